This is an optimization exercise on Yosys and OpenROAD, whose aim is small area, a short achievable clock period and few clock cycles per item, not a production implementation. At most, simulation tests tie the RTL to the original design; equivalence was not proved. Order is by start time. A run may have started before the one above it ended, and the first run may already hold edits. The series may have gaps, and a smaller design here may also do less where the tests do not look. For runs 2, 5 to 7 and 10, only the layout was checked, not whether the RTL still works. Power and IR drop assume default switching activity.

$ cat flow/constraint.sdc
create_clock -name core_clock -period 50.0 [get_ports {clk}]
set_input_delay 10.0000 -clock core_clock [delete_from_list [all_inputs] [get_ports {clk}]]
set_output_delay 10.0000 -clock core_clock [all_outputs]
set_load 0.01 [all_outputs]
$ cat flow/design.v
module kd_fadd (
    input  wire [31:0] a,
    input  wire [31:0] b,
    output reg  [31:0] y
);
    wire        sa = a[31];
    wire        sb = b[31];
    wire [7:0]  ea = a[30:23];
    wire [7:0]  eb = b[30:23];
    wire        a_nan = (ea == 8'hFF) && (a[22:0] != 0);
    wire        b_nan = (eb == 8'hFF) && (b[22:0] != 0);
    wire        a_inf = (ea == 8'hFF) && (a[22:0] == 0);
    wire        b_inf = (eb == 8'hFF) && (b[22:0] == 0);
    wire [23:0] ma  = {ea != 0, a[22:0]};
    wire [23:0] mb  = {eb != 0, b[22:0]};
    wire [7:0]  eaf = (ea == 0) ? 8'd1 : ea;
    wire [7:0]  ebf = (eb == 0) ? 8'd1 : eb;
    wire        a_big = (a[30:0] >= b[30:0]);
    wire        sx  = a_big ? sa  : sb;
    wire        sy  = a_big ? sb  : sa;
    wire [7:0]  ex  = a_big ? eaf : ebf;
    wire [7:0]  ey  = a_big ? ebf : eaf;
    wire [23:0] mx  = a_big ? ma  : mb;
    wire [23:0] my  = a_big ? mb  : ma;
    wire [7:0]  d   = ex - ey;
    reg  [26:0] my_sh;
    reg  [26:0] lost;
    always @* begin
        lost = 27'd0;
        if (d >= 8'd27) begin
            my_sh = {26'd0, my != 0};
        end else begin
            my_sh = {my, 3'b000} >> d;
            lost  = ({my, 3'b000} << (8'd27 - d));
            my_sh[0] = my_sh[0] | (lost != 0);
        end
    end
    wire        sub = sx ^ sy;
    wire [27:0] sum = sub ? ({1'b0, mx, 3'b000} - {1'b0, my_sh})
                          : ({1'b0, mx, 3'b000} + {1'b0, my_sh});
    reg  [4:0] lz;
    integer i;
    always @* begin
        lz = 5'd27;
        for (i = 0; i < 27; i = i + 1)
            if (sum[i]) lz = 5'd26 - i[4:0];
    end
    reg  [26:0] m;
    reg  [9:0]  e;
    reg  [4:0]  sh;
    wire [7:0]  sh_max = ex - 8'd1;
    reg  [30:0] packed_r;
    reg         inc;
    always @* begin
        m = 27'd0;
        e = 10'd0;
        sh = 5'd0;
        if (sum[27]) begin
            m = {sum[27:2], sum[1] | sum[0]};
            e = {2'b00, ex} + 10'd1;
        end else begin
            sh = ({3'b000, lz} > ex - 8'd1) ? sh_max[4:0] : lz;
            m  = sum[26:0] << sh;
            e  = {2'b00, ex} - {5'd0, sh};
        end
        inc = m[2] & (m[1] | m[0] | m[3]);
        packed_r = {(m[26] ? e[7:0] : 8'd0), m[25:3]} + {30'd0, inc};
        if (a_nan || b_nan || (a_inf && b_inf && (sa != sb)))
            y = 32'h7FC0_0000;
        else if (a_inf)
            y = a;
        else if (b_inf)
            y = b;
        else if (sum == 0)
            y = {sa & sb, 31'd0};
        else if (e >= 10'd255)
            y = {sx, 8'hFF, 23'd0};
        else
            y = {sx, packed_r};
    end
endmodule
module kd_alarm_eval (
    input  wire        clk,
    input  wire        rst,
    input  wire [6:0]  cfg_limit_enable,
    input  wire [31:0] cfg_ll,
    input  wire [31:0] cfg_l,
    input  wire [31:0] cfg_h,
    input  wire [31:0] cfg_hh,
    input  wire [31:0] cfg_deadband,
    input  wire [19:0] cfg_on_delay,
    input  wire [19:0] cfg_off_delay,
    input  wire [19:0] cfg_flt_on_delay,
    input  wire [19:0] cfg_flt_off_delay,
    input  wire        cfg_limits_on_bad,
    input  wire [11:0] cfg_shelve_max_min,
    input  wire        ev_valid,
    output wire        ev_ready,
    input  wire [31:0] ev_time,
    input  wire [31:0] ev_value,
    input  wire [2:0]  ev_quality,
    input  wire        ev_hold,
    input  wire [31:0] ev_action,
    output reg         res_valid,
    output reg  [31:0] res_state,
    output reg  [15:0] res_seq,
    output reg  [3:0]  res_pw_event,
    output reg  [19:0] res_ev_a,
    output reg  [19:0] res_ev_b
);
    localparam [3:0] E_NONE = 4'h0, E_ONSET = 4'h1, E_RETURN = 4'h2, E_ACK = 4'h3,
                     E_SHELVE = 4'h4, E_UNSHELVE = 4'h5, E_OOS_ON = 4'h6, E_OOS_OFF = 4'h7;
    localparam [2:0] Q_STALE = 3'd2, Q_BAD = 3'd3, Q_INTEGRITY = 3'd4;
    function automatic is_nan(input [31:0] x);
        is_nan = (x[30:23] == 8'hFF) && (x[22:0] != 0);
    endfunction
    function automatic f_lt(input [31:0] x, input [31:0] y);
        reg both_zero;
        begin
            both_zero = (x[30:0] == 0) && (y[30:0] == 0);
            if (is_nan(x) || is_nan(y) || both_zero)
                f_lt = 1'b0;
            else if (x[31] != y[31])
                f_lt = x[31];
            else if (!x[31])
                f_lt = x[30:0] < y[30:0];
            else
                f_lt = x[30:0] > y[30:0];
        end
    endfunction
    function automatic f_le(input [31:0] x, input [31:0] y);
        begin
            if (is_nan(x) || is_nan(y))
                f_le = 1'b0;
            else
                f_le = f_lt(x, y) || (x == y) || ((x[30:0] == 0) && (y[30:0] == 0));
        end
    endfunction
    wire [31:0] neg_db = {~cfg_deadband[31], cfg_deadband[30:0]};
    wire [31:0] ll_clr, l_clr, h_clr, hh_clr;
    kd_fadd u_add_ll (.a(cfg_ll), .b(cfg_deadband), .y(ll_clr));
    kd_fadd u_add_l  (.a(cfg_l),  .b(cfg_deadband), .y(l_clr));
    kd_fadd u_sub_h  (.a(cfg_h),  .b(neg_db),       .y(h_clr));
    kd_fadd u_sub_hh (.a(cfg_hh), .b(neg_db),       .y(hh_clr));
    reg        oos, shelved;
    reg [31:0] shelve_end;
    reg [4:0]  raw, act, unack;
    reg [15:0] tseq;
    reg [31:0] tm_acc  [0:4];
    reg [31:0] tm_last [0:4];
    reg        tm_run  [0:4];
    reg        tm_held [0:4];
    reg        busy;
    reg [31:0] rq_time, rq_value, rq_action;
    reg [2:0]  rq_quality;
    reg        rq_hold;
    assign ev_ready = !busy;
    always @(posedge clk) begin
        if (rst) begin
            busy <= 1'b0;
        end else if (!busy) begin
            if (ev_valid) begin
                busy       <= 1'b1;
                rq_time    <= ev_time;
                rq_value   <= ev_value;
                rq_quality <= ev_quality;
                rq_hold    <= ev_hold;
                rq_action  <= ev_action;
            end
        end else begin
            busy <= 1'b0;
        end
    end
    reg        n_oos, n_shelved;
    reg [31:0] n_shelve_end;
    reg [4:0]  n_raw, n_act, n_unack;
    reg [15:0] n_tseq;
    reg [31:0] n_acc  [0:4];
    reg [31:0] n_last [0:4];
    reg        n_run  [0:4];
    reg        n_held [0:4];
    reg [3:0]  pw_ev;
    reg [3:0]  ev_a [0:4];
    reg [3:0]  ev_b [0:4];
    reg [4:0]  en, old_act, set_t, clr_t;
    reg        proc_held, flt_raw;
    reg [3:0]  action;
    reg [11:0] minutes;
    reg [31:0] elapsed, sum_acc;
    reg [19:0] dly;
    reg [3:0]  n_events;
    reg [16:0] seq_sum, seq_wrap;
    integer    k;
    always @* begin
        n_oos        = oos;
        n_shelved    = shelved;
        n_shelve_end = shelve_end;
        n_raw        = raw;
        n_act        = act;
        n_unack      = unack;
        n_tseq       = tseq;
        pw_ev        = E_NONE;
        for (k = 0; k < 5; k = k + 1) begin
            n_acc[k]  = tm_acc[k];
            n_last[k] = tm_last[k];
            n_run[k]  = tm_run[k];
            n_held[k] = tm_held[k];
            ev_a[k]   = E_NONE;
            ev_b[k]   = E_NONE;
        end
        en       = {cfg_limit_enable[6], cfg_limit_enable[3:0]};
        action   = rq_action[3:0];
        minutes  = rq_action[15:4];
        old_act  = act;
        set_t    = 5'd0;
        clr_t    = 5'd0;
        flt_raw  = 1'b0;
        proc_held = 1'b0;
        elapsed  = 32'd0;
        sum_acc  = 32'd0;
        dly      = 20'd0;
        n_events = 4'd0;
        seq_sum  = 17'd0;
        seq_wrap = 17'd0;
        if (rq_quality == Q_INTEGRITY) begin
            for (k = 0; k < 5; k = k + 1)
                n_held[k] = 1'b1;
        end else begin
            case (action)
                4'h1: begin  
                    if (rq_action[31:16] == 16'hFFFF || rq_action[31:16] == tseq) begin
                        for (k = 0; k < 5; k = k + 1)
                            if (n_unack[k]) begin
                                n_unack[k] = 1'b0;
                                ev_a[k] = E_ACK;
                            end
                    end
                end
                4'h2: begin  
                    if (cfg_shelve_max_min != 0 && minutes != 0 && minutes <= cfg_shelve_max_min
                        && !n_oos) begin
                        n_shelved    = 1'b1;
                        n_unack      = 5'd0;
                        n_shelve_end = rq_time + minutes * 32'd60000;
                        pw_ev        = E_SHELVE;
                    end
                end
                4'h3: begin  
                    if (n_shelved) begin
                        n_shelved = 1'b0;
                        pw_ev     = E_UNSHELVE;
                        for (k = 0; k < 5; k = k + 1)
                            if (n_act[k]) begin
                                n_unack[k] = 1'b1;
                                ev_a[k] = E_ONSET;
                            end
                    end
                end
                4'h4: begin  
                    n_oos     = 1'b1;
                    n_shelved = 1'b0;
                    n_raw     = 5'd0;
                    n_act     = 5'd0;
                    n_unack   = 5'd0;
                    for (k = 0; k < 5; k = k + 1) begin
                        n_acc[k]  = 32'd0;
                        n_last[k] = 32'd0;
                        n_run[k]  = 1'b0;
                        n_held[k] = 1'b0;
                    end
                    pw_ev = E_OOS_ON;
                end
                4'h5: begin  
                    if (n_oos) begin
                        n_oos = 1'b0;
                        pw_ev = E_OOS_OFF;
                    end
                end
                default: ;
            endcase
            if (n_shelved && rq_time >= n_shelve_end) begin
                n_shelved = 1'b0;
                pw_ev     = E_UNSHELVE;
                for (k = 0; k < 5; k = k + 1)
                    if (n_act[k]) begin
                        n_unack[k] = 1'b1;
                        ev_a[k] = E_ONSET;
                    end
            end
            old_act = n_act;
            if (!n_oos) begin
                set_t[0] = f_le(rq_value, cfg_ll);
                clr_t[0] = f_lt(ll_clr, rq_value);
                set_t[1] = f_le(rq_value, cfg_l);
                clr_t[1] = f_lt(l_clr, rq_value);
                set_t[2] = f_le(cfg_h, rq_value);
                clr_t[2] = f_lt(rq_value, h_clr);
                set_t[3] = f_le(cfg_hh, rq_value);
                clr_t[3] = f_lt(rq_value, hh_clr);
                flt_raw  = (rq_quality == Q_BAD);
                proc_held = rq_hold || (rq_quality >= Q_STALE && !cfg_limits_on_bad);
                if (!proc_held) begin
                    for (k = 0; k < 4; k = k + 1) begin
                        if (set_t[k])
                            n_raw[k] = 1'b1;
                        else if (clr_t[k])
                            n_raw[k] = 1'b0;
                    end
                end
                n_raw[4] = flt_raw;
                n_raw = n_raw & en;
                for (k = 0; k < 5; k = k + 1) begin
                    if (!en[k]) begin
                        n_act[k]  = 1'b0;
                        n_acc[k]  = 32'd0;
                        n_last[k] = 32'd0;
                        n_run[k]  = 1'b0;
                        n_held[k] = 1'b0;
                    end else if (k < 4 && proc_held) begin
                        n_held[k] = 1'b1;
                    end else if (n_raw[k] == n_act[k]) begin
                        n_acc[k]  = 32'd0;
                        n_last[k] = 32'd0;
                        n_run[k]  = 1'b0;
                        n_held[k] = 1'b0;
                    end else begin
                        if (!n_run[k]) begin
                            n_acc[k] = 32'd0;
                        end else if (!n_held[k]) begin
                            elapsed = rq_time - n_last[k];
                            sum_acc = n_acc[k] + elapsed;
                            n_acc[k] = (sum_acc < n_acc[k]) ? 32'hFFFF_FFFF : sum_acc;
                        end
                        n_last[k] = rq_time;
                        n_held[k] = 1'b0;
                        n_run[k]  = 1'b1;
                        if (k == 4)
                            dly = n_raw[k] ? cfg_flt_on_delay : cfg_flt_off_delay;
                        else
                            dly = n_raw[k] ? cfg_on_delay : cfg_off_delay;
                        if (n_acc[k] >= {12'd0, dly}) begin
                            n_act[k]  = n_raw[k];
                            n_acc[k]  = 32'd0;
                            n_last[k] = 32'd0;
                            n_run[k]  = 1'b0;
                        end
                    end
                end
                if (!n_shelved) begin
                    for (k = 0; k < 5; k = k + 1) begin
                        if (n_act[k] != old_act[k]) begin
                            if (n_act[k]) begin
                                n_unack[k] = 1'b1;
                                ev_b[k] = E_ONSET;
                            end else begin
                                ev_b[k] = E_RETURN;
                            end
                        end
                    end
                end
            end
            n_events = (pw_ev != E_NONE) ? 4'd1 : 4'd0;
            for (k = 0; k < 5; k = k + 1) begin
                if (ev_a[k] != E_NONE) n_events = n_events + 4'd1;
                if (ev_b[k] != E_NONE) n_events = n_events + 4'd1;
            end
            seq_sum = {1'b0, tseq} + {13'd0, n_events};
            seq_wrap = seq_sum - 17'd65535;
            n_tseq  = (seq_sum >= 17'd65535) ? seq_wrap[15:0] : seq_sum[15:0];
        end
    end
    always @(posedge clk) begin
        if (rst) begin
            oos        <= 1'b0;
            shelved    <= 1'b0;
            shelve_end <= 32'd0;
            raw        <= 5'd0;
            act        <= 5'd0;
            unack      <= 5'd0;
            tseq       <= 16'd0;
            for (k = 0; k < 5; k = k + 1) begin
                tm_acc[k]  <= 32'd0;
                tm_last[k] <= 32'd0;
                tm_run[k]  <= 1'b0;
                tm_held[k] <= 1'b0;
            end
            res_valid    <= 1'b0;
            res_state    <= 32'd0;
            res_seq      <= 16'd0;
            res_pw_event <= 4'd0;
            res_ev_a     <= 20'd0;
            res_ev_b     <= 20'd0;
        end else begin
            res_valid <= busy;
            if (busy) begin
                oos        <= n_oos;
                shelved    <= n_shelved;
                shelve_end <= n_shelve_end;
                raw        <= n_raw;
                act        <= n_act;
                unack      <= n_unack;
                tseq       <= n_tseq;
                for (k = 0; k < 5; k = k + 1) begin
                    tm_acc[k]  <= n_acc[k];
                    tm_last[k] <= n_last[k];
                    tm_run[k]  <= n_run[k];
                    tm_held[k] <= n_held[k];
                end
                res_state <= {n_oos, n_shelved, 2'b00, 5'd0,
                              n_unack[4], 2'b00, n_unack[3:0], 1'b0,
                              n_act[4], 2'b00, n_act[3:0], 1'b0,
                              n_raw[4], 2'b00, n_raw[3:0]};
                res_seq      <= n_tseq;
                res_pw_event <= pw_ev;
                res_ev_a     <= {ev_a[4], ev_a[3], ev_a[2], ev_a[1], ev_a[0]};
                res_ev_b     <= {ev_b[4], ev_b[3], ev_b[2], ev_b[1], ev_b[0]};
            end
        end
    end
endmodule
$ cat flow/config.mk
export PLATFORM = sky130hd
export DESIGN_NAME = kd_alarm_eval
export DESIGN_NICKNAME = kd_alarm_eval
export VERILOG_FILES = /design/flow/design.v
export SDC_FILE = /design/flow/constraint.sdc
export NUM_CORES = 4
export LEC_CHECK = 0
export CAP_MARGIN = 20
export CORE_MARGIN = 2
export CORE_UTILIZATION = 40
export SLEW_MARGIN = 20
$ cat flow/run.sh
#!/bin/bash
# synth_recipe.tcl (not shown) runs the flow's synth.tcl, then flattens the netlist and writes it again
# the make line also repeats each setting of config.mk as NAME=value (left out here)
make -C /OpenROAD-flow-scripts/flow DESIGN_CONFIG=/design/flow/config.mk WORK_HOME=/design/flow/orfs CLKGATE_MAP_FILE= SYNTH_SCRIPT=/design/flow/synth_recipe.tcl finish
==> notes.md, run 1 <==
- Outcome: timing/DRC/antenna clean
- All-Layer GR Usage: 0.334
- Setup slack, reg-to-reg: 27.00 ns
- Core Region: 259000 um2
- Wire length of the first global-routing pass: 677000 um
- Cells after Synth: 14313
- IO Port Bufs: 418
- Die W: 514 um
- Final Non-Filler Cells: 17816
- Met1 wire length: 196000 um
- Resize count post-CTS: 0
- Tmin final: 46.68 ns
- Final Skew: 0.0405 ns
- PwrDens: 32.2 nW/um2
- Worst reg-to-reg path cell count: 109
- GRT overflow: 0
- Fillcell total: 26776
- Post-synth top area share: 0.149
- DP HPWL: 358000 um
- Yosys Warn Count: 12
- DRC viols: 0
- Most common cell in the synthesized netlist: nand2_1
- Synth cell types: 147
- Fmax: 0.0214 GHz
- Fraction of final layout cells sized beyond drive strength 1: 0.0598
- FF/Latch Area: 11400 um2
- Arrival @ worst endpoint: 47.20 ns
- Die area: 264000 um2
- Die Y: 514 um
- Setup TNS: 0 ns
- Sequential area share after synthesis: 0.110
- Slowest stage delay, CP: 0.98 ns
- Startpoint types: input pin
- Crit path max fanout: 32
- Pins Over Slew Limit: 0
- Post-synthesis async set-or-reset flop share: 0
- Worst setup path endpoint: tseq[9]
- Max_cap viols: 0
- IO Pins: 457
- Post-DR vias/cell: 6.41
- Longest Clk Path Bufs: 3
- Initial antenna violation count: 56
- Area of the multi-input gates: 85300 um2
- Leakage: 48.7 nW
- DP Cell Count: 17645
- Req. time, crit path: 50.52 ns
- Setup bufs post-CTS: 0
- Synth top area cells: ha_1 (15%), dfxtp_1 (8.1%), a21oi_1 (5.4%), nand2_1 (5.1%), fa_1 (4.0%)
- Top Metal Used: met5
- Final Cycle Share: 0.934
- 1st-iter DRT viols: 14753
- Total number of vias: 114224
- Worst Setup SP: cfg_deadband[18]
- H-tree depth: 3
- Clock Sinks: 520
- Worst min path class: flip-flop to flip-flop
- FP Rows: 187
- Routed met3 length: 54900 um
- Commonest cells in the netlist: nand2_1 (1414), ha_1 (1241), a21oi_1 (1131), inv_1 (1103), nor2_1 (1043)
- Final hold violations: 0
- Drt wl/cell: 25.9 um
- Critical path type: input pin to flip-flop
- CTS tree: done
- Peak VDD IR: 0.0292 mV
- CP dominant cell by count: a21oi_1
- DP Worst Slack: 3.53 ns
- Worst setup EP type: flip-flop
- Max transition margin: 0.0652
- Endpoint of the worst register-to-register path: tseq[9]
- Root Driver: clkbuf_16
- RSZ-0062 raised after global routing: false
- Biggest area consumer among synthesized cells: ha_1
- Worst Hold Slack: 0.442 ns
- Slowest CP cell: nor4b_1
- Syn Std Cell Area: 104000 um2
- Routed wire length: 462000 um
- # nets final: 16126
- Final-report setup violation count: 0
- Number of global-route vias before repair: 101791
- P&R area growth vs syn: 9.66%
- Ys flop type: dfxtp_1
- WL met2: 182000 um
- Total CTS buffers: 66
- Largest net degree at the start of global routing: 88
- Syn_area_per_cell: 7.28 um2
- DRT Pass-1 Iters: 7
- GPL Wtd Cong: 1.05
- Starting Density: 0.402
- Clock Latency Late Sink: 0.70 ns
- Pwr Total: 3.67 mW
- Least-Margin Pin Slew: 1.39 ns
- Cts hold-fix bufs: 0
- Antenna viol nets, final: 0
- CTS clk-pin slew, worst paths: 0.06 ns
- EDFF count, synth: 100
- Seq cells post-synth: 520
- Final worst slack: 3.32 ns
- R2r startpoint: rq_action[0]
==> sequential cells by signal, summed over array words and instances (netlist names), 3 cells and up <==
register      flops
res_state         4
shelve_end       32
tm_last         160
unack             4
tm_held           5
tm_acc          160
res_pw_event      3
raw               4
rq_action        32
res_ev_a         10
act               4
tm_run            5
rq_value         32
tseq             16
res_ev_b         10
rq_time          32
rq_quality        3
==> stage by stage <==
stage	instance area, um2	utilization
floorplan	104000	-
global route	114000	0.440
CTS	114000	0.440
global placement	112000	0.431
finish	114000	0.441
detailed placement	112000	0.431
==> final cells by class <==
cell class                 count  area share
inverter                    1142      0.0376
antenna                       50     0.00110
clock buffer                  87      0.0162
multi-input combinational  11872       0.747
sequential                   520      0.0999
tap                         3402      0.0373
clock inverter                33     0.00470
timing repair buffer         710      0.0561
==> power breakdown <==
part           internal (mW)  total (mW)  switching (mW)  leakage (nW)
logic                  0.940        2.69            1.75          43.2
registers              0.434       0.447          0.0134          4.32
clock network          0.318       0.537           0.219          1.16
total                   1.69        3.67            1.98          48.7
==> per-layer routing <==
metal,GRT usage,up-vias
met3,0.0884,1179
li1,-,52706
met1,0.465,53810
met2,0.464,6501
met5,0,-
met4,0.176,28
==> worst min-delay path by stage <==
stage	startpoint	end	slack, ns	cells after the start
CTS	tm_last[0][19]	tm_last[0][19]	0.45	2
global placement	tm_last[2][25]	tm_last[2][25]	0.43	2
detailed placement	tm_last[0][19]	tm_last[0][19]	0.44	2
finish	tm_last[0][28]	tm_last[0][28]	0.44	2
floorplan	tm_last[0][0]	tm_last[0][0]	0.42	2
global route	tm_last[0][26]	tm_last[0][26]	0.46	2
==> placed cells by master (no fill, tap or decap), drive strengths merged, types with 183 or more instances in the layout <==
master         Yosys  routed
o21a             183     183
buf              297     294
clkdlybuf4s50      0     416
o21ai            825     825
a211oi           253     253
inv             1120    1128
nand4            255     255
nand3            379     379
nand2           1422    1422
ha              1241    1241
nor2            1050    1050
nor3             334     334
xnor2            358     358
a21o             301     301
a21oi           1139    1139
dfxtp            420     420
mux2i            407     407
fa               210     210
nor2b            324     324
==> cell families (layout without fill, tap and decap cells) <==
| kind of cell | after synthesis | count (layout) | synth area share |
|---|---|---|---|
| and+or+nand+nor | 4904 | 4904 | 0.235 |
| AOI/OAI and AO/OA | 4487 | 4487 | 0.294 |
| buffers and inverters | 1956 | 1972 | 0.0759 |
| adders and majority gates | 1453 | 1453 | 0.190 |
| DFF | 520 | 520 | 0.110 |
| muxes | 517 | 517 | 0.0553 |
| xor gates and xnor gates | 475 | 475 | 0.0406 |
| other | 1 | 86 | 0.0000360 |
==> worst max-delay path, delay by kind of cell <==
kind | cells | cell delay [ns]
AND/OR/NAND/NOR | 50 | 10.13
XOR/XNOR | 5 | 0.70
buffers and inverters | 15 | 4.59
multiplexers | 4 | 1.45
adder cells (fa/ha/maj) | 13 | 4.59
AO/OA/AOI/OAI | 71 | 15.56
Testbench counts, summed over its fixed seeds: cycles 48,008, items 24,000.
==> inputs of run 2 (changes only) <==
==> flow/design.v (replaced) <==
module kd_fadd (
    input  wire [31:0] a,
    input  wire [31:0] b,
    output reg  [31:0] y
);
    wire        sa = a[31];
    wire        sb = b[31];
    wire [7:0]  ea = a[30:23];
    wire [7:0]  eb = b[30:23];
    wire        a_nan = (ea == 8'hFF) && (a[22:0] != 0);
    wire        b_nan = (eb == 8'hFF) && (b[22:0] != 0);
    wire        a_inf = (ea == 8'hFF) && (a[22:0] == 0);
    wire        b_inf = (eb == 8'hFF) && (b[22:0] == 0);
    wire [23:0] ma  = {ea != 0, a[22:0]};
    wire [23:0] mb  = {eb != 0, b[22:0]};
    wire [7:0]  eaf = (ea == 0) ? 8'd1 : ea;
    wire [7:0]  ebf = (eb == 0) ? 8'd1 : eb;
    wire        a_big = (a[30:0] >= b[30:0]);
    wire        sx  = a_big ? sa  : sb;
    wire        sy  = a_big ? sb  : sa;
    wire [7:0]  ex  = a_big ? eaf : ebf;
    wire [7:0]  ey  = a_big ? ebf : eaf;
    wire [23:0] mx  = a_big ? ma  : mb;
    wire [23:0] my  = a_big ? mb  : ma;
    wire [7:0]  d   = ex - ey;
    reg  [26:0] my_sh;
    reg  [26:0] lost;
    always @* begin
        lost = 27'd0;
        if (d >= 8'd27) begin
            my_sh = {26'd0, my != 0};
        end else begin
            my_sh = {my, 3'b000} >> d;
            lost  = ({my, 3'b000} << (8'd27 - d));
            my_sh[0] = my_sh[0] | (lost != 0);
        end
    end
    wire        sub = sx ^ sy;
    wire [27:0] sum = sub ? ({1'b0, mx, 3'b000} - {1'b0, my_sh})
                          : ({1'b0, mx, 3'b000} + {1'b0, my_sh});
    reg  [4:0] lz;
    integer i;
    always @* begin
        lz = 5'd27;
        for (i = 0; i < 27; i = i + 1)
            if (sum[i]) lz = 5'd26 - i[4:0];
    end
    reg  [26:0] m;
    reg  [9:0]  e;
    reg  [4:0]  sh;
    wire [7:0]  sh_max = ex - 8'd1;
    reg  [30:0] packed_r;
    reg         inc;
    always @* begin
        m = 27'd0;
        e = 10'd0;
        sh = 5'd0;
        if (sum[27]) begin
            m = {sum[27:2], sum[1] | sum[0]};
            e = {2'b00, ex} + 10'd1;
        end else begin
            sh = ({3'b000, lz} > ex - 8'd1) ? sh_max[4:0] : lz;
            m  = sum[26:0] << sh;
            e  = {2'b00, ex} - {5'd0, sh};
        end
        inc = m[2] & (m[1] | m[0] | m[3]);
        packed_r = {(m[26] ? e[7:0] : 8'd0), m[25:3]} + {30'd0, inc};
        if (a_nan || b_nan || (a_inf && b_inf && (sa != sb)))
            y = 32'h7FC0_0000;
        else if (a_inf)
            y = a;
        else if (b_inf)
            y = b;
        else if (sum == 0)
            y = {sa & sb, 31'd0};
        else if (e >= 10'd255)
            y = {sx, 8'hFF, 23'd0};
        else
            y = {sx, packed_r};
    end
endmodule
module kd_alarm_eval (
    input  wire        clk,
    input  wire        rst,
    input  wire [6:0]  cfg_limit_enable,
    input  wire [31:0] cfg_ll,
    input  wire [31:0] cfg_l,
    input  wire [31:0] cfg_h,
    input  wire [31:0] cfg_hh,
    input  wire [31:0] cfg_deadband,
    input  wire [19:0] cfg_on_delay,
    input  wire [19:0] cfg_off_delay,
    input  wire [19:0] cfg_flt_on_delay,
    input  wire [19:0] cfg_flt_off_delay,
    input  wire        cfg_limits_on_bad,
    input  wire [11:0] cfg_shelve_max_min,
    input  wire        ev_valid,
    output wire        ev_ready,
    input  wire [31:0] ev_time,
    input  wire [31:0] ev_value,
    input  wire [2:0]  ev_quality,
    input  wire        ev_hold,
    input  wire [31:0] ev_action,
    output reg         res_valid,
    output wire [31:0] res_state,
    output wire [15:0] res_seq,
    output wire [3:0]  res_pw_event,
    output wire [19:0] res_ev_a,
    output wire [19:0] res_ev_b
);
    localparam [3:0] E_NONE = 4'h0, E_ONSET = 4'h1, E_RETURN = 4'h2, E_ACK = 4'h3,
                     E_SHELVE = 4'h4, E_UNSHELVE = 4'h5, E_OOS_ON = 4'h6, E_OOS_OFF = 4'h7;
    localparam [2:0] Q_STALE = 3'd2, Q_BAD = 3'd3, Q_INTEGRITY = 3'd4;
    function automatic is_nan(input [31:0] x);
        is_nan = (x[30:23] == 8'hFF) && (x[22:0] != 0);
    endfunction
    function automatic f_lt(input [31:0] x, input [31:0] y);
        reg both_zero;
        begin
            both_zero = (x[30:0] == 0) && (y[30:0] == 0);
            if (is_nan(x) || is_nan(y) || both_zero)
                f_lt = 1'b0;
            else if (x[31] != y[31])
                f_lt = x[31];
            else if (!x[31])
                f_lt = x[30:0] < y[30:0];
            else
                f_lt = x[30:0] > y[30:0];
        end
    endfunction
    function automatic f_le(input [31:0] x, input [31:0] y);
        begin
            if (is_nan(x) || is_nan(y))
                f_le = 1'b0;
            else
                f_le = f_lt(x, y) || (x == y) || ((x[30:0] == 0) && (y[30:0] == 0));
        end
    endfunction
    reg [4:0]  c_en;
    reg [31:0] c_ll, c_l, c_h, c_hh, c_db;
    reg [19:0] c_on, c_off, c_fon, c_foff;
    reg        c_lob;
    reg [11:0] c_smax;
    always @(posedge clk) begin
        c_en   <= {cfg_limit_enable[6], cfg_limit_enable[3:0]};
        c_ll   <= cfg_ll;
        c_l    <= cfg_l;
        c_h    <= cfg_h;
        c_hh   <= cfg_hh;
        c_db   <= cfg_deadband;
        c_on   <= cfg_on_delay;
        c_off  <= cfg_off_delay;
        c_fon  <= cfg_flt_on_delay;
        c_foff <= cfg_flt_off_delay;
        c_lob  <= cfg_limits_on_bad;
        c_smax <= cfg_shelve_max_min;
    end
    reg        s_valid;           
    reg [31:0] s_time, s_value, s_action;
    reg [2:0]  s_quality;
    reg        s_hold;
    reg        warm;              
    reg [2:0]  fill;              
    wire       go = s_valid && warm;    
    assign ev_ready = !s_valid || warm;
    always @(posedge clk) begin
        if (ev_ready) begin
            s_time    <= ev_time;
            s_value   <= ev_value;
            s_action  <= ev_action;
            s_quality <= ev_quality;
            s_hold    <= ev_hold;
        end
    end
    reg  [31:0] thr [0:3];
    reg  [31:0] fa_a;
    wire [31:0] fa_b = {c_db[31] ^ fill[1], c_db[30:0]};
    wire [31:0] fa_y;
    always @* begin
        case (fill[1:0])
            2'd0: fa_a = c_ll;
            2'd1: fa_a = c_l;
            2'd2: fa_a = c_h;
            default: fa_a = c_hh;
        endcase
    end
    kd_fadd u_add (.a(fa_a), .b(fa_b), .y(fa_y));
    always @(posedge clk) begin
        if (rst) begin
            s_valid <= 1'b0;
            warm    <= 1'b0;
            fill    <= 3'd0;
        end else begin
            s_valid <= ev_ready ? ev_valid : s_valid;
            if ((ev_ready ? ev_valid : s_valid) || go) begin
                if (!warm && s_valid) begin
                    if (fill == 3'd7) warm <= 1'b1;
                    fill <= (fill == 3'd0) ? 3'd4 : fill + 3'd1;
                end
            end else begin
                warm <= 1'b0;
                fill <= 3'd0;
            end
        end
    end
    always @(posedge clk) begin
        if (!warm && s_valid && fill[2])
            thr[fill[1:0]] <= fa_y;
    end
    reg        oos, shelved;
    reg [31:0] shelve_end;
    reg [4:0]  raw, act, unack;
    reg [15:0] tseq;
    reg [19:0] tm_acc [0:4];      
    reg [4:0]  tm_run, tm_held;
    reg [31:0] prev_time;         
    reg [2:0]  o_pw;
    reg [4:0]  o_a_any, o_a_ack, o_b_on, o_b_ret;
    reg        n_oos, n_shelved;
    reg [31:0] n_shelve_end;
    reg [4:0]  n_raw, n_act, n_unack;
    reg [15:0] n_tseq;
    reg [19:0] n_acc [0:4];
    reg [4:0]  n_run, n_held;
    reg [3:0]  pw_ev;
    reg [4:0]  a_any, a_ack, b_on, b_ret;
    reg [4:0]  en, old_act, set_t, clr_t;
    reg        proc_held, expired, unshelve, end_wrap;
    reg [3:0]  action;
    reg [11:0] minutes;
    reg [31:0] elapsed;
    reg        el_big;
    reg [20:0] sum;
    reg [19:0] dly;
    reg        fire;
    reg [3:0]  n_events;
    reg [16:0] seq_sum;
    integer    k;
    wire [31:0] shelve_len = {4'd0, minutes, 16'd0} - {8'd0, minutes, 12'd0}
                           - {12'd0, minutes, 8'd0} - {14'd0, minutes, 6'd0}
                           + {15'd0, minutes, 5'd0};    
    always @* begin
        n_oos        = oos;
        n_shelved    = shelved;
        n_shelve_end = shelve_end;
        n_raw        = raw;
        n_act        = act;
        n_unack      = unack;
        n_tseq       = tseq;
        n_run        = tm_run;
        n_held       = tm_held;
        for (k = 0; k < 5; k = k + 1)
            n_acc[k] = tm_acc[k];
        pw_ev    = E_NONE;
        a_any    = 5'd0;
        a_ack    = 5'd0;
        b_on     = 5'd0;
        b_ret    = 5'd0;
        en       = c_en;
        action   = s_action[3:0];
        minutes  = s_action[15:4];
        old_act  = act;
        set_t    = 5'd0;
        clr_t    = 5'd0;
        proc_held = 1'b0;
        expired  = 1'b0;
        end_wrap = 1'b0;
        unshelve = 1'b0;
        elapsed  = s_time - prev_time;
        el_big   = elapsed[31:20] != 12'd0;
        sum      = 21'd0;
        dly      = 20'd0;
        fire     = 1'b0;
        n_events = 4'd0;
        seq_sum  = 17'd0;
        if (s_quality == Q_INTEGRITY) begin
            n_held = 5'b11111;
        end else begin
            case (action)
                4'h1: begin  
                    if (s_action[31:16] == 16'hFFFF || s_action[31:16] == tseq) begin
                        a_any   = unack;
                        a_ack   = unack;
                        n_unack = 5'd0;
                    end
                end
                4'h2: begin  
                    if (c_smax != 0 && minutes != 0 && minutes <= c_smax && !oos) begin
                        n_shelved    = 1'b1;
                        n_unack      = 5'd0;
                        {end_wrap, n_shelve_end} = {1'b0, s_time} + {1'b0, shelve_len};
                        pw_ev        = E_SHELVE;
                    end
                end
                4'h3: begin  
                    if (shelved) unshelve = 1'b1;
                end
                4'h4: begin  
                    n_oos     = 1'b1;
                    n_shelved = 1'b0;
                    n_raw     = 5'd0;
                    n_act     = 5'd0;
                    n_unack   = 5'd0;
                    n_run     = 5'd0;
                    n_held    = 5'd0;
                    pw_ev     = E_OOS_ON;
                end
                4'h5: begin  
                    if (oos) begin
                        n_oos = 1'b0;
                        pw_ev = E_OOS_OFF;
                    end
                end
                default: ;
            endcase
            if (n_shelved && (pw_ev == E_SHELVE ? end_wrap : s_time >= shelve_end))
                unshelve = 1'b1;
            if (unshelve) begin
                n_shelved = 1'b0;
                pw_ev     = E_UNSHELVE;
                n_unack   = n_unack | act;
                a_any     = a_any | act;
                a_ack     = a_ack & ~act;
            end
            old_act = n_act;
            if (!n_oos) begin
                set_t[0] = f_le(s_value, c_ll);
                clr_t[0] = f_lt(thr[0], s_value);
                set_t[1] = f_le(s_value, c_l);
                clr_t[1] = f_lt(thr[1], s_value);
                set_t[2] = f_le(c_h, s_value);
                clr_t[2] = f_lt(s_value, thr[2]);
                set_t[3] = f_le(c_hh, s_value);
                clr_t[3] = f_lt(s_value, thr[3]);
                proc_held = s_hold || (s_quality >= Q_STALE && !c_lob);
                if (!proc_held) begin
                    for (k = 0; k < 4; k = k + 1) begin
                        if (set_t[k])
                            n_raw[k] = 1'b1;
                        else if (clr_t[k])
                            n_raw[k] = 1'b0;
                    end
                end
                n_raw[4] = (s_quality == Q_BAD);
                n_raw = n_raw & en;
                for (k = 0; k < 5; k = k + 1) begin
                    if (k == 4)
                        dly = n_act[k] ? c_foff : c_fon;
                    else
                        dly = n_act[k] ? c_off : c_on;
                    sum = (n_run[k] ? {1'b0, n_acc[k]} : 21'd0)
                        + ((n_run[k] && !n_held[k]) ? {1'b0, elapsed[19:0]} : 21'd0);
                    fire = (n_run[k] && !n_held[k] && el_big) || (sum >= {1'b0, dly});
                    if (!en[k]) begin
                        n_act[k]  = 1'b0;
                        n_run[k]  = 1'b0;
                        n_held[k] = 1'b0;
                    end else if (k < 4 && proc_held) begin
                        n_held[k] = 1'b1;
                    end else if (n_raw[k] == n_act[k]) begin
                        n_run[k]  = 1'b0;
                        n_held[k] = 1'b0;
                    end else begin
                        n_held[k] = 1'b0;
                        if (fire) begin
                            n_act[k] = n_raw[k];
                            n_run[k] = 1'b0;
                        end else begin
                            n_run[k] = 1'b1;
                            n_acc[k] = sum[19:0];
                        end
                    end
                end
                if (!n_shelved) begin
                    b_on    = n_act & ~old_act;
                    b_ret   = ~n_act & old_act;
                    n_unack = n_unack | b_on;
                end
            end
            n_events = {3'd0, pw_ev != E_NONE};
            for (k = 0; k < 5; k = k + 1)
                n_events = n_events + {3'd0, a_any[k]} + {3'd0, b_on[k]} + {3'd0, b_ret[k]};
            seq_sum = {1'b0, tseq} + {13'd0, n_events};
            n_tseq  = (seq_sum >= 17'd65535) ? seq_sum[15:0] + 16'd1 : seq_sum[15:0];
        end
    end
    always @(posedge clk) begin
        if (rst) begin
            oos        <= 1'b0;
            shelved    <= 1'b0;
            raw        <= 5'd0;
            act        <= 5'd0;
            unack      <= 5'd0;
            tseq       <= 16'd0;
            tm_run     <= 5'd0;
            tm_held    <= 5'd0;
            res_valid  <= 1'b0;
        end else begin
            res_valid <= go;
            if (go) begin
                oos        <= n_oos;
                shelved    <= n_shelved;
                raw        <= n_raw;
                act        <= n_act;
                unack      <= n_unack;
                tseq       <= n_tseq;
                tm_run     <= n_run;
                tm_held    <= n_held;
            end
        end
    end
    always @(posedge clk) begin
        if (go) begin
            shelve_end <= n_shelve_end;
            prev_time  <= s_time;
            for (k = 0; k < 5; k = k + 1)
                tm_acc[k] <= n_acc[k];
            o_pw    <= pw_ev[2:0];
            o_a_any <= a_any;
            o_a_ack <= a_ack;
            o_b_on  <= b_on;
            o_b_ret <= b_ret;
        end
    end
    assign res_state = {oos, shelved, 2'b00, 5'd0,
                        unack[4], 2'b00, unack[3:0], 1'b0,
                        act[4], 2'b00, act[3:0], 1'b0,
                        raw[4], 2'b00, raw[3:0]};
    assign res_seq      = tseq;
    assign res_pw_event = {1'b0, o_pw};
    genvar g;
    generate
        for (g = 0; g < 5; g = g + 1) begin : g_ev
            assign res_ev_a[4*g+3:4*g] = {2'b00, o_a_ack[g], o_a_any[g]};
            assign res_ev_b[4*g+3:4*g] = {2'b00, o_b_ret[g], o_b_on[g]};
        end
    endgenerate
endmodule
==> notes.md, run 2 <==
- Outcome: timing/DRC/antenna clean (unchanged)
- Setup TNS: 0 ns (unchanged)
- Starting Density: 0.403 (was 0.402)
- Comb power frac: 0.421 (was 0.732)
- PwrDens: 36.4 nW/um2 (was 32.2 nW/um2)
- Root Driver: clkbuf_16 (unchanged)
- IO Port Bufs: 418 (unchanged)
- Die W: 376 um (was 514 um)
- Final hold violations: 0 (unchanged)
- Slowest stage delay, CP: 0.86 ns (was 0.98 ns)
- R2r startpoint: fill[1] (was rq_action[0])
- Routed wire length: 191000 um (was 462000 um)
- Worst reg-to-reg path cell count: 64 (was 109)
- Syn_area_per_cell: 9.13 um2 (was 7.28 um2)
- Clock Latency Late Sink: 0.72 ns (was 0.70 ns)
- Drt wl/cell: 22.9 um (was 25.9 um)
- Commonest cells in the netlist: ha_1 (715), inv_1 (517), nor2_1 (484), a21oi_1 (469), edfxtp_1 (415) (was nand2_1 (1414), ha_1 (1241), a21oi_1 (1131), inv_1 (1103), nor2_1 (1043))
- Slowest CP cell: o21ai_0 (was nor4b_1)
- Seq cells post-synth: 722 (was 520)
- Resize count post-CTS: 0 (unchanged)
- Most frequent cells in the layout: ha_1 (713), inv_1 (515), nor2_1 (479) (was nand2_1 (1412), ha_1 (1233), a21oi_1 (1127))
- Crit path max fanout: 29 (was 32)
- Total CTS buffers: 86 (was 66)
- Startpoint types: flip-flop (was input pin)
- Fmax: 0.0484 GHz (was 0.0214 GHz)
- Die area: 141000 um2 (was 264000 um2)
- Clock share of power: 0.275 (was 0.146)
- Pins Over Slew Limit: 0 (unchanged)
- Max_cap viols: 0 (unchanged)
- Worst min path class: flip-flop to flip-flop (unchanged)
- Area post-placement: 61500 um2 (was 112000 um2)
- Most common cell after layout, fill and taps aside: ha_1 (was nand2_1)
- Max FFs per register: 128
- GRT overflow: 0 (unchanged)
- Peak VDD IR: 0.0236 mV (was 0.0292 mV)
- Flop pwr share: 0.304 (was 0.122)
- Hold path cells: 0 (was 2)
- Clock Sinks: 722 (was 520)
- 1st-iter DRT viols: 4403 (was 14753)
- Cts hold-fix bufs: 0 (unchanged)
- Most common cell in the synthesized netlist: ha_1 (was nand2_1)
- GPL Wtd Cong: 0.945 (was 1.05)
- Tmin final: 20.66 ns (was 46.68 ns)
- Number of global-route vias before repair: 46092 (was 101791)
- Fin area: 64500 um2 (was 114000 um2)
- Synth top area cells: edfxtp_1 (23%), ha_1 (16%), dfxtp_1 (11%), a21oi_1 (4.2%), inv_1 (3.5%) (was ha_1 (15%), dfxtp_1 (8.1%), a21oi_1 (5.4%), nand2_1 (5.1%), fa_1 (4.0%))
- Hold Path Sink: prev_time[0] (was tm_last[0][28])
- Wire length of the first global-routing pass: 284000 um (was 677000 um)
- Yosys Warn Count: 4 (was 12)
- Sw Ratio: 0.399 (was 0.540)
- # nets final: 7574 (was 16126)
- All-Layer GR Usage: 0.262 (was 0.334)
- DRC viols: 0 (unchanged)
- P&R area growth vs syn: 16.5% (was 9.66%)
- Fraction of final layout cells sized beyond drive strength 1: 0.0574 (was 0.0598)
- Final-report setup violation count: 0 (unchanged)
- Delay-heaviest family, CP: compound AO/OA/AOI/OAI gates (unchanged)
- Longest Clk Path Bufs: 3 (unchanged)
- Biggest area consumer among synthesized cells: edfxtp_1 (was ha_1)
- Syn Std Cell Area: 55300 um2 (was 104000 um2)
- Bufs and invs on worst path: 10 (was 15)
- Max transition margin: 0.230 (was 0.0652)
- Least-Margin Pin Slew: 1.15 ns (was 1.39 ns)
- Worst setup EP type: flip-flop (unchanged)
- Fillcell total: 13008 (was 26776)
- Post-synthesis async set-or-reset flop share: 0 (unchanged)
- CTS tree: done (unchanged)
- Switching power: 0.937 mW (was 1.98 mW)
- Post-DR vias/cell: 5.75 (was 6.41)
- CTS clk-pin slew, worst paths: 0.06 ns (about the same)
- Setup slack, reg-to-reg: 29.34 ns (was 27.00 ns)
- Total number of vias: 47894 (was 114224)
- RSZ-0062 raised after global routing: false (unchanged)
- FP Rows: 136 (was 187)
- Req. time, crit path: 50.33 ns (was 50.52 ns)
- Arrival @ worst endpoint: 20.99 ns (was 47.20 ns)
- Largest net degree at the start of global routing: 77 (was 88)
- EDFF count, synth: 415 (was 100)
- Antenna viol nets, final: 0 (unchanged)
- Sequential area share after synthesis: 0.336 (was 0.110)
- Post-synth top area share: 0.225 (was 0.149)
- Initial antenna violation count: 4 (was 56)
- DRT Pass-1 Iters: 10 (was 7)
- H-tree depth: 3 (unchanged)
- Hold Startpoint: s_time[0] (was tm_last[0][28])
- Critical path type: flip-flop to flip-flop (was input pin to flip-flop)
- Core Region: 137000 um2 (was 259000 um2)
- Internal: 1.41 mW (was 1.69 mW)
- CP dominant cell by count: o21ai_0 (was a21oi_1)
- Ys flop type: edfxtp_1 (was dfxtp_1)
- Cells after Synth: 6062 (was 14313)
- DP HPWL: 153000 um (was 358000 um)
- Final Skew: 0.0471 ns (was 0.0405 ns)
- Setup bufs post-CTS: 0 (unchanged)
- Die Y: 376 um (was 514 um)
- Leakage: 28.3 nW (was 48.7 nW)
- Final Cycle Share: 0.413 (was 0.934)
- Synth cell types: 123 (was 147)
- IO Pins: 457 (unchanged)
- Endpoint of the worst register-to-register path: thr[3][27] (was tseq[9])
## run 2: cell count changes after synthesis, moves of 265 or more
cell	change
nand3_1	-265
nor2_1	-559
ha_1	-526
inv_1	-586
nand2_1	-1103
edfxtp_1	+315
clkbuf_1	-383
a21oi_1	-662
o21ai_0	-412
## run 2: worst reg2reg max path: cells and delay by family, from the launching register on
kind                       cells  cell delay (ns)
muxes                          1             0.49
AOI/OAI and AO/OA             31            10.15
buffers and inverters         10             2.36
xor gates and xnor gates       1             0.16
DFF                            1             0.42
and+or+nand+nor               15             4.55
adders and majority gates      6             2.14
## run 2: kinds of logic after synthesis
kind of cell / synth area share
simple gates: 0.167
compound gates: 0.183
buf+inv: 0.0555
fa+ha+maj: 0.175
flops: 0.336
xor+xnor: 0.0441
mux: 0.0400
other cells: 0.0000678
## run 2: layer usage
metal | share of wire | up-vias | GRT usage
met5 | 0 | - | 0
met3 | 0.072 | 366 | 0.0498
li1 | - | 22997 | -
met4 | 0.041 | 0 | 0.101
met1 | 0.42 | 22859 | 0.338
met2 | 0.46 | 1672 | 0.432
## run 2: worst max-delay path by stage
stage / from / endpoint / slack (ns) / depth (start not counted)
after global placement: fill[1] / thr[1][29] / 29.84 / 64
final: fill[1] / thr[3][27] / 29.34 / 64
after CTS: fill[1] / thr[3][29] / 29.62 / 64
after global routing: fill[1] / thr[3][27] / 28.12 / 65
after floorplan: fill[0] / thr[0][12] / 33.91 / 78
after detailed placement: fill[1] / thr[0][29] / 29.77 / 64
## run 2: power by group through the flow
stage                     logic, mW  registers, mW  clock network (mW)
after floorplan               0.682          0.712                   0
final                         0.990          0.713               0.646
after global placement        0.958          0.726                   0
after CTS                     0.973          0.713               0.659
after detailed placement      0.968          0.726                   0
after global routing           1.08          0.715               0.683
## run 2: stage by stage
stage               hold WS [ns]  cells  worst slack (ns)   util  total power [mW]
global route               0.518   8329             28.12  0.469              2.48
global placement           0.462   8164             29.84  0.448              1.68
CTS                        0.486   8326             29.62  0.469              2.35
detailed placement         0.471   8164             29.77  0.448              1.69
floorplan                  0.445   6097             33.91      -              1.39
finish                     0.482   8330             29.34  0.469              2.35
## run 2: final cells by class
cell class / count / area [um2] / share of cell area
Multi-Input combinational cell: 4619 / 33900 / 0.525
Sequential cell: 722 / 18600 / 0.289
Timing Repair Buffer: 507 / 4870 / 0.0756
Clock buffer: 105 / 2350 / 0.0365
Tap cell: 1794 / 2240 / 0.0348
Inverter: 524 / 1970 / 0.0306
Clock inverter: 57 / 557 / 0.00864
Antenna cell: 2 / 5.00 / 0.0000776
==> inputs of run 3 (changes only) <==
==> flow/design.v (replaced) <==
module kd_fadd (
    input  wire        phase,
    input  wire [31:0] a,
    input  wire [31:0] b,
    output wire [5:0]  cmp_n,     
    input  wire [5:0]  cmp,       
    output wire [40:0] st_n,      
    input  wire [40:0] st,        
    output reg  [31:0] y          
);
    wire        sa = a[31];
    wire        sb = b[31];
    wire [7:0]  ea = a[30:23];
    wire [7:0]  eb = b[30:23];
    wire [7:0]  eaf = (ea == 0) ? 8'd1 : ea;
    wire [7:0]  ebf = (eb == 0) ? 8'd1 : eb;
    wire        c_big = (a[30:0] >= b[30:0]);
    wire [7:0]  c_d   = c_big ? eaf - ebf : ebf - eaf;
    assign cmp_n = {c_big, (c_d[7:5] != 3'd0) ? 5'd31 : c_d[4:0]};
    wire        a_nan = (ea == 8'hFF) && (a[22:0] != 0);
    wire        b_nan = (eb == 8'hFF) && (b[22:0] != 0);
    wire        a_inf = (ea == 8'hFF) && (a[22:0] == 0);
    wire        b_inf = (eb == 8'hFF) && (b[22:0] == 0);
    wire        spec     = a_nan || b_nan || a_inf || b_inf;
    wire        spec_nan = a_nan || b_nan || (a_inf && b_inf && (sa != sb));
    wire        spec_s   = a_inf ? sa : sb;
    wire        a_big = cmp[5];
    wire [30:0] xm  = a_big ? a[30:0] : b[30:0];
    wire [30:0] ym  = a_big ? b[30:0] : a[30:0];
    wire        sx  = a_big ? sa : sb;
    wire        sub = sa ^ sb;
    wire [7:0]  ex  = (xm[30:23] == 0) ? 8'd1 : xm[30:23];
    wire [23:0] mx  = {xm[30:23] != 0, xm[22:0]};
    wire [23:0] my  = {ym[30:23] != 0, ym[22:0]};
    wire [27:0] sum_p;
    wire [4:0]  sh_p1;
    reg  [27:0] sv;
    reg  [4:0]  amt;
    reg         stk;
    integer     i, j;
    always @* begin
        if (phase) begin
            for (i = 0; i < 28; i = i + 1) sv[i] = sum_p[27 - i];
            amt = sh_p1;
        end else begin
            sv  = {1'b0, my, 3'b000};
            amt = cmp[4:0];
        end
        stk = 1'b0;
        for (j = 0; j < 5; j = j + 1)
            if (amt[j]) begin
                for (i = 0; i < 28; i = i + 1)
                    if (i < (1 << j)) stk = stk | sv[i];
                sv = sv >> (1 << j);
            end
    end
    wire [27:0] my_sh = {sv[27:1], sv[0] | stk};
    wire [27:0] sum   = {1'b0, mx, 3'b000} + (my_sh ^ {28{sub}}) + {27'd0, sub};
    assign st_n = {spec, spec_nan, spec_s, sa & sb, sx, ex, sum};
    wire        p_spec  = st[40];
    wire        p_nan   = st[39];
    wire        p_ss    = st[38];
    wire        p_zs    = st[37];
    wire        p_sx    = st[36];
    wire [7:0]  p_ex    = st[35:28];
    assign      sum_p   = st[27:0];
    reg  [4:0]  lz;
    integer     k;
    always @* begin
        lz = 5'd28;
        for (k = 0; k < 28; k = k + 1)
            if (sum_p[k]) lz = 5'd27 - k[4:0];
    end
    assign sh_p1 = ({3'b000, lz} > p_ex) ? p_ex[4:0] : lz;
    reg  [27:0] m;
    reg  [8:0]  e;
    reg         inc;
    reg  [30:0] packed_r;
    always @* begin
        for (i = 0; i < 28; i = i + 1) m[i] = sv[27 - i];
        e   = {1'b0, p_ex} + 9'd1 - {4'd0, sh_p1};
        inc = m[3] & (m[2] | m[1] | m[0] | m[4]);
        packed_r = {(m[27] ? e[7:0] : 8'd0), m[26:4]} + {30'd0, inc};
        if (p_spec)
            y = p_nan ? 32'h7FC0_0000 : {p_ss, 8'hFF, 23'd0};
        else if (sum_p == 0)
            y = {p_zs, 31'd0};
        else if (sum_p[27] && p_ex == 8'hFE)
            y = {p_sx, 8'hFF, 23'd0};
        else
            y = {p_sx, packed_r};
    end
endmodule
module kd_alarm_eval (
    input  wire        clk,
    input  wire        rst,
    input  wire [6:0]  cfg_limit_enable,
    input  wire [31:0] cfg_ll,
    input  wire [31:0] cfg_l,
    input  wire [31:0] cfg_h,
    input  wire [31:0] cfg_hh,
    input  wire [31:0] cfg_deadband,
    input  wire [19:0] cfg_on_delay,
    input  wire [19:0] cfg_off_delay,
    input  wire [19:0] cfg_flt_on_delay,
    input  wire [19:0] cfg_flt_off_delay,
    input  wire        cfg_limits_on_bad,
    input  wire [11:0] cfg_shelve_max_min,
    input  wire        ev_valid,
    output wire        ev_ready,
    input  wire [31:0] ev_time,
    input  wire [31:0] ev_value,
    input  wire [2:0]  ev_quality,
    input  wire        ev_hold,
    input  wire [31:0] ev_action,
    output reg         res_valid,
    output wire [31:0] res_state,
    output wire [15:0] res_seq,
    output wire [3:0]  res_pw_event,
    output wire [19:0] res_ev_a,
    output wire [19:0] res_ev_b
);
    localparam [2:0] P_NONE = 3'd0, P_SHELVE = 3'd4, P_UNSHELVE = 3'd5,
                     P_OOS_ON = 3'd6, P_OOS_OFF = 3'd7;
    localparam [2:0] Q_STALE = 3'd2, Q_BAD = 3'd3, Q_INTEGRITY = 3'd4;
    function automatic is_nan(input [31:0] x);
        is_nan = (x[30:23] == 8'hFF) && (x[22:0] != 0);
    endfunction
    function automatic f_lt(input [31:0] x, input [31:0] y);
        reg both_zero;
        begin
            both_zero = (x[30:0] == 0) && (y[30:0] == 0);
            if (is_nan(x) || is_nan(y) || both_zero)
                f_lt = 1'b0;
            else if (x[31] != y[31])
                f_lt = x[31];
            else if (!x[31])
                f_lt = x[30:0] < y[30:0];
            else
                f_lt = x[30:0] > y[30:0];
        end
    endfunction
    function automatic f_le(input [31:0] x, input [31:0] y);
        begin
            if (is_nan(x) || is_nan(y))
                f_le = 1'b0;
            else
                f_le = f_lt(x, y) || (x == y) || ((x[30:0] == 0) && (y[30:0] == 0));
        end
    endfunction
    function automatic ge3(input [19:0] x, input [19:0] y, input [19:0] z);
        reg [21:0] xs, ys, zs, s, cy, g, p;
        integer i, w;
        begin
            xs = {2'b00, x};
            ys = {2'b00, y};
            zs = ~{2'b00, z};
            for (i = 0; i < 22; i = i + 1) begin
                s[i]  = xs[i] ^ ys[i] ^ zs[i];
                cy[i] = (xs[i] & ys[i]) | (xs[i] & zs[i]) | (ys[i] & zs[i]);
            end
            for (i = 0; i < 22; i = i + 1) begin
                g[i] = s[i] & ((i == 0) ? 1'b1 : cy[i - 1]);
                p[i] = s[i] ^ ((i == 0) ? 1'b1 : cy[i - 1]);
            end
            for (w = 1; w < 22; w = w * 2)
                for (i = 21; i >= 0; i = i - 1)
                    if ((i / w) % 2 == 1) begin
                        g[i] = g[i] | (p[i] & g[(i / w) * w - 1]);
                        p[i] = p[i] & p[(i / w) * w - 1];
                    end
            ge3 = ~(s[21] ^ cy[20] ^ g[20]);
        end
    endfunction
    reg [4:0]  c_en;
    reg [31:0] c_ll, c_l, c_h, c_hh, c_db;
    reg [19:0] c_on, c_off, c_fon, c_foff;
    reg        c_lob;
    reg [11:0] c_smax;
    always @(posedge clk) begin
        c_en   <= {cfg_limit_enable[6], cfg_limit_enable[3:0]};
        c_ll   <= cfg_ll;
        c_l    <= cfg_l;
        c_h    <= cfg_h;
        c_hh   <= cfg_hh;
        c_db   <= cfg_deadband;
        c_on   <= cfg_on_delay;
        c_off  <= cfg_off_delay;
        c_fon  <= cfg_flt_on_delay;
        c_foff <= cfg_flt_off_delay;
        c_lob  <= cfg_limits_on_bad;
        c_smax <= cfg_shelve_max_min;
    end
    reg        a_valid;           
    reg        b_valid;           
    reg        warm;              
    reg        f_on;              
    reg [1:0]  f_k;               
    reg [1:0]  f_s;               
    reg        ready_q;           
    wire       f_last  = f_on && f_k == 2'd3 && f_s == 2'd2;
    wire       a_go    = a_valid && warm;    
    wire       a_ready = !a_valid || warm;
    wire       a_valid_n = a_ready ? ev_valid : a_valid;
    wire       busy_n  = a_valid_n || a_go || b_valid;
    wire       warm_n  = busy_n && (warm || (a_valid && f_last));
    assign ev_ready = ready_q;
    always @(posedge clk) begin
        if (rst) begin
            a_valid <= 1'b0;
            b_valid <= 1'b0;
            warm    <= 1'b0;
            f_on    <= 1'b0;
            f_k     <= 2'd0;
            f_s     <= 2'd0;
            ready_q <= 1'b1;
        end else begin
            a_valid <= a_valid_n;
            b_valid <= a_go;
            warm    <= warm_n;
            ready_q <= !a_valid_n || warm_n;
            if (!busy_n || warm) begin
                f_on <= 1'b0;
                f_k  <= 2'd0;
                f_s  <= 2'd0;
            end else if (a_valid) begin
                f_on <= 1'b1;
                if (f_on) begin
                    f_s <= (f_s == 2'd2) ? 2'd0 : f_s + 2'd1;
                    if (f_s == 2'd2) f_k <= f_k + 2'd1;
                end
            end
        end
    end
    reg  [31:0] thr [0:3];
    reg  [31:0] fa_a;
    reg  [5:0]  fa_cmp;
    wire [5:0]  fa_cmp_n;
    reg  [40:0] fa_st;
    wire [40:0] fa_st_n;
    wire [31:0] fa_b = {c_db[31] ^ f_k[1], c_db[30:0]};
    wire [31:0] fa_y;
    always @* begin
        case (f_k)
            2'd0: fa_a = c_ll;
            2'd1: fa_a = c_l;
            2'd2: fa_a = c_h;
            default: fa_a = c_hh;
        endcase
    end
    kd_fadd u_add (.phase(f_s[1]), .a(fa_a), .b(fa_b), .cmp_n(fa_cmp_n), .cmp(fa_cmp),
                   .st_n(fa_st_n), .st(fa_st), .y(fa_y));
    always @(posedge clk) begin
        fa_cmp <= fa_cmp_n;
        fa_st  <= fa_st_n;
        if (!warm && a_valid && f_on && f_s == 2'd2)
            thr[f_k] <= fa_y;
    end
    reg [31:0] s_time, s_value, s_action;
    reg [2:0]  s_quality;
    reg        s_hold;
    always @(posedge clk) begin
        if (a_ready) begin
            s_time    <= ev_time;
            s_value   <= ev_value;
            s_action  <= ev_action;
            s_quality <= ev_quality;
            s_hold    <= ev_hold;
        end
    end
    reg [31:0] b_time;            
    wire [3:0]  a_code    = s_action[3:0];
    wire [11:0] a_minutes = s_action[15:4];
    wire [31:0] a_elapsed = s_time - b_time;
    wire [15:0] a_m15  = {a_minutes, 4'd0} - {4'd0, a_minutes};
    wire [22:0] a_m1875 = {a_m15, 7'd0} - {5'd0, a_m15, 2'd0} + {7'd0, a_m15};
    wire [7:0] a_tests = {f_lt(s_value, thr[3]), f_le(c_hh, s_value),
                          f_lt(s_value, thr[2]), f_le(c_h, s_value),
                          f_lt(thr[1], s_value), f_le(s_value, c_l),
                          f_lt(thr[0], s_value), f_le(s_value, c_ll)};
    reg [7:0]  b_tests;           
    reg        b_integrity, b_bad, b_proc_held;
    reg        b_ack, b_ack_any, b_shelve, b_unshelve, b_oos_on, b_oos_off;
    reg [15:0] b_seq;
    reg [31:0] b_new_end;
    reg        b_el_big;
    reg [19:0] b_el;
    always @(posedge clk) begin
        if (a_go)
            b_time <= s_time;
        b_tests     <= a_tests;
        b_integrity <= (s_quality == Q_INTEGRITY);
        b_bad       <= (s_quality == Q_BAD);
        b_proc_held <= s_hold || (s_quality >= Q_STALE && !c_lob);
        b_ack       <= (a_code == 4'h1);
        b_ack_any   <= (s_action[31:16] == 16'hFFFF);
        b_seq       <= s_action[31:16];
        b_shelve    <= (a_code == 4'h2) && c_smax != 0 && a_minutes != 0 && a_minutes <= c_smax;
        b_unshelve  <= (a_code == 4'h3);
        b_oos_on    <= (a_code == 4'h4);
        b_oos_off   <= (a_code == 4'h5);
        b_new_end   <= {s_time[31:5] + {4'd0, a_m1875}, s_time[4:0]};
        b_el_big    <= a_elapsed[31:20] != 12'd0;
        b_el        <= a_elapsed[19:0];
    end
    reg        oos, shelved;
    reg [31:0] shelve_end;
    reg [4:0]  raw, act, unack;
    reg [15:0] tseq;
    reg [19:0] tm_acc [0:4];      
    reg [4:0]  tm_run, tm_held;
    reg [2:0]  o_pw;
    reg [4:0]  o_a_any, o_a_ack, o_b_on, o_b_ret;
    reg        n_oos, n_shelved, shelve_now;
    reg [4:0]  n_raw, n_act, n_unack;
    reg [15:0] n_tseq;
    reg [19:0] n_acc [0:4];
    reg [4:0]  n_run, n_held;
    reg [2:0]  pw_ev;
    reg [4:0]  a_any, a_ack, b_on, b_ret;
    reg [4:0]  old_act;
    reg        unshelve;
    reg [20:0] sum;
    reg [19:0] dly;
    reg        fire;
    reg [3:0]  n_events;
    reg [4:0]  b_chg;
    reg [4:0]  lo0, lo1, lo;
    wire [11:0] tseq_hi_inc = tseq[15:4] + 12'd1;
    integer    k;
    always @* begin
        n_oos      = oos;
        n_shelved  = shelved;
        shelve_now = 1'b0;
        n_raw      = raw;
        n_act      = act;
        n_unack    = unack;
        n_tseq     = tseq;
        n_run      = tm_run;
        n_held     = tm_held;
        pw_ev      = P_NONE;
        a_any      = 5'd0;
        a_ack      = 5'd0;
        b_on       = 5'd0;
        b_ret      = 5'd0;
        old_act    = act;
        unshelve   = 1'b0;
        n_events   = 4'd0;
        b_chg      = 5'd0;
        lo0        = 5'd0;
        lo1        = 5'd0;
        lo         = 5'd0;
        for (k = 0; k < 5; k = k + 1) begin
            if (k == 4)
                dly = act[k] ? c_foff : c_fon;
            else
                dly = act[k] ? c_off : c_on;
            sum = (tm_run[k] ? {1'b0, tm_acc[k]} : 21'd0)
                + ((tm_run[k] && !tm_held[k]) ? {1'b0, b_el} : 21'd0);
            n_acc[k] = (b_integrity || (k < 4 && b_proc_held)) ? tm_acc[k] : sum[19:0];
        end
        if (b_integrity) begin
            n_held = 5'b11111;
        end else begin
            if (b_ack && (b_ack_any || b_seq == tseq)) begin
                a_any   = unack;
                a_ack   = unack;
                n_unack = 5'd0;
            end
            if (b_shelve && !oos) begin
                n_shelved  = 1'b1;
                shelve_now = 1'b1;
                n_unack    = 5'd0;
                pw_ev      = P_SHELVE;
            end
            if (b_unshelve && shelved)
                unshelve = 1'b1;
            if (b_oos_on) begin
                n_oos     = 1'b1;
                n_shelved = 1'b0;
                n_raw     = 5'd0;
                n_act     = 5'd0;
                n_unack   = 5'd0;
                n_run     = 5'd0;
                n_held    = 5'd0;
                pw_ev     = P_OOS_ON;
            end
            if (b_oos_off && oos) begin
                n_oos = 1'b0;
                pw_ev = P_OOS_OFF;
            end
            if (shelved && !shelve_now && !b_oos_on && b_time >= shelve_end)
                unshelve = 1'b1;
            if (unshelve) begin
                n_shelved = 1'b0;
                pw_ev     = P_UNSHELVE;
                n_unack   = n_unack | act;
                a_any     = a_any | act;
                a_ack     = a_ack & ~act;
            end
            old_act = n_act;
            if (!n_oos) begin
                if (!b_proc_held) begin
                    for (k = 0; k < 4; k = k + 1) begin
                        if (b_tests[2*k])
                            n_raw[k] = 1'b1;
                        else if (b_tests[2*k+1])
                            n_raw[k] = 1'b0;
                    end
                end
                n_raw[4] = b_bad;
                n_raw = n_raw & c_en;
                for (k = 0; k < 5; k = k + 1) begin
                    if (k == 4)
                        dly = act[k] ? c_foff : c_fon;
                    else
                        dly = act[k] ? c_off : c_on;
                    fire = (tm_run[k] && !tm_held[k] && b_el_big) ||
                           ge3(tm_run[k] ? tm_acc[k] : 20'd0,
                               (tm_run[k] && !tm_held[k]) ? b_el : 20'd0, dly);
                    if (!c_en[k]) begin
                        n_act[k]  = 1'b0;
                        n_run[k]  = 1'b0;
                        n_held[k] = 1'b0;
                    end else if (k < 4 && b_proc_held) begin
                        n_held[k] = 1'b1;
                    end else if (n_raw[k] == act[k]) begin
                        n_run[k]  = 1'b0;
                        n_held[k] = 1'b0;
                    end else begin
                        n_held[k] = 1'b0;
                        n_run[k]  = !fire;
                        if (fire)
                            n_act[k] = n_raw[k];
                    end
                end
                if (!n_shelved) begin
                    b_on    = n_act & ~old_act;
                    b_ret   = ~n_act & old_act;
                    b_chg   = n_act ^ old_act;
                    n_unack = n_unack | b_on;
                end
            end
            n_events = {3'd0, pw_ev != P_NONE}
                     + ({3'd0, a_any[0]} + {3'd0, a_any[1]} + {3'd0, a_any[2]})
                     + ({3'd0, a_any[3]} + {3'd0, a_any[4]})
                     + (({3'd0, b_chg[0]} + {3'd0, b_chg[1]} + {3'd0, b_chg[2]})
                        + ({3'd0, b_chg[3]} + {3'd0, b_chg[4]}));
            lo0 = {1'b0, tseq[3:0]} + {1'b0, n_events};
            lo1 = {1'b0, tseq[3:0]} + {1'b0, n_events} + 5'd1;
            lo  = (tseq[15:4] == 12'hFFF && lo1[4]) ? lo1 : lo0;
            n_tseq = {lo[4] ? tseq_hi_inc : tseq[15:4], lo[3:0]};
        end
    end
    always @(posedge clk) begin
        if (rst) begin
            oos        <= 1'b0;
            shelved    <= 1'b0;
            raw        <= 5'd0;
            act        <= 5'd0;
            unack      <= 5'd0;
            tseq       <= 16'd0;
            tm_run     <= 5'd0;
            tm_held    <= 5'd0;
            res_valid  <= 1'b0;
        end else begin
            res_valid <= b_valid;
            if (b_valid) begin
                oos        <= n_oos;
                shelved    <= n_shelved;
                raw        <= n_raw;
                act        <= n_act;
                unack      <= n_unack;
                tseq       <= n_tseq;
                tm_run     <= n_run;
                tm_held    <= n_held;
            end
        end
    end
    always @(posedge clk) begin
        if (b_valid) begin
            if (shelve_now)
                shelve_end <= b_new_end;
            for (k = 0; k < 5; k = k + 1)
                tm_acc[k] <= n_acc[k];
        end
        o_pw    <= pw_ev;
        o_a_any <= a_any;
        o_a_ack <= a_ack;
        o_b_on  <= b_on;
        o_b_ret <= b_ret;
    end
    assign res_state = {oos, shelved, 2'b00, 5'd0,
                        unack[4], 2'b00, unack[3:0], 1'b0,
                        act[4], 2'b00, act[3:0], 1'b0,
                        raw[4], 2'b00, raw[3:0]};
    assign res_seq      = tseq;
    assign res_pw_event = {1'b0, o_pw};
    genvar g;
    generate
        for (g = 0; g < 5; g = g + 1) begin : g_ev
            assign res_ev_a[4*g+3:4*g] = {2'b00, o_a_ack[g], o_a_any[g]};
            assign res_ev_b[4*g+3:4*g] = {2'b00, o_b_ret[g], o_b_on[g]};
        end
    endgenerate
endmodule
==> notes.md, run 3 <==
- Peak VDD IR: 0.0286 mV (was 0.0236 mV)
- Syn Std Cell Area: 56400 um2 (was 55300 um2)
- Biggest area consumer among synthesized cells: edfxtp_1 (unchanged)
- Most common cell after layout, fill and taps aside: ha_1 (unchanged)
- Starting Density: 0.404 (was 0.403)
- Seq cells post-synth: 859 (was 722)
- Routed wire length: 180000 um (was 191000 um)
- Resize count post-CTS: 0 (unchanged)
- Post-synth top area share: 0.209 (was 0.225)
- Compound-Gate Fraction of Synth Area: 0.147 (was 0.183)
- Most frequent cells in the layout: ha_1 (693), inv_1 (589), dfxtp_1 (460) (was ha_1 (713), inv_1 (515), nor2_1 (479))
- Longest Clk Path Bufs: 3 (unchanged)
- Outcome: timing/DRC/antenna clean (unchanged)
- Antenna viol nets, final: 0 (unchanged)
- IO Pins: 457 (unchanged)
- Syn_area_per_cell: 9.85 um2 (was 9.13 um2)
- Synth cell types: 107 (was 123)
- DP HPWL: 143000 um (was 153000 um)
- Final-report setup violation count: 0 (unchanged)
- Post-synthesis adder-cell area fraction: 0.199 (was 0.175)
- Startpoint types: flip-flop (unchanged)
- XOR/XNOR share of the synthesized area: 0.0397 (was 0.0441)
- H-tree depth: 3 (unchanged)
- GPL Wtd Cong: 0.966 (was 0.945)
- Fraction of final layout cells sized beyond drive strength 1: 0.0588 (was 0.0574)
- Max FFs per register: 128 (unchanged)
- DRC viols: 0 (unchanged)
- Setup bufs post-CTS: 0 (unchanged)
- Max_cap viols: 0 (unchanged)
- Core Region: 140000 um2 (was 137000 um2)
- IO Port Bufs: 418 (unchanged)
- Number of global-route vias before repair: 43870 (was 46092)
- PwrDens: 34.2 nW/um2 (was 36.4 nW/um2)
- P&R area growth vs syn: 17.0% (was 16.5%)
- Synth top area cells: edfxtp_1 (21%), dfxtp_1 (17%), ha_1 (15%), fa_1 (4.5%), inv_1 (3.9%) (was edfxtp_1 (23%), ha_1 (16%), dfxtp_1 (11%), a21oi_1 (4.2%), inv_1 (3.5%))
- 1st-iter DRT viols: 4203 (was 4403)
- Setup TNS: 0 ns (unchanged)
- Commonest cells in the netlist: ha_1 (695), inv_1 (589), dfxtp_1 (467), edfxtp_1 (392), nor2_1 (321) (was ha_1 (715), inv_1 (517), nor2_1 (484), a21oi_1 (469), edfxtp_1 (415))
- Cells after Synth: 5733 (was 6062)
- Crit path max fanout: 27 (was 29)
- Req. time, crit path: 40.00 ns (was 50.33 ns)
- CTS tree: done (unchanged)
- DP Worst Slack: 38.36 ns (was 29.77 ns)
- Fillcell total: 13127 (was 13008)
- Worst Hold Slack: 0.368 ns (was 0.482 ns)
- Pwr Total: 2.26 mW (was 2.35 mW)
- Final hold violations: 0 (unchanged)
- FP Rows: 137 (was 136)
- RSZ-0062 raised after global routing: false (unchanged)
- Arrival @ worst endpoint: 2.15 ns (was 20.99 ns)
- Mux contribution to synthesized area: 0.0391 (was 0.0400)
- Most common cell in the synthesized netlist: ha_1 (unchanged)
- Largest family of logic cells by synthesized area: adder cells (was compound AO/OA/AOI/OAI gates)
- Largest net degree at the start of global routing: 78 (was 77)
- # nets final: 7344 (was 7574)
- Clock Latency Late Sink: 0.72 ns (about the same)
- Total CTS buffers: 97 (was 86)
- Ys flop type: dfxtp_1 (was edfxtp_1)
- Slowest stage delay, CP: 0.75 ns (was 0.86 ns)
- Cts hold-fix bufs: 0 (unchanged)
- GRT overflow: 0 (unchanged)
- Fmax: 0.0823 GHz (was 0.0484 GHz)
- DRT Pass-1 Iters: 10 (unchanged)
- Post-synthesis async set-or-reset flop share: 0 (unchanged)
- Post-DR vias/cell: 5.51 (was 5.75)
- Least-Margin Pin Slew: 1.24 ns (was 1.15 ns)
- Tmin final: 12.15 ns (was 20.66 ns)
- Drt wl/cell: 22.1 um (was 22.9 um)
- Leakage: 28.8 nW (was 28.3 nW)
- Simple-gate share of the synthesized area: 0.145 (was 0.167)
- EDFF count, synth: 392 (was 415)
- Final worst slack: 37.85 ns (was 29.34 ns)
- Crit-path cells: buf_4 > clkdlybuf4s50_1
- CTS clk-pin slew, worst paths: 0.06 ns (about the same)
- Initial antenna violation count: 7 (was 4)
- Final Skew: 0.0258 ns (was 0.0471 ns)
- Worst min path class: flip-flop to flip-flop (unchanged)
- Critical path type: flip-flop to output pin (was flip-flop to flip-flop)
- Wire length of the first global-routing pass: 270000 um (was 284000 um)
- Sequential area share after synthesis: 0.374 (was 0.336)
- Pins Over Slew Limit: 0 (unchanged)
- Final Cycle Share: 0.243 (was 0.413)
- Die W: 380 um (was 376 um)
- Root Driver: clkbuf_16 (unchanged)
- Worst setup EP type: output pin (was flip-flop)
- Yosys Warn Count: 4 (unchanged)
- Die Y: 380 um (was 376 um)
- Die area: 144000 um2 (was 141000 um2)
- Max transition margin: 0.170 (was 0.230)
- Slowest CP cell: clkdlybuf4s50_1 (was o21ai_0)
- Total number of vias: 44719 (was 47894)
- Clock Sinks: 859 (was 722)
- All-Layer GR Usage: 0.244 (was 0.262)
## run 3: cell families (layout without fill, tap and decap cells)
kind of cell    after synthesis  after routing
simple gates               1566           1566
compound gates             1243           1243
flops                       859            859
fa+ha+maj                   821            821
buf+inv                     777           1253
xor+xnor                    256            256
mux                         210            210
other cells                   1             38
## run 3: final timing paths
path,startpoint,end,slack (ns),cells past startpoint
hold / removal,s_action[31],b_seq[15],0.37,0
hold reg to reg,s_action[31],b_seq[15],0.37,0
setup / recovery,act[4],res_state[14],37.85,2
setup reg to reg,act[4],tseq[15],39.02,39
## run 3: metrics by stage
| stage | cells | instance area [um2] | util |
|---|---|---|---|
| final | 8122 | 66100 | 0.473 |
| after global routing | 8121 | 66100 | 0.473 |
| after CTS | 8118 | 66000 | 0.473 |
| after detailed placement | 7935 | 62600 | 0.448 |
| after global placement | 7935 | 62600 | 0.448 |
| after floorplan | 5768 | 56600 | - |
## run 3: area by class of cell
class | instances | area (um2) | share of cell area
diodes | 2 | 5.00 | 0.0000758
clock buffers | 127 | 2800 | 0.0424
clock inverters | 56 | 617 | 0.00934
inverters | 593 | 2230 | 0.0337
multi-input cells | 4132 | 32300 | 0.489
flip-flops and latches | 859 | 21100 | 0.320
well taps | 1876 | 2350 | 0.0355
repair buffers | 477 | 4620 | 0.0699
## run 3: per-layer routing
metal,share of wire,track usage,vias to the layer above
met2,0.44,0.379,1584
li1,-,-,21441
met3,0.073,0.0434,353
met5,0.00027,0,-
met1,0.45,0.338,21333
met4,0.040,0.0915,8
## run 3: worst max-delay path: cells and delay by family, from the launching register on
kind / cells / cell delay, ns
buf+inv: 2 / 1.12
flops: 1 / 0.31
## run 3: power breakdown
part	total [mW]	internal (mW)	leakage, nW	switching (mW)
sequential	0.854	0.791	7.55	0.0624
clock	0.761	0.446	1.69	0.315
combinational	0.647	0.275	19.6	0.373
total	2.26	1.51	28.8	0.750
Testbench counts for the RTL of run 3, summed over its fixed seeds: cycles 24,128, items 24,000.
==> inputs of run 4 (changes only) <==
--- a/flow/config.mk
+++ b/flow/config.mk
@@ -8,4 +8,4 @@
 export CAP_MARGIN = 20
 export CORE_MARGIN = 2
-export CORE_UTILIZATION = 40
+export CORE_UTILIZATION = 65
 export SLEW_MARGIN = 20
==> notes.md, run 4 <==
- Setup TNS: 0 ns (unchanged)
- IO Port Bufs: 418 (unchanged)
- Die area: 89200 um2 (was 144000 um2)
- EDFF count, synth: 392 (unchanged)
- Initial antenna violation count: 7 (unchanged)
- Final hold violations: 0 (unchanged)
- Final-report setup violation count: 0 (unchanged)
- Die W: 299 um (was 380 um)
- Total CTS buffers: 92 (was 97)
- Starting Density: 0.654 (was 0.404)
- # nets final: 7344 (unchanged)
- Critical path type: flip-flop to output pin (unchanged)
- Final core utilization: 0.752 (was 0.473)
- P&R area growth vs syn: 15.0% (was 17.0%)
- Startpoint types: flip-flop (unchanged)
- Most common cell after layout, fill and taps aside: ha_1 (unchanged)
- Fmax: 0.0818 GHz (was 0.0823 GHz)
- Largest net degree at the start of global routing: 78 (unchanged)
- Post-synthesis async set-or-reset flop share: 0 (unchanged)
- Leakage: 28.7 nW (was 28.8 nW)
- Crit path max fanout: 15 (was 27)
- Slowest CP cell: clkdlybuf4s50_1 (unchanged)
- Tmin final: 12.22 ns (was 12.15 ns)
- Least-Margin Pin Slew: 1.26 ns (was 1.24 ns)
- DRC viols: 0 (unchanged)
- 1st-iter DRT viols: 5207 (was 4203)
- DRT Pass-1 Iters: 8 (was 10)
- Clock Sinks: 859 (unchanged)
- Most common cell in the synthesized netlist: ha_1 (unchanged)
- Req. time, crit path: 40.00 ns (about the same)
- Pwr Total: 2.22 mW (was 2.26 mW)
- Cts hold-fix bufs: 0 (unchanged)
- Fin area: 64900 um2 (was 66100 um2)
- Max_cap viols: 0 (unchanged)
- Post-synth top area share: 0.209 (unchanged)
- Final Cycle Share: 0.244 (was 0.243)
- Ys flop type: dfxtp_1 (unchanged)
- IO Pins: 457 (unchanged)
- Yosys Warn Count: 4 (unchanged)
- Area post-placement: 61800 um2 (was 62600 um2)
- Sequential area share after synthesis: 0.374 (unchanged)
- Cells after Synth: 5733 (unchanged)
- Final Skew: 0.0287 ns (was 0.0258 ns)
- Synth top area cells: edfxtp_1 (21%), dfxtp_1 (17%), ha_1 (15%), fa_1 (4.5%), inv_1 (3.9%) (unchanged)
- FP Rows: 108 (was 137)
- Die Y: 299 um (was 380 um)
- Biggest area consumer among synthesized cells: edfxtp_1 (unchanged)
- H-tree depth: 3 (unchanged)
- GPL Wtd Cong: 1.05 (was 0.966)
- Total number of vias: 46538 (was 44719)
- Outcome: timing/DRC/antenna clean (unchanged)
- Worst min path class: flip-flop to flip-flop (unchanged)
- DP HPWL: 134000 um (was 143000 um)
- GRT overflow: 0 (unchanged)
- Max transition margin: 0.159 (was 0.170)
- Syn Std Cell Area: 56400 um2 (unchanged)
- Fraction of final layout cells sized beyond drive strength 1: 0.0574 (was 0.0588)
- Antenna viol nets, final: 0 (unchanged)
- Delay-heaviest family, CP: buffers and inverters (unchanged)
- Root Driver: clkbuf_16 (unchanged)
- Worst setup EP type: output pin (unchanged)
- Most frequent cells in the layout: ha_1 (693), inv_1 (589), dfxtp_1 (461) (was ha_1 (693), inv_1 (589), dfxtp_1 (460))
- Wire length of the first global-routing pass: 263000 um (was 270000 um)
- CTS tree: done (unchanged)
- Drt wl/cell: 23.6 um (was 22.1 um)
- Resize count post-CTS: 0 (unchanged)
- Seq cells post-synth: 859 (unchanged)
- Arrival @ worst endpoint: 2.22 ns (was 2.15 ns)
- Pins Over Slew Limit: 0 (unchanged)
- PwrDens: 34.2 nW/um2 (about the same)
- Max FFs per register: 128 (unchanged)
- Synth cell types: 107 (unchanged)
- Bufs and invs on worst path: 1 (was 2)
- Core Region: 86300 um2 (was 140000 um2)
- Worst Hold Slack: 0.365 ns (was 0.368 ns)
- Setup bufs post-CTS: 0 (unchanged)
- Commonest cells in the netlist: ha_1 (695), inv_1 (589), dfxtp_1 (467), edfxtp_1 (392), nor2_1 (321) (unchanged)
- Crit-path cells: clkdlybuf4s50_1 (was buf_4 > clkdlybuf4s50_1)
- Number of global-route vias before repair: 45368 (was 43870)
- All-Layer GR Usage: 0.385 (was 0.244)
- Slowest stage delay, CP: 0.78 ns (was 0.75 ns)
- Peak VDD IR: 0.0561 mV (was 0.0286 mV)
- Post-DR vias/cell: 6.29 (was 5.51)
- Longest Clk Path Bufs: 3 (unchanged)
- Clock Latency Late Sink: 0.70 ns (was 0.72 ns)
- Syn_area_per_cell: 9.85 um2 (unchanged)
- CTS clk-pin slew, worst paths: 0.07 ns (was 0.06 ns)
- Setup slack, reg-to-reg: 38.50 ns (was 39.02 ns)
- Routed wire length: 175000 um (was 180000 um)
- RSZ-0062 raised after global routing: false (unchanged)
==> run 4: changes by cell type in the layout (fill, tap and decap cells not counted), sizes merged <==
cell,previous run,this run
clkbuf,127,136
inv,605,596
clkinv,31,23
bufinv,9,4
clkinvlp,4,8
buf,60,63
diode,2,3
==> run 4: cell families after synthesis <==
| logic type | Yosys count | synth area share |
|---|---|---|
| xor gates and xnor gates | 256 | 0.0397 |
| muxes | 210 | 0.0391 |
| adders and majority gates | 821 | 0.199 |
| other | 1 | 0.0000664 |
| DFF | 859 | 0.374 |
| and+or+nand+nor | 1566 | 0.145 |
| buffers and inverters | 777 | 0.0563 |
| AOI/OAI and AO/OA | 1243 | 0.147 |
==> run 4: layer usage <==
| layer | track usage | vias up | wire length (um) |
|---|---|---|---|
| met5 | 0 | - | 69 |
| met4 | 0.184 | 10 | 9430 |
| met3 | 0.0920 | 521 | 19900 |
| met2 | 0.586 | 2442 | 75500 |
| met1 | 0.517 | 22127 | 69700 |
| li1 | - | 21438 | - |
==> run 4: power by group <==
part,switching [mW],internal [mW],total [mW]
clock network,0.300,0.408,0.707
logic,0.380,0.277,0.657
registers,0.0649,0.791,0.856
total,0.744,1.48,2.22
==> run 4: path summary, 6_finish.rpt <==
kind                start       endpoint  cells after the start
max               shelved  res_state[30]                      1
min          s_action[21]       b_seq[5]                      0
max reg2reg     tm_run[3]       tseq[11]                     41
min reg2reg  s_action[21]       b_seq[5]                      0
==> run 4: worst reg2reg max path: cells and delay by family (launching register included) <==
kind	cells	cell delay, ns
AO/OA/AOI/OAI	15	2.83
XOR/XNOR	2	0.33
adder cells (fa/ha/maj)	9	3.61
buffers and inverters	4	0.50
flip-flops	1	0.84
multiplexers	1	0.32
AND/OR/NAND/NOR	10	3.01
==> run 4: cell type report <==
class | count | area [um2]
diodes | 3 | 7.51
clock buffers | 134 | 2780
clock inverters | 38 | 350
fillers | 6135 | 21400
inverters | 593 | 2230
multi-input cells | 4132 | 32300
flip-flops and latches | 859 | 21100
well taps | 1155 | 1450
repair buffers | 482 | 4660
==> run 4: per-stage QoR <==
| stage | worst slack (ns) | instances |
|---|---|---|
| floorplan | 39.17 | 5768 |
| global placement | 38.44 | 7219 |
| detailed placement | 38.45 | 7219 |
| CTS | 37.76 | 7391 |
| global route | 37.72 | 7394 |
| finish | 37.78 | 7396 |
==> inputs of run 5 (changes only) <==
--- a/flow/design.v
+++ b/flow/design.v
@@ -9,4 +9,39 @@
     output reg  [31:0] y          
 );
+    function automatic [27:0] bk_add(input [27:0] x, input [27:0] y, input cin);
+        reg [31:0] g, p, gg, pp;
+        integer i, w;
+        begin
+            for (i = 0; i < 32; i = i + 1) begin
+                g[i] = (i < 28) ? (x[i] & y[i]) : 1'b0;
+                p[i] = (i < 28) ? (x[i] ^ y[i]) : 1'b0;
+            end
+            gg = g;
+            pp = p;
+            gg[0] = g[0] | (p[0] & cin);
+            for (w = 1; w < 32; w = w * 2)
+                for (i = 2 * w - 1; i < 32; i = i + 2 * w) begin
+                    gg[i] = gg[i] | (pp[i] & gg[i - w]);
+                    pp[i] = pp[i] & pp[i - w];
+                end
+            for (w = 8; w >= 1; w = w / 2)
+                for (i = 3 * w - 1; i < 32; i = i + 2 * w) begin
+                    gg[i] = gg[i] | (pp[i] & gg[i - w]);
+                    pp[i] = pp[i] & pp[i - w];
+                end
+            for (i = 0; i < 28; i = i + 1)
+                bk_add[i] = p[i] ^ ((i == 0) ? cin : gg[i - 1]);
+        end
+    endfunction
+    function automatic [30:0] incr(input [30:0] x, input c);
+        reg [30:0] t;
+        integer i;
+        begin
+            t[0] = c;
+            for (i = 1; i < 31; i = i + 1)
+                t[i] = t[i - 1] & x[i - 1];
+            incr = x ^ t;
+        end
+    endfunction
     wire        sa = a[31];
     wire        sb = b[31];
@@ -56,5 +91,5 @@
     end
     wire [27:0] my_sh = {sv[27:1], sv[0] | stk};
-    wire [27:0] sum   = {1'b0, mx, 3'b000} + (my_sh ^ {28{sub}}) + {27'd0, sub};
+    wire [27:0] sum   = bk_add({1'b0, mx, 3'b000}, my_sh ^ {28{sub}}, sub);
     assign st_n = {spec, spec_nan, spec_s, sa & sb, sx, ex, sum};
     wire        p_spec  = st[40];
@@ -81,5 +116,5 @@
         e   = {1'b0, p_ex} + 9'd1 - {4'd0, sh_p1};
         inc = m[3] & (m[2] | m[1] | m[0] | m[4]);
-        packed_r = {(m[27] ? e[7:0] : 8'd0), m[26:4]} + {30'd0, inc};
+        packed_r = incr({(m[27] ? e[7:0] : 8'd0), m[26:4]}, inc);
         if (p_spec)
             y = p_nan ? 32'h7FC0_0000 : {p_ss, 8'hFF, 23'd0};
@@ -173,4 +208,17 @@
         end
     endfunction
+    function automatic [3:0] popc11(input [10:0] x);
+        reg s1, c1, s2, c2, s3, c3, s4, c4, s5, c5, s6, c6, s7, c7;
+        begin
+            {c1, s1} = {1'b0, x[0]} + x[1] + x[2];
+            {c2, s2} = {1'b0, x[3]} + x[4] + x[5];
+            {c3, s3} = {1'b0, s1} + s2 + x[6];
+            {c4, s4} = {1'b0, x[7]} + x[8] + x[9];
+            {c5, s5} = {1'b0, s3} + s4 + x[10];
+            {c6, s6} = {1'b0, c1} + c2 + c3;
+            {c7, s7} = {1'b0, s6} + c4 + c5;
+            popc11 = {c6 & c7, c6 ^ c7, s7, s5};
+        end
+    endfunction
     reg [4:0]  c_en;
     reg [31:0] c_ll, c_l, c_h, c_hh, c_db;
@@ -206,4 +254,7 @@
     wire       warm_n  = busy_n && (warm || (a_valid && f_last));
     assign ev_ready = ready_q;
+    reg        rst_q;
+    always @(posedge clk)
+        rst_q <= rst;
     always @(posedge clk) begin
         if (rst) begin
@@ -211,7 +262,4 @@
             b_valid <= 1'b0;
             warm    <= 1'b0;
-            f_on    <= 1'b0;
-            f_k     <= 2'd0;
-            f_s     <= 2'd0;
             ready_q <= 1'b1;
         end else begin
@@ -220,14 +268,16 @@
             warm    <= warm_n;
             ready_q <= !a_valid_n || warm_n;
-            if (!busy_n || warm) begin
-                f_on <= 1'b0;
-                f_k  <= 2'd0;
-                f_s  <= 2'd0;
-            end else if (a_valid) begin
-                f_on <= 1'b1;
-                if (f_on) begin
-                    f_s <= (f_s == 2'd2) ? 2'd0 : f_s + 2'd1;
-                    if (f_s == 2'd2) f_k <= f_k + 2'd1;
-                end
+        end
+    end
+    always @(posedge clk) begin
+        if (warm || !a_valid) begin
+            f_on <= 1'b0;
+            f_k  <= 2'd0;
+            f_s  <= 2'd0;
+        end else begin
+            f_on <= 1'b1;
+            if (f_on) begin
+                f_s <= (f_s == 2'd2) ? 2'd0 : f_s + 2'd1;
+                if (f_s == 2'd2) f_k <= f_k + 2'd1;
             end
         end
@@ -307,7 +357,10 @@
     reg [31:0] shelve_end;
     reg [4:0]  raw, act, unack;
+    reg [4:0]  act_sel;           
     reg [15:0] tseq;
     reg [19:0] tm_acc [0:4];      
     reg [4:0]  tm_run, tm_held;
+    reg [16:0] o_state;
+    reg [15:0] o_seq;
     reg [2:0]  o_pw;
     reg [4:0]  o_a_any, o_a_ack, o_b_on, o_b_ret;
@@ -352,8 +405,4 @@
         lo         = 5'd0;
         for (k = 0; k < 5; k = k + 1) begin
-            if (k == 4)
-                dly = act[k] ? c_foff : c_fon;
-            else
-                dly = act[k] ? c_off : c_on;
             sum = (tm_run[k] ? {1'b0, tm_acc[k]} : 21'd0)
                 + ((tm_run[k] && !tm_held[k]) ? {1'b0, b_el} : 21'd0);
@@ -413,7 +462,7 @@
                 for (k = 0; k < 5; k = k + 1) begin
                     if (k == 4)
-                        dly = act[k] ? c_foff : c_fon;
+                        dly = act_sel[k] ? c_fon : c_foff;
                     else
-                        dly = act[k] ? c_off : c_on;
+                        dly = act_sel[k] ? c_on : c_off;
                     fire = (tm_run[k] && !tm_held[k] && b_el_big) ||
                            ge3(tm_run[k] ? tm_acc[k] : 20'd0,
@@ -442,9 +491,5 @@
                 end
             end
-            n_events = {3'd0, pw_ev != P_NONE}
-                     + ({3'd0, a_any[0]} + {3'd0, a_any[1]} + {3'd0, a_any[2]})
-                     + ({3'd0, a_any[3]} + {3'd0, a_any[4]})
-                     + (({3'd0, b_chg[0]} + {3'd0, b_chg[1]} + {3'd0, b_chg[2]})
-                        + ({3'd0, b_chg[3]} + {3'd0, b_chg[4]}));
+            n_events = popc11({b_chg, a_any, pw_ev != P_NONE});
             lo0 = {1'b0, tseq[3:0]} + {1'b0, n_events};
             lo1 = {1'b0, tseq[3:0]} + {1'b0, n_events} + 5'd1;
@@ -454,16 +499,21 @@
     end
     always @(posedge clk) begin
-        if (rst) begin
+        if (rst)
+            res_valid <= 1'b0;
+        else
+            res_valid <= b_valid;
+    end
+    always @(posedge clk) begin
+        if (rst_q) begin
             oos        <= 1'b0;
             shelved    <= 1'b0;
             raw        <= 5'd0;
             act        <= 5'd0;
+            act_sel    <= 5'b11111;
             unack      <= 5'd0;
             tseq       <= 16'd0;
             tm_run     <= 5'd0;
             tm_held    <= 5'd0;
-            res_valid  <= 1'b0;
         end else begin
-            res_valid <= b_valid;
             if (b_valid) begin
                 oos        <= n_oos;
@@ -471,4 +521,5 @@
                 raw        <= n_raw;
                 act        <= n_act;
+                act_sel    <= ~n_act;
                 unack      <= n_unack;
                 tseq       <= n_tseq;
@@ -485,4 +536,6 @@
                 tm_acc[k] <= n_acc[k];
         end
+        o_state <= {n_oos, n_shelved, n_unack, n_act, n_raw};
+        o_seq   <= n_tseq;
         o_pw    <= pw_ev;
         o_a_any <= a_any;
@@ -491,9 +544,9 @@
         o_b_ret <= b_ret;
     end
-    assign res_state = {oos, shelved, 2'b00, 5'd0,
-                        unack[4], 2'b00, unack[3:0], 1'b0,
-                        act[4], 2'b00, act[3:0], 1'b0,
-                        raw[4], 2'b00, raw[3:0]};
-    assign res_seq      = tseq;
+    assign res_state = {o_state[16:15], 2'b00, 5'd0,
+                        o_state[14], 2'b00, o_state[13:10], 1'b0,
+                        o_state[9], 2'b00, o_state[8:5], 1'b0,
+                        o_state[4], 2'b00, o_state[3:0]};
+    assign res_seq      = o_seq;
     assign res_pw_event = {1'b0, o_pw};
     genvar g;
==> notes.md, run 5 <==
- Least-Margin Pin Slew: 1.21 ns (was 1.26 ns)
- Area post-placement: 61100 um2 (was 61800 um2)
- Longest Clk Path Bufs: 3 (unchanged)
- Req. time, crit path: 40.00 ns (about the same)
- Max FFs per register: 128 (unchanged)
- Final Skew: 0.0372 ns (was 0.0287 ns)
- Syn Std Cell Area: 55700 um2 (was 56400 um2)
- DRC viols: 0 (unchanged)
- DP HPWL: 130000 um (was 134000 um)
- Comb power frac: 0.266 (was 0.296)
- Clock Sinks: 898 (was 859)
- Die W: 297 um (was 299 um)
- Final core utilization: 0.757 (was 0.752)
- DP Cell Count: 7049 (was 7219)
- CTS tree: done (unchanged)
- Die Y: 297 um (was 299 um)
- Wire length of the first global-routing pass: 247000 um (was 263000 um)
- Tmin final: 11.69 ns (was 12.22 ns)
- Flop pwr share: 0.402 (was 0.386)
- Starting Density: 0.655 (was 0.654)
- Most common cell after layout, fill and taps aside: ha_1 (unchanged)
- Ys flop type: dfxtp_1 (unchanged)
- PwrDens: 34.2 nW/um2 (about the same)
- Antenna viol nets, final: 0 (unchanged)
- Setup TNS: 0 ns (unchanged)
- Initial antenna violation count: 8 (was 7)
- Drt wl/cell: 22.7 um (was 23.6 um)
- Commonest cells in the netlist: ha_1 (719), inv_1 (571), dfxtp_1 (506), edfxtp_1 (392), nor2_1 (360) (was ha_1 (695), inv_1 (589), dfxtp_1 (467), edfxtp_1 (392), nor2_1 (321))
- Outcome: timing/DRC/antenna clean (unchanged)
- Yosys Warn Count: 4 (unchanged)
- All-Layer GR Usage: 0.370 (was 0.385)
- Post-synthesis async set-or-reset flop share: 0 (unchanged)
- Worst setup EP type: output pin (unchanged)
- Bufs and invs on worst path: 1 (unchanged)
- Setup bufs post-CTS: 0 (unchanged)
- Slowest stage delay, CP: 0.58 ns (was 0.78 ns)
- Most frequent cells in the layout: ha_1 (719), inv_1 (571), dfxtp_1 (504) (was ha_1 (693), inv_1 (589), dfxtp_1 (461))
- Final hold violations: 0 (unchanged)
- CTS clk-pin slew, worst paths: 0.06 ns (was 0.07 ns)
- Synth cell types: 94 (was 107)
- Final Non-Filler Cells: 7230 (was 7396)
- # nets final: 7223 (was 7344)
- Sequential area share after synthesis: 0.393 (was 0.374)
- Synth top area cells: edfxtp_1 (21%), dfxtp_1 (18%), ha_1 (16%), fa_1 (5.0%), inv_1 (3.9%) (was edfxtp_1 (21%), dfxtp_1 (17%), ha_1 (15%), fa_1 (4.5%), inv_1 (3.9%))
- Fin area: 64400 um2 (was 64900 um2)
- Setup slack, reg-to-reg: 38.60 ns (was 38.50 ns)
- IO Pins: 457 (unchanged)
- FP Rows: 107 (was 108)
- Pwr Total: 2.20 mW (was 2.22 mW)
- Clock Latency Late Sink: 0.70 ns (about the same)
- Post-synth top area share: 0.211 (was 0.209)
- H-tree depth: 3 (unchanged)
- Core Region: 85000 um2 (was 86300 um2)
- Routed wire length: 164000 um (was 175000 um)
- Leakage: 29.5 nW (was 28.7 nW)
- Clock share of power: 0.332 (was 0.319)
- Peak VDD IR: 0.0359 mV (was 0.0561 mV)
- GRT overflow: 0 (unchanged)
- Fmax: 0.0856 GHz (was 0.0818 GHz)
- Cts hold-fix bufs: 0 (unchanged)
- Max transition margin: 0.195 (was 0.159)
- Switching power: 0.703 mW (was 0.744 mW)
- Seq cells post-synth: 898 (was 859)
- P&R area growth vs syn: 15.7% (was 15.0%)
- Internal: 1.50 mW (was 1.48 mW)
- EDFF count, synth: 392 (unchanged)
- Arrival @ worst endpoint: 1.69 ns (was 2.22 ns)
- IO Port Bufs: 418 (unchanged)
- Total CTS buffers: 94 (was 92)
- Sw Ratio: 0.319 (was 0.335)
- Fillcell total: 5973 (was 6135)
- Delay-heaviest family, CP: buffers and inverters (unchanged)
- Total number of vias: 44065 (was 46538)
- Final-report setup violation count: 0 (unchanged)
- Cells after Synth: 5565 (was 5733)
- Fraction of final layout cells sized beyond drive strength 1: 0.0513 (was 0.0574)
- Die area: 88000 um2 (was 89200 um2)
- Critical path type: flip-flop to output pin (unchanged)
- DRT Pass-1 Iters: 10 (was 8)
- Root Driver: clkbuf_16 (unchanged)
- Resize count post-CTS: 0 (unchanged)
- Max_cap viols: 0 (unchanged)
- Startpoint types: flip-flop (unchanged)
- RSZ-0062 raised after global routing: false (unchanged)
- Crit path max fanout: 1 (was 15)
- Largest net degree at the start of global routing: 64 (was 78)
- Pins Over Slew Limit: 0 (unchanged)
- Number of global-route vias before repair: 43225 (was 45368)
- Biggest area consumer among synthesized cells: edfxtp_1 (unchanged)
- Final Cycle Share: 0.234 (was 0.244)
- Worst min path class: flip-flop to flip-flop (unchanged)
- Post-DR vias/cell: 6.09 (was 6.29)
- GPL Wtd Cong: 1.03 (was 1.05)
- Crit-path cells: clkdlybuf4s50_1 (unchanged)
- Most common cell in the synthesized netlist: ha_1 (unchanged)
- Slowest CP cell: clkdlybuf4s50_1 (unchanged)
- Syn_area_per_cell: 10.0 um2 (was 9.85 um2)
- 1st-iter DRT viols: 4398 (was 5207)
[run 5: changes by cell type in the layout (fill, tap and decap cells not counted), sizes merged, moves of 23 or more]
cell and delta:
ha +24, nor3 -31, a211oi -44, mux2 -23, xnor2 -48, nor2 +40
dfxtp +39, nand3 -51, and2 +27, mux2i -24, xor2 +23, and3 -24
[run 5: per-layer routing]
layer  routed length, um  share of wire  vias to the layer above  track usage
met1               67200           0.41                    20989        0.501
met2               73300           0.45                     2102        0.578
met4                7090          0.043                        0        0.154
met3               16600           0.10                      365       0.0783
met5                   0              0                        -            0
li1                    -              -                    20609            -
[run 5: logic make-up after synthesis]
logic type	share of synthesized area
adders and majority gates	0.212
muxes	0.0311
AOI/OAI and AO/OA	0.136
buffers and inverters	0.0530
other	0.0000674
and+or+nand+nor	0.138
xor gates and xnor gates	0.0363
DFF	0.393
[run 5: per-stage QoR]
step	hold WS, ns	setup slack [ns]
final	0.371	38.31
after floorplan	0.348	39.62
after global placement	0.356	38.81
after detailed placement	0.358	38.71
after CTS	0.369	38.31
after global routing	0.385	37.99
[run 5: final timing paths]
kind / from / endpoint / cells past startpoint
worst max-delay path: ready_q / ev_ready / 1
worst min-delay path: s_action[17] / b_seq[1] / 0
worst max register to register: fa_st[13] / thr[2][30] / 49
worst min register to register: s_action[17] / b_seq[1] / 0
[run 5: power by group through the flow]
stage                     Combinational [mW]  Sequential [mW]  Clock, mW
after global routing                   0.652            0.887      0.762
final                                  0.586            0.885      0.731
after detailed placement               0.570            0.896          0
after global placement                 0.553            0.895          0
after floorplan                        0.428            0.865          0
after CTS                              0.578            0.881      0.735
[run 5: cell type report]
cell class,count,area (um2),area share
multi-input cells,3954,31000,0.481
flip-flops and latches,898,21900,0.340
repair buffers,479,4640,0.0721
clock buffers,133,2800,0.0435
inverters,575,2160,0.0335
well taps,1144,1430,0.0222
clock inverters,42,467,0.00725
diodes,5,12.5,0.000194
==> inputs of run 6 (changes only) <==
--- a/flow/design.v
+++ b/flow/design.v
@@ -35,11 +35,13 @@
     endfunction
     function automatic [30:0] incr(input [30:0] x, input c);
-        reg [30:0] t;
-        integer i;
+        reg [31:0] t;
+        integer i, w;
         begin
-            t[0] = c;
-            for (i = 1; i < 31; i = i + 1)
-                t[i] = t[i - 1] & x[i - 1];
-            incr = x ^ t;
+            t = {x, c};
+            for (w = 1; w < 32; w = w * 2)
+                for (i = 31; i >= 0; i = i - 1)
+                    if ((i / w) % 2 == 1)
+                        t[i] = t[i] & t[(i / w) * w - 1];
+            incr = x ^ t[30:0];
         end
     endfunction
@@ -208,4 +210,35 @@
         end
     endfunction
+    function automatic [31:0] bk32(input [31:0] x, input [31:0] y, input cin);
+        reg [31:0] g, p, gg, pp;
+        integer i, w;
+        begin
+            g = x & y;
+            p = x ^ y;
+            gg = g;
+            pp = p;
+            gg[0] = g[0] | (p[0] & cin);
+            for (w = 1; w < 32; w = w * 2)
+                for (i = 2 * w - 1; i < 32; i = i + 2 * w) begin
+                    gg[i] = gg[i] | (pp[i] & gg[i - w]);
+                    pp[i] = pp[i] & pp[i - w];
+                end
+            for (w = 8; w >= 1; w = w / 2)
+                for (i = 3 * w - 1; i < 32; i = i + 2 * w) begin
+                    gg[i] = gg[i] | (pp[i] & gg[i - w]);
+                    pp[i] = pp[i] & pp[i - w];
+                end
+            for (i = 0; i < 32; i = i + 1)
+                bk32[i] = p[i] ^ ((i == 0) ? cin : gg[i - 1]);
+        end
+    endfunction
+    function automatic [2:0] popc5(input [4:0] x);
+        reg s1, c1, s2, c2;
+        begin
+            {c1, s1} = {1'b0, x[0]} + x[1] + x[2];
+            {c2, s2} = {1'b0, s1} + x[3] + x[4];
+            popc5 = {c1 & c2, c1 ^ c2, s2};
+        end
+    endfunction
     function automatic [3:0] popc11(input [10:0] x);
         reg s1, c1, s2, c2, s3, c3, s4, c4, s5, c5, s6, c6, s7, c7;
@@ -322,7 +355,5 @@
     wire [3:0]  a_code    = s_action[3:0];
     wire [11:0] a_minutes = s_action[15:4];
-    wire [31:0] a_elapsed = s_time - b_time;
-    wire [15:0] a_m15  = {a_minutes, 4'd0} - {4'd0, a_minutes};
-    wire [22:0] a_m1875 = {a_m15, 7'd0} - {5'd0, a_m15, 2'd0} + {7'd0, a_m15};
+    wire [31:0] a_elapsed = bk32(s_time, ~b_time, 1'b1);
     wire [7:0] a_tests = {f_lt(s_value, thr[3]), f_le(c_hh, s_value),
                           f_lt(s_value, thr[2]), f_le(c_h, s_value),
@@ -333,5 +364,10 @@
     reg        b_ack, b_ack_any, b_shelve, b_unshelve, b_oos_on, b_oos_off;
     reg [15:0] b_seq;
-    reg [31:0] b_new_end;
+    reg [11:0] b_minutes;
+    wire [31:0] b_m15    = bk32({16'd0, b_minutes, 4'd0}, ~{20'd0, b_minutes}, 1'b1);
+    wire [31:0] b_m129   = bk32({9'd0, b_m15[15:0], 7'd0}, {16'd0, b_m15[15:0]}, 1'b0);
+    wire [31:0] b_m1875  = bk32(b_m129, ~{14'd0, b_m15[15:0], 2'd0}, 1'b1);
+    wire [31:0] b_end_hi = bk32({5'd0, b_time[31:5]}, {9'd0, b_m1875[22:0]}, 1'b0);
+    wire [31:0] b_new_end = {b_end_hi[26:0], b_time[4:0]};
     reg        b_el_big;
     reg [19:0] b_el;
@@ -350,5 +386,5 @@
         b_oos_on    <= (a_code == 4'h4);
         b_oos_off   <= (a_code == 4'h5);
-        b_new_end   <= {s_time[31:5] + {4'd0, a_m1875}, s_time[4:0]};
+        b_minutes   <= a_minutes;
         b_el_big    <= a_elapsed[31:20] != 12'd0;
         b_el        <= a_elapsed[19:0];
@@ -374,5 +410,5 @@
     reg [4:0]  old_act;
     reg        unshelve;
-    reg [20:0] sum;
+    reg [31:0] sum;
     reg [19:0] dly;
     reg        fire;
@@ -380,4 +416,7 @@
     reg [4:0]  b_chg;
     reg [4:0]  lo0, lo1, lo;
+    reg [5:0]  lo_e;
+    reg [3:0]  n_early;
+    reg [2:0]  n_late;
     wire [11:0] tseq_hi_inc = tseq[15:4] + 12'd1;
     integer    k;
@@ -402,9 +441,12 @@
         b_chg      = 5'd0;
         lo0        = 5'd0;
+        lo_e       = 6'd0;
+        n_early    = 4'd0;
+        n_late     = 3'd0;
         lo1        = 5'd0;
         lo         = 5'd0;
         for (k = 0; k < 5; k = k + 1) begin
-            sum = (tm_run[k] ? {1'b0, tm_acc[k]} : 21'd0)
-                + ((tm_run[k] && !tm_held[k]) ? {1'b0, b_el} : 21'd0);
+            sum = bk32({12'd0, tm_run[k] ? tm_acc[k] : 20'd0},
+                       {12'd0, (tm_run[k] && !tm_held[k]) ? b_el : 20'd0}, 1'b0);
             n_acc[k] = (b_integrity || (k < 4 && b_proc_held)) ? tm_acc[k] : sum[19:0];
         end
@@ -491,7 +533,9 @@
                 end
             end
-            n_events = popc11({b_chg, a_any, pw_ev != P_NONE});
-            lo0 = {1'b0, tseq[3:0]} + {1'b0, n_events};
-            lo1 = {1'b0, tseq[3:0]} + {1'b0, n_events} + 5'd1;
+            n_early = {2'd0, pw_ev != P_NONE} + popc5(a_any);
+            lo_e    = {2'd0, tseq[3:0]} + {2'd0, n_early};
+            n_late  = popc5(b_chg);
+            lo0 = lo_e[4:0] + {2'd0, n_late};
+            lo1 = lo_e[4:0] + {2'd0, n_late} + 5'd1;
             lo  = (tseq[15:4] == 12'hFFF && lo1[4]) ? lo1 : lo0;
             n_tseq = {lo[4] ? tseq_hi_inc : tseq[15:4], lo[3:0]};
==> flow/flow/run.sh (new file) <==
#!/bin/bash
# Layout flow: the standard flow, with each port buffer a buf_2 cell.


export BUFFER_PORTS_ARGS="-buffer_cell sky130_fd_sc_hd__buf_2"
bash standard.sh > standard.log 2>&1
==> flow/standard.sh (new file) <==
#!/bin/bash
# synth_recipe.tcl (not shown) runs the flow's synth.tcl, then flattens the netlist and writes it again
# the make line also repeats each setting of config.mk as NAME=value (left out here)
make -C /OpenROAD-flow-scripts/flow DESIGN_CONFIG=/design/flow/config.mk WORK_HOME=/design/flow/orfs CLKGATE_MAP_FILE= SYNTH_SCRIPT=/design/flow/synth_recipe.tcl "${@:-finish}"
--- a/flow/config.mk
+++ b/flow/config.mk
@@ -9,3 +9,5 @@
 export CORE_MARGIN = 2
 export CORE_UTILIZATION = 65
+export CTS_CLUSTER_DIAMETER = 60
+export CTS_CLUSTER_SIZE = 20
 export SLEW_MARGIN = 20
removed: flow/run.sh
==> notes.md, run 6 <==
- Outcome: timing/DRC/antenna clean (unchanged)
- Fmax: 0.0885 GHz (was 0.0856 GHz)
- Flop pwr share: 0.424 (was 0.402)
- Total number of vias: 41776 (was 44065)
- Comb power frac: 0.256 (was 0.266)
- CTS clk-pin slew, worst paths: 0.08 ns (was 0.06 ns)
- Worst min path class: flip-flop to flip-flop (unchanged)
- Cts hold-fix bufs: 0 (unchanged)
- Ys flop type: dfxtp_1 (unchanged)
- Die Y: 295 um (was 297 um)
- IO Port Bufs: 418 (unchanged)
- Setup TNS: 0 ns (unchanged)
- Startpoint types: flip-flop (unchanged)
- Commonest cells in the netlist: ha_1 (689), inv_1 (607), dfxtp_1 (486), edfxtp_1 (392), nand2_1 (275) (was ha_1 (719), inv_1 (571), dfxtp_1 (506), edfxtp_1 (392), nor2_1 (360))
- Core Region: 83800 um2 (was 85000 um2)
- Drt wl/cell: 22.4 um (was 22.7 um)
- Slowest stage delay, CP: 0.45 ns (was 0.58 ns)
- Post-synthesis async set-or-reset flop share: 0 (unchanged)
- Clock Latency Late Sink: 0.67 ns (was 0.70 ns)
- Initial antenna violation count: 4 (was 8)
- Pwr Total: 2.03 mW (was 2.20 mW)
- Die area: 87200 um2 (was 88000 um2)
- Routed wire length: 155000 um (was 164000 um)
- Delay-heaviest family, CP: flip-flops (was buffers and inverters)
- Post-DR vias/cell: 6.03 (was 6.09)
- Largest net degree at the start of global routing: 90 (was 64)
- Tmin final: 11.29 ns (was 11.69 ns)
- Final Skew: 0.0309 ns (was 0.0372 ns)
- GRT overflow: 0 (unchanged)
- R2r startpoint: tm_run[2] (was fa_st[13])
- Clock share of power: 0.319 (was 0.332)
- Die W: 295 um (was 297 um)
- Antenna viol nets, final: 0 (unchanged)
- Sequential area share after synthesis: 0.390 (was 0.393)
- Starting Density: 0.658 (was 0.655)
- Crit path max fanout: 1 (unchanged)
- Switching power: 0.675 mW (was 0.703 mW)
- RSZ-0062 raised after global routing: false (unchanged)
- DRC viols: 0 (unchanged)
- Max transition margin: 0.223 (was 0.195)
- Worst setup EP type: output pin (unchanged)
- Final-report setup violation count: 0 (unchanged)
- 1st-iter DRT viols: 3964 (was 4398)
- P&R area growth vs syn: 10.9% (was 15.7%)
- PwrDens: 33.2 nW/um2 (was 34.2 nW/um2)
- Final Cycle Share: 0.226 (was 0.234)
- Syn Std Cell Area: 55200 um2 (was 55700 um2)
- Slowest CP cell: dfxtp_1 (was clkdlybuf4s50_1)
- Max_cap viols: 0 (unchanged)
- Least-Margin Pin Slew: 1.17 ns (was 1.21 ns)
- Longest Clk Path Bufs: 3 (unchanged)
- Arrival @ worst endpoint: 1.29 ns (was 1.69 ns)
- Most common cell in the synthesized netlist: ha_1 (unchanged)
- Area post-placement: 58400 um2 (was 61100 um2)
- IO Pins: 457 (unchanged)
- Seq cells post-synth: 878 (was 898)
- Leakage: 30.2 nW (was 29.5 nW)
- Biggest area consumer among synthesized cells: edfxtp_1 (unchanged)
- Fin area: 61200 um2 (was 64400 um2)
- DP HPWL: 123000 um (was 130000 um)
- Req. time, crit path: 40.00 ns (about the same)
- EDFF count, synth: 392 (unchanged)
- Bufs and invs on worst path: 1 (unchanged)
- Final hold violations: 0 (unchanged)
- Synth cell types: 91 (was 94)
- Yosys Warn Count: 4 (unchanged)
- Max FFs per register: 128 (unchanged)
- All-Layer GR Usage: 0.357 (was 0.370)
- Resize count post-CTS: 0 (unchanged)
- Root Driver: clkbuf_16 (unchanged)
- Crit-path cells: buf_2 (was clkdlybuf4s50_1)
- Worst Setup SP: o_a_any[2] (was ready_q)
- FP Rows: 106 (was 107)
- Number of global-route vias before repair: 41173 (was 43225)
- DRT Pass-1 Iters: 9 (was 10)
- Hold Startpoint: s_action[28] (was s_action[17])
- Syn_area_per_cell: 10.4 um2 (was 10.0 um2)
- Synth top area cells: edfxtp_1 (21%), dfxtp_1 (18%), ha_1 (16%), fa_1 (7.8%), inv_1 (4.1%) (was edfxtp_1 (21%), dfxtp_1 (18%), ha_1 (16%), fa_1 (5.0%), inv_1 (3.9%))
- Fraction of final layout cells sized beyond drive strength 1: 0.121 (was 0.0513)
- Sw Ratio: 0.333 (was 0.319)
- CTS tree: done (unchanged)
- H-tree depth: 3 (unchanged)
- Worst Hold Slack: 0.372 ns (was 0.371 ns)
- Setup bufs post-CTS: 0 (unchanged)
- Internal: 1.36 mW (was 1.50 mW)
- Cells after Synth: 5319 (was 5565)
- GPL Wtd Cong: 0.996 (was 1.03)
- Wire length of the first global-routing pass: 236000 um (was 247000 um)
- Most common cell after layout, fill and taps aside: ha_1 (unchanged)
- Post-synth top area share: 0.213 (was 0.211)
- Total CTS buffers: 77 (was 94)
- Most frequent cells in the layout: ha_1 (689), inv_1 (607), dfxtp_1 (482) (was ha_1 (719), inv_1 (571), dfxtp_1 (504))
- Pins Over Slew Limit: 0 (unchanged)
- # nets final: 6994 (was 7223)
- Clock Sinks: 878 (was 898)
- Peak VDD IR: 0.0373 mV (was 0.0359 mV)
- Critical path type: flip-flop to output pin (unchanged)
run 6: changes by cell type in the layout (fill, tap and decap cells not counted), moves of 27 or more:
cell | before | now
buf_2 | 0 | 419
clkdlybuf4s50_1 | 418 | 0
nor2_1 | 356 | 245
fa_1 | 139 | 216
o21ai_0 | 254 | 190
a21oi_1 | 308 | 250
a21o_1 | 171 | 213
and2_1 | 205 | 163
xnor2_1 | 148 | 109
inv_1 | 571 | 607
ha_1 | 719 | 689
a21boi_0 | 51 | 22
xor2_1 | 83 | 110
run 6: cell families (layout without fill, tap and decap cells):
family | count (synthesis) | in the layout | synth area share
AND/OR/NAND/NOR | 1332 | 1332 | 0.127
AO/OA/AOI/OAI | 994 | 994 | 0.120
adder cells (fa/ha/maj) | 905 | 905 | 0.235
flip-flops | 878 | 878 | 0.390
buffers and inverters | 790 | 1226 | 0.0563
XOR/XNOR | 219 | 219 | 0.0348
multiplexers | 200 | 200 | 0.0377
other | 1 | 37 | 0.0000680
run 6: through the flow:
step / std cells / utilization / worst slack (ns)
floorplan: 5354 / - / 39.62
global placement: 6778 / 0.697 / 39.43
detailed placement: 6778 / 0.697 / 39.44
CTS: 6921 / 0.730 / 38.69
global route: 6925 / 0.730 / 38.67
finish: 6925 / 0.730 / 38.71
run 6: routing by layer:
| metal | track usage | up-vias | part of all wire |
|---|---|---|---|
| met4 | 0.166 | 4 | 0.051 |
| met1 | 0.472 | 20056 | 0.41 |
| met2 | 0.568 | 1752 | 0.45 |
| met3 | 0.0719 | 408 | 0.083 |
| li1 | - | 19556 | - |
| met5 | 0 | - | 0.00015 |
run 6: final timing paths:
path / endpoint / slack (ns) / cells after the start
worst max-delay path: res_ev_a[8] / 38.71 / 1
worst min-delay path: b_seq[12] / 0.37 / 0
worst max register to register: tseq[12] / 39.62 / 44
worst min register to register: b_seq[12] / 0.37 / 0
run 6: final cells by class:
cell class / count / area (um2)
diodes: 1 / 2.50
clock buffers: 91 / 2060
clock inverters: 52 / 684
fillers: 6243 / 22600
inverters: 608 / 2280
multi-input cells: 3686 / 30700
flip-flops and latches: 878 / 21500
well taps: 1134 / 1420
repair buffers: 475 / 2520
run 6: power by group through the flow:
stage / Clock (mW) / Combinational, mW / Sequential, mW
after CTS: 0.655 / 0.513 / 0.858
after floorplan: 0 / 0.382 / 0.845
after detailed placement: 0 / 0.509 / 0.874
final: 0.649 / 0.521 / 0.861
after global routing: 0.679 / 0.584 / 0.863
after global placement: 0 / 0.489 / 0.874
==> inputs of run 7 (changes only) <==
--- a/flow/config.mk
+++ b/flow/config.mk
@@ -9,5 +9,5 @@
 export CORE_MARGIN = 2
 export CORE_UTILIZATION = 65
-export CTS_CLUSTER_DIAMETER = 60
-export CTS_CLUSTER_SIZE = 20
+export CTS_CLUSTER_DIAMETER = 45
+export CTS_CLUSTER_SIZE = 25
 export SLEW_MARGIN = 20
==> notes.md, run 7 <==
- All-Layer GR Usage: 0.361 (was 0.357)
- Endpoint of the worst register-to-register path: tseq[9] (was tseq[12])
- Seq cells post-synth: 878 (unchanged)
- Commonest cells in the netlist: ha_1 (689), inv_1 (607), dfxtp_1 (486), edfxtp_1 (392), nand2_1 (275) (unchanged)
- Worst reg-to-reg path cell count: 43 (was 44)
- Final Cycle Share: 0.226 (about the same)
- Final-report setup violation count: 0 (unchanged)
- Max FFs per register: 128 (unchanged)
- Met3 usage: 0.0775 (was 0.0719)
- Number of global-route vias before repair: 41738 (was 41173)
- GR Layer Usage met1: 0.469 (was 0.472)
- Synth cell types: 91 (unchanged)
- Most common cell after layout, fill and taps aside: ha_1 (unchanged)
- Worst Setup SP: o_state[13] (was o_a_any[2])
- Post-synth top area share: 0.213 (unchanged)
- Sequential area share after synthesis: 0.390 (unchanged)
- Antenna viol nets, final: 0 (unchanged)
- GPL Wtd Cong: 0.996 (unchanged)
- Req. time, crit path: 40.00 ns (about the same)
- Fmax: 0.0885 GHz (about the same)
- CTS clk-pin slew, worst paths: 0.07 ns (was 0.08 ns)
- Outcome: timing/DRC/antenna clean (unchanged)
- Final hold violations: 0 (unchanged)
- Slowest CP cell: dfxtp_1 (unchanged)
- Die area: 87200 um2 (unchanged)
- Setup slack, reg-to-reg: 39.62 ns (about the same)
- # nets final: 7028 (was 6994)
- Starting Density: 0.658 (unchanged)
- Die Y: 295 um (unchanged)
- Routed wire length: 157000 um (was 155000 um)
- FP Rows: 106 (unchanged)
- Peak VDD IR: 0.0481 mV (was 0.0373 mV)
- Setup TNS: 0 ns (unchanged)
- Worst min path class: flip-flop to flip-flop (unchanged)
- Cts hold-fix bufs: 0 (unchanged)
- Yosys Warn Count: 4 (unchanged)
- Final Skew: 0.0339 ns (was 0.0309 ns)
- Core Region: 83800 um2 (unchanged)
- Arrival @ worst endpoint: 1.30 ns (was 1.29 ns)
- Pins Over Slew Limit: 0 (unchanged)
- Die W: 295 um (unchanged)
- Initial antenna violation count: 4 (unchanged)
- Max_cap viols: 0 (unchanged)
- H-tree depth: 3 (unchanged)
- Post-DR vias/cell: 6.01 (was 6.03)
- Root Driver: clkbuf_16 (unchanged)
- IO Port Bufs: 418 (unchanged)
- Most common cell in the synthesized netlist: ha_1 (unchanged)
- Biggest area consumer among synthesized cells: edfxtp_1 (unchanged)
- DP HPWL: 123000 um (unchanged)
- RSZ-0062 raised after global routing: false (unchanged)
- Worst setup EP type: output pin (unchanged)
- Clock Sinks: 878 (unchanged)
- Fraction of final layout cells sized beyond drive strength 1: 0.132 (was 0.121)
- DRC viols: 0 (unchanged)
- Wire length of the first global-routing pass: 238000 um (was 236000 um)
- Setup bufs post-CTS: 0 (unchanged)
- Met2 GRT Util: 0.573 (was 0.568)
- Most frequent cells in the layout: ha_1 (689), inv_1 (607), dfxtp_1 (482) (unchanged)
- R2r startpoint: tm_run[2] (unchanged)
- IO Pins: 457 (unchanged)
- Resize count post-CTS: 0 (unchanged)
- 1st-iter DRT viols: 4178 (was 3964)
- Tmin final: 11.30 ns (was 11.29 ns)
- P&R area growth vs syn: 13.3% (was 10.9%)
- Total CTS buffers: 112 (was 77)
- Startpoint types: flip-flop (unchanged)
- Total number of vias: 42004 (was 41776)
- Drt wl/cell: 22.4 um (about the same)
- Synth top area cells: edfxtp_1 (21%), dfxtp_1 (18%), ha_1 (16%), fa_1 (7.8%), inv_1 (4.1%) (unchanged)
- Crit path max fanout: 1 (unchanged)
- Syn_area_per_cell: 10.4 um2 (unchanged)
- Post-synthesis async set-or-reset flop share: 0 (unchanged)
- Slowest stage delay, CP: 0.43 ns (was 0.45 ns)
- Delay-heaviest family, CP: flip-flops (unchanged)
- Hold Startpoint: s_action[23] (was s_action[28])
- PwrDens: 35.9 nW/um2 (was 33.2 nW/um2)
- CTS tree: done (unchanged)
- Largest net degree at the start of global routing: 90 (unchanged)
- Ys flop type: dfxtp_1 (unchanged)
- Critical path type: flip-flop to output pin (unchanged)
- Max transition margin: 0.188 (was 0.223)
- GRT overflow: 0 (unchanged)
- DRT Pass-1 Iters: 10 (was 9)
- Hold Path Sink: b_seq[7] (was b_seq[12])
- Hold path cells: 0 (unchanged)
- Final Non-Filler Cells: 6994 (was 6925)
- Bufs and invs on worst path: 1 (unchanged)
- Levels on crit path: 1 (unchanged)
- Cells after Synth: 5319 (unchanged)
- Crit-path cells: buf_2 (unchanged)
- Longest Clk Path Bufs: 3 (unchanged)
- Leakage: 30.9 nW (was 30.2 nW)
- Least-Margin Pin Slew: 1.22 ns (was 1.17 ns)
- Clock Latency Late Sink: 0.71 ns (was 0.67 ns)
- Grt peak-use layer: met2 (unchanged)
- DP Cell Count: 6778 (unchanged)
- EDFF count, synth: 392 (unchanged)
- Syn Std Cell Area: 55200 um2 (unchanged)
-- run 7: where the power goes --
group / switching, mW / internal (mW) / leakage (nW)
registers: 0.0573 / 0.804 / 7.51
clock network: 0.395 / 0.465 / 1.99
logic: 0.299 / 0.222 / 21.4
-- run 7: worst max-delay path by stage --
stage,end,slack [ns]
2_1_floorplan,a_valid,39.62
3_3_place_gp,res_ev_b[12],39.43
6_report,res_state[19],38.70
3_5_place_dp,res_ev_b[4],39.44
4_1_cts,res_state[10],38.67
5_1_grt,res_ev_b[4],38.65
-- run 7: kinds of logic (layout without fill, tap and decap cells) --
| group | after synthesis | after routing | share of synthesized area |
|---|---|---|---|
| AO/OA/AOI/OAI | 994 | 994 | 0.120 |
| XOR/XNOR | 219 | 219 | 0.0348 |
| adder cells (fa/ha/maj) | 905 | 905 | 0.235 |
| buffers and inverters | 790 | 1295 | 0.0563 |
| flip-flops | 878 | 878 | 0.390 |
| multiplexers | 200 | 200 | 0.0377 |
| other | 1 | 37 | 0.0000680 |
| AND/OR/NAND/NOR | 1332 | 1332 | 0.127 |
-- run 7: routing by layer --
layer	wire, um	part of all wire	vias up
met5	26	0.00017	-
met4	8590	0.055	4
met3	14100	0.090	460
met2	71100	0.45	1823
met1	63000	0.40	20026
li1	-	-	19691
-- run 7: metrics by stage --
stage / hold slack [ns] / utilization / setup WS [ns] / instance area, um2 / power, mW
final: 0.377 / 0.746 / 38.70 / 62500 / 2.24
after global routing: 0.391 / 0.746 / 38.65 / 62500 / 2.34
after CTS: 0.377 / 0.746 / 38.67 / 62500 / 2.24
after detailed placement: 0.361 / 0.697 / 39.44 / 58400 / 1.38
after global placement: 0.352 / 0.697 / 39.43 / 58400 / 1.36
after floorplan: 0.348 / - / 39.62 / 55300 / 1.23
-- run 7: final cells by class --
type / count / area (um2)
tap: 1134 / 1420
inverter: 608 / 2280
fill: 6009 / 21300
multi-input combinational: 3686 / 30700
sequential: 878 / 21500
timing repair buffer: 474 / 2510
clock buffer: 118 / 2900
antenna: 1 / 2.50
clock inverter: 95 / 1190
==> inputs of run 8 (changes only) <==
--- a/flow/design.v
+++ b/flow/design.v
@@ -35,13 +35,31 @@
     endfunction
     function automatic [30:0] incr(input [30:0] x, input c);
-        reg [31:0] t;
-        integer i, w;
+        reg [31:0] xx;
+        reg [30:0] t;
+        reg        blk;
+        integer i;
         begin
-            t = {x, c};
-            for (w = 1; w < 32; w = w * 2)
-                for (i = 31; i >= 0; i = i - 1)
-                    if ((i / w) % 2 == 1)
-                        t[i] = t[i] & t[(i / w) * w - 1];
-            incr = x ^ t[30:0];
+            xx = {1'b1, x};
+            blk = c;
+            for (i = 0; i < 31; i = i + 1) begin
+                if (i % 8 == 0) begin
+                    t[i] = blk;
+                    if (i > 0) ;
+                end else
+                    t[i] = t[i - 1] & xx[i - 1];
+                if (i % 8 == 7)
+                    blk = blk & (&xx[i -: 8]);
+            end
+            incr = x ^ t;
+        end
+    endfunction
+    function automatic mag_ge(input [30:0] x, input [30:0] y);
+        reg c;
+        integer i;
+        begin
+            c = 1'b1;
+            for (i = 0; i < 31; i = i + 1)
+                c = (x[i] & ~y[i]) | (x[i] & c) | (~y[i] & c);
+            mag_ge = c;
         end
     endfunction
@@ -52,5 +70,5 @@
     wire [7:0]  eaf = (ea == 0) ? 8'd1 : ea;
     wire [7:0]  ebf = (eb == 0) ? 8'd1 : eb;
-    wire        c_big = (a[30:0] >= b[30:0]);
+    wire        c_big = mag_ge(a[30:0], b[30:0]);
     wire [7:0]  c_d   = c_big ? eaf - ebf : ebf - eaf;
     assign cmp_n = {c_big, (c_d[7:5] != 3'd0) ? 5'd31 : c_d[4:0]};
@@ -164,24 +182,40 @@
         is_nan = (x[30:23] == 8'hFF) && (x[22:0] != 0);
     endfunction
+    function automatic mag_cmp(input [30:0] x, input [30:0] y, input cin);
+        reg c;
+        integer i;
+        begin
+            c = cin;
+            for (i = 0; i < 31; i = i + 1)
+                c = (~x[i] & y[i]) | (~x[i] & c) | (y[i] & c);
+            mag_cmp = c;
+        end
+    endfunction
     function automatic f_lt(input [31:0] x, input [31:0] y);
-        reg both_zero;
+        reg both_zero, neg;
         begin
             both_zero = (x[30:0] == 0) && (y[30:0] == 0);
+            neg = x[31];
             if (is_nan(x) || is_nan(y) || both_zero)
                 f_lt = 1'b0;
             else if (x[31] != y[31])
                 f_lt = x[31];
-            else if (!x[31])
-                f_lt = x[30:0] < y[30:0];
             else
-                f_lt = x[30:0] > y[30:0];
+                f_lt = neg ^ mag_cmp(x[30:0], y[30:0], neg);
         end
     endfunction
     function automatic f_le(input [31:0] x, input [31:0] y);
+        reg both_zero, neg;
         begin
+            both_zero = (x[30:0] == 0) && (y[30:0] == 0);
+            neg = x[31];
             if (is_nan(x) || is_nan(y))
                 f_le = 1'b0;
+            else if (both_zero)
+                f_le = 1'b1;
+            else if (x[31] != y[31])
+                f_le = x[31];
             else
-                f_le = f_lt(x, y) || (x == y) || ((x[30:0] == 0) && (y[30:0] == 0));
+                f_le = neg ^ mag_cmp(x[30:0], y[30:0], !neg);
         end
     endfunction
@@ -233,4 +267,25 @@
         end
     endfunction
+    function automatic [10:0] rc10(input [9:0] x, input [9:0] y, input cin);
+        reg c;
+        integer i;
+        begin
+            c = cin;
+            for (i = 0; i < 10; i = i + 1) begin
+                rc10[i] = x[i] ^ y[i] ^ c;
+                c = (x[i] & y[i]) | (x[i] & c) | (y[i] & c);
+            end
+            rc10[10] = c;
+        end
+    endfunction
+    function automatic [19:0] rc20(input [19:0] x, input [19:0] y);
+        reg [10:0] lo, hi0, hi1;
+        begin
+            lo  = rc10(x[9:0], y[9:0], 1'b0);
+            hi0 = rc10(x[19:10], y[19:10], 1'b0);
+            hi1 = rc10(x[19:10], y[19:10], 1'b1);
+            rc20 = {lo[10] ? hi1[9:0] : hi0[9:0], lo[9:0]};
+        end
+    endfunction
     function automatic [2:0] popc5(input [4:0] x);
         reg s1, c1, s2, c2;
@@ -447,6 +502,6 @@
         lo         = 5'd0;
         for (k = 0; k < 5; k = k + 1) begin
-            sum = bk32({12'd0, tm_run[k] ? tm_acc[k] : 20'd0},
-                       {12'd0, (tm_run[k] && !tm_held[k]) ? b_el : 20'd0}, 1'b0);
+            sum = {12'd0, rc20(tm_run[k] ? tm_acc[k] : 20'd0,
+                               (tm_run[k] && !tm_held[k]) ? b_el : 20'd0)};
             n_acc[k] = (b_integrity || (k < 4 && b_proc_held)) ? tm_acc[k] : sum[19:0];
         end
--- a/flow/config.mk
+++ b/flow/config.mk
@@ -6,8 +6,9 @@
 export NUM_CORES = 4
 export LEC_CHECK = 0
+export ABC_AREA = 1
 export CAP_MARGIN = 20
 export CORE_MARGIN = 2
 export CORE_UTILIZATION = 65
-export CTS_CLUSTER_DIAMETER = 45
-export CTS_CLUSTER_SIZE = 25
+export CTS_CLUSTER_DIAMETER = 150
+export CTS_CLUSTER_SIZE = 20
 export SLEW_MARGIN = 20
==> notes.md, run 8 <==
- All-Layer GR Usage: 0.351 (was 0.361)
- Setup TNS: 0 ns (unchanged)
- Switching power: 0.593 mW (was 0.751 mW)
- CTS clk-pin slew, worst paths: 0.09 ns (was 0.07 ns)
- Number of global-route vias before repair: 40599 (was 41738)
- Die Y: 287 um (was 295 um)
- CTS tree: done (unchanged)
- Wire length of the first global-routing pass: 224000 um (was 238000 um)
- Clock Latency Late Sink: 0.66 ns (was 0.71 ns)
- Leakage: 28.2 nW (was 30.9 nW)
- Post-DR vias/cell: 5.74 (was 6.01)
- FP Rows: 103 (was 106)
- Cts hold-fix bufs: 0 (unchanged)
- Sw Ratio: 0.331 (was 0.335)
- Fraction of final layout cells sized beyond drive strength 1: 0.0998 (was 0.132)
- Peak VDD IR: 0.0465 mV (was 0.0481 mV)
- Grt peak-use layer: met2 (unchanged)
- IO Pins: 457 (unchanged)
- Pwr Total: 1.79 mW (was 2.24 mW)
- IO Port Bufs: 418 (unchanged)
- 1st-iter DRT viols: 4415 (was 4178)
- Arrival @ worst endpoint: 1.27 ns (was 1.30 ns)
- Max_cap viols: 0 (unchanged)
- Most common cell in the synthesized netlist: inv_1 (was ha_1)
- Sequential area share after synthesis: 0.414 (was 0.390)
- GR Layer Usage met1: 0.493 (was 0.469)
- Final hold violations: 0 (unchanged)
- Worst Hold Slack: 0.365 ns (was 0.377 ns)
- Worst reg-to-reg path cell count: 44 (was 43)
- Longest Clk Path Bufs: 3 (unchanged)
- Hold path cells: 0 (unchanged)
- Syn Std Cell Area: 52000 um2 (was 55200 um2)
- Met2 GRT Util: 0.539 (was 0.573)
- Pins Over Slew Limit: 0 (unchanged)
- Final-report setup violation count: 0 (unchanged)
- Startpoint types: flip-flop (unchanged)
- Resize count post-CTS: 0 (unchanged)
- DRC viols: 0 (unchanged)
- Total number of vias: 42058 (was 42004)
- Synth top area cells: edfxtp_1 (23%), dfxtp_1 (19%), ha_1 (9.7%), fa_1 (8.1%), inv_1 (8.1%) (was edfxtp_1 (21%), dfxtp_1 (18%), ha_1 (16%), fa_1 (7.8%), inv_1 (4.1%))
- Crit-path cells: buf_2 (unchanged)
- GRT overflow: 0 (unchanged)
- Most frequent cells in the layout: inv_1 (1120), nand2_1 (967), dfxtp_1 (486) (was ha_1 (689), inv_1 (607), dfxtp_1 (482))
- R2r startpoint: tm_run[0] (was tm_run[2])
- Routed wire length: 146000 um (was 157000 um)
- Drt wl/cell: 19.9 um (was 22.4 um)
- P&R area growth vs syn: 8.62% (was 13.3%)
- Setup bufs post-CTS: 0 (unchanged)
- Clock share of power: 0.242 (was 0.383)
- Starting Density: 0.657 (was 0.658)
- Slowest stage delay, CP: 0.44 ns (was 0.43 ns)
- Tmin final: 11.27 ns (was 11.30 ns)
- Syn_area_per_cell: 8.85 um2 (was 10.4 um2)
- Die W: 287 um (was 295 um)
- Comb power frac: 0.285 (was 0.232)
- Final core utilization: 0.714 (was 0.746)
- Seq cells post-synth: 878 (unchanged)
- Least-Margin Pin Slew: 1.29 ns (was 1.22 ns)
- Met3 usage: 0.0782 (was 0.0775)
- EDFF count, synth: 392 (unchanged)
- Ys flop type: dfxtp_1 (unchanged)
- Bufs and invs on worst path: 1 (unchanged)
- Internal: 1.19 mW (was 1.49 mW)
- RSZ-0062 raised after global routing: false (unchanged)
- Max transition margin: 0.142 (was 0.188)
- Post-synthesis async set-or-reset flop share: 0 (unchanged)
- Largest net degree at the start of global routing: 74 (was 90)
- Slowest CP cell: dfxtp_1 (unchanged)
- Total CTS buffers: 49 (was 112)
- Cells after Synth: 5874 (was 5319)
- Clock Sinks: 878 (unchanged)
- PwrDens: 31.7 nW/um2 (was 35.9 nW/um2)
- DRT Pass-1 Iters: 6 (was 10)
- Worst setup EP type: output pin (unchanged)
- Hold Startpoint: s_action[19] (was s_action[23])
- Worst Setup SP: o_state[1] (was o_state[13])
- Die area: 82300 um2 (was 87200 um2)
- H-tree depth: 2 (was 3)
- Biggest area consumer among synthesized cells: edfxtp_1 (unchanged)
- # nets final: 7203 (was 7028)
- Antenna viol nets, final: 0 (unchanged)
- Flop pwr share: 0.472 (was 0.384)
- Delay-heaviest family, CP: flip-flops (unchanged)
- Final Cycle Share: 0.225 (was 0.226)
- Post-synth top area share: 0.226 (was 0.213)
- Hold Path Sink: b_seq[3] (was b_seq[7])
- Fmax: 0.0887 GHz (was 0.0885 GHz)
- Max FFs per register: 128 (unchanged)
- Outcome: timing/DRC/antenna clean (unchanged)
- Endpoint of the worst register-to-register path: tseq[13] (was tseq[9])
- Root Driver: clkbuf_16 (unchanged)
- Core Region: 79100 um2 (was 83800 um2)
- Critical path type: flip-flop to output pin (unchanged)
- Synth cell types: 70 (was 91)
- Yosys Warn Count: 4 (unchanged)
- Most common cell after layout, fill and taps aside: inv_1 (was ha_1)
- DP HPWL: 116000 um (was 123000 um)
- Final Skew: 0.0426 ns (was 0.0339 ns)
- Worst min path class: flip-flop to flip-flop (unchanged)
- Initial antenna violation count: 19 (was 4)
- Commonest cells in the netlist: inv_1 (1122), nand2_1 (967), dfxtp_1 (486), ha_1 (403), edfxtp_1 (392) (was ha_1 (689), inv_1 (607), dfxtp_1 (486), edfxtp_1 (392), nand2_1 (275))
- GPL Wtd Cong: 1.02 (was 0.996)
- Crit path max fanout: 1 (unchanged)
- Setup slack, reg-to-reg: 40.88 ns (was 39.62 ns)
- Req. time, crit path: 40.00 ns (about the same)
## run 8: per-layer routing
metal	wire length (um)	share of wire	up-vias
met4	5490	0.038	10
met3	15100	0.10	308
met5	71	0.00049	-
li1	-	-	20088
met1	61600	0.42	19809
met2	63600	0.44	1843
## run 8: how the worst max path moves through the flow
stage          depth (start not counted)            to  slack [ns]
6_report                               1  res_state[1]       38.73
5_1_grt                                1  res_state[1]       38.70
4_1_cts                                1  res_state[6]       38.71
3_5_place_dp                           4          warm       39.39
3_3_place_gp                           4          warm       39.39
2_1_floorplan                          3          warm       39.55
## run 8: area by class of cell
cell class                 count  area [um2]
antenna                       12        30.0
clock buffer                  87        1400
clock inverter                 2        36.3
fill                        6229       22700
inverter                    1139        4280
multi-input combinational   3685       25400
sequential                   878       21500
tap                         1050        1310
timing repair buffer         473        2500
## run 8: stage by stage
stage	std cells	area, um2	setup WS, ns
after floorplan	5909	52100	39.55
after global placement	7225	55000	39.39
after detailed placement	7225	55000	39.39
after CTS	7314	56400	38.71
after global routing	7325	56500	38.70
final	7326	56500	38.73
## run 8: worst reg2reg max path, delay by kind of cell, from the launching register on
family                     cells  cell delay [ns]
xor gates and xnor gates       2             0.53
DFF                            1             0.32
buffers and inverters          9             1.20
adders and majority gates      9             3.28
and+or+nand+nor               15             2.08
AOI/OAI and AO/OA              9             1.62
## run 8: logic make-up (layout without fill, tap and decap cells)
kind of cell,Yosys count,after routing,share of synthesized area
muxes,30,30,0.00638
DFF,878,878,0.414
and+or+nand+nor,1722,1722,0.142
AOI/OAI and AO/OA,1094,1094,0.127
xor gates and xnor gates,189,189,0.0318
adders and majority gates,614,614,0.178
buffers and inverters,1346,1701,0.101
other,1,48,0.0000721
## run 8: power groups by stage
stage	clock [mW]	sequential, mW	combinational (mW)
after detailed placement	0	0.858	0.500
final	0.433	0.844	0.510
after global routing	0.463	0.847	0.579
after CTS	0.439	0.842	0.505
after global placement	0	0.858	0.481
after floorplan	0	0.840	0.377
Testbench counts for the RTL of run 8, summed over its fixed seeds: cycles 24,128, items 24,000.
==> inputs of run 9 (changes only) <==
--- a/flow/config.mk
+++ b/flow/config.mk
@@ -11,4 +11,4 @@
 export CORE_UTILIZATION = 65
 export CTS_CLUSTER_DIAMETER = 150
-export CTS_CLUSTER_SIZE = 20
+export CTS_CLUSTER_SIZE = 24
 export SLEW_MARGIN = 20
==> notes.md, run 9 <==
- DRT Pass-1 Iters: 8 (was 6)
- FP Rows: 103 (unchanged)
- Post-synthesis async set-or-reset flop share: 0 (unchanged)
- Setup bufs post-CTS: 0 (unchanged)
- Post-synthesis adder-cell area fraction: 0.178 (unchanged)
- Slowest stage delay, CP: 0.45 ns (was 0.44 ns)
- Fillcell total: 6286 (was 6229)
- Cells after Synth: 5874 (unchanged)
- Die Y: 287 um (unchanged)
- Clock Latency Late Sink: 0.65 ns (was 0.66 ns)
- DP HPWL: 116000 um (unchanged)
- Max FFs per register: 128 (unchanged)
- Initial antenna violation count: 21 (was 19)
- Post-synth top area share: 0.226 (unchanged)
- Delay-heaviest family, CP: flip-flops (unchanged)
- DRC viols: 0 (unchanged)
- Worst setup EP type: output pin (unchanged)
- Biggest area consumer among synthesized cells: edfxtp_1 (unchanged)
- Syn_area_per_cell: 8.85 um2 (unchanged)
- Bufs and invs on worst path: 1 (unchanged)
- Root Driver: clkbuf_16 (unchanged)
- P&R area growth vs syn: 8.22% (was 8.62%)
- Worst min path class: flip-flop to flip-flop (unchanged)
- Final Cycle Share: 0.225 (about the same)
- # nets final: 7196 (was 7203)
- H-tree depth: 2 (unchanged)
- Pins Over Slew Limit: 0 (unchanged)
- Slowest CP cell: dfxtp_1 (unchanged)
- Antenna viol nets, final: 0 (unchanged)
- Max transition margin: 0.236 (was 0.142)
- Outcome: timing/DRC/antenna clean (unchanged)
- Drt wl/cell: 19.8 um (was 19.9 um)
- Simple-gate share of the synthesized area: 0.142 (unchanged)
- Final worst slack: 38.74 ns (was 38.73 ns)
- Tmin final: 11.26 ns (was 11.27 ns)
- Core Region: 79100 um2 (unchanged)
- Post-DR vias/cell: 5.75 (was 5.74)
- CTS tree: done (unchanged)
- Die area: 82300 um2 (unchanged)
- Leakage: 28.1 nW (was 28.2 nW)
- Least-Margin Pin Slew: 1.15 ns (was 1.29 ns)
- Crit path max fanout: 1 (unchanged)
- Number of global-route vias before repair: 40336 (was 40599)
- XOR/XNOR share of the synthesized area: 0.0318 (unchanged)
- Synth top area cells: edfxtp_1 (23%), dfxtp_1 (19%), ha_1 (9.7%), fa_1 (8.1%), inv_1 (8.1%) (unchanged)
- Cts hold-fix bufs: 0 (unchanged)
- Fmax: 0.0888 GHz (was 0.0887 GHz)
- Seq cells post-synth: 878 (unchanged)
- Req. time, crit path: 40.00 ns (about the same)
- Routed wire length: 145000 um (was 146000 um)
- Sequential area share after synthesis: 0.414 (unchanged)
- Crit-path cells: buf_2 (unchanged)
- Syn Std Cell Area: 52000 um2 (unchanged)
- Commonest cells in the netlist: inv_1 (1122), nand2_1 (967), dfxtp_1 (486), ha_1 (403), edfxtp_1 (392) (unchanged)
- Most frequent cells in the layout: inv_1 (1120), nand2_1 (967), dfxtp_1 (486) (unchanged)
- Worst reg-to-reg path cell count: 44 (unchanged)
- CTS clk-pin slew, worst paths: 0.10 ns (was 0.09 ns)
- Most common cell after layout, fill and taps aside: inv_1 (unchanged)
- PwrDens: 31.2 nW/um2 (was 31.7 nW/um2)
- Final-report setup violation count: 0 (unchanged)
- Synth cell types: 70 (unchanged)
- Starting Density: 0.657 (unchanged)
- 1st-iter DRT viols: 4481 (was 4415)
- Wire length of the first global-routing pass: 223000 um (was 224000 um)
- Hold path cells: 0 (unchanged)
- Max_cap viols: 0 (unchanged)
- EDFF count, synth: 392 (unchanged)
- Final core utilization: 0.711 (was 0.714)
- Ys flop type: dfxtp_1 (unchanged)
- Setup TNS: 0 ns (unchanged)
- Die W: 287 um (unchanged)
- Total CTS buffers: 42 (was 49)
- Most common cell in the synthesized netlist: inv_1 (unchanged)
- Clock Sinks: 878 (unchanged)
- Largest family of logic cells by synthesized area: adder cells (unchanged)
- Resize count post-CTS: 0 (unchanged)
- DP Worst Slack: 39.39 ns (unchanged)
- Total number of vias: 42039 (was 42058)
- All-Layer GR Usage: 0.350 (was 0.351)
- Fraction of final layout cells sized beyond drive strength 1: 0.0989 (was 0.0998)
- GPL Wtd Cong: 1.02 (unchanged)
- Arrival @ worst endpoint: 1.26 ns (was 1.27 ns)
- Final hold violations: 0 (unchanged)
- Levels on crit path: 1 (unchanged)
- Critical path type: flip-flop to output pin (unchanged)
- RSZ-0062 raised after global routing: false (unchanged)
- Worst Hold Slack: 0.363 ns (was 0.365 ns)
- Mux contribution to synthesized area: 0.00638 (unchanged)
- GRT overflow: 0 (unchanged)
- Compound-Gate Fraction of Synth Area: 0.127 (unchanged)
- IO Port Bufs: 418 (unchanged)
- Peak VDD IR: 0.0378 mV (was 0.0465 mV)
- Startpoint types: flip-flop (unchanged)
- Longest Clk Path Bufs: 3 (unchanged)
- Largest net degree at the start of global routing: 74 (unchanged)
- IO Pins: 457 (unchanged)
- Yosys Warn Count: 4 (unchanged)
- Final Skew: 0.0376 ns (was 0.0426 ns)
## run 9: cell types whose count changed in the layout (fill, tap and decap cells not counted)
cell / change
clkbuf_1: -7
clkbuf_16: -7
clkbuf_8: -1
clkinv_8: +1
diode_2: -1
inv_16: -1
inv_8: +1
## run 9: area by class of cell
type,count,area [um2],area share
antenna,11,27.5,0.000489
clock buffer,72,1180,0.0211
clock inverter,3,43.8,0.000778
inverter,1139,4280,0.0761
multi-input combinational,3685,25400,0.451
sequential,878,21500,0.382
tap,1050,1310,0.0234
timing repair buffer,473,2500,0.0445
## run 9: where the power goes
part	internal, mW	switching, mW
logic	0.197	0.312
clock network	0.165	0.237
registers	0.806	0.0384
total	1.17	0.587
## run 9: final timing paths
check / start / end / slack [ns]
hold reg to reg: s_action[19] / b_seq[3] / 0.36
hold / removal: s_action[19] / b_seq[3] / 0.36
setup / recovery: o_state[1] / res_state[1] / 38.74
setup reg to reg: tm_run[0] / tseq[13] / 40.84
## run 9: worst register-to-register path, delay by kind of cell (launching register included)
family | cells | cell delay [ns]
flops | 1 | 0.32
simple gates | 15 | 2.08
fa+ha+maj | 9 | 3.29
compound gates | 9 | 1.66
buf+inv | 9 | 1.23
xor+xnor | 2 | 0.53
## run 9: metal layers
layer / vias up / GRT usage / wire [um]
met5: - / 0 / 86
met4: 12 / 0.119 / 5220
met3: 278 / 0.0749 / 15100
met2: 1899 / 0.536 / 63200
met1: 19792 / 0.494 / 61500
li1: 20058 / - / -
## run 9: kinds of logic after synthesis
family	Yosys count
AND/OR/NAND/NOR	1722
adder cells (fa/ha/maj)	614
other	1
flip-flops	878
multiplexers	30
XOR/XNOR	189
buffers and inverters	1346
AO/OA/AOI/OAI	1094
## run 9: stage by stage
stage                     instance area [um2]  power, mW  cells
after floorplan                         52100       1.22   5909
after global placement                  55000       1.34   7225
after detailed placement                55000       1.36   7225
after global routing                    56300       1.85   7310
final                                   56300       1.75   7311
after CTS                               56200       1.75   7300
==> inputs of run 10 (changes only) <==
--- a/flow/design.v
+++ b/flow/design.v
@@ -267,25 +267,4 @@
         end
     endfunction
-    function automatic [10:0] rc10(input [9:0] x, input [9:0] y, input cin);
-        reg c;
-        integer i;
-        begin
-            c = cin;
-            for (i = 0; i < 10; i = i + 1) begin
-                rc10[i] = x[i] ^ y[i] ^ c;
-                c = (x[i] & y[i]) | (x[i] & c) | (y[i] & c);
-            end
-            rc10[10] = c;
-        end
-    endfunction
-    function automatic [19:0] rc20(input [19:0] x, input [19:0] y);
-        reg [10:0] lo, hi0, hi1;
-        begin
-            lo  = rc10(x[9:0], y[9:0], 1'b0);
-            hi0 = rc10(x[19:10], y[19:10], 1'b0);
-            hi1 = rc10(x[19:10], y[19:10], 1'b1);
-            rc20 = {lo[10] ? hi1[9:0] : hi0[9:0], lo[9:0]};
-        end
-    endfunction
     function automatic [2:0] popc5(input [4:0] x);
         reg s1, c1, s2, c2;
@@ -309,4 +288,24 @@
         end
     endfunction
+    function automatic [10:0] rc10(input [9:0] x, input [9:0] y, input cin);
+        reg c;
+        integer i;
+        begin
+            c = cin;
+            for (i = 0; i < 10; i = i + 1) begin
+                rc10[i] = x[i] ^ y[i] ^ c;
+                c = (x[i] & y[i]) | (x[i] & c) | (y[i] & c);
+            end
+            rc10[10] = c;
+        end
+    endfunction
+    function automatic [19:0] rc20(input [19:0] x, input [19:0] y);
+        reg [10:0] lo, hi;
+        begin
+            lo = rc10(x[9:0], y[9:0], 1'b0);
+            hi = rc10(x[19:10], y[19:10], lo[10]);
+            rc20 = {hi[9:0], lo[9:0]};
+        end
+    endfunction
     reg [4:0]  c_en;
     reg [31:0] c_ll, c_l, c_h, c_hh, c_db;
@@ -410,5 +409,10 @@
     wire [3:0]  a_code    = s_action[3:0];
     wire [11:0] a_minutes = s_action[15:4];
-    wire [31:0] a_elapsed = bk32(s_time, ~b_time, 1'b1);
+    wire [10:0] a_el_lo = rc10(s_time[9:0], ~b_time[9:0], 1'b1);
+    wire [10:0] a_el_mi = rc10(s_time[19:10], ~b_time[19:10], a_el_lo[10]);
+    wire [11:0] a_b_hi1 = b_time[31:20] + 12'd1;
+    wire        a_el_big = a_el_mi[10] ? (s_time[31:20] != b_time[31:20])
+                                       : (s_time[31:20] != a_b_hi1);
+    wire [19:0] a_elapsed = {a_el_mi[9:0], a_el_lo[9:0]};
     wire [7:0] a_tests = {f_lt(s_value, thr[3]), f_le(c_hh, s_value),
                           f_lt(s_value, thr[2]), f_le(c_h, s_value),
@@ -442,5 +446,5 @@
         b_oos_off   <= (a_code == 4'h5);
         b_minutes   <= a_minutes;
-        b_el_big    <= a_elapsed[31:20] != 12'd0;
+        b_el_big    <= a_el_big;
         b_el        <= a_elapsed[19:0];
     end
==> notes.md, run 10 <==
- Worst setup EP type: output pin (unchanged)
- Starting Density: 0.654 (was 0.657)
- Peak VDD IR: 0.0389 mV (was 0.0378 mV)
- Synth cell types: 72 (was 70)
- Sequential area share after synthesis: 0.426 (was 0.414)
- Worst min path class: flip-flop to flip-flop (unchanged)
- Biggest area consumer among synthesized cells: edfxtp_1 (unchanged)
- IO Port Bufs: 418 (unchanged)
- Clock share of power: 0.221 (was 0.229)
- Bufs and invs on worst path: 1 (unchanged)
- H-tree depth: 2 (unchanged)
- Setup TNS: 0 ns (unchanged)
- Least-Margin Pin Slew: 1.16 ns (was 1.15 ns)
- Core Region: 77100 um2 (was 79100 um2)
- # nets final: 6862 (was 7196)
- Final-report setup violation count: 0 (unchanged)
- IO Pins: 457 (unchanged)
- CTS tree: done (unchanged)
- Max FFs per register: 128 (unchanged)
- Most common cell after layout, fill and taps aside: inv_1 (unchanged)
- Yosys Warn Count: 4 (unchanged)
- All-Layer GR Usage: 0.342 (was 0.350)
- Commonest cells in the netlist: inv_1 (1055), nand2_1 (930), dfxtp_1 (486), edfxtp_1 (392), nor2_1 (335) (was inv_1 (1122), nand2_1 (967), dfxtp_1 (486), ha_1 (403), edfxtp_1 (392))
- Pwr Total: 1.80 mW (was 1.75 mW)
- Cts hold-fix bufs: 0 (unchanged)
- Startpoint types: flip-flop (unchanged)
- Number of global-route vias before repair: 38417 (was 40336)
- GRT overflow: 0 (unchanged)
- Slowest stage delay, CP: 0.42 ns (was 0.45 ns)
- P&R area growth vs syn: 8.36% (was 8.22%)
- Routed wire length: 136000 um (was 145000 um)
- Fmax: 0.0893 GHz (was 0.0888 GHz)
- Most common cell in the synthesized netlist: inv_1 (unchanged)
- Arrival @ worst endpoint: 1.20 ns (was 1.26 ns)
- Comb power frac: 0.311 (was 0.290)
- Wire length of the first global-routing pass: 211000 um (was 223000 um)
- Crit-path cells: buf_2 (unchanged)
- GPL Wtd Cong: 0.987 (was 1.02)
- DP HPWL: 106000 um (was 116000 um)
- Post-DR vias/cell: 5.69 (was 5.75)
- Syn_area_per_cell: 9.06 um2 (was 8.85 um2)
- Outcome: timing/DRC/antenna clean (unchanged)
- EDFF count, synth: 392 (unchanged)
- Die Y: 283 um (was 287 um)
- Area post-placement: 53400 um2 (was 55000 um2)
- Switching power: 0.617 mW (was 0.587 mW)
- PwrDens: 33.0 nW/um2 (was 31.2 nW/um2)
- Resize count post-CTS: 0 (unchanged)
- Seq cells post-synth: 878 (unchanged)
- Pins Over Slew Limit: 0 (unchanged)
- Post-synthesis async set-or-reset flop share: 0 (unchanged)
- Initial antenna violation count: 12 (was 21)
- Setup bufs post-CTS: 0 (unchanged)
- Most frequent cells in the layout: inv_1 (1054), nand2_1 (930), dfxtp_1 (486) (was inv_1 (1120), nand2_1 (967), dfxtp_1 (486))
- Longest Clk Path Bufs: 3 (unchanged)
- DRC viols: 0 (unchanged)
- Tmin final: 11.20 ns (was 11.26 ns)
- Synth top area cells: edfxtp_1 (23%), dfxtp_1 (19%), fa_1 (10%), ha_1 (8.1%), inv_1 (7.9%) (was edfxtp_1 (23%), dfxtp_1 (19%), ha_1 (9.7%), fa_1 (8.1%), inv_1 (8.1%))
- Cells after Synth: 5563 (was 5874)
- Flop pwr share: 0.468 (was 0.481)
- Sw Ratio: 0.342 (was 0.334)
- 1st-iter DRT viols: 3721 (was 4481)
- Post-synth top area share: 0.233 (was 0.226)
- CTS clk-pin slew, worst paths: 0.10 ns (about the same)
- Die W: 283 um (was 287 um)
- Fin area: 54600 um2 (was 56300 um2)
- Clock Latency Late Sink: 0.63 ns (was 0.65 ns)
- Total number of vias: 39786 (was 42039)
- Delay-heaviest family, CP: flip-flops (unchanged)
- Critical path type: flip-flop to output pin (unchanged)
- Internal: 1.19 mW (was 1.17 mW)
- Fraction of final layout cells sized beyond drive strength 1: 0.101 (was 0.0989)
- Antenna viol nets, final: 0 (unchanged)
- Clock Sinks: 878 (unchanged)
- Final hold violations: 0 (unchanged)
- Slowest CP cell: dfxtp_1 (unchanged)
- Syn Std Cell Area: 50400 um2 (was 52000 um2)
- Max transition margin: 0.229 (was 0.236)
- Total CTS buffers: 42 (unchanged)
- FP Rows: 102 (was 103)
- Max_cap viols: 0 (unchanged)
- Leakage: 27.1 nW (was 28.1 nW)
- Largest net degree at the start of global routing: 69 (was 74)
- Drt wl/cell: 19.4 um (was 19.8 um)
- Root Driver: clkbuf_16 (unchanged)
- DRT Pass-1 Iters: 6 (was 8)
- Req. time, crit path: 40.00 ns (about the same)
- Final Cycle Share: 0.224 (was 0.225)
- Final Skew: 0.0283 ns (was 0.0376 ns)
- Ys flop type: dfxtp_1 (unchanged)
- Die area: 79800 um2 (was 82300 um2)
- RSZ-0062 raised after global routing: false (unchanged)
- Crit path max fanout: 1 (unchanged)
[run 10: changes by cell type after synthesis, sizes merged, moves of 38 or more]
cell / previous run / this run
o21ai: 394 / 356
ha: 403 / 326
nand2: 979 / 936
fa: 211 / 259
a21oi: 239 / 199
inv: 1130 / 1062
[run 10: layer usage]
layer / global-route usage / part of all wire / up-vias
met1: 0.498 / 0.43 / 18799
met2: 0.514 / 0.43 / 1773
met4: 0.0833 / 0.025 / 14
met3: 0.0850 / 0.11 / 226
li1: - / - / 18974
met5: 0 / 0.00056 / -
[run 10: cell families (layout without fill, tap and decap cells)]
family / Yosys count / in the layout / share of synthesized area
mux: 28 / 28 / 0.00608
simple gates: 1672 / 1672 / 0.142
compound gates: 975 / 975 / 0.117
flops: 878 / 878 / 0.426
other cells: 1 / 43 / 0.0000744
buf+inv: 1274 / 1622 / 0.0992
fa+ha+maj: 585 / 585 / 0.184
xor+xnor: 150 / 150 / 0.0261
[run 10: final cells by class]
| cell class | instances | area [um2] |
|---|---|---|
| multi-input combinational | 3446 | 24100 |
| fill | 6099 | 22400 |
| sequential | 878 | 21500 |
| inverter | 1077 | 4050 |
| timing repair buffer | 469 | 2470 |
| tap | 1040 | 1300 |
| clock buffer | 74 | 1190 |
| clock inverter | 2 | 20.0 |
| antenna | 7 | 17.5 |
[run 10: final timing paths]
check        slack, ns             to         start  cells after the start
max              38.80   res_state[2]    o_state[2]                      1
min               0.38       b_seq[6]  s_action[22]                      0
max reg2reg      39.82  tm_acc[2][19]     tm_run[2]                     27
min reg2reg       0.38       b_seq[6]  s_action[22]                      0
[run 10: power by group through the flow]
stage,combinational (mW),sequential (mW),clock (mW)
after global routing,0.633,0.848,0.427
after floorplan,0.407,0.845,0
after CTS,0.555,0.843,0.401
final,0.561,0.845,0.398
after detailed placement,0.552,0.859,0
after global placement,0.534,0.859,0
[run 10: per-stage QoR]
stage          hold slack, ns  utilization  setup slack [ns]  std cells
3_3_place_gp            0.353        0.693             39.32       6910
3_5_place_dp            0.355        0.693             39.34       6910
6_report                0.377        0.709             38.80       6993
4_1_cts                 0.377        0.709             38.79       6986
2_1_floorplan           0.348            -             39.67       5598
5_1_grt                 0.389        0.709             38.78       6988
==> inputs of run 11 (changes only) <==
--- a/flow/design.v
+++ b/flow/design.v
@@ -309,5 +309,5 @@
     endfunction
     reg [4:0]  c_en;
-    reg [31:0] c_ll, c_l, c_h, c_hh, c_db;
+    reg [31:0] c_ll, c_l, c_h, c_hh;
     reg [19:0] c_on, c_off, c_fon, c_foff;
     reg        c_lob;
@@ -319,5 +319,4 @@
         c_h    <= cfg_h;
         c_hh   <= cfg_hh;
-        c_db   <= cfg_deadband;
         c_on   <= cfg_on_delay;
         c_off  <= cfg_off_delay;
@@ -376,5 +375,5 @@
     reg  [40:0] fa_st;
     wire [40:0] fa_st_n;
-    wire [31:0] fa_b = {c_db[31] ^ f_k[1], c_db[30:0]};
+    wire [31:0] fa_b = {thr[3][31] ^ f_k[1], thr[3][30:0]};
     wire [31:0] fa_y;
     always @* begin
@@ -391,4 +390,6 @@
         fa_cmp <= fa_cmp_n;
         fa_st  <= fa_st_n;
+        if (!warm && a_valid && !f_on)
+            thr[3] <= cfg_deadband;
         if (!warm && a_valid && f_on && f_s == 2'd2)
             thr[f_k] <= fa_y;
==> flow/flow/run.sh (replaced) <==
#!/bin/bash
# Layout flow: the standard flow, with each input port buffer a buf_1
# cell and each output port buffer a buf_2 cell.
here=$(pwd)
export PRE_GLOBAL_PLACE_TCL="$here/flow/pre_global_place.tcl"
export BUFFER_PORTS_ARGS="-inputs -buffer_cell sky130_fd_sc_hd__buf_1"
bash standard.sh > standard.log 2>&1
==> flow/flow/pre_global_place.tcl (new file) <==
# Output port buffers; the input port buffers follow in global_place.tcl.
buffer_ports -outputs -buffer_cell sky130_fd_sc_hd__buf_2
==> notes.md, run 11 <==
- DRT Pass-1 Iters: 6 (unchanged)
- Cells after Synth: 5560 (was 5563)
- Synth top area cells: edfxtp_1 (24%), dfxtp_1 (18%), fa_1 (10%), ha_1 (8.1%), inv_1 (7.8%) (was edfxtp_1 (23%), dfxtp_1 (19%), fa_1 (10%), ha_1 (8.1%), inv_1 (7.9%))
- DRC viols: 0 (unchanged)
- Max_cap viols: 0 (unchanged)
- All-Layer GR Usage: 0.337 (was 0.342)
- H-tree depth: 2 (unchanged)
- Worst setup EP type: output pin (unchanged)
- # nets final: 6788 (was 6862)
- Clock Sinks: 846 (was 878)
- 1st-iter DRT viols: 3433 (was 3721)
- Final-report setup violation count: 0 (unchanged)
- Fmax: 0.0899 GHz (was 0.0893 GHz)
- Core Region: 75900 um2 (was 77100 um2)
- CTS clk-pin slew, worst paths: 0.10 ns (about the same)
- Most common cell after layout, fill and taps aside: inv_1 (unchanged)
- Req. time, crit path: 40.00 ns (about the same)
- Comb power frac: 0.290 (was 0.311)
- Most frequent cells in the layout: inv_1 (1040), nand2_1 (998), dfxtp_1 (454) (was inv_1 (1054), nand2_1 (930), dfxtp_1 (486))
- Least-Margin Pin Slew: 1.09 ns (was 1.16 ns)
- Internal: 1.13 mW (was 1.19 mW)
- Outcome: timing/DRC/antenna clean (unchanged)
- Pins Over Slew Limit: 0 (unchanged)
- Initial antenna violation count: 5 (was 12)
- Peak VDD IR: 0.0421 mV (was 0.0389 mV)
- Flop pwr share: 0.481 (was 0.468)
- Starting Density: 0.657 (was 0.654)
- Post-synth top area share: 0.236 (was 0.233)
- Drt wl/cell: 19.3 um (was 19.4 um)
- Clock share of power: 0.229 (was 0.221)
- Total CTS buffers: 41 (was 42)
- Ys flop type: dfxtp_1 (unchanged)
- Fillcell total: 6167 (was 6099)
- EDFF count, synth: 392 (unchanged)
- Biggest area consumer among synthesized cells: edfxtp_1 (unchanged)
- Leakage: 25.6 nW (was 27.1 nW)
- Synth cell types: 72 (unchanged)
- Resize count post-CTS: 0 (unchanged)
- Area post-placement: 52100 um2 (was 53400 um2)
- Longest Clk Path Bufs: 3 (unchanged)
- Arrival @ worst endpoint: 1.12 ns (was 1.20 ns)
- P&R area growth vs syn: 6.87% (was 8.36%)
- Max transition margin: 0.271 (was 0.229)
- Number of global-route vias before repair: 37537 (was 38417)
- Seq cells post-synth: 846 (was 878)
- Fraction of final layout cells sized beyond drive strength 1: 0.0315 (was 0.101)
- Final Non-Filler Cells: 6906 (was 6993)
- Switching power: 0.559 mW (was 0.617 mW)
- Root Driver: clkbuf_16 (unchanged)
- Antenna viol nets, final: 0 (unchanged)
- Largest net degree at the start of global routing: 81 (was 69)
- Total number of vias: 38989 (was 39786)
- Syn_area_per_cell: 8.98 um2 (was 9.06 um2)
- Die Y: 281 um (was 283 um)
- Sequential area share after synthesis: 0.418 (was 0.426)
- Yosys Warn Count: 4 (unchanged)
- Crit path max fanout: 1 (unchanged)
- Final hold violations: 0 (unchanged)
- Post-DR vias/cell: 5.65 (was 5.69)
- Max FFs per register: 128 (unchanged)
- Tmin final: 11.12 ns (was 11.20 ns)
- Final Cycle Share: 0.222 (was 0.224)
- DP HPWL: 105000 um (was 106000 um)
- Die W: 281 um (was 283 um)
- Critical path type: flip-flop to output pin (unchanged)
- DP Cell Count: 6827 (was 6910)
- Most common cell in the synthesized netlist: inv_1 (unchanged)
- Setup bufs post-CTS: 0 (unchanged)
- Syn Std Cell Area: 49900 um2 (was 50400 um2)
- Sw Ratio: 0.331 (was 0.342)
- Die area: 79000 um2 (was 79800 um2)
- Wire length of the first global-routing pass: 205000 um (was 211000 um)
- Setup TNS: 0 ns (unchanged)
- Fin area: 53300 um2 (was 54600 um2)
- Worst min path class: flip-flop to flip-flop (unchanged)
- Final Skew: 0.0469 ns (was 0.0283 ns)
- FP Rows: 101 (was 102)
- PwrDens: 31.7 nW/um2 (was 33.0 nW/um2)
- Cts hold-fix bufs: 0 (unchanged)
- CTS tree: done (unchanged)
- GPL Wtd Cong: 1.01 (was 0.987)
- Startpoint types: flip-flop (unchanged)
- IO Port Bufs: 418 (unchanged)
- GRT overflow: 0 (unchanged)
- RSZ-0062 raised after global routing: false (unchanged)
- Commonest cells in the netlist: inv_1 (1041), nand2_1 (998), dfxtp_1 (454), edfxtp_1 (392), ha_1 (325) (was inv_1 (1055), nand2_1 (930), dfxtp_1 (486), edfxtp_1 (392), nor2_1 (335))
- Routed wire length: 133000 um (was 136000 um)
- Post-synthesis async set-or-reset flop share: 0 (unchanged)
- IO Pins: 457 (unchanged)
- Clock Latency Late Sink: 0.64 ns (was 0.63 ns)
[run 11: power groups by stage]
stage	logic [mW]	registers, mW	clock network (mW)
global placement	0.467	0.827	0
finish	0.490	0.813	0.386
global route	0.557	0.817	0.413
floorplan	0.374	0.812	0
detailed placement	0.485	0.827	0
CTS	0.488	0.812	0.392
[run 11: final timing paths]
check / start / to / slack [ns] / cells after the start
worst max register to register: tm_run[4] / tm_acc[4][19] / 39.81 / 26
worst max-delay path: o_state[2] / res_state[2] / 38.88 / 0
worst min-delay path: s_action[19] / b_seq[3] / 0.38 / 0
worst min register to register: s_action[19] / b_seq[3] / 0.38 / 0
[run 11: kinds of logic after synthesis]
logic type	count (synthesis)	synth area share
mux	25	0.00554
flops	846	0.418
compound gates	993	0.121
buf+inv	1264	0.0989
fa+ha+maj	584	0.185
other cells	1	0.0000751
simple gates	1695	0.144
xor+xnor	152	0.0267
[run 11: layer usage]
metal | vias up | wire, um | track usage
met3 | 280 | 9750 | 0.0400
li1 | 18833 | - | -
met2 | 1552 | 62400 | 0.553
met5 | - | 34 | 0
met1 | 18320 | 54400 | 0.450
met4 | 4 | 6440 | 0.152
[run 11: stage by stage]
step / hold WS, ns / util / power (mW) / setup slack, ns
floorplan: 0.348 / - / 1.19 / 39.55
global placement: 0.355 / 0.686 / 1.29 / 39.07
detailed placement: 0.360 / 0.686 / 1.31 / 39.07
CTS: 0.382 / 0.702 / 1.69 / 38.87
global route: 0.390 / 0.702 / 1.79 / 38.84
finish: 0.379 / 0.702 / 1.69 / 38.88
[run 11: area by class of cell]
class                   count  area [um2]  share of cell area
clock buffers              70        1130              0.0213
diodes                      4        10.0            0.000188
multi-input cells        3485       24300               0.455
inverters                1067        4010              0.0752
well taps                1030        1290              0.0242
flip-flops and latches    846       20900               0.391
repair buffers            400        1670              0.0313
clock inverters             4        86.3             0.00162
Testbench counts for the RTL of run 11, summed over its fixed seeds: cycles 24,128, items 24,000.
==> inputs of run 12 (changes only) <==
==> flow/flow/run.sh (replaced) <==
#!/bin/bash
# Layout flow: the standard flow, with each input port buffer a buf_1
# cell, each output port buffer a buf_2 cell, and the flip-flops that feed
# the output port buffers in a stronger drive.
here=$(pwd)
export PRE_GLOBAL_PLACE_TCL="$here/flow/pre_global_place.tcl"
export PRE_DETAIL_PLACE_TCL="$here/flow/pre_detail_place.tcl"
export BUFFER_PORTS_ARGS="-inputs -buffer_cell sky130_fd_sc_hd__buf_1"
bash standard.sh > standard.log 2>&1
==> flow/flow/pre_detail_place.tcl (new file) <==
# The flip-flop behind each output port buffer gets a stronger drive: it
# drives the wire to its output port buffer.
set upsized {}
foreach port [all_outputs] {
  foreach inst [get_fanin -to $port -flat -only_cells -startpoints_only] {
    set name [get_full_name $inst]
    if {[lsearch -exact $upsized $name] >= 0} continue
    set lc [get_lib_cells -quiet -of_objects $inst]
    if {$lc eq "" || $lc eq "NULL"} continue
    set master [get_name $lc]
    if {[string match "*dfxtp_1" $master]} {
      replace_cell $name sky130_fd_sc_hd__dfxtp_4
      lappend upsized $name
    }
  }
}
puts "output flip-flops given a stronger drive: [llength $upsized]"
==> notes.md, run 12 <==
- Area of the multi-input gates: 24300 um2 (unchanged)
- DRT Pass-1 Iters: 6 (unchanged)
- Ys flop type: dfxtp_1 (unchanged)
- Hold Startpoint: s_action[29] (was s_action[19])
- Most frequent cells in the layout: inv_1 (1039), nand2_1 (998), dfxtp_1 (396) (was inv_1 (1040), nand2_1 (998), dfxtp_1 (454))
- Leakage: 25.6 nW (about the same)
- H-tree depth: 2 (unchanged)
- Clock Sinks: 846 (unchanged)
- Fmax: 0.0906 GHz (was 0.0899 GHz)
- Most common cell after layout, fill and taps aside: inv_1 (unchanged)
- IO Port Bufs: 418 (unchanged)
- DRC viols: 0 (unchanged)
- Clock Latency Late Sink: 0.65 ns (was 0.64 ns)
- Cts hold-fix bufs: 0 (unchanged)
- Wire length of the first global-routing pass: 206000 um (was 205000 um)
- Largest net degree at the start of global routing: 81 (unchanged)
- Synth cell types: 72 (unchanged)
- Setup TNS: 0 ns (unchanged)
- Antenna viol nets, final: 0 (unchanged)
- Fillcell total: 6100 (was 6167)
- PwrDens: 31.6 nW/um2 (was 31.7 nW/um2)
- Die Y: 281 um (unchanged)
- Least-Margin Pin Slew: 1.22 ns (was 1.09 ns)
- Max_cap viols: 0 (unchanged)
- Max FFs per register: 128 (unchanged)
- Final worst slack: 38.96 ns (was 38.88 ns)
- Hold path cells: 0 (unchanged)
- R2r startpoint: tm_run[4] (unchanged)
- Arrival @ worst endpoint: 1.04 ns (was 1.12 ns)
- Crit path max fanout: 1 (unchanged)
- Sequential area share after synthesis: 0.418 (unchanged)
- Peak VDD IR: 0.0365 mV (was 0.0421 mV)
- Worst min path class: flip-flop to flip-flop (unchanged)
- Final Cycle Share: 0.221 (was 0.222)
- IO Pins: 457 (unchanged)
- All-Layer GR Usage: 0.338 (was 0.337)
- Commonest cells in the netlist: inv_1 (1041), nand2_1 (998), dfxtp_1 (454), edfxtp_1 (392), ha_1 (325) (unchanged)
- Cells after Synth: 5560 (unchanged)
- Worst Hold Slack: 0.385 ns (was 0.379 ns)
- EDFF count, synth: 392 (unchanged)
- Die area: 79000 um2 (unchanged)
- GPL Wtd Cong: 1.01 (unchanged)
- FP Rows: 101 (unchanged)
- RSZ-0062 raised after global routing: false (unchanged)
- Number of global-route vias before repair: 37767 (was 37537)
- DP HPWL: 105000 um (about the same)
- Routed wire length: 133000 um (about the same)
- Root Driver: clkbuf_16 (unchanged)
- Setup bufs post-CTS: 0 (unchanged)
- Yosys Warn Count: 4 (unchanged)
- Worst reg-to-reg path cell count: 26 (unchanged)
- Max transition margin: 0.176 (was 0.271)
- Final hold violations: 0 (unchanged)
- DP Worst Slack: 39.07 ns (about the same)
- 1st-iter DRT viols: 3581 (was 3433)
- Outcome: timing/DRC/antenna clean (unchanged)
- FF/Latch Area: 21100 um2 (was 20900 um2)
- Startpoint types: flip-flop (unchanged)
- Setup slack, reg-to-reg: 39.80 ns (was 39.81 ns)
- Core Region: 75900 um2 (unchanged)
- Total CTS buffers: 41 (unchanged)
- Final Skew: 0.0467 ns (was 0.0469 ns)
- Critical path type: flip-flop to output pin (unchanged)
- Syn Std Cell Area: 49900 um2 (unchanged)
- Req. time, crit path: 40.00 ns (about the same)
- Synth top area cells: edfxtp_1 (24%), dfxtp_1 (18%), fa_1 (10%), ha_1 (8.1%), inv_1 (7.8%) (unchanged)
- CTS tree: done (unchanged)
- Hold Path Sink: b_seq[13] (was b_seq[3])
- P&R area growth vs syn: 7.25% (was 6.87%)
- Endpoint of the worst register-to-register path: tm_acc[4][19] (unchanged)
- Tmin final: 11.04 ns (was 11.12 ns)
- Drt wl/cell: 19.3 um (about the same)
- Worst setup EP type: output pin (unchanged)
- Post-synthesis async set-or-reset flop share: 0 (unchanged)
- Longest Clk Path Bufs: 3 (unchanged)
- GRT overflow: 0 (unchanged)
- Pins Over Slew Limit: 0 (unchanged)
- Most common cell in the synthesized netlist: inv_1 (unchanged)
- Initial antenna violation count: 3 (was 5)
- Starting Density: 0.657 (unchanged)
- Resize count post-CTS: 0 (unchanged)
- Post-DR vias/cell: 5.65 (about the same)
- Final-report setup violation count: 0 (unchanged)
- CTS clk-pin slew, worst paths: 0.09 ns (was 0.10 ns)
- Fraction of final layout cells sized beyond drive strength 1: 0.0412 (was 0.0315)
- # nets final: 6787 (was 6788)
- Die W: 281 um (unchanged)
- Syn_area_per_cell: 8.98 um2 (unchanged)
- Biggest area consumer among synthesized cells: edfxtp_1 (unchanged)
- Total number of vias: 39006 (was 38989)
- Seq cells post-synth: 846 (unchanged)
- Post-synth top area share: 0.236 (unchanged)
==> run 12: cell count changes in the layout (fill, tap and decap cells not counted) <==
cell and change:
buf_16 -1, dfxtp_4 +58, clkinv_1 +1, diode_2 -2, clkbuf_1 +1, inv_1 -1
dfxtp_1 -58
==> run 12: power breakdown <==
part	leakage [nW]	switching (mW)	internal, mW
combinational	17.6	0.298	0.193
clock	0.579	0.230	0.160
sequential	7.49	0.0356	0.775
total	25.6	0.564	1.13
==> run 12: metal layers <==
layer | wire, um | GRT usage
met5 | 10 | 0
met4 | 6300 | 0.141
met3 | 9740 | 0.0441
met2 | 62500 | 0.559
met1 | 54900 | 0.449
==> run 12: worst max path at each step <==
stage | start | endpoint | slack [ns] | depth (start not counted)
3_5_place_dp | cfg_deadband[22] | thr[1][22] | 39.07 | 3
5_1_grt | ready_q | ev_ready | 38.94 | 0
3_3_place_gp | cfg_deadband[22] | thr[1][22] | 39.07 | 3
4_1_cts | ready_q | ev_ready | 38.94 | 0
2_1_floorplan | ev_valid | warm | 39.55 | 3
6_report | ready_q | ev_ready | 38.96 | 0
==> run 12: cell families (layout without fill, tap and decap cells) <==
group	after synthesis	in the layout	synth area share
and+or+nand+nor	1695	1695	0.144
buffers and inverters	1264	1541	0.0989
muxes	25	25	0.00554
other	1	38	0.0000751
AOI/OAI and AO/OA	993	993	0.121
DFF	846	846	0.418
xor gates and xnor gates	152	152	0.0267
adders and majority gates	584	584	0.185
==> run 12: final cells by class <==
| class | count | area share |
|---|---|---|
| Antenna cell | 2 | 0.0000935 |
| Clock inverter | 4 | 0.00161 |
| Tap cell | 1030 | 0.0241 |
| Inverter | 1067 | 0.0749 |
| Sequential cell | 846 | 0.394 |
| Clock buffer | 71 | 0.0213 |
| Multi-Input combinational cell | 3485 | 0.454 |
| Timing Repair Buffer | 399 | 0.0307 |
==> run 12: per-stage QoR <==
| step | power, mW | utilization | cells | instance area, um2 |
|---|---|---|---|---|
| 2_1_floorplan | 1.19 | - | 5595 | 50000 |
| 3_3_place_gp | 1.29 | 0.686 | 6827 | 52100 |
| 3_5_place_dp | 1.31 | 0.689 | 6827 | 52300 |
| 4_1_cts | 1.69 | 0.705 | 6902 | 53500 |
| 5_1_grt | 1.79 | 0.705 | 6902 | 53500 |
| 6_report | 1.69 | 0.705 | 6904 | 53500 |
==> inputs of run 13 (changes only) <==
==> flow/flow/run.sh (replaced) <==
#!/bin/bash
# Layout flow: the standard flow, with each port buffer a buf_2 cell.


export BUFFER_PORTS_ARGS="-buffer_cell sky130_fd_sc_hd__buf_2"
bash standard.sh > standard.log 2>&1
removed: flow/flow/pre_detail_place.tcl
removed: flow/flow/pre_global_place.tcl
==> notes.md, run 13 <==
- Outcome: timing/DRC/antenna clean (unchanged)
- Internal: 1.13 mW (about the same)
- Hold Startpoint: s_action[28] (was s_action[29])
- GPL Wtd Cong: 0.959 (was 1.01)
- FP Rows: 101 (unchanged)
- Tmin final: 11.22 ns (was 11.04 ns)
- Die W: 281 um (unchanged)
- Starting Density: 0.657 (unchanged)
- Sw Ratio: 0.333 (about the same)
- Final Skew: 0.0370 ns (was 0.0467 ns)
- Crit-path cells: buf_2
- Max_cap viols: 0 (unchanged)
- Cells after Synth: 5560 (unchanged)
- CTS tree: done (unchanged)
- Req. time, crit path: 40.00 ns (about the same)
- GRT overflow: 0 (unchanged)
- Core Region: 75900 um2 (unchanged)
- Yosys Warn Count: 4 (unchanged)
- Switching power: 0.566 mW (was 0.564 mW)
- Initial antenna violation count: 6 (was 3)
- Die Y: 281 um (unchanged)
- Total CTS buffers: 41 (unchanged)
- Post-synthesis async set-or-reset flop share: 0 (unchanged)
- Bufs and invs on worst path: 1
- DRT Pass-1 Iters: 9 (was 6)
- Peak VDD IR: 0.0430 mV (was 0.0365 mV)
- Endpoint of the worst register-to-register path: tm_acc[1][19] (was tm_acc[4][19])
- EDFF count, synth: 392 (unchanged)
- Final Non-Filler Cells: 6964 (was 6904)
- Drt wl/cell: 19.4 um (was 19.3 um)
- Least-Margin Pin Slew: 1.05 ns (was 1.22 ns)
- DRC viols: 0 (unchanged)
- Most frequent cells in the layout: inv_1 (1040), nand2_1 (998), dfxtp_1 (454) (was inv_1 (1039), nand2_1 (998), dfxtp_1 (396))
- 1st-iter DRT viols: 3849 (was 3581)
- Syn Std Cell Area: 49900 um2 (unchanged)
- Resize count post-CTS: 0 (unchanged)
- Ys flop type: dfxtp_1 (unchanged)
- Sequential area share after synthesis: 0.418 (unchanged)
- Setup slack, reg-to-reg: 39.71 ns (was 39.80 ns)
- Seq cells post-synth: 846 (unchanged)
- Final worst slack: 38.78 ns (was 38.96 ns)
- Leakage: 26.9 nW (was 25.6 nW)
- IO Pins: 457 (unchanged)
- Critical path type: flip-flop to output pin (unchanged)
- Cts hold-fix bufs: 0 (unchanged)
- PwrDens: 31.4 nW/um2 (was 31.6 nW/um2)
- Max transition margin: 0.293 (was 0.176)
- Number of global-route vias before repair: 38678 (was 37767)
- All-Layer GR Usage: 0.343 (was 0.338)
- CTS clk-pin slew, worst paths: 0.11 ns (was 0.09 ns)
- Worst setup EP type: output pin (unchanged)
- Commonest cells in the netlist: inv_1 (1041), nand2_1 (998), dfxtp_1 (454), edfxtp_1 (392), ha_1 (325) (unchanged)
- Fmax: 0.0891 GHz (was 0.0906 GHz)
- Hold path cells: 0 (unchanged)
- Wire length of the first global-routing pass: 210000 um (was 206000 um)
- P&R area growth vs syn: 8.34% (was 7.25%)
- Delay-heaviest family, CP: flip-flops
- Antenna viol nets, final: 0 (unchanged)
- Max FFs per register: 128 (unchanged)
- Die area: 79000 um2 (unchanged)
- Biggest area consumer among synthesized cells: edfxtp_1 (unchanged)
- Post-DR vias/cell: 5.68 (was 5.65)
- Longest Clk Path Bufs: 3 (unchanged)
- Total number of vias: 39525 (was 39006)
- Startpoint types: flip-flop (unchanged)
- Clock Latency Late Sink: 0.65 ns (about the same)
- Synth cell types: 72 (unchanged)
- Comb power frac: 0.291 (was 0.290)
- Worst reg-to-reg path cell count: 26 (unchanged)
- Final core utilization: 0.712 (was 0.705)
- Synth top area cells: edfxtp_1 (24%), dfxtp_1 (18%), fa_1 (10%), ha_1 (8.1%), inv_1 (7.8%) (unchanged)
- DP Worst Slack: 39.01 ns (was 39.07 ns)
- Hold Path Sink: b_seq[12] (was b_seq[13])
- Syn_area_per_cell: 8.98 um2 (unchanged)
- Routed wire length: 135000 um (was 133000 um)
- Clock share of power: 0.230 (was 0.231)
- Slowest stage delay, CP: 0.42 ns
- Setup TNS: 0 ns (unchanged)
- Crit path max fanout: 1 (unchanged)
- Clock Sinks: 846 (unchanged)
- Most common cell in the synthesized netlist: inv_1 (unchanged)
- DP Cell Count: 6885 (was 6827)
- R2r startpoint: tm_run[1] (was tm_run[4])
- H-tree depth: 2 (unchanged)
- Arrival @ worst endpoint: 1.22 ns (was 1.04 ns)
- Pins Over Slew Limit: 0 (unchanged)
- Fraction of final layout cells sized beyond drive strength 1: 0.102 (was 0.0412)
- Fillcell total: 5974 (was 6100)
- Flop pwr share: 0.479 (about the same)
- Final-report setup violation count: 0 (unchanged)
- IO Port Bufs: 418 (unchanged)
- DP HPWL: 108000 um (was 105000 um)
- # nets final: 6846 (was 6787)
- RSZ-0062 raised after global routing: false (unchanged)
- Worst min path class: flip-flop to flip-flop (unchanged)
- Final Cycle Share: 0.224 (was 0.221)
- Most common cell after layout, fill and taps aside: inv_1 (unchanged)
- Final hold violations: 0 (unchanged)
- Root Driver: clkbuf_16 (unchanged)
- Largest net degree at the start of global routing: 81 (unchanged)
- Post-synth top area share: 0.236 (unchanged)
- Setup bufs post-CTS: 0 (unchanged)
- Slowest CP cell: dfxtp_1
run 13: final cells by class:
cell class                      instances  area (um2)  area share
Antenna cell                            3        7.51    0.000139
Sequential cell                       846       20900       0.386
Inverter                             1067        4010      0.0742
Multi-Input combinational cell       3485       24300       0.449
Tap cell                             1030        1290      0.0238
Timing Repair Buffer                  458        2400      0.0445
Clock inverter                          4        86.3     0.00160
Clock buffer                           71        1140      0.0211
run 13: layer usage:
layer | wire length, um | vias up | GRT usage
met2 | 63700 | 1623 | 0.571
met4 | 7150 | 2 | 0.163
met1 | 55200 | 18630 | 0.452
li1 | - | 18954 | -
met5 | 9 | - | 0
met3 | 9400 | 316 | 0.0352
run 13: cells by family after synthesis:
logic type                 synth area share
DFF                                   0.418
and+or+nand+nor                       0.144
adders and majority gates             0.185
muxes                               0.00554
xor gates and xnor gates             0.0267
AOI/OAI and AO/OA                     0.121
buffers and inverters                0.0989
other                             0.0000751
run 13: power groups by stage:
stage,combinational [mW],sequential (mW),clock (mW)
2_1_floorplan,0.374,0.812,0
3_3_place_gp,0.472,0.828,0
3_5_place_dp,0.490,0.828,0
4_1_cts,0.493,0.812,0.395
5_1_grt,0.563,0.817,0.415
6_report,0.495,0.814,0.391
run 13: through the flow:
stage               cell area (um2)  hold slack (ns)  power, mW
floorplan                     50000            0.348       1.19
global route                  54100            0.387       1.80
finish                        54100            0.376       1.70
global placement              52800            0.351       1.30
detailed placement            52800            0.356       1.32
CTS                           54000            0.373       1.70
run 13: worst max path at each step:
| stage | start | endpoint | slack (ns) | cells past startpoint |
|---|---|---|---|---|
| after floorplan | ev_valid | warm | 39.55 | 3 |
| after global placement | cfg_deadband[22] | thr[1][22] | 39.03 | 3 |
| after detailed placement | cfg_deadband[22] | thr[1][22] | 39.01 | 3 |
| after CTS | o_state[1] | res_state[1] | 38.77 | 1 |
| after global routing | o_state[1] | res_state[1] | 38.78 | 1 |
| final | o_state[1] | res_state[1] | 38.78 | 1 |
==> inputs of run 14 (changes only) <==
==> flow/flow/run.sh (replaced) <==
#!/bin/bash
# Layout flow: the standard flow, with each port buffer a buf_1 cell,
# and the output port buffers then resized to buf_2 before detailed placement.
here=$(pwd)
export BUFFER_PORTS_ARGS="-buffer_cell sky130_fd_sc_hd__buf_1"
export PRE_DETAIL_PLACE_TCL="$here/flow/pre_detail_place.tcl"
bash standard.sh > standard.log 2>&1
==> flow/flow/pre_detail_place.tcl (new file) <==
# Each output port buffer (a buf_1 from buffer_ports) becomes a buf_2.
set resized 0
foreach port [all_outputs] {
  foreach inst [get_fanin -to $port -flat -only_cells -levels 1] {
    set lc [get_lib_cells -quiet -of_objects $inst]
    if {$lc eq "" || $lc eq "NULL"} continue
    if {[get_name $lc] eq "sky130_fd_sc_hd__buf_1"} {
      replace_cell [get_full_name $inst] sky130_fd_sc_hd__buf_2
      incr resized
    }
  }
}
puts "output port buffers resized to buf_2: $resized"
==> notes.md, run 14 <==
- Syn Std Cell Area: 49900 um2 (unchanged)
- Seq cells post-synth: 846 (unchanged)
- Req. time, crit path: 40.00 ns (about the same)
- Setup bufs post-CTS: 0 (unchanged)
- GRT overflow: 0 (unchanged)
- Most frequent cells in the layout: inv_1 (1040), nand2_1 (998), dfxtp_1 (454) (unchanged)
- Largest net degree at the start of global routing: 81 (unchanged)
- Max FFs per register: 128 (unchanged)
- Max_cap viols: 0 (unchanged)
- Least-Margin Pin Slew: 1.12 ns (was 1.05 ns)
- DP Cell Count: 6886 (was 6885)
- Post-synthesis async set-or-reset flop share: 0 (unchanged)
- Comb power frac: 0.290 (was 0.291)
- Final-report setup violation count: 0 (unchanged)
- FP Rows: 101 (unchanged)
- Total number of vias: 39359 (was 39525)
- Switching power: 0.568 mW (was 0.566 mW)
- Clock Latency Late Sink: 0.65 ns (about the same)
- Most common cell after layout, fill and taps aside: inv_1 (unchanged)
- Post-synth top area share: 0.236 (unchanged)
- Sequential area share after synthesis: 0.418 (unchanged)
- Internal: 1.13 mW (about the same)
- CTS tree: done (unchanged)
- Sw Ratio: 0.334 (was 0.333)
- Arrival @ worst endpoint: 1.20 ns (was 1.22 ns)
- Longest Clk Path Bufs: 3 (unchanged)
- Most common cell in the synthesized netlist: inv_1 (unchanged)
- Hold path cells: 0 (unchanged)
- P&R area growth vs syn: 7.46% (was 8.34%)
- 1st-iter DRT viols: 3716 (was 3849)
- Commonest cells in the netlist: inv_1 (1041), nand2_1 (998), dfxtp_1 (454), edfxtp_1 (392), ha_1 (325) (unchanged)
- Wire length of the first global-routing pass: 208000 um (was 210000 um)
- Synth top area cells: edfxtp_1 (24%), dfxtp_1 (18%), fa_1 (10%), ha_1 (8.1%), inv_1 (7.8%) (unchanged)
- Worst setup EP type: output pin (unchanged)
- Peak VDD IR: 0.0418 mV (was 0.0430 mV)
- EDFF count, synth: 392 (unchanged)
- Hold Path Sink: b_seq[12] (unchanged)
- PwrDens: 31.7 nW/um2 (was 31.4 nW/um2)
- Flop pwr share: 0.479 (about the same)
- Outcome: timing/DRC/antenna clean (unchanged)
- Root Driver: clkbuf_16 (unchanged)
- Max transition margin: 0.252 (was 0.293)
- Crit-path cells: buf_2 (unchanged)
- DP Worst Slack: 39.04 ns (was 39.01 ns)
- DRC viols: 0 (unchanged)
- Setup TNS: 0 ns (unchanged)
- Biggest area consumer among synthesized cells: edfxtp_1 (unchanged)
- Pwr Total: 1.70 mW (about the same)
- Synth cell types: 72 (unchanged)
- Tmin final: 11.20 ns (was 11.22 ns)
- Fraction of final layout cells sized beyond drive strength 1: 0.0411 (was 0.102)
- Cells after Synth: 5560 (unchanged)
- Antenna viol nets, final: 0 (unchanged)
- Starting Density: 0.657 (unchanged)
- Slowest stage delay, CP: 0.40 ns (was 0.42 ns)
- Routed wire length: 135000 um (about the same)
- Final Cycle Share: 0.224 (about the same)
- Worst reg-to-reg path cell count: 27 (was 26)
- Pins Over Slew Limit: 0 (unchanged)
- Final hold violations: 0 (unchanged)
- Initial antenna violation count: 4 (was 6)
- Worst min path class: flip-flop to flip-flop (unchanged)
- Slowest CP cell: dfxtp_1 (unchanged)
- Startpoint types: flip-flop (unchanged)
- Clock Sinks: 846 (unchanged)
- Resize count post-CTS: 0 (unchanged)
- Clock share of power: 0.230 (about the same)
- Endpoint of the worst register-to-register path: tm_acc[1][19] (unchanged)
- DRT Pass-1 Iters: 6 (was 9)
- Final worst slack: 38.80 ns (was 38.78 ns)
- Number of global-route vias before repair: 37856 (was 38678)
- H-tree depth: 2 (unchanged)
- Post-DR vias/cell: 5.65 (was 5.68)
- Die area: 79000 um2 (unchanged)
- IO Port Bufs: 418 (unchanged)
- Hold Startpoint: s_action[28] (unchanged)
- Final core utilization: 0.706 (was 0.712)
- Core Region: 75900 um2 (unchanged)
- RSZ-0062 raised after global routing: false (unchanged)
- Bufs and invs on worst path: 1 (unchanged)
- Yosys Warn Count: 4 (unchanged)
- Fmax: 0.0893 GHz (was 0.0891 GHz)
- Leakage: 25.9 nW (was 26.9 nW)
- Die Y: 281 um (unchanged)
- CTS clk-pin slew, worst paths: 0.09 ns (was 0.11 ns)
- Syn_area_per_cell: 8.98 um2 (unchanged)
- R2r startpoint: tm_run[1] (unchanged)
- Total CTS buffers: 41 (unchanged)
- Ys flop type: dfxtp_1 (unchanged)
- Crit path max fanout: 1 (unchanged)
- Drt wl/cell: 19.4 um (about the same)
- # nets final: 6847 (was 6846)
- Final Non-Filler Cells: 6967 (was 6964)
- Cts hold-fix bufs: 0 (unchanged)
- Final Skew: 0.0417 ns (was 0.0370 ns)
- All-Layer GR Usage: 0.340 (was 0.343)
- IO Pins: 457 (unchanged)
- Die W: 281 um (unchanged)
- DP HPWL: 107000 um (was 108000 um)
- Setup slack, reg-to-reg: 39.86 ns (was 39.71 ns)
- Critical path type: flip-flop to output pin (unchanged)
- GPL Wtd Cong: 0.973 (was 0.959)
- Delay-heaviest family, CP: flip-flops (unchanged)
run 14: cell counts after synthesis:
Identical to the previous run, type by type.
run 14: final cells by class:
class,count,area [um2]
Clock inverter,4,86.3
Antenna cell,6,15.0
Inverter,1067,4010
Timing Repair Buffer,459,1960
Clock buffer,70,1130
Sequential cell,846,20900
Fill cell,6082,22300
Tap cell,1030,1290
Multi-Input combinational cell,3485,24300
run 14: power by group through the flow:
stage	Clock (mW)	Sequential [mW]	Combinational, mW
2_1_floorplan	0	0.812	0.374
3_3_place_gp	0	0.827	0.469
3_5_place_dp	0	0.828	0.487
4_1_cts	0.395	0.812	0.490
5_1_grt	0.416	0.817	0.560
6_report	0.391	0.814	0.493
run 14: how the worst max path moves through the flow:
stage                         endpoint  slack (ns)  cells after the start        startpoint
after global routing      res_state[1]       38.79                      1        o_state[1]
after floorplan                   warm       39.55                      3          ev_valid
after detailed placement    thr[1][22]       39.04                      3  cfg_deadband[22]
final                     res_state[1]       38.80                      1        o_state[1]
after global placement      thr[1][22]       39.04                      3  cfg_deadband[22]
after CTS                 res_state[1]       38.78                      1        o_state[1]
run 14: routing by layer:
metal	share of wire	routed length, um	up-vias	GRT usage
met5	0	0	-	0
met4	0.046	6280	0	0.150
met3	0.074	10000	275	0.0381
met2	0.47	63600	1610	0.562
met1	0.41	55300	18535	0.456
li1	-	-	18939	-
run 14: kinds of logic after synthesis:
| group | count (synthesis) | synth area share |
|---|---|---|
| other cells | 1 | 0.0000751 |
| fa+ha+maj | 584 | 0.185 |
| flops | 846 | 0.418 |
| compound gates | 993 | 0.121 |
| simple gates | 1695 | 0.144 |
| xor+xnor | 152 | 0.0267 |
| mux | 25 | 0.00554 |
| buf+inv | 1264 | 0.0989 |
run 14: through the flow:
stage	hold WS, ns	cell area (um2)
final	0.382	53600
after global routing	0.396	53600
after CTS	0.383	53600
after detailed placement	0.357	52400
after global placement	0.352	52300
after floorplan	0.348	50000
==> inputs of run 15 (changes only) <==
==> flow/flow/run.sh (replaced) <==
#!/bin/bash
# Layout flow: the standard flow, with each port buffer a buf_1 cell,
# and the output port buffers then resized to buf_2, and the flip-flops that
# feed them to dfxtp_2, before detailed placement.
here=$(pwd)
export BUFFER_PORTS_ARGS="-buffer_cell sky130_fd_sc_hd__buf_1"
export PRE_DETAIL_PLACE_TCL="$here/flow/pre_detail_place.tcl"
bash standard.sh > standard.log 2>&1
==> flow/flow/pre_detail_place.tcl (replaced) <==
# Each output port buffer (a buf_1 from buffer_ports) becomes a buf_2, and
# the flip-flop that feeds it a dfxtp_2.
set resized 0
set upsized 0
foreach port [all_outputs] {
  foreach inst [get_fanin -to $port -flat -only_cells -levels 1] {
    set lc [get_lib_cells -quiet -of_objects $inst]
    if {$lc eq "" || $lc eq "NULL"} continue
    if {[get_name $lc] eq "sky130_fd_sc_hd__buf_1"} {
      replace_cell [get_full_name $inst] sky130_fd_sc_hd__buf_2
      incr resized
    }
  }
  foreach inst [get_fanin -to $port -flat -only_cells -startpoints_only] {
    set lc [get_lib_cells -quiet -of_objects $inst]
    if {$lc eq "" || $lc eq "NULL"} continue
    if {[get_name $lc] eq "sky130_fd_sc_hd__dfxtp_1"} {
      replace_cell [get_full_name $inst] sky130_fd_sc_hd__dfxtp_2
      incr upsized
    }
  }
}
puts "output port buffers resized to buf_2: $resized; flip-flops feeding them resized to dfxtp_2: $upsized"
==> notes.md, run 15 <==
- Pins Over Slew Limit: 0 (unchanged)
- Setup bufs post-CTS: 0 (unchanged)
- Req. time, crit path: 40.00 ns (about the same)
- Delay-heaviest family, CP: flip-flops (unchanged)
- FP Rows: 101 (unchanged)
- Fmax: 0.0898 GHz (was 0.0893 GHz)
- Setup TNS: 0 ns (unchanged)
- Hold path cells: 0 (unchanged)
- Cts hold-fix bufs: 0 (unchanged)
- Final-report setup violation count: 0 (unchanged)
- DP HPWL: 107000 um (about the same)
- All-Layer GR Usage: 0.339 (was 0.340)
- Sequential area share after synthesis: 0.418 (unchanged)
- Leakage: 26.0 nW (was 25.9 nW)
- Final hold violations: 0 (unchanged)
- Final Skew: 0.0431 ns (was 0.0417 ns)
- Fraction of final layout cells sized beyond drive strength 1: 0.0509 (was 0.0411)
- Worst Hold Slack: 0.381 ns (was 0.382 ns)
- DP Worst Slack: 39.04 ns (about the same)
- Core Region: 75900 um2 (unchanged)
- Crit-path cells: buf_2 (unchanged)
- Bufs and invs on worst path: 1 (unchanged)
- Sw Ratio: 0.332 (was 0.334)
- Post-synth top area share: 0.236 (unchanged)
- Slowest stage delay, CP: 0.37 ns (was 0.40 ns)
- Drt wl/cell: 19.3 um (was 19.4 um)
- 1st-iter DRT viols: 3795 (was 3716)
- Critical path type: flip-flop to output pin (unchanged)
- Seq cells post-synth: 846 (unchanged)
- DRT Pass-1 Iters: 6 (unchanged)
- Clock Sinks: 846 (unchanged)
- Final Cycle Share: 0.223 (was 0.224)
- Most frequent cells in the layout: inv_1 (1040), nand2_1 (998), dfxtp_1 (396) (was inv_1 (1040), nand2_1 (998), dfxtp_1 (454))
- Post-DR vias/cell: 5.64 (was 5.65)
- Largest net degree at the start of global routing: 81 (unchanged)
- Longest Clk Path Bufs: 3 (unchanged)
- Total number of vias: 39313 (was 39359)
- Die W: 281 um (unchanged)
- Startpoint types: flip-flop (unchanged)
- Setup slack, reg-to-reg: 39.86 ns (about the same)
- Ys flop type: dfxtp_1 (unchanged)
- GRT overflow: 0 (unchanged)
- Levels on crit path: 1 (unchanged)
- Resize count post-CTS: 0 (unchanged)
- RSZ-0062 raised after global routing: false (unchanged)
- GPL Wtd Cong: 0.973 (unchanged)
- Clock share of power: 0.228 (was 0.230)
- Synth top area cells: edfxtp_1 (24%), dfxtp_1 (18%), fa_1 (10%), ha_1 (8.1%), inv_1 (7.8%) (unchanged)
- Outcome: timing/DRC/antenna clean (unchanged)
- Initial antenna violation count: 4 (unchanged)
- Die area: 79000 um2 (unchanged)
- Routed wire length: 135000 um (about the same)
- PwrDens: 31.5 nW/um2 (was 31.7 nW/um2)
- Fin area: 53700 um2 (was 53600 um2)
- Switching power: 0.561 mW (was 0.568 mW)
- Worst min path class: flip-flop to flip-flop (unchanged)
- Worst Setup SP: o_state[1] (unchanged)
- Total CTS buffers: 41 (unchanged)
- Wire length of the first global-routing pass: 206000 um (was 208000 um)
- Yosys Warn Count: 4 (unchanged)
- DRC viols: 0 (unchanged)
- Tmin final: 11.13 ns (was 11.20 ns)
- Syn Std Cell Area: 49900 um2 (unchanged)
- Pwr Total: 1.69 mW (was 1.70 mW)
- Number of global-route vias before repair: 37764 (was 37856)
- Comb power frac: 0.291 (was 0.290)
- Die Y: 281 um (unchanged)
- Internal: 1.13 mW (about the same)
- Cells after Synth: 5560 (unchanged)
- Commonest cells in the netlist: inv_1 (1041), nand2_1 (998), dfxtp_1 (454), edfxtp_1 (392), ha_1 (325) (unchanged)
- Flop pwr share: 0.481 (was 0.479)
- Biggest area consumer among synthesized cells: edfxtp_1 (unchanged)
- R2r startpoint: tm_run[1] (unchanged)
- Area post-placement: 52500 um2 (was 52400 um2)
- Max transition margin: 0.242 (was 0.252)
- Starting Density: 0.657 (unchanged)
- Root Driver: clkbuf_16 (unchanged)
- Antenna viol nets, final: 0 (unchanged)
- EDFF count, synth: 392 (unchanged)
- Max_cap viols: 0 (unchanged)
- Synth cell types: 72 (unchanged)
- Most common cell in the synthesized netlist: inv_1 (unchanged)
- P&R area growth vs syn: 7.56% (was 7.46%)
- CTS tree: done (unchanged)
- IO Pins: 457 (unchanged)
- Crit path max fanout: 1 (unchanged)
- Worst reg-to-reg path cell count: 27 (unchanged)
- # nets final: 6847 (unchanged)
- Post-synthesis async set-or-reset flop share: 0 (unchanged)
- Hold Startpoint: s_action[28] (unchanged)
- Max FFs per register: 128 (unchanged)
- Syn_area_per_cell: 8.98 um2 (unchanged)
- Worst setup EP type: output pin (unchanged)
- Most common cell after layout, fill and taps aside: inv_1 (unchanged)
- Least-Margin Pin Slew: 1.14 ns (was 1.12 ns)
- Clock Latency Late Sink: 0.64 ns (was 0.65 ns)
- IO Port Bufs: 418 (unchanged)
- Arrival @ worst endpoint: 1.13 ns (was 1.20 ns)
- Slowest CP cell: dfxtp_2 (was dfxtp_1)
- H-tree depth: 2 (unchanged)
- CTS clk-pin slew, worst paths: 0.09 ns (about the same)
- Peak VDD IR: 0.0368 mV (was 0.0418 mV)
- Final worst slack: 38.87 ns (was 38.80 ns)
==> run 15: path summary, 6_finish.rpt <==
check	to
setup / recovery	res_state[1]
hold / removal	b_seq[12]
setup reg to reg	tm_acc[1][19]
hold reg to reg	b_seq[12]
==> run 15: cell families (layout without fill, tap and decap cells) <==
kind of cell	count (synthesis)	in the layout	synth area share
AO/OA/AOI/OAI	993	993	0.121
XOR/XNOR	152	152	0.0267
adder cells (fa/ha/maj)	584	584	0.185
buffers and inverters	1264	1602	0.0989
flip-flops	846	846	0.418
multiplexers	25	25	0.00554
other	1	40	0.0000751
AND/OR/NAND/NOR	1695	1695	0.144
==> run 15: power by group through the flow <==
stage          Sequential [mW]  Clock (mW)  Combinational [mW]
2_1_floorplan            0.812           0               0.374
3_3_place_gp             0.827           0               0.469
3_5_place_dp             0.828           0               0.486
4_1_cts                  0.812       0.391               0.489
5_1_grt                  0.817       0.411               0.560
6_report                 0.814       0.386               0.492
==> run 15: layout make-up <==
class | count | area, um2
repair buffers | 459 | 1960
well taps | 1030 | 1290
inverters | 1067 | 4010
fillers | 6062 | 22300
diodes | 4 | 10.0
clock inverters | 4 | 61.3
multi-input cells | 3485 | 24300
flip-flops and latches | 846 | 20900
clock buffers | 72 | 1140
==> run 15: layer usage <==
layer / global-route usage / share of wire
met3: 0.0373 / 0.076
met4: 0.137 / 0.045
met1: 0.453 / 0.41
met5: 0 / 0.000097
met2: 0.565 / 0.47
==> run 15: per-stage QoR <==
stage	util	std cells
2_1_floorplan	-	5595
5_1_grt	0.707	6966
6_report	0.707	6967
4_1_cts	0.706	6962
3_5_place_dp	0.691	6886
3_3_place_gp	0.689	6886

## separate check: timing with driven ports
No port has a modelled driver above. Below, the same layouts with a new extraction and two added sets of constraints.
Step 1, drivers: a clkbuf_16 drives clk and a buf_2 each remaining input, both assumed.
Step 2 adds t to the input delays and takes it off the output delays; t is the mean of the earliest and latest rising clock arrival at the registers after step 1. Input paths then give back, and output paths get back, about the clock's delay inside the block.
a / b / c = ideal / step 1 / step 2; a / b = the first two.
run | t (ns) | slack for setup (ns) | worst hold slack (ns) | worst setup path at the end | pins driven straight from the clock port
run 1 | 0.779 | 3.318 / 3.376 / 2.597 | 0.442 / 0.442 / 0.442 | input to register | 1
run 2 | 0.770 | 29.342 / 29.342 / 29.342 | 0.482 / 0.482 / 0.482 | register to register | 1
run 3 | 0.790 | 37.850 / 37.771 / 38.279 | 0.368 / 0.368 / 0.368 | input to register | 1
run 4 | 0.768 | 37.781 / 37.704 / 38.373 | 0.365 / 0.365 / 0.365 | input to register | 1
run 5 | 0.760 | 38.313 / 38.237 / 38.599 | 0.371 / 0.371 / 0.371 | register to register | 1
run 6 | 0.727 | 38.706 / 38.635 / 39.362 | 0.372 / 0.372 / 0.372 | register to output | 1
run 7 | 0.766 | 38.695 / 38.625 / 39.391 | 0.377 / 0.377 / 0.377 | register to output | 1
run 8 | 0.710 | 38.726 / 38.654 / 39.361 | 0.365 / 0.365 / 0.365 | input to register | 1
run 9 | 0.704 | 38.735 / 38.662 / 39.363 | 0.363 / 0.363 / 0.363 | input to register | 1
run 10 | 0.689 | 38.802 / 38.731 / 39.231 | 0.377 / 0.377 / 0.377 | input to register | 1
run 11 | 0.689 | 38.880 / 38.808 / 39.016 | 0.379 / 0.379 / 0.379 | input to register | 1
run 12 | 0.697 | 38.961 / 38.893 / 39.024 | 0.385 / 0.385 / 0.385 | input to register | 1
run 13 | 0.700 | 38.779 / 38.710 / 38.974 | 0.376 / 0.376 / 0.376 | input to register | 1
run 14 | 0.694 | 38.805 / 38.738 / 39.011 | 0.382 / 0.382 / 0.382 | input to register | 1
run 15 | 0.686 | 38.865 / 38.797 / 39.011 | 0.381 / 0.381 / 0.381 | input to register | 1
After both steps every run listed still meets setup and hold. For run 1, which loses most, drivers alone change the setup slack by +0.058 ns; drivers and shift together by -0.721 ns.
